This design comes from an exercise in tuning for small area, a short achievable clock period and few clock cycles per item on the open sky130 flow, not from production work. At most, simulation tests tie the RTL to the original design; equivalence was not proved. Runs are listed by start time; runs that overlapped did not see each other's results, and the first one shown may already differ from the original design. Not every run is shown, and edits may drop behaviour that the tests do not exercise. The RTL of runs 2 and 8 was laid out without a check of its function.

## flow/run.sh

```bash
#!/bin/bash
# synth_recipe.tcl (not shown) runs the flow's synth.tcl, then flattens the netlist and writes it again
# the make line also repeats each setting of config.mk as NAME=value (left out here)
make -C /OpenROAD-flow-scripts/flow DESIGN_CONFIG=/design/flow/config.mk WORK_HOME=/design/flow/orfs CLKGATE_MAP_FILE= SYNTH_SCRIPT=/design/flow/synth_recipe.tcl finish
```

## flow/config.mk

```make
export PLATFORM = sky130hd
export DESIGN_NAME = ofl_fec_rx
export DESIGN_NICKNAME = ofl_fec_rx
export VERILOG_FILES = /design/flow/design.v
export SDC_FILE = /design/flow/constraint.sdc
export NUM_CORES = 8
export LEC_CHECK = 0
export CAP_MARGIN = 20
export CORE_MARGIN = 2
export CORE_UTILIZATION = 35
export SLEW_MARGIN = 20
```

## flow/constraint.sdc

```tcl
create_clock -name core_clock -period 22.0 [get_ports {clk}]
set_input_delay 4.4000 -clock core_clock [delete_from_list [all_inputs] [get_ports {clk}]]
set_output_delay 4.4000 -clock core_clock [all_outputs]
set_load 0.01 [all_outputs]
```

## flow/design.v

```verilog
module ofl_fec_rx (
    input  wire         clk,
    input  wire         rst,
    input  wire         in_valid,
    output wire         in_ready,
    input  wire [63:0]  in_data,
    output wire         out_valid,
    input  wire         out_ready,
    output reg  [63:0]  out_data,
    output wire         out_last,
    output reg          out_fec_fail,
    output reg          out_crc_ok,
    output reg  [2:0]   out_corr
);
  localparam [1:0] ST_RECV  = 2'd0,
                   ST_SOLVE = 2'd1,
                   ST_SEND  = 2'd2;
  localparam [63:0] CRC_POLY = 64'h42F0_E1EB_A9EA_3693;
  function automatic [7:0] gf_mul(input [7:0] a, input [7:0] b);
    reg [7:0] p, x;
    integer i;
    begin
      p = 8'h00;
      x = a;
      for (i = 0; i < 8; i = i + 1) begin
        if (b[i]) p = p ^ x;
        x = {x[6:0], 1'b0} ^ (x[7] ? 8'h1D : 8'h00);
      end
      gf_mul = p;
    end
  endfunction
  function automatic [63:0] crc_byte(input [63:0] crc, input [7:0] d);
    reg [63:0] c;
    integer i;
    begin
      c = crc;
      for (i = 7; i >= 0; i = i - 1)
        c = {c[62:0], 1'b0} ^ ((c[63] ^ d[i]) ? CRC_POLY : 64'd0);
      crc_byte = c;
    end
  endfunction
  function automatic [7:0] gf_inv(input [7:0] a);
    case (a)
      8'h00: gf_inv = 8'h00;
      8'h01: gf_inv = 8'h01;
      8'h02: gf_inv = 8'h8e;
      8'h03: gf_inv = 8'hf4;
      8'h04: gf_inv = 8'h47;
      8'h05: gf_inv = 8'ha7;
      8'h06: gf_inv = 8'h7a;
      8'h07: gf_inv = 8'hba;
      8'h08: gf_inv = 8'had;
      8'h09: gf_inv = 8'h9d;
      8'h0a: gf_inv = 8'hdd;
      8'h0b: gf_inv = 8'h98;
      8'h0c: gf_inv = 8'h3d;
      8'h0d: gf_inv = 8'haa;
      8'h0e: gf_inv = 8'h5d;
      8'h0f: gf_inv = 8'h96;
      8'h10: gf_inv = 8'hd8;
      8'h11: gf_inv = 8'h72;
      8'h12: gf_inv = 8'hc0;
      8'h13: gf_inv = 8'h58;
      8'h14: gf_inv = 8'he0;
      8'h15: gf_inv = 8'h3e;
      8'h16: gf_inv = 8'h4c;
      8'h17: gf_inv = 8'h66;
      8'h18: gf_inv = 8'h90;
      8'h19: gf_inv = 8'hde;
      8'h1a: gf_inv = 8'h55;
      8'h1b: gf_inv = 8'h80;
      8'h1c: gf_inv = 8'ha0;
      8'h1d: gf_inv = 8'h83;
      8'h1e: gf_inv = 8'h4b;
      8'h1f: gf_inv = 8'h2a;
      8'h20: gf_inv = 8'h6c;
      8'h21: gf_inv = 8'hed;
      8'h22: gf_inv = 8'h39;
      8'h23: gf_inv = 8'h51;
      8'h24: gf_inv = 8'h60;
      8'h25: gf_inv = 8'h56;
      8'h26: gf_inv = 8'h2c;
      8'h27: gf_inv = 8'h8a;
      8'h28: gf_inv = 8'h70;
      8'h29: gf_inv = 8'hd0;
      8'h2a: gf_inv = 8'h1f;
      8'h2b: gf_inv = 8'h4a;
      8'h2c: gf_inv = 8'h26;
      8'h2d: gf_inv = 8'h8b;
      8'h2e: gf_inv = 8'h33;
      8'h2f: gf_inv = 8'h6e;
      8'h30: gf_inv = 8'h48;
      8'h31: gf_inv = 8'h89;
      8'h32: gf_inv = 8'h6f;
      8'h33: gf_inv = 8'h2e;
      8'h34: gf_inv = 8'ha4;
      8'h35: gf_inv = 8'hc3;
      8'h36: gf_inv = 8'h40;
      8'h37: gf_inv = 8'h5e;
      8'h38: gf_inv = 8'h50;
      8'h39: gf_inv = 8'h22;
      8'h3a: gf_inv = 8'hcf;
      8'h3b: gf_inv = 8'ha9;
      8'h3c: gf_inv = 8'hab;
      8'h3d: gf_inv = 8'h0c;
      8'h3e: gf_inv = 8'h15;
      8'h3f: gf_inv = 8'he1;
      8'h40: gf_inv = 8'h36;
      8'h41: gf_inv = 8'h5f;
      8'h42: gf_inv = 8'hf8;
      8'h43: gf_inv = 8'hd5;
      8'h44: gf_inv = 8'h92;
      8'h45: gf_inv = 8'h4e;
      8'h46: gf_inv = 8'ha6;
      8'h47: gf_inv = 8'h04;
      8'h48: gf_inv = 8'h30;
      8'h49: gf_inv = 8'h88;
      8'h4a: gf_inv = 8'h2b;
      8'h4b: gf_inv = 8'h1e;
      8'h4c: gf_inv = 8'h16;
      8'h4d: gf_inv = 8'h67;
      8'h4e: gf_inv = 8'h45;
      8'h4f: gf_inv = 8'h93;
      8'h50: gf_inv = 8'h38;
      8'h51: gf_inv = 8'h23;
      8'h52: gf_inv = 8'h68;
      8'h53: gf_inv = 8'h8c;
      8'h54: gf_inv = 8'h81;
      8'h55: gf_inv = 8'h1a;
      8'h56: gf_inv = 8'h25;
      8'h57: gf_inv = 8'h61;
      8'h58: gf_inv = 8'h13;
      8'h59: gf_inv = 8'hc1;
      8'h5a: gf_inv = 8'hcb;
      8'h5b: gf_inv = 8'h63;
      8'h5c: gf_inv = 8'h97;
      8'h5d: gf_inv = 8'h0e;
      8'h5e: gf_inv = 8'h37;
      8'h5f: gf_inv = 8'h41;
      8'h60: gf_inv = 8'h24;
      8'h61: gf_inv = 8'h57;
      8'h62: gf_inv = 8'hca;
      8'h63: gf_inv = 8'h5b;
      8'h64: gf_inv = 8'hb9;
      8'h65: gf_inv = 8'hc4;
      8'h66: gf_inv = 8'h17;
      8'h67: gf_inv = 8'h4d;
      8'h68: gf_inv = 8'h52;
      8'h69: gf_inv = 8'h8d;
      8'h6a: gf_inv = 8'hef;
      8'h6b: gf_inv = 8'hb3;
      8'h6c: gf_inv = 8'h20;
      8'h6d: gf_inv = 8'hec;
      8'h6e: gf_inv = 8'h2f;
      8'h6f: gf_inv = 8'h32;
      8'h70: gf_inv = 8'h28;
      8'h71: gf_inv = 8'hd1;
      8'h72: gf_inv = 8'h11;
      8'h73: gf_inv = 8'hd9;
      8'h74: gf_inv = 8'he9;
      8'h75: gf_inv = 8'hfb;
      8'h76: gf_inv = 8'hda;
      8'h77: gf_inv = 8'h79;
      8'h78: gf_inv = 8'hdb;
      8'h79: gf_inv = 8'h77;
      8'h7a: gf_inv = 8'h06;
      8'h7b: gf_inv = 8'hbb;
      8'h7c: gf_inv = 8'h84;
      8'h7d: gf_inv = 8'hcd;
      8'h7e: gf_inv = 8'hfe;
      8'h7f: gf_inv = 8'hfc;
      8'h80: gf_inv = 8'h1b;
      8'h81: gf_inv = 8'h54;
      8'h82: gf_inv = 8'ha1;
      8'h83: gf_inv = 8'h1d;
      8'h84: gf_inv = 8'h7c;
      8'h85: gf_inv = 8'hcc;
      8'h86: gf_inv = 8'he4;
      8'h87: gf_inv = 8'hb0;
      8'h88: gf_inv = 8'h49;
      8'h89: gf_inv = 8'h31;
      8'h8a: gf_inv = 8'h27;
      8'h8b: gf_inv = 8'h2d;
      8'h8c: gf_inv = 8'h53;
      8'h8d: gf_inv = 8'h69;
      8'h8e: gf_inv = 8'h02;
      8'h8f: gf_inv = 8'hf5;
      8'h90: gf_inv = 8'h18;
      8'h91: gf_inv = 8'hdf;
      8'h92: gf_inv = 8'h44;
      8'h93: gf_inv = 8'h4f;
      8'h94: gf_inv = 8'h9b;
      8'h95: gf_inv = 8'hbc;
      8'h96: gf_inv = 8'h0f;
      8'h97: gf_inv = 8'h5c;
      8'h98: gf_inv = 8'h0b;
      8'h99: gf_inv = 8'hdc;
      8'h9a: gf_inv = 8'hbd;
      8'h9b: gf_inv = 8'h94;
      8'h9c: gf_inv = 8'hac;
      8'h9d: gf_inv = 8'h09;
      8'h9e: gf_inv = 8'hc7;
      8'h9f: gf_inv = 8'ha2;
      8'ha0: gf_inv = 8'h1c;
      8'ha1: gf_inv = 8'h82;
      8'ha2: gf_inv = 8'h9f;
      8'ha3: gf_inv = 8'hc6;
      8'ha4: gf_inv = 8'h34;
      8'ha5: gf_inv = 8'hc2;
      8'ha6: gf_inv = 8'h46;
      8'ha7: gf_inv = 8'h05;
      8'ha8: gf_inv = 8'hce;
      8'ha9: gf_inv = 8'h3b;
      8'haa: gf_inv = 8'h0d;
      8'hab: gf_inv = 8'h3c;
      8'hac: gf_inv = 8'h9c;
      8'had: gf_inv = 8'h08;
      8'hae: gf_inv = 8'hbe;
      8'haf: gf_inv = 8'hb7;
      8'hb0: gf_inv = 8'h87;
      8'hb1: gf_inv = 8'he5;
      8'hb2: gf_inv = 8'hee;
      8'hb3: gf_inv = 8'h6b;
      8'hb4: gf_inv = 8'heb;
      8'hb5: gf_inv = 8'hf2;
      8'hb6: gf_inv = 8'hbf;
      8'hb7: gf_inv = 8'haf;
      8'hb8: gf_inv = 8'hc5;
      8'hb9: gf_inv = 8'h64;
      8'hba: gf_inv = 8'h07;
      8'hbb: gf_inv = 8'h7b;
      8'hbc: gf_inv = 8'h95;
      8'hbd: gf_inv = 8'h9a;
      8'hbe: gf_inv = 8'hae;
      8'hbf: gf_inv = 8'hb6;
      8'hc0: gf_inv = 8'h12;
      8'hc1: gf_inv = 8'h59;
      8'hc2: gf_inv = 8'ha5;
      8'hc3: gf_inv = 8'h35;
      8'hc4: gf_inv = 8'h65;
      8'hc5: gf_inv = 8'hb8;
      8'hc6: gf_inv = 8'ha3;
      8'hc7: gf_inv = 8'h9e;
      8'hc8: gf_inv = 8'hd2;
      8'hc9: gf_inv = 8'hf7;
      8'hca: gf_inv = 8'h62;
      8'hcb: gf_inv = 8'h5a;
      8'hcc: gf_inv = 8'h85;
      8'hcd: gf_inv = 8'h7d;
      8'hce: gf_inv = 8'ha8;
      8'hcf: gf_inv = 8'h3a;
      8'hd0: gf_inv = 8'h29;
      8'hd1: gf_inv = 8'h71;
      8'hd2: gf_inv = 8'hc8;
      8'hd3: gf_inv = 8'hf6;
      8'hd4: gf_inv = 8'hf9;
      8'hd5: gf_inv = 8'h43;
      8'hd6: gf_inv = 8'hd7;
      8'hd7: gf_inv = 8'hd6;
      8'hd8: gf_inv = 8'h10;
      8'hd9: gf_inv = 8'h73;
      8'hda: gf_inv = 8'h76;
      8'hdb: gf_inv = 8'h78;
      8'hdc: gf_inv = 8'h99;
      8'hdd: gf_inv = 8'h0a;
      8'hde: gf_inv = 8'h19;
      8'hdf: gf_inv = 8'h91;
      8'he0: gf_inv = 8'h14;
      8'he1: gf_inv = 8'h3f;
      8'he2: gf_inv = 8'he6;
      8'he3: gf_inv = 8'hf0;
      8'he4: gf_inv = 8'h86;
      8'he5: gf_inv = 8'hb1;
      8'he6: gf_inv = 8'he2;
      8'he7: gf_inv = 8'hf1;
      8'he8: gf_inv = 8'hfa;
      8'he9: gf_inv = 8'h74;
      8'hea: gf_inv = 8'hf3;
      8'heb: gf_inv = 8'hb4;
      8'hec: gf_inv = 8'h6d;
      8'hed: gf_inv = 8'h21;
      8'hee: gf_inv = 8'hb2;
      8'hef: gf_inv = 8'h6a;
      8'hf0: gf_inv = 8'he3;
      8'hf1: gf_inv = 8'he7;
      8'hf2: gf_inv = 8'hb5;
      8'hf3: gf_inv = 8'hea;
      8'hf4: gf_inv = 8'h03;
      8'hf5: gf_inv = 8'h8f;
      8'hf6: gf_inv = 8'hd3;
      8'hf7: gf_inv = 8'hc9;
      8'hf8: gf_inv = 8'h42;
      8'hf9: gf_inv = 8'hd4;
      8'hfa: gf_inv = 8'he8;
      8'hfb: gf_inv = 8'h75;
      8'hfc: gf_inv = 8'h7f;
      8'hfd: gf_inv = 8'hff;
      8'hfe: gf_inv = 8'h7e;
      8'hff: gf_inv = 8'hfd;
    endcase
  endfunction
  function automatic [7:0] byte_locator(input [7:0] o);
    case (o)
      8'd0: byte_locator = 8'hd6;
      8'd1: byte_locator = 8'h6b;
      8'd2: byte_locator = 8'h6b;
      8'd3: byte_locator = 8'h6b;
      8'd4: byte_locator = 8'hbb;
      8'd5: byte_locator = 8'hbb;
      8'd6: byte_locator = 8'hbb;
      8'd7: byte_locator = 8'hd3;
      8'd8: byte_locator = 8'hd3;
      8'd9: byte_locator = 8'hd3;
      8'd10: byte_locator = 8'he7;
      8'd11: byte_locator = 8'he7;
      8'd12: byte_locator = 8'he7;
      8'd13: byte_locator = 8'hfd;
      8'd14: byte_locator = 8'hfd;
      8'd15: byte_locator = 8'hfd;
      8'd16: byte_locator = 8'hf0;
      8'd17: byte_locator = 8'hf0;
      8'd18: byte_locator = 8'hf0;
      8'd19: byte_locator = 8'h78;
      8'd20: byte_locator = 8'h78;
      8'd21: byte_locator = 8'h78;
      8'd22: byte_locator = 8'h3c;
      8'd23: byte_locator = 8'h3c;
      8'd24: byte_locator = 8'h3c;
      8'd25: byte_locator = 8'h1e;
      8'd26: byte_locator = 8'h1e;
      8'd27: byte_locator = 8'h1e;
      8'd28: byte_locator = 8'h0f;
      8'd29: byte_locator = 8'h0f;
      8'd30: byte_locator = 8'h0f;
      8'd31: byte_locator = 8'h89;
      8'd32: byte_locator = 8'h89;
      8'd33: byte_locator = 8'h89;
      8'd34: byte_locator = 8'hca;
      8'd35: byte_locator = 8'hca;
      8'd36: byte_locator = 8'hca;
      8'd37: byte_locator = 8'h65;
      8'd38: byte_locator = 8'h65;
      8'd39: byte_locator = 8'h65;
      8'd40: byte_locator = 8'hbc;
      8'd41: byte_locator = 8'hbc;
      8'd42: byte_locator = 8'hbc;
      8'd43: byte_locator = 8'h5e;
      8'd44: byte_locator = 8'h5e;
      8'd45: byte_locator = 8'h5e;
      8'd46: byte_locator = 8'h2f;
      8'd47: byte_locator = 8'h2f;
      8'd48: byte_locator = 8'h2f;
      8'd49: byte_locator = 8'h99;
      8'd50: byte_locator = 8'h99;
      8'd51: byte_locator = 8'h99;
      8'd52: byte_locator = 8'hc2;
      8'd53: byte_locator = 8'hc2;
      8'd54: byte_locator = 8'hc2;
      8'd55: byte_locator = 8'h61;
      8'd56: byte_locator = 8'h61;
      8'd57: byte_locator = 8'h61;
      8'd58: byte_locator = 8'hbe;
      8'd59: byte_locator = 8'hbe;
      8'd60: byte_locator = 8'hbe;
      8'd61: byte_locator = 8'h5f;
      8'd62: byte_locator = 8'h5f;
      8'd63: byte_locator = 8'h5f;
      8'd64: byte_locator = 8'ha1;
      8'd65: byte_locator = 8'ha1;
      8'd66: byte_locator = 8'ha1;
      8'd67: byte_locator = 8'hde;
      8'd68: byte_locator = 8'hde;
      8'd69: byte_locator = 8'hde;
      8'd70: byte_locator = 8'h6f;
      8'd71: byte_locator = 8'h6f;
      8'd72: byte_locator = 8'h6f;
      8'd73: byte_locator = 8'hb9;
      8'd74: byte_locator = 8'hb9;
      8'd75: byte_locator = 8'hb9;
      8'd76: byte_locator = 8'hd2;
      8'd77: byte_locator = 8'hd2;
      8'd78: byte_locator = 8'hd2;
      8'd79: byte_locator = 8'h69;
      8'd80: byte_locator = 8'h69;
      8'd81: byte_locator = 8'h69;
      8'd82: byte_locator = 8'hba;
      8'd83: byte_locator = 8'hba;
      8'd84: byte_locator = 8'hba;
      8'd85: byte_locator = 8'h5d;
      8'd86: byte_locator = 8'h5d;
      8'd87: byte_locator = 8'h5d;
      8'd88: byte_locator = 8'ha0;
      8'd89: byte_locator = 8'ha0;
      8'd90: byte_locator = 8'ha0;
      8'd91: byte_locator = 8'h50;
      8'd92: byte_locator = 8'h50;
      8'd93: byte_locator = 8'h50;
      8'd94: byte_locator = 8'h28;
      8'd95: byte_locator = 8'h28;
      8'd96: byte_locator = 8'h28;
      8'd97: byte_locator = 8'h14;
      8'd98: byte_locator = 8'h14;
      8'd99: byte_locator = 8'h14;
      8'd100: byte_locator = 8'h0a;
      8'd101: byte_locator = 8'h0a;
      8'd102: byte_locator = 8'h0a;
      8'd103: byte_locator = 8'h05;
      8'd104: byte_locator = 8'h05;
      8'd105: byte_locator = 8'h05;
      8'd106: byte_locator = 8'h8c;
      8'd107: byte_locator = 8'h8c;
      8'd108: byte_locator = 8'h8c;
      8'd109: byte_locator = 8'h46;
      8'd110: byte_locator = 8'h46;
      8'd111: byte_locator = 8'h46;
      8'd112: byte_locator = 8'h23;
      8'd113: byte_locator = 8'h23;
      8'd114: byte_locator = 8'h23;
      8'd115: byte_locator = 8'h9f;
      8'd116: byte_locator = 8'h9f;
      8'd117: byte_locator = 8'h9f;
      8'd118: byte_locator = 8'hc1;
      8'd119: byte_locator = 8'hc1;
      8'd120: byte_locator = 8'hc1;
      8'd121: byte_locator = 8'hee;
      8'd122: byte_locator = 8'hee;
      8'd123: byte_locator = 8'hee;
      8'd124: byte_locator = 8'h77;
      8'd125: byte_locator = 8'h77;
      8'd126: byte_locator = 8'h77;
      8'd127: byte_locator = 8'hb5;
      8'd128: byte_locator = 8'hb5;
      8'd129: byte_locator = 8'hb5;
      8'd130: byte_locator = 8'hd4;
      8'd131: byte_locator = 8'hd4;
      8'd132: byte_locator = 8'hd4;
      8'd133: byte_locator = 8'h6a;
      8'd134: byte_locator = 8'h6a;
      8'd135: byte_locator = 8'h6a;
      8'd136: byte_locator = 8'h35;
      8'd137: byte_locator = 8'h35;
      8'd138: byte_locator = 8'h35;
      8'd139: byte_locator = 8'h94;
      8'd140: byte_locator = 8'h94;
      8'd141: byte_locator = 8'h94;
      8'd142: byte_locator = 8'h4a;
      8'd143: byte_locator = 8'h4a;
      8'd144: byte_locator = 8'h4a;
      8'd145: byte_locator = 8'h25;
      8'd146: byte_locator = 8'h25;
      8'd147: byte_locator = 8'h25;
      8'd148: byte_locator = 8'h9c;
      8'd149: byte_locator = 8'h9c;
      8'd150: byte_locator = 8'h9c;
      8'd151: byte_locator = 8'h4e;
      8'd152: byte_locator = 8'h4e;
      8'd153: byte_locator = 8'h4e;
      8'd154: byte_locator = 8'h27;
      8'd155: byte_locator = 8'h27;
      8'd156: byte_locator = 8'h27;
      8'd157: byte_locator = 8'h9d;
      8'd158: byte_locator = 8'h9d;
      8'd159: byte_locator = 8'h9d;
      8'd160: byte_locator = 8'hc0;
      8'd161: byte_locator = 8'hc0;
      8'd162: byte_locator = 8'hc0;
      8'd163: byte_locator = 8'h60;
      8'd164: byte_locator = 8'h60;
      8'd165: byte_locator = 8'h60;
      8'd166: byte_locator = 8'h30;
      8'd167: byte_locator = 8'h30;
      8'd168: byte_locator = 8'h30;
      8'd169: byte_locator = 8'h18;
      8'd170: byte_locator = 8'h18;
      8'd171: byte_locator = 8'h18;
      8'd172: byte_locator = 8'h0c;
      8'd173: byte_locator = 8'h0c;
      8'd174: byte_locator = 8'h0c;
      8'd175: byte_locator = 8'h06;
      8'd176: byte_locator = 8'h06;
      8'd177: byte_locator = 8'h06;
      8'd178: byte_locator = 8'h03;
      8'd179: byte_locator = 8'h03;
      8'd180: byte_locator = 8'h03;
      8'd181: byte_locator = 8'h8f;
      8'd182: byte_locator = 8'h8f;
      8'd183: byte_locator = 8'h8f;
      8'd184: byte_locator = 8'hc9;
      8'd185: byte_locator = 8'hc9;
      8'd186: byte_locator = 8'hc9;
      8'd187: byte_locator = 8'hea;
      8'd188: byte_locator = 8'hea;
      8'd189: byte_locator = 8'hea;
      8'd190: byte_locator = 8'h75;
      8'd191: byte_locator = 8'h75;
      8'd192: byte_locator = 8'h75;
      8'd193: byte_locator = 8'hb4;
      8'd194: byte_locator = 8'hb4;
      8'd195: byte_locator = 8'hb4;
      8'd196: byte_locator = 8'h5a;
      8'd197: byte_locator = 8'h5a;
      8'd198: byte_locator = 8'h5a;
      8'd199: byte_locator = 8'h2d;
      8'd200: byte_locator = 8'h2d;
      8'd201: byte_locator = 8'h2d;
      8'd202: byte_locator = 8'h98;
      8'd203: byte_locator = 8'h98;
      8'd204: byte_locator = 8'h98;
      8'd205: byte_locator = 8'h4c;
      8'd206: byte_locator = 8'h4c;
      8'd207: byte_locator = 8'h4c;
      8'd208: byte_locator = 8'h26;
      8'd209: byte_locator = 8'h26;
      8'd210: byte_locator = 8'h26;
      8'd211: byte_locator = 8'h13;
      8'd212: byte_locator = 8'h13;
      8'd213: byte_locator = 8'h13;
      8'd214: byte_locator = 8'h87;
      8'd215: byte_locator = 8'h87;
      8'd216: byte_locator = 8'h87;
      8'd217: byte_locator = 8'hcd;
      8'd218: byte_locator = 8'hcd;
      8'd219: byte_locator = 8'hcd;
      8'd220: byte_locator = 8'he8;
      8'd221: byte_locator = 8'he8;
      8'd222: byte_locator = 8'he8;
      8'd223: byte_locator = 8'h74;
      8'd224: byte_locator = 8'h74;
      8'd225: byte_locator = 8'h74;
      8'd226: byte_locator = 8'h3a;
      8'd227: byte_locator = 8'h3a;
      8'd228: byte_locator = 8'h3a;
      8'd229: byte_locator = 8'h1d;
      8'd230: byte_locator = 8'h1d;
      8'd231: byte_locator = 8'h1d;
      8'd232: byte_locator = 8'h80;
      8'd233: byte_locator = 8'h80;
      8'd234: byte_locator = 8'h80;
      8'd235: byte_locator = 8'h40;
      8'd236: byte_locator = 8'h40;
      8'd237: byte_locator = 8'h40;
      8'd238: byte_locator = 8'h20;
      8'd239: byte_locator = 8'h20;
      8'd240: byte_locator = 8'h20;
      8'd241: byte_locator = 8'h10;
      8'd242: byte_locator = 8'h10;
      8'd243: byte_locator = 8'h10;
      8'd244: byte_locator = 8'h08;
      8'd245: byte_locator = 8'h08;
      8'd246: byte_locator = 8'h08;
      8'd247: byte_locator = 8'h04;
      8'd248: byte_locator = 8'h04;
      8'd249: byte_locator = 8'h04;
      8'd250: byte_locator = 8'h02;
      8'd251: byte_locator = 8'h02;
      8'd252: byte_locator = 8'h02;
      8'd253: byte_locator = 8'h01;
      8'd254: byte_locator = 8'h01;
      8'd255: byte_locator = 8'h01;
    endcase
  endfunction
  reg [1:0]   state;
  reg [4:0]   beat;
  reg [63:0]  flit_buf [0:31];
  reg [7:0]   syn [0:11];        
  reg [7:0]   lam1   [0:2];      
  reg [7:0]   lam2   [0:2];
  reg [7:0]   s0     [0:2];      
  reg [7:0]   om1    [0:2];
  reg [7:0]   lam1_inv [0:2];
  reg [1:0]   nerr   [0:2];      
  reg         bad    [0:2];      
  reg [1:0]   nroot  [0:2];      
  reg [63:0]  crc;
  reg [31:0]  crc_rx_hi;         
  reg [31:0]  crc_rx_lo;         
  assign in_ready  = (state == ST_RECV);
  assign out_valid = (state == ST_SEND);
  assign out_last  = (state == ST_SEND) && (beat == 5'd31);
  reg [7:0] syn_next [0:11];
  integer sk, sc, sj;
  always @* begin
    for (sc = 0; sc < 3; sc = sc + 1)
      for (sj = 0; sj < 4; sj = sj + 1)
        syn_next[4*sc+sj] = (beat == 5'd0) ? 8'h00 : syn[4*sc+sj];
    for (sk = 0; sk < 8; sk = sk + 1)
      for (sc = 0; sc < 3; sc = sc + 1)
        if (((2 * 32'(beat) + sk) % 3) == sc)
          for (sj = 0; sj < 4; sj = sj + 1)
            syn_next[4*sc+sj] = gf_mul(syn_next[4*sc+sj], 8'h01 << sj) ^ in_data[8*sk +: 8];
  end
  reg [7:0] v_lam1 [0:2];
  reg [7:0] v_lam2 [0:2];
  reg [7:0] v_om1  [0:2];
  reg [1:0] v_nerr [0:2];
  reg       v_bad  [0:2];
  reg [7:0] t_s0, t_s1, t_s2, t_s3, t_det, t_num1, t_num2, t_dinv;
  integer vc;
  always @* begin
    for (vc = 0; vc < 3; vc = vc + 1) begin
      t_s0   = syn[4*vc+0];
      t_s1   = syn[4*vc+1];
      t_s2   = syn[4*vc+2];
      t_s3   = syn[4*vc+3];
      t_det  = gf_mul(t_s1, t_s1) ^ gf_mul(t_s0, t_s2);
      t_num1 = gf_mul(t_s0, t_s3) ^ gf_mul(t_s1, t_s2);
      t_num2 = gf_mul(t_s1, t_s3) ^ gf_mul(t_s2, t_s2);
      t_dinv = gf_inv(t_det);
      v_lam1[vc] = 8'h00;
      v_lam2[vc] = 8'h00;
      v_nerr[vc] = 2'd0;
      v_bad[vc]  = 1'b0;
      if (t_det != 8'h00) begin
        v_lam1[vc] = gf_mul(t_num1, t_dinv);
        v_lam2[vc] = gf_mul(t_num2, t_dinv);
        v_nerr[vc] = 2'd2;
        if (v_lam1[vc] == 8'h00 || v_lam2[vc] == 8'h00)
          v_bad[vc] = 1'b1;
      end else if ({t_s0, t_s1, t_s2, t_s3} != 32'd0) begin
        v_lam1[vc] = gf_mul(t_s1, gf_inv(t_s0));
        v_nerr[vc] = 2'd1;
        if (t_s0 == 8'h00 || t_s1 == 8'h00 || t_num1 != 8'h00)
          v_bad[vc] = 1'b1;
      end
      v_om1[vc] = t_s1 ^ gf_mul(t_s0, v_lam1[vc]);
    end
  end
  reg [1:0]  beat_roots [0:2];
  reg [63:0] crc_next;
  reg [7:0]  c_x, c_q, c_e, c_byte;
  reg [7:0]  c_off;
  integer ck, cc;
  always @* begin
    for (cc = 0; cc < 3; cc = cc + 1)
      beat_roots[cc] = 2'd0;
    crc_next = (beat == 5'd0) ? 64'hFFFF_FFFF_FFFF_FFFF : crc;
    c_q = 8'h00;
    c_e = 8'h00;
    for (ck = 0; ck < 8; ck = ck + 1) begin
      c_off  = {beat, 3'b000} + 8'(ck);
      c_byte = flit_buf[beat][8*ck +: 8];
      c_x    = byte_locator(c_off);
      for (cc = 0; cc < 3; cc = cc + 1)
        if (((2 * 32'(beat) + ck) % 3) == cc) begin
          c_q = gf_mul(c_x, c_x) ^ gf_mul(lam1[cc], c_x) ^ lam2[cc];
          c_e = gf_mul(gf_mul(s0[cc], c_x) ^ om1[cc], lam1_inv[cc]);
          if (c_q == 8'h00 && nerr[cc] != 2'd0) begin
            c_byte = c_byte ^ c_e;
            beat_roots[cc] = beat_roots[cc] + 2'd1;
          end
        end
      out_data[8*ck +: 8] = c_byte;
      if (c_off < 8'd236)
        crc_next = crc_byte(crc_next, c_byte);
    end
  end
  reg [2:0] root_total;
  integer fc;
  always @* begin
    out_fec_fail = 1'b0;
    out_corr     = 3'd0;
    for (fc = 0; fc < 3; fc = fc + 1) begin
      root_total = {1'b0, nroot[fc]} + {1'b0, beat_roots[fc]};
      if (bad[fc] || root_total != {1'b0, nerr[fc]})
        out_fec_fail = 1'b1;
      out_corr = out_corr + {1'b0, nerr[fc]};
    end
    out_crc_ok = (~crc == {crc_rx_hi, crc_rx_lo});
  end
  integer rc, rj;
  always @(posedge clk) begin
    if (rst) begin
      state <= ST_RECV;
      beat  <= 5'd0;
    end else begin
      case (state)
        ST_RECV:
          if (in_valid) begin
            flit_buf[beat] <= in_data;
            for (rc = 0; rc < 3; rc = rc + 1)
              for (rj = 0; rj < 4; rj = rj + 1)
                syn[4*rc+rj] <= syn_next[4*rc+rj];
            beat <= beat + 5'd1;
            if (beat == 5'd31)
              state <= ST_SOLVE;
          end
        ST_SOLVE: begin
          for (rc = 0; rc < 3; rc = rc + 1) begin
            lam1[rc]     <= v_lam1[rc];
            lam2[rc]     <= v_lam2[rc];
            s0[rc]       <= syn[4*rc];
            om1[rc]      <= v_om1[rc];
            lam1_inv[rc] <= gf_inv(v_lam1[rc]);
            nerr[rc]     <= v_nerr[rc];
            bad[rc]      <= v_bad[rc];
          end
          state <= ST_SEND;
        end
        ST_SEND:
          if (out_ready) begin
            for (rc = 0; rc < 3; rc = rc + 1)
              nroot[rc] <= ((beat == 5'd0) ? 2'd0 : nroot[rc]) + beat_roots[rc];
            crc <= crc_next;
            if (beat == 5'd29)
              crc_rx_hi <= {out_data[39:32], out_data[47:40],
                            out_data[55:48], out_data[63:56]};
            if (beat == 5'd30)
              crc_rx_lo <= {out_data[7:0], out_data[15:8],
                            out_data[23:16], out_data[31:24]};
            beat <= beat + 5'd1;
            if (beat == 5'd31)
              state <= ST_RECV;
          end
        default: state <= ST_RECV;
      endcase
    end
  end
endmodule
```

==> summary.md, run 1 <==
| Metric | Value |
|---|---|
| Average instance area after synthesis | `8.66 sq um` |
| Total of hold buffers inserted after clock tree synthesis | `0` |
| Final worst path period need | `21.24 ns` |
| Yosys warns | `17` |
| Number of antenna violations at the first check in global routing | `85` |
| # setup viols final | `0` |
| Antenna Nets Post-Route | `0` |
| Post-synthesis instance total | `30300` |
| Setup CP Type | `register to register` |
| Kind of launch point of the worst setup path | `register` |
| Routed wire length per instance | `30.8 um` |
| Count of routing violations after the opening detailed-route iteration | `38200` |
| Type of the tightest min-delay check | `register to register` |
| Clock transition at the registers of the reported paths | `0.06 ns` |
| Total of max-cap violations | `0` |
| Worst path max stage delay | `0.84 ns` |
| Count of cells along the worst hold path | `3` |
| Hold Path Sink | `state[1]` |
| # DRC | `0` |
| Setup repair after global routing missed its margin | `no` |
| Die Outline Area | `757000 sq um` |
| Most used standard cell by instance count after synthesis | `sky130_fd_sc_hd__xnor2_1` |
| Flip-flop cell with the highest count after synthesis | `sky130_fd_sc_hd__edfxtp_1` |
| R2r worst-path depth | `58` |
| FF-to-FF Start | `beat[1]` |
| Root buffer cell | `sky130_fd_sc_hd__clkbuf_16` |
| Placer's final routability congestion estimate | `1.02` |
| Number of buffers between clock root and the deepest sink | `4` |
| Std-Cell Rows | `318` |
| Clock tree from TritonCTS | `done` |
| Master of the slowest instance on the critical path | `sky130_fd_sc_hd__xnor2_1` |
| Cell mode on critical path | `sky130_fd_sc_hd__xnor3_1` |
| Synthesis-to-finish area growth | `9.51%` |
| Cell area after synthesis | `262000 sq um` |
| Maximum clock rate | `47.1 MHz` |
| Starting density of the core | `0.351` |
| Share of the synthesized area in the top cell type | `0.276` |
| Share of post-route cells with drive strength above 1 | `0.103` |
| Relative slew margins | `0.0632` |
| I/O Pins | `140` |
| Outcome | `no timing/DRC/antenna violations` |
| Drt via density | `5.98` |
| Post-route clock period utilization | `0.966` |
| Unique cell type count in the Yosys netlist | `124` |
| Number of hold-slack violations in the final timing report | `0` |
| Number of buffer cells added on primary ports | `139` |
| Synthesized flop and latch total | `2451` |
| Post-DP HPWL | `849000 um` |
| Fillers | `74500` |
| Worst-path maximum fanout | `15` |
| Hold path startpoint | `state[1]` |
| Wire length of the first global-routing pass | `1700000 um` |
| Setup total negative slack | `0 ns` |
| Via count of the routed design | `238000` |
| Final net count | `29900` |
| Fraction of the yosys area taken by sequential cells | `0.279` |
| Overall routed net length | `1230000 um` |
| Pin count of the biggest net entering global routing | `129` |
| # H-tree levels | `5` |
| Most area-hungry cell type in the Yosys netlist | `sky130_fd_sc_hd__edfxtp_1` |
| Worst R2R Setup Slack | `0.76 ns` |
| Remaining global-route overflow | `0` |
| Number of synthesized flops with an enable pin | `2407` |
| Async set or reset register ratio after synthesis | `0` |
| Leading cell types by total area after synthesis | `sky130_fd_sc_hd__edfxtp_1, sky130_fd_sc_hd__xnor2_1, sky130_fd_sc_hd__nand2_1, sky130_fd_sc_hd__xor2_1, sky130_fd_sc_hd__mux4_2` |
| Max-slew violation count | `0` |
| Number of global-route vias before repair | `218000` |
| Worst reg2reg path endpoint | `crc[58]` |
| Number of buffers inserted during clock tree synthesis | `277` |
| Data required time of the critical path | `22.66 ns` |
| Data arrival time of the critical path | `21.90 ns` |
| Placeable Area | `748000 sq um` |
| Die Y | `870 um` |
| Skew final | `0.122 ns` |
| Most common library cells after synthesis | `sky130_fd_sc_hd__xnor2_1, sky130_fd_sc_hd__nand2_1, sky130_fd_sc_hd__nor2_1` |
| Clock Sink Count | `2451` |
| Nets in the synthesized netlist | `30600` |
| Slew @ Worst Pin | `1.40 ns` |
| Drt pass-1 iters | `12` |
| Overall global routing resource usage | `0.307` |
| Element type at the critical path end | `register` |
| Clock latency at the later pin of the worst-skew pair | `1.04 ns` |
| Die W | `870 um` |
==> layout by cell type, fill, tap and decap left out, types with 192 or more instances in the layout <==
| master | netlist | layout |
|---|---|---|
| sky130_fd_sc_hd__o211ai_1 | 204 | 204 |
| sky130_fd_sc_hd__buf_4 | 32 | 1241 |
| sky130_fd_sc_hd__nor3_1 | 349 | 332 |
| sky130_fd_sc_hd__edfxtp_1 | 2407 | 2407 |
| sky130_fd_sc_hd__a21oi_1 | 1509 | 1490 |
| sky130_fd_sc_hd__xor2_1 | 1871 | 1846 |
| sky130_fd_sc_hd__mux2i_1 | 355 | 336 |
| sky130_fd_sc_hd__nor2_1 | 2416 | 2381 |
| sky130_fd_sc_hd__a22oi_1 | 372 | 366 |
| sky130_fd_sc_hd__o22ai_1 | 214 | 210 |
| sky130_fd_sc_hd__xnor3_1 | 256 | 255 |
| sky130_fd_sc_hd__clkbuf_16 | 0 | 280 |
| sky130_fd_sc_hd__nand2_1 | 5722 | 5717 |
| sky130_fd_sc_hd__mux4_2 | 719 | 718 |
| sky130_fd_sc_hd__nand3_1 | 266 | 263 |
| sky130_fd_sc_hd__ha_1 | 239 | 239 |
| sky130_fd_sc_hd__a211oi_1 | 193 | 192 |
| sky130_fd_sc_hd__xnor2_1 | 6958 | 6891 |
| sky130_fd_sc_hd__inv_1 | 272 | 261 |
| sky130_fd_sc_hd__o21ai_0 | 1470 | 1458 |
==> flip-flops by register name (all words and copies together), names as in the netlist, 24 cells and up, named ones only <==
register,cells
flit_buf,2048
syn,96
crc,64
crc_rx_hi,32
crc_rx_lo,32
lam1,24
lam1_inv,24
lam2,24
om1,24
s0,24
==> cell type report <==
cell class | count | area (sq um) | area share
inverters | 330 | 1250 | 0.00436
clock inverters | 173 | 1610 | 0.00562
well taps | 9920 | 12400 | 0.0432
multi-input cells | 25100 | 181000 | 0.629
flip-flops and latches | 2451 | 73200 | 0.255
clock buffers | 329 | 7190 | 0.0250
repair buffers | 1401 | 10800 | 0.0376
diodes | 42 | 105 | 0.000366
==> cells by family (layout without fill, tap and decap cells) <==
family | count (synthesis) | count (layout) | synth area share
DFF | 2451 | 2451 | 0.279
adders and majority gates | 250 | 250 | 0.0120
muxes | 1177 | 1177 | 0.0797
and+or+nand+nor | 9510 | 9510 | 0.147
xor gates and xnor gates | 9206 | 9206 | 0.326
AOI/OAI and AO/OA | 4993 | 4993 | 0.116
other | 0 | 42 | 0
buffers and inverters | 2718 | 2233 | 0.0404
==> per-stage QoR <==
stage,instances,cell area (sq um),hold slack [ns],setup WS [ns],util
after global placement,39200,278000,0.639,0.829,0.371
after global routing,39800,287000,0.729,0.00778,0.384
final,39800,287000,0.658,0.758,0.384
after floorplan,30300,262000,0.424,3.13,-
after detailed placement,39200,278000,0.642,1.11,0.372
after CTS,39700,287000,0.669,1.05,0.383
==> repair_timing <==
item                                    CTS  global route
endpoints found under the setup margin    0             5
setup buffers                             0             0
endpoints found under the hold margin     0             0
gates resized for setup                   0             2
==> worst max-delay path: cells and delay by family, from the launching register on <==
| family | cells | cell delay (ns) |
|---|---|---|
| muxes | 2 | 0.51 |
| xor gates and xnor gates | 22 | 9.71 |
| AOI/OAI and AO/OA | 14 | 4.28 |
| adders and majority gates | 4 | 1.42 |
| and+or+nand+nor | 10 | 3.53 |
| buffers and inverters | 6 | 1.18 |
| DFF | 1 | 0.31 |
==> routing by layer <==
metal	GRT usage	share of wire	up-vias
met1	0.414	0.39	116000
met5	0	0.00024	-
met2	0.447	0.41	16700
met4	0.166	0.067	46
li1	-	-	101000
met3	0.0849	0.13	3218
==> worst max-delay path by stage <==
stage          depth (start not counted)  endpoint    start  slack, ns
4_1_cts                               56   crc[38]  beat[1]       1.05
5_1_grt                               56   crc[38]  beat[1]      0.008
2_1_floorplan                         63   crc[58]  beat[0]       3.13
3_5_place_dp                          56   crc[38]  beat[1]       1.11
3_3_place_gp                          56   crc[38]  beat[1]       0.83
6_report                              58   crc[58]  beat[1]       0.76
Testbench counts, summed over its fixed seeds: cycles 124,800, items 1,920.
Power of run 1 is not shown: default switching activity piles up to over one toggle a cycle in this logic, so the estimate is an artifact.
==> inputs of run 2 (changes only) <==
==> flow/design.v (replaced) <==
module ofl_fec_rx (
    input  wire         clk,
    input  wire         rst,
    input  wire         in_valid,
    output wire         in_ready,
    input  wire [63:0]  in_data,
    output wire         out_valid,
    input  wire         out_ready,
    output reg  [63:0]  out_data,
    output reg          out_last,
    output reg          out_fec_fail,
    output reg          out_crc_ok,
    output reg  [2:0]   out_corr
);
  localparam integer R = 37;                   
  localparam [63:0] CRC_POLY = 64'h42F0_E1EB_A9EA_3693;
  localparam [63:0] CRC_PRE  = 64'h928B_C5A5_EFBB_5B37;
  function automatic [7:0] gf_mul(input [7:0] a, input [7:0] b);
    reg [7:0] p, x;
    integer i;
    begin
      p = 8'h00;
      x = a;
      for (i = 0; i < 8; i = i + 1) begin
        if (b[i]) p = p ^ x;
        x = {x[6:0], 1'b0} ^ (x[7] ? 8'h1D : 8'h00);
      end
      gf_mul = p;
    end
  endfunction
  function automatic [7:0] gf_sq(input [7:0] a);
    gf_sq = gf_mul(a, a);
  endfunction
  function automatic [63:0] crc_x64(input [63:0] c);
    reg [63:0] v;
    integer i;
    begin
      v = c;
      for (i = 0; i < 64; i = i + 1)
        v = {v[62:0], 1'b0} ^ (v[63] ? CRC_POLY : 64'd0);
      crc_x64 = v;
    end
  endfunction
  function automatic [7:0] gf_inv(input [7:0] a);
    case (a)
      8'h00: gf_inv = 8'h00;
      8'h01: gf_inv = 8'h01;
      8'h02: gf_inv = 8'h8e;
      8'h03: gf_inv = 8'hf4;
      8'h04: gf_inv = 8'h47;
      8'h05: gf_inv = 8'ha7;
      8'h06: gf_inv = 8'h7a;
      8'h07: gf_inv = 8'hba;
      8'h08: gf_inv = 8'had;
      8'h09: gf_inv = 8'h9d;
      8'h0a: gf_inv = 8'hdd;
      8'h0b: gf_inv = 8'h98;
      8'h0c: gf_inv = 8'h3d;
      8'h0d: gf_inv = 8'haa;
      8'h0e: gf_inv = 8'h5d;
      8'h0f: gf_inv = 8'h96;
      8'h10: gf_inv = 8'hd8;
      8'h11: gf_inv = 8'h72;
      8'h12: gf_inv = 8'hc0;
      8'h13: gf_inv = 8'h58;
      8'h14: gf_inv = 8'he0;
      8'h15: gf_inv = 8'h3e;
      8'h16: gf_inv = 8'h4c;
      8'h17: gf_inv = 8'h66;
      8'h18: gf_inv = 8'h90;
      8'h19: gf_inv = 8'hde;
      8'h1a: gf_inv = 8'h55;
      8'h1b: gf_inv = 8'h80;
      8'h1c: gf_inv = 8'ha0;
      8'h1d: gf_inv = 8'h83;
      8'h1e: gf_inv = 8'h4b;
      8'h1f: gf_inv = 8'h2a;
      8'h20: gf_inv = 8'h6c;
      8'h21: gf_inv = 8'hed;
      8'h22: gf_inv = 8'h39;
      8'h23: gf_inv = 8'h51;
      8'h24: gf_inv = 8'h60;
      8'h25: gf_inv = 8'h56;
      8'h26: gf_inv = 8'h2c;
      8'h27: gf_inv = 8'h8a;
      8'h28: gf_inv = 8'h70;
      8'h29: gf_inv = 8'hd0;
      8'h2a: gf_inv = 8'h1f;
      8'h2b: gf_inv = 8'h4a;
      8'h2c: gf_inv = 8'h26;
      8'h2d: gf_inv = 8'h8b;
      8'h2e: gf_inv = 8'h33;
      8'h2f: gf_inv = 8'h6e;
      8'h30: gf_inv = 8'h48;
      8'h31: gf_inv = 8'h89;
      8'h32: gf_inv = 8'h6f;
      8'h33: gf_inv = 8'h2e;
      8'h34: gf_inv = 8'ha4;
      8'h35: gf_inv = 8'hc3;
      8'h36: gf_inv = 8'h40;
      8'h37: gf_inv = 8'h5e;
      8'h38: gf_inv = 8'h50;
      8'h39: gf_inv = 8'h22;
      8'h3a: gf_inv = 8'hcf;
      8'h3b: gf_inv = 8'ha9;
      8'h3c: gf_inv = 8'hab;
      8'h3d: gf_inv = 8'h0c;
      8'h3e: gf_inv = 8'h15;
      8'h3f: gf_inv = 8'he1;
      8'h40: gf_inv = 8'h36;
      8'h41: gf_inv = 8'h5f;
      8'h42: gf_inv = 8'hf8;
      8'h43: gf_inv = 8'hd5;
      8'h44: gf_inv = 8'h92;
      8'h45: gf_inv = 8'h4e;
      8'h46: gf_inv = 8'ha6;
      8'h47: gf_inv = 8'h04;
      8'h48: gf_inv = 8'h30;
      8'h49: gf_inv = 8'h88;
      8'h4a: gf_inv = 8'h2b;
      8'h4b: gf_inv = 8'h1e;
      8'h4c: gf_inv = 8'h16;
      8'h4d: gf_inv = 8'h67;
      8'h4e: gf_inv = 8'h45;
      8'h4f: gf_inv = 8'h93;
      8'h50: gf_inv = 8'h38;
      8'h51: gf_inv = 8'h23;
      8'h52: gf_inv = 8'h68;
      8'h53: gf_inv = 8'h8c;
      8'h54: gf_inv = 8'h81;
      8'h55: gf_inv = 8'h1a;
      8'h56: gf_inv = 8'h25;
      8'h57: gf_inv = 8'h61;
      8'h58: gf_inv = 8'h13;
      8'h59: gf_inv = 8'hc1;
      8'h5a: gf_inv = 8'hcb;
      8'h5b: gf_inv = 8'h63;
      8'h5c: gf_inv = 8'h97;
      8'h5d: gf_inv = 8'h0e;
      8'h5e: gf_inv = 8'h37;
      8'h5f: gf_inv = 8'h41;
      8'h60: gf_inv = 8'h24;
      8'h61: gf_inv = 8'h57;
      8'h62: gf_inv = 8'hca;
      8'h63: gf_inv = 8'h5b;
      8'h64: gf_inv = 8'hb9;
      8'h65: gf_inv = 8'hc4;
      8'h66: gf_inv = 8'h17;
      8'h67: gf_inv = 8'h4d;
      8'h68: gf_inv = 8'h52;
      8'h69: gf_inv = 8'h8d;
      8'h6a: gf_inv = 8'hef;
      8'h6b: gf_inv = 8'hb3;
      8'h6c: gf_inv = 8'h20;
      8'h6d: gf_inv = 8'hec;
      8'h6e: gf_inv = 8'h2f;
      8'h6f: gf_inv = 8'h32;
      8'h70: gf_inv = 8'h28;
      8'h71: gf_inv = 8'hd1;
      8'h72: gf_inv = 8'h11;
      8'h73: gf_inv = 8'hd9;
      8'h74: gf_inv = 8'he9;
      8'h75: gf_inv = 8'hfb;
      8'h76: gf_inv = 8'hda;
      8'h77: gf_inv = 8'h79;
      8'h78: gf_inv = 8'hdb;
      8'h79: gf_inv = 8'h77;
      8'h7a: gf_inv = 8'h06;
      8'h7b: gf_inv = 8'hbb;
      8'h7c: gf_inv = 8'h84;
      8'h7d: gf_inv = 8'hcd;
      8'h7e: gf_inv = 8'hfe;
      8'h7f: gf_inv = 8'hfc;
      8'h80: gf_inv = 8'h1b;
      8'h81: gf_inv = 8'h54;
      8'h82: gf_inv = 8'ha1;
      8'h83: gf_inv = 8'h1d;
      8'h84: gf_inv = 8'h7c;
      8'h85: gf_inv = 8'hcc;
      8'h86: gf_inv = 8'he4;
      8'h87: gf_inv = 8'hb0;
      8'h88: gf_inv = 8'h49;
      8'h89: gf_inv = 8'h31;
      8'h8a: gf_inv = 8'h27;
      8'h8b: gf_inv = 8'h2d;
      8'h8c: gf_inv = 8'h53;
      8'h8d: gf_inv = 8'h69;
      8'h8e: gf_inv = 8'h02;
      8'h8f: gf_inv = 8'hf5;
      8'h90: gf_inv = 8'h18;
      8'h91: gf_inv = 8'hdf;
      8'h92: gf_inv = 8'h44;
      8'h93: gf_inv = 8'h4f;
      8'h94: gf_inv = 8'h9b;
      8'h95: gf_inv = 8'hbc;
      8'h96: gf_inv = 8'h0f;
      8'h97: gf_inv = 8'h5c;
      8'h98: gf_inv = 8'h0b;
      8'h99: gf_inv = 8'hdc;
      8'h9a: gf_inv = 8'hbd;
      8'h9b: gf_inv = 8'h94;
      8'h9c: gf_inv = 8'hac;
      8'h9d: gf_inv = 8'h09;
      8'h9e: gf_inv = 8'hc7;
      8'h9f: gf_inv = 8'ha2;
      8'ha0: gf_inv = 8'h1c;
      8'ha1: gf_inv = 8'h82;
      8'ha2: gf_inv = 8'h9f;
      8'ha3: gf_inv = 8'hc6;
      8'ha4: gf_inv = 8'h34;
      8'ha5: gf_inv = 8'hc2;
      8'ha6: gf_inv = 8'h46;
      8'ha7: gf_inv = 8'h05;
      8'ha8: gf_inv = 8'hce;
      8'ha9: gf_inv = 8'h3b;
      8'haa: gf_inv = 8'h0d;
      8'hab: gf_inv = 8'h3c;
      8'hac: gf_inv = 8'h9c;
      8'had: gf_inv = 8'h08;
      8'hae: gf_inv = 8'hbe;
      8'haf: gf_inv = 8'hb7;
      8'hb0: gf_inv = 8'h87;
      8'hb1: gf_inv = 8'he5;
      8'hb2: gf_inv = 8'hee;
      8'hb3: gf_inv = 8'h6b;
      8'hb4: gf_inv = 8'heb;
      8'hb5: gf_inv = 8'hf2;
      8'hb6: gf_inv = 8'hbf;
      8'hb7: gf_inv = 8'haf;
      8'hb8: gf_inv = 8'hc5;
      8'hb9: gf_inv = 8'h64;
      8'hba: gf_inv = 8'h07;
      8'hbb: gf_inv = 8'h7b;
      8'hbc: gf_inv = 8'h95;
      8'hbd: gf_inv = 8'h9a;
      8'hbe: gf_inv = 8'hae;
      8'hbf: gf_inv = 8'hb6;
      8'hc0: gf_inv = 8'h12;
      8'hc1: gf_inv = 8'h59;
      8'hc2: gf_inv = 8'ha5;
      8'hc3: gf_inv = 8'h35;
      8'hc4: gf_inv = 8'h65;
      8'hc5: gf_inv = 8'hb8;
      8'hc6: gf_inv = 8'ha3;
      8'hc7: gf_inv = 8'h9e;
      8'hc8: gf_inv = 8'hd2;
      8'hc9: gf_inv = 8'hf7;
      8'hca: gf_inv = 8'h62;
      8'hcb: gf_inv = 8'h5a;
      8'hcc: gf_inv = 8'h85;
      8'hcd: gf_inv = 8'h7d;
      8'hce: gf_inv = 8'ha8;
      8'hcf: gf_inv = 8'h3a;
      8'hd0: gf_inv = 8'h29;
      8'hd1: gf_inv = 8'h71;
      8'hd2: gf_inv = 8'hc8;
      8'hd3: gf_inv = 8'hf6;
      8'hd4: gf_inv = 8'hf9;
      8'hd5: gf_inv = 8'h43;
      8'hd6: gf_inv = 8'hd7;
      8'hd7: gf_inv = 8'hd6;
      8'hd8: gf_inv = 8'h10;
      8'hd9: gf_inv = 8'h73;
      8'hda: gf_inv = 8'h76;
      8'hdb: gf_inv = 8'h78;
      8'hdc: gf_inv = 8'h99;
      8'hdd: gf_inv = 8'h0a;
      8'hde: gf_inv = 8'h19;
      8'hdf: gf_inv = 8'h91;
      8'he0: gf_inv = 8'h14;
      8'he1: gf_inv = 8'h3f;
      8'he2: gf_inv = 8'he6;
      8'he3: gf_inv = 8'hf0;
      8'he4: gf_inv = 8'h86;
      8'he5: gf_inv = 8'hb1;
      8'he6: gf_inv = 8'he2;
      8'he7: gf_inv = 8'hf1;
      8'he8: gf_inv = 8'hfa;
      8'he9: gf_inv = 8'h74;
      8'hea: gf_inv = 8'hf3;
      8'heb: gf_inv = 8'hb4;
      8'hec: gf_inv = 8'h6d;
      8'hed: gf_inv = 8'h21;
      8'hee: gf_inv = 8'hb2;
      8'hef: gf_inv = 8'h6a;
      8'hf0: gf_inv = 8'he3;
      8'hf1: gf_inv = 8'he7;
      8'hf2: gf_inv = 8'hb5;
      8'hf3: gf_inv = 8'hea;
      8'hf4: gf_inv = 8'h03;
      8'hf5: gf_inv = 8'h8f;
      8'hf6: gf_inv = 8'hd3;
      8'hf7: gf_inv = 8'hc9;
      8'hf8: gf_inv = 8'h42;
      8'hf9: gf_inv = 8'hd4;
      8'hfa: gf_inv = 8'he8;
      8'hfb: gf_inv = 8'h75;
      8'hfc: gf_inv = 8'h7f;
      8'hfd: gf_inv = 8'hff;
      8'hfe: gf_inv = 8'h7e;
      8'hff: gf_inv = 8'hfd;
    endcase
  endfunction
  localparam [7:0] A1 = 8'h02, A2 = 8'h04, A3 = 8'h08, A4 = 8'h10, A6 = 8'h40,
                   A9 = 8'h3a;
  localparam [7:0] AM1 = 8'h8e, AM2 = 8'h47, AM3 = 8'had, AM4 = 8'hd8,
                   AM6 = 8'h36;
  localparam [7:0] K0_1 = 8'hd7, K0_2 = 8'hd6, K0_3 = 8'h01;
  localparam [7:0] K1_1 = 8'hb3, K1_2 = 8'h7f, K1_3 = 8'h08;
  reg [64*R-1:0] ring;
  reg [R-1:0]    vb;             
  wire [63:0] st0  = ring[63:0];
  wire [63:0] stl  = ring[64*(R-1) +: 64];
  reg  [5:0] g;
  reg  [5:0] count;        
  reg  [5:0] dr;
  reg        in_rdy;
  reg  [4:0] wbeat;        
  reg  [4:0] rbeat;        
  reg        s0_fresh, s0_first, s0_last;    
  reg        cur_loaded;   
  reg  [1:0] eng_st;       
  reg        ov;
  reg        ob_fresh;     
  reg  [4:0] ob_beat;
  assign in_ready  = in_rdy;
  assign out_valid = ov;
  localparam [5:0] T0 = R - 2, T1 = R - 11, T2 = R - 20, T3 = R - 29;
  wire t0 = (dr == T0), t1 = (dr == T1), t2 = (dr == T2), t3 = (dr == T3);
  wire [63:0] tap = ({64{t0}} & ring[64*T0 +: 64]) | ({64{t1}} & ring[64*T1 +: 64]) |
                    ({64{t2}} & ring[64*T2 +: 64]) | ({64{t3}} & ring[64*T3 +: 64]);
  wire tap_vb = (t0 & vb[T0]) | (t1 & vb[T1]) | (t2 & vb[T2]) | (t3 & vb[T3]);
  wire empty  = (count == 6'd0);
  wire at_tap = !empty && (t0 | t1 | t2 | t3);
  wire wr   = in_valid & in_rdy;
  wire rd   = at_tap && tap_vb && cur_loaded && (!ov || out_ready);
  wire cons = at_tap && (!tap_vb || rd);
  wire [6:0] cnt_w   = empty ? 7'd1 : {1'b0, count} + {1'b0, g} + 7'd1;
  wire [5:0] count_n = (wr ? cnt_w[5:0] : count) - {5'd0, cons};
  wire [5:0] g_n     = wr ? 6'd0 : ((g == R - 1) ? 6'd0 : g + 6'd1);
  wire [5:0] dr_n    = (wr && empty) ? 6'd0 : (cons ? dr : ((dr == R - 1) ? 6'd0 : dr + 6'd1));
  wire [6:0] span_n  = {1'b0, g_n} + {1'b0, count_n};
  wire       last_rd = rd && (rbeat == 5'd31);
  always @(posedge clk) begin
    ring <= {ring[64*(R-1)-1:0], wr ? in_data : stl};
    vb   <= {vb[R-2:0], wr | (vb[R-1] & ~in_rdy)};
  end
  always @(posedge clk) begin
    if (rst) begin
      g        <= 6'd0;
      count    <= 6'd0;
      dr       <= 6'd0;
      in_rdy   <= 1'b1;
      wbeat    <= 5'd0;
      rbeat    <= 5'd0;
      s0_fresh <= 1'b0;
      s0_first <= 1'b0;
      s0_last  <= 1'b0;
    end else begin
      g        <= g_n;
      count    <= count_n;
      dr       <= dr_n;
      in_rdy   <= (count_n == 6'd0) || (span_n < R);
      if (wr) wbeat <= wbeat + 5'd1;
      if (rd) rbeat <= rbeat + 5'd1;
      s0_fresh <= wr;
      s0_first <= wr && (wbeat == 5'd0);
      s0_last  <= wr && (wbeat == 5'd31);
    end
  end
  reg  [7:0] syn [0:11];         
  reg  [7:0] syn_new [0:11];     
  reg  [7:0] sb, l0, l1, l2;
  integer gj, gi;
  always @* begin
    for (gj = 0; gj < 3; gj = gj + 1) begin
      l0 = st0[8*gj +: 8];
      l1 = st0[8*(gj+3) +: 8];
      l2 = (gj < 2) ? st0[8*(gj+6) +: 8] : 8'h00;
      for (gi = 0; gi < 4; gi = gi + 1) begin
        sb = s0_first ? 8'h00 : syn[4*gj+gi];
        if (gj < 2) begin
          case (gi)
            0: syn_new[4*gj+gi] = sb ^ l0 ^ l1 ^ l2;
            1: syn_new[4*gj+gi] = gf_mul(sb, A3) ^ gf_mul(l0, A2) ^ gf_mul(l1, A1) ^ l2;
            2: syn_new[4*gj+gi] = gf_mul(sb, A6) ^ gf_mul(l0, A4) ^ gf_mul(l1, A2) ^ l2;
            default: syn_new[4*gj+gi] = gf_mul(sb, A9) ^ gf_mul(l0, A6) ^ gf_mul(l1, A3) ^ l2;
          endcase
        end else begin
          case (gi)
            0: syn_new[4*gj+gi] = sb ^ l0 ^ l1;
            1: syn_new[4*gj+gi] = gf_mul(sb, A2) ^ gf_mul(l0, A1) ^ l1;
            2: syn_new[4*gj+gi] = gf_mul(sb, A4) ^ gf_mul(l0, A2) ^ l1;
            default: syn_new[4*gj+gi] = gf_mul(sb, A6) ^ gf_mul(l0, A3) ^ l1;
          endcase
        end
      end
    end
  end
  reg [31:0] hold1, hold2;       
  integer ri;
  always @(posedge clk) begin
    if (s0_fresh)
      for (ri = 0; ri < 12; ri = ri + 1)
        syn[(ri + 4) % 12] <= syn_new[ri];
    if (s0_last) begin
      hold1 <= {gf_mul(syn_new[11], K1_3), gf_mul(syn_new[10], K1_2),
                gf_mul(syn_new[9], K1_1), syn_new[8]};
      hold2 <= {gf_mul(syn_new[3], K1_3), gf_mul(syn_new[2], K1_2),
                gf_mul(syn_new[1], K1_1), syn_new[0]};
    end
  end
  wire [31:0] hold0 = {gf_mul(syn[11], K0_3), gf_mul(syn[10], K0_2),
                       gf_mul(syn[9], K0_1), syn[8]};
  reg  [31:0] es;
  always @* begin
    case (eng_st)
      2'd1:    es = hold0;
      2'd2:    es = hold1;
      default: es = hold2;
    endcase
  end
  wire [7:0] e_s0 = es[7:0], e_s1 = es[15:8], e_s2 = es[23:16], e_s3 = es[31:24];
  wire [7:0] e_m02  = gf_mul(e_s0, e_s2);
  wire [7:0] e_m13  = gf_mul(e_s1, e_s3);
  wire [7:0] e_mk   = gf_mul(e_s0 ^ e_s1, e_s2 ^ e_s3);
  wire [7:0] e_det  = gf_sq(e_s1) ^ e_m02;
  wire [7:0] e_num1 = e_mk ^ e_m02 ^ e_m13;
  wire [7:0] e_num2 = e_m13 ^ gf_sq(e_s2);
  wire [7:0] e_p0   = gf_mul(e_s0, e_det);
  wire [7:0] e_p1   = gf_mul(e_s1, e_det);
  wire [7:0] e_iv   = gf_inv(e_num1);
  wire [7:0] e_a    = gf_mul(e_p0, e_iv);
  wire [7:0] e_b    = gf_mul(e_p1, e_iv) ^ e_s0;
  wire       e_two  = (e_det != 8'h00);
  wire       e_nz   = (es != 32'd0);
  wire [7:0] e_c2   = e_two ? e_det  : 8'h00;
  wire [7:0] e_c1   = e_two ? e_num1 : e_s0;
  wire [7:0] e_c0   = e_two ? e_num2 : e_s1;
  wire [1:0] e_ne   = e_two ? 2'd2 : (e_nz ? 2'd1 : 2'd0);
  wire       e_bad  = e_two ? (e_num1 == 8'h00 || e_num2 == 8'h00)
                            : (e_nz && (e_s0 == 8'h00 || e_s1 == 8'h00 || e_num1 != 8'h00));
  wire [42:0] e_res = {e_bad, e_ne, e_b, e_a, e_c0, e_c1, e_c2};
  reg [42:0] next0, next1;
  wire cur_free = !cur_loaded || last_rd;
  wire load = (eng_st == 2'd3) && cur_free;
  always @(posedge clk) begin
    if (eng_st == 2'd1) next0 <= e_res;
    if (eng_st == 2'd2) next1 <= e_res;
  end
  always @(posedge clk) begin
    if (rst) begin
      eng_st     <= 2'd0;
      cur_loaded <= 1'b0;
    end else begin
      case (eng_st)
        2'd0: if (s0_last) eng_st <= 2'd1;
        2'd1: eng_st <= 2'd2;
        2'd2: eng_st <= 2'd3;
        default: if (cur_free) eng_st <= 2'd0;
      endcase
      if (load) cur_loaded <= 1'b1;
      else if (last_rd) cur_loaded <= 1'b0;
    end
  end
  reg [7:0] ch_a2 [0:2];
  reg [7:0] ch_a1 [0:2];
  reg [7:0] ch_c0 [0:2];
  reg [7:0] ch_z  [0:2];
  reg [7:0] ch_b  [0:2];
  reg [1:0] ch_ne [0:2];
  reg       ch_bad[0:2];
  reg [1:0] ch_cnt[0:2];
  reg [63:0] corr;
  reg [1:0]  grp_roots [0:2];
  reg [7:0]  ev, vv;
  reg        fl;
  integer lk, lj, ls;
  always @* begin
    for (lj = 0; lj < 3; lj = lj + 1) grp_roots[lj] = 2'd0;
    for (lk = 0; lk < 8; lk = lk + 1) begin
      lj = lk % 3;
      ls = lk / 3;
      case (ls)
        0: begin
          ev = ch_a2[lj] ^ ch_a1[lj] ^ ch_c0[lj];
          vv = ch_z[lj] ^ ch_b[lj];
        end
        1: begin
          ev = gf_mul(ch_a2[lj], AM2) ^ gf_mul(ch_a1[lj], AM1) ^ ch_c0[lj];
          vv = gf_mul(ch_z[lj], AM1) ^ ch_b[lj];
        end
        default: begin
          ev = gf_mul(ch_a2[lj], AM4) ^ gf_mul(ch_a1[lj], AM2) ^ ch_c0[lj];
          vv = gf_mul(ch_z[lj], AM2) ^ ch_b[lj];
        end
      endcase
      fl = (ev == 8'h00) && (ch_ne[lj] != 2'd0);
      corr[8*lk +: 8] = fl ? vv : 8'h00;
      grp_roots[lj] = grp_roots[lj] + {1'b0, fl};
    end
  end
  reg       fail_now;
  reg [2:0] corr_sum;
  reg [2:0] tot;
  integer fj;
  always @* begin
    fail_now = 1'b0;
    corr_sum = 3'd0;
    for (fj = 0; fj < 3; fj = fj + 1) begin
      tot = {1'b0, ch_cnt[fj]} + {1'b0, grp_roots[fj]};
      if (ch_bad[fj] || tot != {1'b0, ch_ne[fj]})
        fail_now = 1'b1;
      corr_sum = corr_sum + {1'b0, ch_ne[fj]};
    end
  end
  integer cj;
  always @(posedge clk) begin
    if (load) begin
      {ch_bad[0], ch_ne[0], ch_b[0], ch_z[0], ch_c0[0], ch_a1[0], ch_a2[0]} <= next0;
      {ch_bad[1], ch_ne[1], ch_b[1], ch_z[1], ch_c0[1], ch_a1[1], ch_a2[1]} <= next1;
      {ch_bad[2], ch_ne[2], ch_b[2], ch_z[2], ch_c0[2], ch_a1[2], ch_a2[2]} <= e_res;
      for (cj = 0; cj < 3; cj = cj + 1) ch_cnt[cj] <= 2'd0;
    end else if (rd) begin
      ch_a2[1] <= gf_mul(ch_a2[0], AM6);
      ch_a1[1] <= gf_mul(ch_a1[0], AM3);
      ch_z[1]  <= gf_mul(ch_z[0], AM3);
      ch_a2[2] <= gf_mul(ch_a2[1], AM6);
      ch_a1[2] <= gf_mul(ch_a1[1], AM3);
      ch_z[2]  <= gf_mul(ch_z[1], AM3);
      ch_a2[0] <= gf_mul(ch_a2[2], AM4);
      ch_a1[0] <= gf_mul(ch_a1[2], AM2);
      ch_z[0]  <= gf_mul(ch_z[2], AM2);
      for (cj = 0; cj < 3; cj = cj + 1) begin
        ch_c0[(cj+1)%3]  <= ch_c0[cj];
        ch_b[(cj+1)%3]   <= ch_b[cj];
        ch_ne[(cj+1)%3]  <= ch_ne[cj];
        ch_bad[(cj+1)%3] <= ch_bad[cj];
        ch_cnt[(cj+1)%3] <= ch_cnt[cj] + grp_roots[cj];
      end
    end
  end
  always @(posedge clk) begin
    if (rd) out_data <= tap ^ corr;
  end
  always @(posedge clk) begin
    if (rst) begin
      ov       <= 1'b0;
      out_last <= 1'b0;
      ob_fresh <= 1'b0;
    end else begin
      ov       <= rd || (ov && !out_ready);
      out_last <= rd ? (rbeat == 5'd31) : ((ov && !out_ready) ? out_last : 1'b0);
      ob_fresh <= rd;
    end
    if (rd) ob_beat <= rbeat;
    if (last_rd) begin
      out_fec_fail <= fail_now;
      out_corr     <= corr_sum;
    end
  end
  reg [63:0] crc;
  reg [31:0] crc_up;             
  wire [31:0] ob_lo = {out_data[7:0], out_data[15:8], out_data[23:16], out_data[31:24]};
  wire [31:0] ob_hi = {out_data[39:32], out_data[47:40], out_data[55:48], out_data[63:56]};
  wire [63:0] crc_in = (ob_beat == 5'd0) ? (CRC_PRE ^ {32'd0, ob_lo}) : (crc ^ {crc_up, ob_lo});
  always @(posedge clk) begin
    if (ob_fresh) begin
      crc_up <= ob_hi;
      crc    <= crc_x64(crc_in);
      if (ob_beat == 5'd30)
        out_crc_ok <= (crc_in == 64'hFFFF_FFFF_FFFF_FFFF);
    end
  end
endmodule
==> run 2 against run 1 <==
  * Still clean
  * Via count shrank 73%
  * Sequential share of layout area grew 26 points
  * Global-route usage shrank 9.8 points
  * Cell area shrank 56%
  * First-iteration DRC count shrank 82%
  * Wire length shrank 72%
  * Critical path depth shrank 31
  * Die area shrank 58%
  * Core utilization grew 2.3 points
  * Count of clock-buffer cells in the layout grew 72
  * Clock skew shrank 0.034 ns
  * Worst setup slack gained 10 ns
  * Highest routed layer unchanged
==> summary.md, run 2 <==
| Metric | Value |
|---|---|
| Relative slew margins | `0.171 (+0.108)` |
| Synthesis-to-finish area growth | `15.5%` |
| Share of the synthesized netlist area taken by xor and xnor gates | `0.245 (-0.0814)` |
| Number of antenna violations at the first check in global routing | `16 (-81%)` |
| Largest register FFs | `2368 (+16%)` |
| Element type at the critical path end | `register` |
| Final worst path period need | `10.98 ns (-10.26 ns)` |
| Most used standard cell by instance count after synthesis | `sky130_fd_sc_hd__dfxtp_1` |
| Overall routed net length | `339000 um (-72%)` |
| Setup total negative slack | `0 ns (unchanged)` |
| Fillers | `29000 (-61%)` |
| Yosys warns | `12 (-5)` |
| I/O Pins | `140 (unchanged)` |
| Worst R2R Setup Slack | `11.02 ns (+10.26 ns)` |
| Worst Hold Margin | `0.264 ns (-0.394 ns)` |
| Post-DP HPWL | `251000 um (-70%)` |
| Post CTS Setup Buffer Count | `0 (unchanged)` |
| Root buffer cell | `sky130_fd_sc_hd__clkbuf_16` |
| Multiplexer fraction of the synthesized cell area | `0.0101 (-0.0696)` |
| Drt via density | `4.84 (-19%)` |
| Starting density of the core | `0.352 (+0.00190)` |
| Register with the most flip-flops | `ring` |
| Met3 wirelength from detailed routing | `19600 um (-88%)` |
| Number of buffers inserted during clock tree synthesis | `292 (+5.4%)` |
| Area fraction in compound gates after synthesis | `0.0547 (-0.0610)` |
| Most common library cells after synthesis | `sky130_fd_sc_hd__dfxtp_1, sky130_fd_sc_hd__xnor2_1, sky130_fd_sc_hd__nand2_1` |
| Setup CP Type | `register to register` |
| Wire length the detailed router placed on met1 | `152000 um (-68%)` |
| Type of the tightest min-delay check | `register to register` |
| Fraction of the yosys area taken by sequential cells | `0.600 (+0.321)` |
| Number of buffers between clock root and the deepest sink | `4 (unchanged)` |
| Share of the synthesized area in the top cell type | `0.450 (+0.174)` |
| Leading cell types by total area after synthesis | `sky130_fd_sc_hd__dfxtp_1, sky130_fd_sc_hd__edfxtp_1, sky130_fd_sc_hd__xnor2_1, sky130_fd_sc_hd__xnor3_1, sky130_fd_sc_hd__xor2_1` |
| Kind of launch point of the worst setup path | `register` |
| Basic-gate share of the synthesized area counting and, or, nand and nor cells | `0.0667 (-0.0804)` |
| Post-Layout Cell Count | `13400 (-66%)` |
| Unique cell type count in the Yosys netlist | `91 (-27%)` |
| Remaining global-route overflow | `0 (unchanged)` |
| CTS-repair resized insts | `0 (unchanged)` |
| Clock Sink Count | `2994 (+22%)` |
| Total of hold buffers inserted after clock tree synthesis | `0 (unchanged)` |
| Pin count of the biggest net entering global routing | `94 (-27%)` |
| Adder and majority gate portion of the synthesized area | `0.00771 (-0.00430)` |
| Setup repair after global routing missed its margin | `no` |
| Leading cell types in the layout, fill and taps excluded | `sky130_fd_sc_hd__dfxtp_1, sky130_fd_sc_hd__xnor2_1, sky130_fd_sc_hd__nand2_1` |
| # H-tree levels | `5 (unchanged)` |
| Die Y | `562 um (-35%)` |
| Worst-path maximum fanout | `63 (+48)` |
| Average instance area after synthesis | `12.5 sq um (+44%)` |
| Max-slew violation count | `0 (unchanged)` |
| Multi-input gate area in the final layout | `42300 sq um (-77%)` |
| Skew final | `0.0872 ns (-0.0344 ns)` |
| Total of max-cap violations | `0 (unchanged)` |
| Wire length of the first global-routing pass | `478000 um (-72%)` |
| Met2 routed wirelength | `153000 um (-70%)` |
| Hold path startpoint | `ring[2171]` |
| Data required time of the critical path | `22.60 ns (-0.06 ns)` |
| Count of routing violations after the opening detailed-route iteration | `6833 (-82%)` |
| Clock transition at the registers of the reported paths | `0.06 ns (about the same)` |
| # setup viols final | `0 (unchanged)` |
| Post-synthesis instance total | `8746 (-71%)` |
| Combinational family with the most area after synthesis | `XOR/XNOR gates` |
| Flip-flop cell with the highest count after synthesis | `sky130_fd_sc_hd__dfxtp_1` |
| Share of post-route cells with drive strength above 1 | `0.0940 (-0.00925)` |
| Maximum clock rate | `91.0 MHz (+93%)` |
| Slew @ Worst Pin | `1.24 ns (-0.152 ns)` |
| Data arrival time of the critical path | `11.59 ns (-10.31 ns)` |
| Clock tree from TritonCTS | `done` |
| Most area-hungry cell type in the Yosys netlist | `sky130_fd_sc_hd__dfxtp_1` |
| Placer's final routability congestion estimate | `0.947 (-7.5%)` |
| Final net count | `9155 (-69%)` |
| Placeable Area | `309000 sq um (-59%)` |
| Async set or reset register ratio after synthesis | `0 (unchanged)` |
| Number of buffer cells added on primary ports | `139 (unchanged)` |
| FF-to-FF Start | `eng_st[1]` |
| Cell area after synthesis | `109000 sq um (-58%)` |
| Number of hold-slack violations in the final timing report | `0 (unchanged)` |
| Synthesized flop and latch total | `2994 (+22%)` |
| Register Area | `65400 sq um (-11%)` |
| Clock latency at the later pin of the worst-skew pair | `0.87 ns (-0.17 ns)` |
| Commonest non-fill, non-tap cell in the layout | `sky130_fd_sc_hd__dfxtp_1` |
| Overall global routing resource usage | `0.209 (-0.0984)` |
| Largest registers | `ring: 2368 flops, syn: 96 flops` |
| Nets in the synthesized netlist | `8875 (-71%)` |
| Critical Path Source | `eng_st[1]` |
| Cell count after placement | `12900 (-67%)` |
| # DRC | `0 (unchanged)` |
| Die W | `562 um (-35%)` |
| Top routing layer in use | `met5` |
| Drt pass-1 iters | `7 (-5)` |
| Antenna Nets Post-Route | `0 (unchanged)` |
| Post-route clock period utilization | `0.499 (-0.466)` |
| Number of synthesized flops with an enable pin | `545 (-77%)` |
| Number of global-route vias before repair | `64300 (-71%)` |
| Outcome | `no timing/DRC/antenna violations` |
| Die Outline Area | `316000 sq um (-58%)` |
| Routed wire length per instance | `25.3 um (-18%)` |
| Std-Cell Rows | `204 (-36%)` |
| Via count of the routed design | `64800 (-73%)` |
run 2: metal layers:
| layer | global-route usage | vias up |
|---|---|---|
| met5 | 0 | - |
| met4 | 0.0872 | 4 |
| met3 | 0.0247 | 540 |
| met2 | 0.331 | 2471 |
| met1 | 0.289 | 32200 |
| li1 | - | 29600 |
run 2: area by class of cell:
class                      count  share of cell area
tap                         4120              0.0409
multi-input combinational   5288               0.336
inverter                     109             0.00326
sequential                  2994               0.519
timing repair buffer         341              0.0232
antenna                        8            0.000159
clock inverter               122              0.0108
clock buffer                 401              0.0665
run 2: worst paths after layout:
path                 to  cells after the start
min          ring[2235]                      0
max          ch_b[2][5]                     27
min reg2reg  ring[2235]                      0
max reg2reg  ch_b[2][5]                     27
run 2: stage by stage:
stage / util / cell area (sq um) / worst slack (ns)
floorplan: - / 109000 / 11.67
global placement: 0.375 / 116000 / 11.22
detailed placement: 0.375 / 116000 / 11.24
CTS: 0.407 / 126000 / 11.20
global route: 0.407 / 126000 / 10.63
finish: 0.407 / 126000 / 11.02
run 2: logic make-up after synthesis:
group,after synthesis
buffers and inverters,464
multiplexers,103
XOR/XNOR,2565
flip-flops,2994
adder cells (fa/ha/maj),62
AO/OA/AOI/OAI,871
AND/OR/NAND/NOR,1687
run 2: worst max-delay path, cell delays in order (launching register included):
cell,delay [ns]
sky130_fd_sc_hd__dfxtp_1,0.36
sky130_fd_sc_hd__inv_1,0.16
sky130_fd_sc_hd__ha_4,0.27
sky130_fd_sc_hd__buf_4,0.75
sky130_fd_sc_hd__a21o_1,0.51
sky130_fd_sc_hd__nand2_1,0.09
sky130_fd_sc_hd__buf_4,0.25
sky130_fd_sc_hd__inv_1,0.39
sky130_fd_sc_hd__buf_4,0.43
sky130_fd_sc_hd__xnor3_1,0.54
sky130_fd_sc_hd__xnor3_1,0.71
sky130_fd_sc_hd__or2_2,0.20
sky130_fd_sc_hd__o21ai_0,0.09
sky130_fd_sc_hd__a221oi_1,0.65
sky130_fd_sc_hd__xor2_4,0.18
sky130_fd_sc_hd__buf_4,0.45
sky130_fd_sc_hd__buf_4,0.59
sky130_fd_sc_hd__nor2_1,0.36
sky130_fd_sc_hd__o21ai_0,0.69
sky130_fd_sc_hd__a21oi_1,0.13
sky130_fd_sc_hd__o211ai_1,0.22
sky130_fd_sc_hd__nand3_1,0.31
sky130_fd_sc_hd__nand2_1,0.70
sky130_fd_sc_hd__nand2_1,0.16
sky130_fd_sc_hd__xnor3_1,0.39
sky130_fd_sc_hd__xnor2_1,0.26
sky130_fd_sc_hd__xor3_1,0.37
sky130_fd_sc_hd__mux2_2,0.31
Power of run 2 is not shown: the default activity estimate is doubtful for this run.
==> inputs of run 3 (changes only) <==
==> flow/design.v (replaced) <==
module ofl_fec_rx (
    input  wire         clk,
    input  wire         rst,
    input  wire         in_valid,
    output wire         in_ready,
    input  wire [63:0]  in_data,
    output wire         out_valid,
    input  wire         out_ready,
    output reg  [63:0]  out_data,
    output reg          out_last,
    output reg          out_fec_fail,
    output reg          out_crc_ok,
    output reg  [2:0]   out_corr
);
  localparam integer R = 38;                  
  function automatic [7:0] gf_mul(input [7:0] a, input [7:0] b);
    reg [7:0] p, x;
    integer i;
    begin
      p = 8'h00;
      x = a;
      for (i = 0; i < 8; i = i + 1) begin
        if (b[i]) p = p ^ x;
        x = {x[6:0], 1'b0} ^ (x[7] ? 8'h1D : 8'h00);
      end
      gf_mul = p;
    end
  endfunction
  function automatic [7:0] gf_sq(input [7:0] a);
    gf_sq = gf_mul(a, a);
  endfunction
  function automatic [3:0] m16(input [3:0] a, input [3:0] b);
    reg [3:0] p, x;
    integer i;
    begin
      p = 4'h0;
      x = a;
      for (i = 0; i < 4; i = i + 1) begin
        if (b[i]) p = p ^ x;
        x = {x[2:0], 1'b0} ^ (x[3] ? 4'h3 : 4'h0);
      end
      m16 = p;
    end
  endfunction
  function automatic [3:0] inv16(input [3:0] a);
    case (a)
      4'd0: inv16 = 4'd0;
      4'd1: inv16 = 4'd1;
      4'd2: inv16 = 4'd9;
      4'd3: inv16 = 4'd14;
      4'd4: inv16 = 4'd13;
      4'd5: inv16 = 4'd11;
      4'd6: inv16 = 4'd7;
      4'd7: inv16 = 4'd6;
      4'd8: inv16 = 4'd15;
      4'd9: inv16 = 4'd2;
      4'd10: inv16 = 4'd12;
      4'd11: inv16 = 4'd5;
      4'd12: inv16 = 4'd10;
      4'd13: inv16 = 4'd4;
      4'd14: inv16 = 4'd3;
      4'd15: inv16 = 4'd8;
      default: inv16 = 4'd0;
    endcase
  endfunction
  function automatic [7:0] gf_inv(input [7:0] a);
    reg [7:0] t, r;
    reg [3:0] d, di;
    begin
      t[0] = a[0] ^ a[1] ^ a[3] ^ a[5];
      t[1] = a[1] ^ a[4] ^ a[7];
      t[2] = a[7];
      t[3] = a[1] ^ a[6];
      t[4] = a[4] ^ a[7];
      t[5] = a[1] ^ a[3] ^ a[4];
      t[6] = a[2] ^ a[5] ^ a[6];
      t[7] = a[5];
      d  = m16(m16(t[7:4], t[7:4]), 4'd15) ^ m16(t[7:4], t[3:0]) ^ m16(t[3:0], t[3:0]);
      di = inv16(d);
      r  = {m16(t[7:4], di), m16(t[7:4] ^ t[3:0], di)};
      gf_inv[0] = r[0] ^ r[2] ^ r[4] ^ r[5] ^ r[7];
      gf_inv[1] = r[1] ^ r[4];
      gf_inv[2] = r[1] ^ r[3] ^ r[4] ^ r[6] ^ r[7];
      gf_inv[3] = r[1] ^ r[2] ^ r[5];
      gf_inv[4] = r[2] ^ r[4];
      gf_inv[5] = r[7];
      gf_inv[6] = r[1] ^ r[3] ^ r[4];
      gf_inv[7] = r[2];
    end
  endfunction
  localparam [7:0] AP1 = 8'h02, AP2 = 8'h04, AP3 = 8'h08, AP4 = 8'h10,
                   AP6 = 8'h40, AP9 = 8'h3a;
  localparam [7:0] AM1 = 8'h8e, AM2 = 8'h47, AM3 = 8'had, AM4 = 8'hd8,
                   AM6 = 8'h36;
  localparam [7:0] X0_CW0 = 8'hd6, X0SQ_CW0 = 8'hd7;    
  localparam [7:0] X0_CW1 = 8'h6b, X0SQ_CW1 = 8'hfc;    
  reg [64*R-1:0] ring;
  reg [R-1:0]    vb;             
  wire [63:0] stl  = ring[64*(R-1) +: 64];
  reg  [5:0] g;
  reg  [5:0] count;        
  reg  [5:0] dr;
  reg        in_rdy;
  reg  [4:0] wbeat;        
  reg  [4:0] rbeat;        
  reg        cur_loaded;   
  reg  [2:0] eng_st;       
  reg        ov;
  reg        ob_fresh;     
  reg  [4:0] ob_beat;
  assign in_ready  = in_rdy;
  assign out_valid = ov;
  localparam [5:0] T0 = 36, T1 = 27, T2 = 18, T3 = 9;
  wire t0 = (dr == T0), t1 = (dr == T1), t2 = (dr == T2), t3 = (dr == T3);
  wire [63:0] tap = ({64{t0}} & ring[64*T0 +: 64]) | ({64{t1}} & ring[64*T1 +: 64]) |
                    ({64{t2}} & ring[64*T2 +: 64]) | ({64{t3}} & ring[64*T3 +: 64]);
  wire tap_vb = (t0 & vb[T0]) | (t1 & vb[T1]) | (t2 & vb[T2]) | (t3 & vb[T3]);
  wire empty  = (count == 6'd0);
  wire at_tap = !empty && (t0 | t1 | t2 | t3);
  wire rd_pre = at_tap && tap_vb && cur_loaded;
  wire hole   = at_tap && !tap_vb;
  wire wr     = in_valid & in_rdy;
  wire rd     = rd_pre && (!ov || out_ready);
  wire cons   = hole || rd;            
  wire last_rd = rd && (rbeat == 5'd31);
  wire [5:0] cnt_w  = empty ? 6'd1 : count + g + 6'd1;
  wire [5:0] g_inc  = (g == R - 1) ? 6'd0 : g + 6'd1;
  wire [5:0] dr_inc = (dr == R - 1) ? 6'd0 : dr + 6'd1;
  wire [5:0] c00 = count,          c01 = count - 6'd1;
  wire [5:0] c10 = cnt_w,          c11 = cnt_w - 6'd1;
  wire [5:0] d00 = dr_inc,         d01 = dr;
  wire [5:0] d10 = empty ? 6'd0 : dr_inc;
  wire [5:0] d11 = empty ? 6'd0 : dr;
  wire [6:0] s00 = {1'b0, c00} + {1'b0, g_inc};
  wire [6:0] s01 = {1'b0, c01} + {1'b0, g_inc};
  wire r00 = (c00 == 6'd0) || (s00 < R);
  wire r01 = (c01 == 6'd0) || (s01 < R);
  wire r10 = (c10 == 6'd0) || (c10 < R);
  wire r11 = (c11 == 6'd0) || (c11 < R);
  always @(posedge clk) begin
    ring <= {ring[64*(R-1)-1:0], wr ? in_data : stl};
    vb   <= {vb[R-2:0], wr | (vb[R-1] & ~in_rdy)};
  end
  always @(posedge clk) begin
    if (rst) begin
      g        <= 6'd0;
      count    <= 6'd0;
      dr       <= 6'd0;
      in_rdy   <= 1'b1;
      wbeat    <= 5'd0;
      rbeat    <= 5'd0;
    end else begin
      g <= wr ? 6'd0 : g_inc;
      case ({wr, cons})
        2'b00: begin count <= c00; dr <= d00; in_rdy <= r00; end
        2'b01: begin count <= c01; dr <= d01; in_rdy <= r01; end
        2'b10: begin count <= c10; dr <= d10; in_rdy <= r10; end
        default: begin count <= c11; dr <= d11; in_rdy <= r11; end
      endcase
      if (wr) wbeat <= wbeat + 5'd1;
      if (rd) rbeat <= rbeat + 5'd1;
    end
  end
  reg  [7:0] syn [0:11];         
  reg  [7:0] syn_new [0:11];     
  reg  [7:0] sb, l0, l1, l2;
  integer gj, gi;
  always @* begin
    for (gj = 0; gj < 3; gj = gj + 1) begin
      l0 = in_data[8*gj +: 8];
      l1 = in_data[8*(gj+3) +: 8];
      l2 = (gj < 2) ? in_data[8*(gj+6) +: 8] : 8'h00;
      for (gi = 0; gi < 4; gi = gi + 1) begin
        sb = (wbeat == 5'd0) ? 8'h00 : syn[4*gj+gi];
        if (gj < 2) begin
          case (gi)
            0: syn_new[4*gj+gi] = sb ^ l0 ^ l1 ^ l2;
            1: syn_new[4*gj+gi] = gf_mul(sb, AP3) ^ gf_mul(l0, AP2) ^ gf_mul(l1, AP1) ^ l2;
            2: syn_new[4*gj+gi] = gf_mul(sb, AP6) ^ gf_mul(l0, AP4) ^ gf_mul(l1, AP2) ^ l2;
            default: syn_new[4*gj+gi] = gf_mul(sb, AP9) ^ gf_mul(l0, AP6) ^ gf_mul(l1, AP3) ^ l2;
          endcase
        end else begin
          case (gi)
            0: syn_new[4*gj+gi] = sb ^ l0 ^ l1;
            1: syn_new[4*gj+gi] = gf_mul(sb, AP2) ^ gf_mul(l0, AP1) ^ l1;
            2: syn_new[4*gj+gi] = gf_mul(sb, AP4) ^ gf_mul(l0, AP2) ^ l1;
            default: syn_new[4*gj+gi] = gf_mul(sb, AP6) ^ gf_mul(l0, AP3) ^ l1;
          endcase
        end
      end
    end
  end
  reg [31:0] hold1, hold2;
  integer ri;
  always @(posedge clk) begin
    if (wr)
      for (ri = 0; ri < 12; ri = ri + 1)
        syn[(ri + 4) % 12] <= syn_new[ri];
    if (wr && wbeat == 5'd31) begin
      hold1 <= {syn_new[11], syn_new[10], syn_new[9], syn_new[8]};
      hold2 <= {syn_new[3], syn_new[2], syn_new[1], syn_new[0]};
    end
  end
  reg  [31:0] es;
  always @* begin
    case (eng_st)
      3'd1:    es = {syn[11], syn[10], syn[9], syn[8]};
      3'd2:    es = hold1;
      default: es = hold2;
    endcase
  end
  wire [7:0] e_s0 = es[7:0], e_s1 = es[15:8], e_s2 = es[23:16], e_s3 = es[31:24];
  wire [7:0] e_m02  = gf_mul(e_s0, e_s2);
  wire [7:0] e_m13  = gf_mul(e_s1, e_s3);
  wire [7:0] e_mk   = gf_mul(e_s0 ^ e_s1, e_s2 ^ e_s3);
  wire [7:0] e_det  = gf_sq(e_s1) ^ e_m02;
  wire [7:0] e_num1 = e_mk ^ e_m02 ^ e_m13;
  wire [7:0] e_num2 = e_m13 ^ gf_sq(e_s2);
  wire       e_two  = (e_det != 8'h00);
  wire       e_nz   = (es != 32'd0);
  reg  [7:0] q_det, q_num1, q_num2, q_s0, q_s1;
  reg        q_two;
  reg  [1:0] q_ne;
  reg        q_bad;
  always @(posedge clk) begin
    q_det  <= e_det;
    q_num1 <= e_num1;
    q_num2 <= e_num2;
    q_s0   <= e_s0;
    q_s1   <= e_s1;
    q_two  <= e_two;
    q_ne   <= e_two ? 2'd2 : (e_nz ? 2'd1 : 2'd0);
    q_bad  <= e_two ? (e_num1 == 8'h00 || e_num2 == 8'h00)
                    : (e_nz && (e_s0 == 8'h00 || e_s1 == 8'h00 || e_num1 != 8'h00));
  end
  reg  [7:0] p_c2, p_c1, p_c0, p_p0, p_p1, p_iv, p_s0;
  reg  [1:0] p_ne;
  reg        p_bad;
  always @(posedge clk) begin
    p_c2  <= q_two ? q_det  : 8'h00;
    p_c1  <= q_two ? q_num1 : q_s0;
    p_c0  <= q_two ? q_num2 : q_s1;
    p_p0  <= gf_mul(q_s0, q_det);
    p_p1  <= gf_mul(q_s1, q_det);
    p_iv  <= gf_inv(q_num1);
    p_s0  <= q_s0;
    p_ne  <= q_ne;
    p_bad <= q_bad;
  end
  wire [7:0]  e_a   = gf_mul(p_p0, p_iv);
  wire [7:0]  e_b   = gf_mul(p_p1, p_iv) ^ p_s0;
  wire [42:0] e_res = {p_bad, p_ne, e_b, e_a, p_c0, p_c1, p_c2};
  reg [42:0] next0, next1;
  wire cur_free = !cur_loaded || last_rd;
  wire load = (eng_st == 3'd5) && cur_free;
  always @(posedge clk) begin
    if (eng_st == 3'd3) next0 <= e_res;
    if (eng_st == 3'd4) next1 <= e_res;
  end
  always @(posedge clk) begin
    if (rst) begin
      eng_st     <= 3'd0;
      cur_loaded <= 1'b0;
    end else begin
      case (eng_st)
        3'd0: if (wr && wbeat == 5'd31) eng_st <= 3'd1;
        3'd1: eng_st <= 3'd2;
        3'd2: eng_st <= 3'd3;
        3'd3: eng_st <= 3'd4;
        3'd4: eng_st <= 3'd5;
        default: if (cur_free) eng_st <= 3'd0;
      endcase
      if (load) cur_loaded <= 1'b1;
      else if (last_rd) cur_loaded <= 1'b0;
    end
  end
  reg [7:0] ch_a2 [0:2];
  reg [7:0] ch_a1 [0:2];
  reg [7:0] ch_c0 [0:2];
  reg [7:0] ch_z  [0:2];
  reg [7:0] ch_b  [0:2];
  reg [1:0] ch_ne [0:2];
  reg       ch_bad[0:2];
  reg [1:0] ch_cnt[0:2];
  reg [63:0] corr;
  reg [1:0]  grp_roots [0:2];
  reg [7:0]  ev, vv;
  reg        fl;
  integer lk, lj, ls;
  always @* begin
    for (lj = 0; lj < 3; lj = lj + 1) grp_roots[lj] = 2'd0;
    for (lk = 0; lk < 8; lk = lk + 1) begin
      lj = lk % 3;
      ls = lk / 3;
      case (ls)
        0: begin
          ev = ch_a2[lj] ^ ch_a1[lj] ^ ch_c0[lj];
          vv = ch_z[lj] ^ ch_b[lj];
        end
        1: begin
          ev = gf_mul(ch_a2[lj], AM2) ^ gf_mul(ch_a1[lj], AM1) ^ ch_c0[lj];
          vv = gf_mul(ch_z[lj], AM1) ^ ch_b[lj];
        end
        default: begin
          ev = gf_mul(ch_a2[lj], AM4) ^ gf_mul(ch_a1[lj], AM2) ^ ch_c0[lj];
          vv = gf_mul(ch_z[lj], AM2) ^ ch_b[lj];
        end
      endcase
      fl = (ev == 8'h00) && (ch_ne[lj] != 2'd0);
      corr[8*lk +: 8] = fl ? vv : 8'h00;
      grp_roots[lj] = grp_roots[lj] + {1'b0, fl};
    end
  end
  reg       fail_now;
  reg [2:0] corr_sum;
  reg [2:0] tot;
  integer fj;
  always @* begin
    fail_now = 1'b0;
    corr_sum = 3'd0;
    for (fj = 0; fj < 3; fj = fj + 1) begin
      tot = {1'b0, ch_cnt[fj]} + {1'b0, grp_roots[fj]};
      if (ch_bad[fj] || tot != {1'b0, ch_ne[fj]})
        fail_now = 1'b1;
      corr_sum = corr_sum + {1'b0, ch_ne[fj]};
    end
  end
  integer cj;
  always @(posedge clk) begin
    if (load) begin
      ch_a2[0] <= gf_mul(next0[7:0], X0SQ_CW0);
      ch_a1[0] <= gf_mul(next0[15:8], X0_CW0);
      ch_c0[0] <= next0[23:16];
      ch_z[0]  <= gf_mul(next0[31:24], X0_CW0);
      {ch_bad[0], ch_ne[0], ch_b[0]} <= next0[42:32];
      ch_a2[1] <= gf_mul(next1[7:0], X0SQ_CW1);
      ch_a1[1] <= gf_mul(next1[15:8], X0_CW1);
      ch_c0[1] <= next1[23:16];
      ch_z[1]  <= gf_mul(next1[31:24], X0_CW1);
      {ch_bad[1], ch_ne[1], ch_b[1]} <= next1[42:32];
      ch_a2[2] <= gf_mul(e_res[7:0], X0SQ_CW1);
      ch_a1[2] <= gf_mul(e_res[15:8], X0_CW1);
      ch_c0[2] <= e_res[23:16];
      ch_z[2]  <= gf_mul(e_res[31:24], X0_CW1);
      {ch_bad[2], ch_ne[2], ch_b[2]} <= e_res[42:32];
      for (cj = 0; cj < 3; cj = cj + 1) ch_cnt[cj] <= 2'd0;
    end else if (rd) begin
      ch_a2[1] <= gf_mul(ch_a2[0], AM6);
      ch_a1[1] <= gf_mul(ch_a1[0], AM3);
      ch_z[1]  <= gf_mul(ch_z[0], AM3);
      ch_a2[2] <= gf_mul(ch_a2[1], AM6);
      ch_a1[2] <= gf_mul(ch_a1[1], AM3);
      ch_z[2]  <= gf_mul(ch_z[1], AM3);
      ch_a2[0] <= gf_mul(ch_a2[2], AM4);
      ch_a1[0] <= gf_mul(ch_a1[2], AM2);
      ch_z[0]  <= gf_mul(ch_z[2], AM2);
      for (cj = 0; cj < 3; cj = cj + 1) begin
        ch_c0[(cj+1)%3]  <= ch_c0[cj];
        ch_b[(cj+1)%3]   <= ch_b[cj];
        ch_ne[(cj+1)%3]  <= ch_ne[cj];
        ch_bad[(cj+1)%3] <= ch_bad[cj];
        ch_cnt[(cj+1)%3] <= ch_cnt[cj] + grp_roots[cj];
      end
    end
  end
  always @(posedge clk) begin
    if (rd) out_data <= tap ^ corr;
  end
  always @(posedge clk) begin
    if (rst) begin
      ov       <= 1'b0;
      out_last <= 1'b0;
      ob_fresh <= 1'b0;
    end else begin
      ov       <= rd || (ov && !out_ready);
      out_last <= rd ? (rbeat == 5'd31) : ((ov && !out_ready) ? out_last : 1'b0);
      ob_fresh <= rd;
    end
    if (rd) ob_beat <= rbeat;
    if (last_rd) begin
      out_fec_fail <= fail_now;
      out_corr     <= corr_sum;
    end
  end
  reg  [63:0] crc;
  wire [63:0] chunk = {out_data[7:0],   out_data[15:8],  out_data[23:16], out_data[31:24],
                       out_data[39:32], out_data[47:40], out_data[55:48], out_data[63:56]};
  wire [63:0] crc_x = ((ob_beat == 5'd0) ? 64'hFFFF_FFFF_FFFF_FFFF : crc) ^ chunk;
  wire [63:0] crc_y;
  wire crc_t64 = crc_x[0] ^ crc_x[63];
  wire crc_t65 = crc_x[4] ^ crc_x[24];
  wire crc_t66 = crc_x[9] ^ crc_x[16];
  wire crc_t67 = crc_x[10] ^ crc_x[17];
  wire crc_t68 = crc_x[11] ^ crc_x[18];
  wire crc_t69 = crc_x[37] ^ crc_x[42];
  wire crc_t70 = crc_x[19] ^ crc_x[54];
  wire crc_t71 = crc_x[5] ^ crc_x[59];
  wire crc_t72 = crc_x[20] ^ crc_x[55];
  wire crc_t73 = crc_x[36] ^ crc_x[41];
  wire crc_t74 = crc_x[7] ^ crc_x[12];
  wire crc_t75 = crc_x[2] ^ crc_x[22];
  wire crc_t76 = crc_x[29] ^ crc_x[43];
  wire crc_t77 = crc_x[3] ^ crc_x[23];
  wire crc_t78 = crc_x[30] ^ crc_x[44];
  wire crc_t79 = crc_x[31] ^ crc_x[45];
  wire crc_t80 = crc_x[8] ^ crc_x[13];
  wire crc_t81 = crc_x[51] ^ crc_x[58];
  wire crc_t82 = crc_x[14] ^ crc_x[50];
  wire crc_t83 = crc_x[28] ^ crc_x[53];
  wire crc_t84 = crc_x[1] ^ crc_x[48];
  wire crc_t85 = crc_x[35] ^ crc_x[47];
  wire crc_t86 = crc_x[32] ^ crc_x[57];
  wire crc_t87 = crc_x[33] ^ crc_x[56];
  wire crc_t88 = crc_x[21] ^ crc_x[46];
  wire crc_t89 = crc_x[15] ^ crc_t67;
  wire crc_t90 = crc_x[34] ^ crc_x[49];
  wire crc_t91 = crc_x[6] ^ crc_x[39];
  wire crc_t92 = crc_x[38] ^ crc_x[40];
  wire crc_t93 = crc_x[52] ^ crc_t74;
  wire crc_t94 = crc_t66 ^ crc_t68;
  wire crc_t95 = crc_x[26] ^ crc_t64;
  wire crc_t96 = crc_x[27] ^ crc_t73;
  wire crc_t97 = crc_t70 ^ crc_t79;
  wire crc_t98 = crc_t65 ^ crc_t71;
  wire crc_t99 = crc_x[62] ^ crc_t72;
  wire crc_t100 = crc_t69 ^ crc_t75;
  wire crc_t101 = crc_t76 ^ crc_t77;
  wire crc_t102 = crc_t78 ^ crc_t81;
  wire crc_t103 = crc_x[25] ^ crc_t80;
  wire crc_t104 = crc_t82 ^ crc_t87;
  wire crc_t105 = crc_x[41] ^ crc_t83;
  wire crc_t106 = crc_t84 ^ crc_t92;
  wire crc_t107 = crc_x[12] ^ crc_t89;
  wire crc_t108 = crc_x[37] ^ crc_t88;
  wire crc_t109 = crc_t65 ^ crc_t91;
  wire crc_t110 = crc_x[16] ^ crc_t85;
  wire crc_t111 = crc_x[17] ^ crc_x[21];
  wire crc_t112 = crc_x[60] ^ crc_t75;
  wire crc_t113 = crc_x[34] ^ crc_t102;
  wire crc_t114 = crc_x[39] ^ crc_t86;
  wire crc_t115 = crc_x[22] ^ crc_x[25];
  wire crc_t116 = crc_x[57] ^ crc_t94;
  wire crc_t117 = crc_t69 ^ crc_t88;
  wire crc_t118 = crc_x[13] ^ crc_x[61];
  wire crc_t119 = crc_x[58] ^ crc_t76;
  wire crc_t120 = crc_x[19] ^ crc_x[48];
  wire crc_t121 = crc_x[38] ^ crc_x[51];
  wire crc_t122 = crc_x[14] ^ crc_t95;
  wire crc_t123 = crc_x[27] ^ crc_x[35];
  wire crc_t124 = crc_x[15] ^ crc_x[59];
  wire crc_t125 = crc_x[40] ^ crc_x[60];
  wire crc_t126 = crc_x[46] ^ crc_t100;
  wire crc_t127 = crc_x[63] ^ crc_t86;
  wire crc_t128 = crc_x[1] ^ crc_x[50];
  wire crc_t129 = crc_x[2] ^ crc_x[7];
  wire crc_t130 = crc_x[52] ^ crc_t66;
  wire crc_t131 = crc_x[20] ^ crc_t90;
  wire crc_t132 = crc_x[28] ^ crc_t96;
  wire crc_t133 = crc_x[4] ^ crc_t71;
  wire crc_t134 = crc_t68 ^ crc_t78;
  wire crc_t135 = crc_x[8] ^ crc_t101;
  wire crc_t136 = crc_x[18] ^ crc_x[56];
  wire crc_t137 = crc_x[6] ^ crc_t84;
  wire crc_t138 = crc_x[34] ^ crc_x[54];
  wire crc_t139 = crc_x[32] ^ crc_x[48];
  wire crc_t140 = crc_t87 ^ crc_t93;
  wire crc_t141 = crc_x[53] ^ crc_t64;
  wire crc_t142 = crc_x[45] ^ crc_t80;
  wire crc_t143 = crc_x[44] ^ crc_t98;
  wire crc_t144 = crc_x[56] ^ crc_t67;
  wire crc_t145 = crc_x[33] ^ crc_t93;
  wire crc_t146 = crc_x[19] ^ crc_t90;
  wire crc_t147 = crc_t81 ^ crc_t103;
  wire crc_t148 = crc_x[3] ^ crc_t70;
  wire crc_t149 = crc_x[5] ^ crc_x[47];
  wire crc_t150 = crc_x[7] ^ crc_t82;
  wire crc_t151 = crc_x[15] ^ crc_x[30];
  wire crc_t152 = crc_x[26] ^ crc_x[49];
  wire crc_t153 = crc_t73 ^ crc_t74;
  wire crc_t154 = crc_x[21] ^ crc_x[31];
  wire crc_t155 = crc_x[61] ^ crc_t77;
  wire crc_t156 = crc_x[1] ^ crc_x[29];
  wire crc_t157 = crc_t97 ^ crc_t124;
  wire crc_t158 = crc_x[32] ^ crc_t99;
  wire crc_t159 = crc_x[0] ^ crc_t104;
  wire crc_t160 = crc_x[24] ^ crc_t97;
  wire crc_t161 = crc_x[43] ^ crc_t114;
  wire crc_t162 = crc_x[42] ^ crc_t85;
  wire crc_t163 = crc_x[9] ^ crc_x[35];
  wire crc_t164 = crc_x[11] ^ crc_t74;
  wire crc_t165 = crc_x[17] ^ crc_t81;
  wire crc_t166 = crc_t69 ^ crc_t72;
  wire crc_t167 = crc_x[38] ^ crc_x[59];
  wire crc_t168 = crc_t65 ^ crc_t105;
  wire crc_t169 = crc_x[16] ^ crc_t89;
  wire crc_t170 = crc_t109 ^ crc_t132;
  wire crc_t171 = crc_x[25] ^ crc_t110;
  wire crc_t172 = crc_t79 ^ crc_t121;
  wire crc_t173 = crc_t109 ^ crc_t120;
  wire crc_t174 = crc_x[18] ^ crc_t112;
  wire crc_t175 = crc_t92 ^ crc_t113;
  wire crc_t176 = crc_t105 ^ crc_t123;
  wire crc_t177 = crc_x[33] ^ crc_t125;
  wire crc_t178 = crc_x[35] ^ crc_x[42];
  wire crc_t179 = crc_x[23] ^ crc_x[30];
  wire crc_t180 = crc_t76 ^ crc_t83;
  wire crc_t181 = crc_x[31] ^ crc_t70;
  wire crc_t182 = crc_x[46] ^ crc_t118;
  wire crc_t183 = crc_x[47] ^ crc_t133;
  wire crc_t184 = crc_x[49] ^ crc_t101;
  wire crc_t185 = crc_x[3] ^ crc_t78;
  wire crc_t186 = crc_x[8] ^ crc_x[47];
  wire crc_t187 = crc_x[18] ^ crc_x[51];
  wire crc_t188 = crc_x[52] ^ crc_t99;
  wire crc_t189 = crc_x[53] ^ crc_t82;
  wire crc_t190 = crc_x[55] ^ crc_t80;
  wire crc_t191 = crc_t95 ^ crc_t128;
  wire crc_t192 = crc_x[14] ^ crc_t83;
  wire crc_t193 = crc_x[27] ^ crc_t66;
  wire crc_t194 = crc_x[39] ^ crc_x[55];
  wire crc_t195 = crc_t85 ^ crc_t91;
  wire crc_t196 = crc_x[10] ^ crc_t162;
  wire crc_t197 = crc_x[20] ^ crc_x[62];
  wire crc_t198 = crc_x[37] ^ crc_x[45];
  wire crc_t199 = crc_x[58] ^ crc_t83;
  wire crc_t200 = crc_t93 ^ crc_t144;
  wire crc_t201 = crc_t90 ^ crc_t106;
  wire crc_t202 = crc_x[51] ^ crc_t70;
  wire crc_t203 = crc_x[23] ^ crc_t116;
  wire crc_t204 = crc_x[24] ^ crc_x[40];
  wire crc_t205 = crc_x[36] ^ crc_t163;
  wire crc_t206 = crc_x[4] ^ crc_t108;
  wire crc_t207 = crc_t72 ^ crc_t84;
  wire crc_t208 = crc_x[38] ^ crc_t78;
  wire crc_t209 = crc_t107 ^ crc_t136;
  wire crc_t210 = crc_x[40] ^ crc_x[52];
  wire crc_t211 = crc_x[5] ^ crc_x[44];
  wire crc_t212 = crc_x[6] ^ crc_t95;
  wire crc_t213 = crc_x[60] ^ crc_t146;
  wire crc_t214 = crc_t82 ^ crc_t117;
  wire crc_t215 = crc_t129 ^ crc_t130;
  wire crc_t216 = crc_t147 ^ crc_t168;
  wire crc_t217 = crc_x[1] ^ crc_t64;
  wire crc_t218 = crc_t75 ^ crc_t169;
  wire crc_t219 = crc_t108 ^ crc_t119;
  wire crc_t220 = crc_t118 ^ crc_t148;
  wire crc_t221 = crc_x[6] ^ crc_x[28];
  wire crc_t222 = crc_x[29] ^ crc_t77;
  wire crc_t223 = crc_t99 ^ crc_t100;
  wire crc_t224 = crc_t106 ^ crc_t111;
  wire crc_t225 = crc_x[5] ^ crc_t151;
  wire crc_t226 = crc_x[63] ^ crc_t135;
  wire crc_t227 = crc_t152 ^ crc_t173;
  wire crc_t228 = crc_t153 ^ crc_t172;
  wire crc_t229 = crc_x[20] ^ crc_t176;
  wire crc_t230 = crc_t71 ^ crc_t122;
  wire crc_t231 = crc_t114 ^ crc_t154;
  wire crc_t232 = crc_t155 ^ crc_t175;
  wire crc_t233 = crc_x[22] ^ crc_t156;
  wire crc_t234 = crc_x[32] ^ crc_x[52];
  wire crc_t235 = crc_x[58] ^ crc_t170;
  wire crc_t236 = crc_x[7] ^ crc_x[34];
  wire crc_t237 = crc_x[16] ^ crc_t98;
  wire crc_t238 = crc_x[25] ^ crc_t158;
  wire crc_t239 = crc_x[61] ^ crc_t73;
  wire crc_t240 = crc_t126 ^ crc_t179;
  wire crc_t241 = crc_x[17] ^ crc_t181;
  wire crc_t242 = crc_t83 ^ crc_t102;
  wire crc_t243 = crc_t183 ^ crc_t184;
  wire crc_t244 = crc_x[29] ^ crc_t89;
  wire crc_t245 = crc_x[60] ^ crc_t79;
  wire crc_t246 = crc_t98 ^ crc_t127;
  wire crc_t247 = crc_t138 ^ crc_t187;
  wire crc_t248 = crc_t186 ^ crc_t188;
  wire crc_t249 = crc_x[26] ^ crc_t139;
  wire crc_t250 = crc_x[28] ^ crc_x[38];
  wire crc_t251 = crc_x[61] ^ crc_t69;
  wire crc_t252 = crc_t68 ^ crc_t79;
  wire crc_t253 = crc_t71 ^ crc_t251;
  wire crc_t254 = crc_x[37] ^ crc_t119;
  wire crc_t255 = crc_t124 ^ crc_t140;
  wire crc_t256 = crc_x[3] ^ crc_t112;
  wire crc_t257 = crc_x[42] ^ crc_t127;
  wire crc_t258 = crc_t71 ^ crc_t192;
  wire crc_t259 = crc_x[33] ^ crc_x[50];
  wire crc_t260 = crc_x[57] ^ crc_t103;
  wire crc_t261 = crc_t141 ^ crc_t160;
  wire crc_t262 = crc_x[7] ^ crc_x[13];
  wire crc_t263 = crc_x[43] ^ crc_t134;
  wire crc_t264 = crc_x[49] ^ crc_t100;
  wire crc_t265 = crc_x[56] ^ crc_t111;
  wire crc_t266 = crc_t125 ^ crc_t195;
  wire crc_t267 = crc_t262 ^ crc_t265;
  wire crc_t268 = crc_x[21] ^ crc_t72;
  wire crc_t269 = crc_x[44] ^ crc_t106;
  wire crc_t270 = crc_t97 ^ crc_t104;
  wire crc_t271 = crc_t135 ^ crc_t269;
  wire crc_t272 = crc_t174 ^ crc_t270;
  wire crc_t273 = crc_x[9] ^ crc_t88;
  wire crc_t274 = crc_t142 ^ crc_t161;
  wire crc_t275 = crc_x[34] ^ crc_x[43];
  wire crc_t276 = crc_x[57] ^ crc_x[58];
  wire crc_t277 = crc_x[63] ^ crc_t197;
  wire crc_t278 = crc_t77 ^ crc_t275;
  wire crc_t279 = crc_t104 ^ crc_t115;
  wire crc_t280 = crc_t143 ^ crc_t196;
  wire crc_t281 = crc_x[0] ^ crc_x[36];
  wire crc_t282 = crc_x[11] ^ crc_t130;
  wire crc_t283 = crc_t120 ^ crc_t149;
  wire crc_t284 = crc_x[49] ^ crc_t94;
  wire crc_t285 = crc_t81 ^ crc_t107;
  wire crc_t286 = crc_x[8] ^ crc_t134;
  wire crc_t287 = crc_x[45] ^ crc_x[54];
  wire crc_t288 = crc_t107 ^ crc_t122;
  wire crc_t289 = crc_t199 ^ crc_t287;
  wire crc_t290 = crc_x[55] ^ crc_t94;
  wire crc_t291 = crc_t76 ^ crc_t96;
  wire crc_t292 = crc_x[50] ^ crc_t95;
  wire crc_t293 = crc_x[5] ^ crc_x[10];
  wire crc_t294 = crc_x[46] ^ crc_x[60];
  wire crc_t295 = crc_t89 ^ crc_t202;
  wire crc_t296 = crc_t123 ^ crc_t294;
  wire crc_t297 = crc_x[61] ^ crc_t96;
  wire crc_t298 = crc_t144 ^ crc_t164;
  wire crc_t299 = crc_x[18] ^ crc_t131;
  wire crc_t300 = crc_x[23] ^ crc_t85;
  wire crc_t301 = crc_x[26] ^ crc_t117;
  wire crc_t302 = crc_t137 ^ crc_t145;
  wire crc_t303 = crc_t157 ^ crc_t301;
  wire crc_t304 = crc_t165 ^ crc_t300;
  wire crc_t305 = crc_t299 ^ crc_t302;
  wire crc_t306 = crc_x[4] ^ crc_t132;
  wire crc_t307 = crc_x[43] ^ crc_t166;
  wire crc_t308 = crc_x[47] ^ crc_t115;
  wire crc_t309 = crc_t139 ^ crc_t306;
  wire crc_t310 = crc_t137 ^ crc_t143;
  wire crc_t311 = crc_x[14] ^ crc_x[36];
  wire crc_t312 = crc_t79 ^ crc_t126;
  wire crc_t313 = crc_t91 ^ crc_t165;
  wire crc_t314 = crc_x[13] ^ crc_x[25];
  wire crc_t315 = crc_t87 ^ crc_t314;
  wire crc_t316 = crc_t116 ^ crc_t178;
  wire crc_t317 = crc_x[36] ^ crc_t64;
  wire crc_t318 = crc_x[57] ^ crc_t98;
  wire crc_t319 = crc_t72 ^ crc_t121;
  wire crc_t320 = crc_x[8] ^ crc_x[39];
  wire crc_t321 = crc_t68 ^ crc_t90;
  wire crc_t322 = crc_t77 ^ crc_t96;
  wire crc_t323 = crc_x[15] ^ crc_x[53];
  wire crc_t324 = crc_t111 ^ crc_t145;
  wire crc_t325 = crc_t72 ^ crc_t91;
  wire crc_t326 = crc_t73 ^ crc_t129;
  wire crc_t327 = crc_t64 ^ crc_t67;
  wire crc_t328 = crc_t96 ^ crc_t108;
  wire crc_t329 = crc_t68 ^ crc_t110;
  wire crc_t330 = crc_t86 ^ crc_t205;
  wire crc_t331 = crc_x[10] ^ crc_x[11];
  assign crc_y[0] = crc_x[35] ^ crc_t167 ^ crc_t212 ^ crc_t213 ^ crc_t214 ^ crc_t215 ^ crc_t216;
  assign crc_y[1] = crc_t131 ^ crc_t149 ^ crc_t170 ^ crc_t217 ^ crc_t218 ^ crc_t219 ^ crc_t220;
  assign crc_y[2] = crc_t133 ^ crc_t134 ^ crc_t150 ^ crc_t171 ^ crc_t221 ^ crc_t222 ^ crc_t223 ^ crc_t224;
  assign crc_y[3] = crc_t111 ^ crc_t112 ^ crc_t136 ^ crc_t225 ^ crc_t226 ^ crc_t227 ^ crc_t228;
  assign crc_y[4] = crc_t174 ^ crc_t229 ^ crc_t230 ^ crc_t231 ^ crc_t232;
  assign crc_y[5] = crc_x[21] ^ crc_x[62] ^ crc_t155 ^ crc_t157 ^ crc_t177 ^ crc_t178 ^ crc_t233 ^ crc_t234 ^ crc_t235;
  assign crc_y[6] = crc_x[63] ^ crc_t177 ^ crc_t180 ^ crc_t236 ^ crc_t237 ^ crc_t238 ^ crc_t239 ^ crc_t240;
  assign crc_y[7] = crc_x[62] ^ crc_t159 ^ crc_t182 ^ crc_t215 ^ crc_t241 ^ crc_t242 ^ crc_t243;
  assign crc_y[8] = crc_t137 ^ crc_t185 ^ crc_t189 ^ crc_t244 ^ crc_t245 ^ crc_t246 ^ crc_t247 ^ crc_t248;
  assign crc_y[9] = crc_x[24] ^ crc_x[41] ^ crc_t138 ^ crc_t151 ^ crc_t159 ^ crc_t190 ^ crc_t249 ^ crc_t250 ^ crc_t252 ^ crc_t253;
  assign crc_y[10] = crc_x[2] ^ crc_x[27] ^ crc_x[62] ^ crc_t168 ^ crc_t190 ^ crc_t191 ^ crc_t231 ^ crc_t254 ^ crc_t255;
  assign crc_y[11] = crc_x[54] ^ crc_t87 ^ crc_t103 ^ crc_t156 ^ crc_t175 ^ crc_t193 ^ crc_t256 ^ crc_t257 ^ crc_t258;
  assign crc_y[12] = crc_x[7] ^ crc_x[30] ^ crc_x[61] ^ crc_t117 ^ crc_t121 ^ crc_t169 ^ crc_t184 ^ crc_t194 ^ crc_t259 ^ crc_t260 ^ crc_t261;
  assign crc_y[13] = crc_x[59] ^ crc_t105 ^ crc_t158 ^ crc_t181 ^ crc_t217 ^ crc_t263 ^ crc_t264 ^ crc_t266 ^ crc_t267;
  assign crc_y[14] = crc_x[61] ^ crc_t153 ^ crc_t257 ^ crc_t268 ^ crc_t271 ^ crc_t272;
  assign crc_y[15] = crc_x[15] ^ crc_x[41] ^ crc_t65 ^ crc_t87 ^ crc_t102 ^ crc_t146 ^ crc_t155 ^ crc_t223 ^ crc_t273 ^ crc_t274;
  assign crc_y[16] = crc_t79 ^ crc_t88 ^ crc_t92 ^ crc_t130 ^ crc_t276 ^ crc_t277 ^ crc_t278 ^ crc_t279 ^ crc_t280;
  assign crc_y[17] = crc_x[23] ^ crc_x[44] ^ crc_t89 ^ crc_t150 ^ crc_t250 ^ crc_t264 ^ crc_t274 ^ crc_t281 ^ crc_t282 ^ crc_t283;
  assign crc_y[18] = crc_x[20] ^ crc_x[24] ^ crc_x[33] ^ crc_x[46] ^ crc_t91 ^ crc_t189 ^ crc_t198 ^ crc_t271 ^ crc_t284 ^ crc_t285;
  assign crc_y[19] = crc_t69 ^ crc_t266 ^ crc_t286 ^ crc_t288 ^ crc_t289;
  assign crc_y[20] = crc_t74 ^ crc_t106 ^ crc_t157 ^ crc_t182 ^ crc_t290 ^ crc_t291;
  assign crc_y[21] = crc_x[9] ^ crc_x[21] ^ crc_x[53] ^ crc_t85 ^ crc_t109 ^ crc_t113 ^ crc_t167 ^ crc_t200 ^ crc_t238 ^ crc_t292;
  assign crc_y[22] = crc_t97 ^ crc_t116 ^ crc_t126 ^ crc_t159 ^ crc_t201 ^ crc_t235 ^ crc_t293;
  assign crc_y[23] = crc_x[1] ^ crc_x[53] ^ crc_t65 ^ crc_t80 ^ crc_t101 ^ crc_t114 ^ crc_t125 ^ crc_t149 ^ crc_t268 ^ crc_t282 ^ crc_t288;
  assign crc_y[24] = crc_x[22] ^ crc_x[28] ^ crc_t140 ^ crc_t201 ^ crc_t253 ^ crc_t286 ^ crc_t292 ^ crc_t295 ^ crc_t296;
  assign crc_y[25] = crc_x[2] ^ crc_x[12] ^ crc_t80 ^ crc_t128 ^ crc_t172 ^ crc_t180 ^ crc_t188 ^ crc_t195 ^ crc_t203 ^ crc_t213 ^ crc_t297;
  assign crc_y[26] = crc_x[2] ^ crc_x[29] ^ crc_x[39] ^ crc_t139 ^ crc_t200 ^ crc_t204 ^ crc_t205 ^ crc_t214 ^ crc_t220 ^ crc_t242 ^ crc_t277;
  assign crc_y[27] = crc_x[26] ^ crc_x[40] ^ crc_x[46] ^ crc_t99 ^ crc_t116 ^ crc_t119 ^ crc_t151 ^ crc_t160 ^ crc_t196 ^ crc_t221 ^ crc_t236 ^ crc_t256 ^ crc_t259 ^ crc_t281;
  assign crc_y[28] = crc_x[19] ^ crc_x[31] ^ crc_x[32] ^ crc_x[59] ^ crc_t113 ^ crc_t171 ^ crc_t206 ^ crc_t207 ^ crc_t226 ^ crc_t297 ^ crc_t298;
  assign crc_y[29] = crc_x[6] ^ crc_x[16] ^ crc_x[17] ^ crc_x[46] ^ crc_t86 ^ crc_t113 ^ crc_t141 ^ crc_t153 ^ crc_t197 ^ crc_t252 ^ crc_t279 ^ crc_t283;
  assign crc_y[30] = crc_t80 ^ crc_t127 ^ crc_t303 ^ crc_t304 ^ crc_t305;
  assign crc_y[31] = crc_x[33] ^ crc_t187 ^ crc_t212 ^ crc_t307 ^ crc_t308 ^ crc_t309;
  assign crc_y[32] = crc_x[2] ^ crc_x[23] ^ crc_x[41] ^ crc_t66 ^ crc_t76 ^ crc_t104 ^ crc_t141 ^ crc_t147 ^ crc_t296 ^ crc_t310;
  assign crc_y[33] = crc_x[5] ^ crc_t89 ^ crc_t110 ^ crc_t128 ^ crc_t141 ^ crc_t142 ^ crc_t148 ^ crc_t206 ^ crc_t208 ^ crc_t239 ^ crc_t276;
  assign crc_y[34] = crc_x[38] ^ crc_x[54] ^ crc_t84 ^ crc_t94 ^ crc_t99 ^ crc_t183 ^ crc_t311 ^ crc_t312 ^ crc_t313;
  assign crc_y[35] = crc_x[0] ^ crc_x[5] ^ crc_x[40] ^ crc_t66 ^ crc_t82 ^ crc_t162 ^ crc_t194 ^ crc_t209 ^ crc_t216 ^ crc_t249 ^ crc_t278;
  assign crc_y[36] = crc_x[14] ^ crc_t152 ^ crc_t210 ^ crc_t291 ^ crc_t295 ^ crc_t310 ^ crc_t315 ^ crc_t316;
  assign crc_y[37] = crc_t107 ^ crc_t123 ^ crc_t142 ^ crc_t263 ^ crc_t273 ^ crc_t317 ^ crc_t318 ^ crc_t319;
  assign crc_y[38] = crc_x[53] ^ crc_x[56] ^ crc_t75 ^ crc_t191 ^ crc_t228 ^ crc_t280 ^ crc_t320 ^ crc_t321;
  assign crc_y[39] = crc_x[21] ^ crc_t122 ^ crc_t161 ^ crc_t164 ^ crc_t201 ^ crc_t237 ^ crc_t289 ^ crc_t322;
  assign crc_y[40] = crc_x[34] ^ crc_t92 ^ crc_t122 ^ crc_t193 ^ crc_t194 ^ crc_t202 ^ crc_t211 ^ crc_t233 ^ crc_t323 ^ crc_t324;
  assign crc_y[41] = crc_x[1] ^ crc_t136 ^ crc_t138 ^ crc_t142 ^ crc_t176 ^ crc_t179 ^ crc_t210 ^ crc_t218 ^ crc_t325;
  assign crc_y[42] = crc_x[55] ^ crc_x[56] ^ crc_t88 ^ crc_t192 ^ crc_t204 ^ crc_t222 ^ crc_t241 ^ crc_t316 ^ crc_t326;
  assign crc_y[43] = crc_x[30] ^ crc_t65 ^ crc_t73 ^ crc_t86 ^ crc_t115 ^ crc_t119 ^ crc_t148 ^ crc_t166 ^ crc_t186 ^ crc_t209;
  assign crc_y[44] = crc_x[26] ^ crc_x[58] ^ crc_t120 ^ crc_t133 ^ crc_t154 ^ crc_t203 ^ crc_t208 ^ crc_t307 ^ crc_t315;
  assign crc_y[45] = crc_x[4] ^ crc_x[50] ^ crc_x[51] ^ crc_t64 ^ crc_t66 ^ crc_t103 ^ crc_t161 ^ crc_t200 ^ crc_t211 ^ crc_t229 ^ crc_t312;
  assign crc_y[46] = crc_t70 ^ crc_t86 ^ crc_t101 ^ crc_t128 ^ crc_t143 ^ crc_t171 ^ crc_t177 ^ crc_t198 ^ crc_t321 ^ crc_t326 ^ crc_t327;
  assign crc_y[47] = crc_x[45] ^ crc_t118 ^ crc_t185 ^ crc_t207 ^ crc_t258 ^ crc_t284 ^ crc_t317 ^ crc_t324;
  assign crc_y[48] = crc_x[6] ^ crc_x[62] ^ crc_t80 ^ crc_t90 ^ crc_t97 ^ crc_t112 ^ crc_t156 ^ crc_t189 ^ crc_t206 ^ crc_t209;
  assign crc_y[49] = crc_t70 ^ crc_t75 ^ crc_t77 ^ crc_t85 ^ crc_t94 ^ crc_t127 ^ crc_t150 ^ crc_t182 ^ crc_t225 ^ crc_t319;
  assign crc_y[50] = crc_x[16] ^ crc_t77 ^ crc_t87 ^ crc_t154 ^ crc_t173 ^ crc_t248 ^ crc_t285 ^ crc_t311;
  assign crc_y[51] = crc_x[37] ^ crc_x[48] ^ crc_t94 ^ crc_t115 ^ crc_t131 ^ crc_t210 ^ crc_t246 ^ crc_t267 ^ crc_t323;
  assign crc_y[52] = crc_x[9] ^ crc_x[13] ^ crc_x[23] ^ crc_x[28] ^ crc_t126 ^ crc_t145 ^ crc_t247 ^ crc_t318 ^ crc_t327;
  assign crc_y[53] = crc_x[10] ^ crc_x[28] ^ crc_x[41] ^ crc_x[51] ^ crc_t117 ^ crc_t129 ^ crc_t191 ^ crc_t243 ^ crc_t290;
  assign crc_y[54] = crc_x[13] ^ crc_t84 ^ crc_t85 ^ crc_t90 ^ crc_t105 ^ crc_t115 ^ crc_t185 ^ crc_t193 ^ crc_t219 ^ crc_t230 ^ crc_t298;
  assign crc_y[55] = crc_t84 ^ crc_t93 ^ crc_t113 ^ crc_t203 ^ crc_t244 ^ crc_t261 ^ crc_t308 ^ crc_t328;
  assign crc_y[56] = crc_x[12] ^ crc_t67 ^ crc_t103 ^ crc_t152 ^ crc_t160 ^ crc_t167 ^ crc_t199 ^ crc_t207 ^ crc_t234 ^ crc_t240 ^ crc_t329;
  assign crc_y[57] = crc_x[31] ^ crc_t64 ^ crc_t135 ^ crc_t138 ^ crc_t140 ^ crc_t166 ^ crc_t309 ^ crc_t313 ^ crc_t329;
  assign crc_y[58] = crc_x[18] ^ crc_t69 ^ crc_t78 ^ crc_t98 ^ crc_t140 ^ crc_t146 ^ crc_t180 ^ crc_t190 ^ crc_t224 ^ crc_t330;
  assign crc_y[59] = crc_x[53] ^ crc_t73 ^ crc_t91 ^ crc_t131 ^ crc_t163 ^ crc_t208 ^ crc_t254 ^ crc_t260 ^ crc_t272 ^ crc_t293;
  assign crc_y[60] = crc_t150 ^ crc_t232 ^ crc_t303 ^ crc_t325 ^ crc_t330 ^ crc_t331;
  assign crc_y[61] = crc_x[22] ^ crc_x[43] ^ crc_t65 ^ crc_t81 ^ crc_t92 ^ crc_t110 ^ crc_t158 ^ crc_t245 ^ crc_t255 ^ crc_t320 ^ crc_t328 ^ crc_t331;
  assign crc_y[62] = crc_x[36] ^ crc_x[40] ^ crc_x[61] ^ crc_t75 ^ crc_t86 ^ crc_t159 ^ crc_t164 ^ crc_t211 ^ crc_t227 ^ crc_t304;
  assign crc_y[63] = crc_x[15] ^ crc_x[50] ^ crc_x[57] ^ crc_x[62] ^ crc_t71 ^ crc_t147 ^ crc_t198 ^ crc_t204 ^ crc_t305 ^ crc_t322;
  always @(posedge clk) begin
    if (ob_fresh) begin
      crc <= crc_y;
      if (ob_beat == 5'd30)
        out_crc_ok <= (crc == (64'h2D062787539E5AD0 ^ {chunk[63:32], 32'd0}));
    end
  end
endmodule
==> flow/flow/run.sh (new file) <==
#!/bin/bash
# The standard layout, with ORFS's timing repair aiming at a setup slack
# of SETUP_SLACK_MARGIN (period 22 - margin) and port buffers of a chosen cell.
set -e
export SETUP_SLACK_MARGIN=16
export BUFFER_PORTS_ARGS="-buffer_cell sky130_fd_sc_hd__buf_2"
bash standard.sh > standard.log 2>&1
==> flow/standard.sh (new file) <==
#!/bin/bash
# synth_recipe.tcl (not shown) runs the flow's synth.tcl, then flattens the netlist and writes it again
# the make line also repeats each setting of config.mk as NAME=value (left out here)
make -C /OpenROAD-flow-scripts/flow DESIGN_CONFIG=/design/flow/config.mk WORK_HOME=/design/flow/orfs CLKGATE_MAP_FILE= SYNTH_SCRIPT=/design/flow/synth_recipe.tcl "${@:-finish}"
removed: flow/run.sh
==> run 3 against run 2 <==
  * Fmax up 82%
  * Sequential share of layout area rose by 4.1 points
  * Via count fell by 9.1%
  * Flip-flop and latch count up 134
  * Non-clock buffer count is 37 higher
  * Worst setup slack better by 5.0 ns
  * Count of clock-buffer cells in the layout up 7
  * Critical path type is now register to output port
  * Hold slack better by 0.023 ns
  * Highest routed layer unchanged
==> summary.md, run 3 <==
| Metric | Value |
|---|---|
| Outcome | `no timing/DRC/antenna violations` |
| Share of post-route cells with drive strength above 1 | `0.114 (+0.0201)` |
| Average instance area after synthesis | `12.5 sq um (+0.57%)` |
| Placement Cell Area | `110000 sq um (-5.1%)` |
| Final net count | `8802 (-3.9%)` |
| Worst R2R Setup Slack | `16.05 ns (+5.03 ns)` |
| Placeable Area | `297000 sq um (-4.1%)` |
| Master of the slowest instance on the critical path | `sky130_fd_sc_hd__edfxtp_1` |
| Synthesized flop and latch total | `3128 (+4.5%)` |
| Placer's final routability congestion estimate | `0.950 (+0.33%)` |
| Largest register FFs | `2432 (+2.7%)` |
| Die Y | `550 um (-2.2%)` |
| Type of the tightest min-delay check | `register to register` |
| Count of cells along the worst hold path | `0 (unchanged)` |
| Register with the most flip-flops | `ring` |
| # setup viols final | `0 (unchanged)` |
| Yosys warns | `12 (unchanged)` |
| Std-Cell Rows | `200 (-2.0%)` |
| Most area-hungry cell type in the Yosys netlist | `sky130_fd_sc_hd__dfxtp_1` |
| Worst path max stage delay | `0.56 ns (-0.19 ns)` |
| Number of global-route vias before repair | `57900 (-10%)` |
| Async set or reset register ratio after synthesis | `0 (unchanged)` |
| Post-layout instance area | `121000 sq um (-4.0%)` |
| Post-synthesis instance total | `8315 (-4.9%)` |
| Hold Path Sink | `ring[1176]` |
| Data arrival time of the critical path | `1.62 ns (-9.97 ns)` |
| Root buffer cell | `sky130_fd_sc_hd__clkbuf_16` |
| Hold path startpoint | `ring[1112]` |
| Setup CP Type | `register to output port` |
| Wire length of the first global-routing pass | `407000 um (-15%)` |
| Post-DP HPWL | `202000 um (-20%)` |
| Worst Path Buf+Inv | `1 (-6)` |
| Antenna Nets Post-Route | `0 (unchanged)` |
| Number of hold-slack violations in the final timing report | `0 (unchanged)` |
| Number of buffer cells added on primary ports | `139 (unchanged)` |
| Routed wire length per instance | `22.2 um (-13%)` |
| Unique cell type count in the Yosys netlist | `85 (-6.6%)` |
| R2r worst-path depth | `13 (-52%)` |
| Final worst path period need | `6.02 ns (-4.96 ns)` |
| Share of the synthesized area in the top cell type | `0.502 (+0.0525)` |
| Data required time of the critical path | `17.60 ns (-5.00 ns)` |
| Drt via density | `4.59 (-5.2%)` |
| Die Outline Area | `302000 sq um (-4.4%)` |
| Setup total negative slack | `0 ns (unchanged)` |
| Final core utilization | `0.408 (+0.000637)` |
| Leading cell types by total area after synthesis | `sky130_fd_sc_hd__dfxtp_1, sky130_fd_sc_hd__xnor2_1, sky130_fd_sc_hd__edfxtp_1, sky130_fd_sc_hd__xor2_1, sky130_fd_sc_hd__nand2_1` |
| Worst reg2reg path endpoint | `crc[55]` |
| Setup repair after global routing missed its margin | `yes` |
| Family with the most delay on the worst path | `flip-flops` |
| Number of buffers inserted during clock tree synthesis | `292 (unchanged)` |
| Most used standard cell by instance count after synthesis | `sky130_fd_sc_hd__dfxtp_1` |
| Clock latency at the later pin of the worst-skew pair | `0.85 ns (-0.02 ns)` |
| Clock Sink Count | `3128 (+4.5%)` |
| FF-to-FF Start | `ob_beat[0]` |
| Commonest non-fill, non-tap cell in the layout | `sky130_fd_sc_hd__dfxtp_1` |
| Fraction of the yosys area taken by sequential cells | `0.650 (+0.0502)` |
| Post-route clock period utilization | `0.274 (-0.226)` |
| Synthesis-to-finish area growth | `16.0%` |
| Number of synthesized flops with an enable pin | `513 (-5.9%)` |
| Most common library cells after synthesis | `sky130_fd_sc_hd__dfxtp_1, sky130_fd_sc_hd__xnor2_1, sky130_fd_sc_hd__nand2_1` |
| Number of buffers between clock root and the deepest sink | `4 (unchanged)` |
| Via count of the routed design | `58900 (-9.1%)` |
| Slew @ Worst Pin | `1.27 ns (+0.0255 ns)` |
| Worst-path maximum fanout | `2 (-97%)` |
| Count of routing violations after the opening detailed-route iteration | `5065 (-26%)` |
| Drt pass-1 iters | `5 (-2)` |
| Number of antenna violations at the first check in global routing | `20 (+4)` |
| Nets in the synthesized netlist | `8448 (-4.8%)` |
| Sequence of cells on the critical path | `buf_2` |
| Overall global routing resource usage | `0.183 (-0.0258)` |
| Relative slew margins | `0.151 (-0.0199)` |
| Largest registers | `ring: 2432 flops, syn: 96 flops` |
| Flip-flop cell with the highest count after synthesis | `sky130_fd_sc_hd__dfxtp_1` |
| Skew final | `0.0867 ns (-0.000418 ns)` |
| Overall routed net length | `284000 um (-16%)` |
| Remaining global-route overflow | `0 (unchanged)` |
| Die W | `550 um (-2.2%)` |
| Starting density of the core | `0.352 (-0.000891)` |
| I/O Pins | `140 (unchanged)` |
| Total of max-cap violations | `0 (unchanged)` |
| Critical Path Source | `out_data[49]` |
| Fillers | `27500 (-5.5%)` |
| # DRC | `0 (unchanged)` |
| Pin count of the biggest net entering global routing | `105 (+12%)` |
| Element type at the critical path end | `output port` |
| # H-tree levels | `5 (unchanged)` |
| Clock tree from TritonCTS | `done` |
| Kind of launch point of the worst setup path | `register` |
| Maximum clock rate | `166 MHz (+82%)` |
| Cell area after synthesis | `104000 sq um (-4.4%)` |
| Leading cell types in the layout, fill and taps excluded | `sky130_fd_sc_hd__dfxtp_1, sky130_fd_sc_hd__xnor2_1, sky130_fd_sc_hd__nand2_1` |
| Clock transition at the registers of the reported paths | `0.06 ns (about the same)` |
| Max-slew violation count | `0 (unchanged)` |
## run 3: cell types whose count changed in the layout (fill, tap and decap cells not counted), moves of 68 or more
cell,change
sky130_fd_sc_hd__clkdlybuf4s50_1,-139
sky130_fd_sc_hd__nor3_1,-68
sky130_fd_sc_hd__xnor3_1,-189
sky130_fd_sc_hd__nand2_1,+113
sky130_fd_sc_hd__nor2_1,-140
sky130_fd_sc_hd__xor2_1,+161
sky130_fd_sc_hd__a21oi_1,-87
sky130_fd_sc_hd__dfxtp_1,+163
sky130_fd_sc_hd__buf_2,+130
## run 3: stage by stage
stage	worst slack (ns)	cells	hold WS [ns]
after floorplan	15.86	8315	0.310
after global placement	14.50	12200	0.310
after detailed placement	14.39	12200	0.312
after CTS	15.86	12800	0.282
after global routing	15.94	12800	0.284
final	15.98	12800	0.287
## run 3: final cells by class
type                    count  area, sq um  area share
flip-flops and latches   3128        67800       0.560
multi-input cells        4782        35500       0.294
clock buffers             408         8440      0.0698
well taps                3939         4930      0.0408
repair buffers            378         2630      0.0217
clock inverters           115         1260      0.0104
inverters                  87          347     0.00287
diodes                      4         10.0   0.0000828
## run 3: worst max-delay path by stage
stage	end	slack, ns	depth (start not counted)
final	out_data[49]	15.98	1
after global routing	out_fec_fail	15.94	1
after CTS	out_fec_fail	15.86	1
after detailed placement	ch_a2[0][1]	14.39	9
after global placement	ch_a2[0][1]	14.50	9
after floorplan	ch_a1[0][0]	15.86	9
## run 3: per-layer routing
layer	GRT usage	routed length [um]	vias up
met4	0.0547	8260	12
met1	0.258	131000	29100
met5	0	80	-
li1	-	-	27600
met2	0.289	128000	1837
met3	0.0277	17500	430
## run 3: what timing repair did
action,4_1_cts,5_1_grt
hold buffers,0,0
pin swaps,1,4
gates resized for setup,21,40
setup buffers,51,25
gates cloned,2,4
endpoints found under the hold margin,0,0
endpoints found under the setup margin,318,230
## run 3: worst register-to-register path: cells and delay by family (launching register included)
kind | cells | cell delay, ns
simple gates | 3 | 1.24
buf+inv | 3 | 1.06
flops | 1 | 0.38
xor+xnor | 7 | 3.00
## run 3: cells by family after synthesis
logic type / Yosys count / synth area share
flops: 3128 / 0.650
xor+xnor: 2536 / 0.218
simple gates: 1566 / 0.0653
compound gates: 561 / 0.0370
buf+inv: 409 / 0.0159
fa+ha+maj: 66 / 0.00862
mux: 49 / 0.00503
Testbench counts for the RTL of run 3, summed over its fixed seeds: cycles 61,744, items 1,920.
Power of run 3 is not shown: the default activity estimate is doubtful for this run.
==> inputs of run 4 (changes only) <==
--- a/flow/config.mk
+++ b/flow/config.mk
@@ -8,4 +8,7 @@
 export CAP_MARGIN = 20
 export CORE_MARGIN = 2
 export CORE_UTILIZATION = 35
+export CTS_BUF_LIST = sky130_fd_sc_hd__clkbuf_8 sky130_fd_sc_hd__clkbuf_16
+export CTS_CLUSTER_DIAMETER = 60
+export CTS_CLUSTER_SIZE = 30
 export SLEW_MARGIN = 20
==> run 4 against run 3 <==
  * Count of clock-buffer cells in the layout fell by 232
  * Sequential share of layout area grew 2.0 points
  * Critical path type unchanged
  * Critical path depth unchanged
  * Final cell count shrank 2.1%
  * Synthesized cell count unchanged
  * Core utilization fell by 1.4 points
==> summary.md, run 4 <==
| Metric | Value |
|---|---|
| Element type at the critical path end | `output port` |
| Drt via density | `4.60 (+0.12%)` |
| Share of the synthesized area in the top cell type | `0.502 (unchanged)` |
| Pin count of the biggest net entering global routing | `105 (unchanged)` |
| Most used standard cell by instance count after synthesis | `sky130_fd_sc_hd__dfxtp_1` |
| Synthesis-to-finish area growth | `12.0%` |
| Number of buffers inserted during clock tree synthesis | `168 (-42%)` |
| Placement Cell Area | `110000 sq um (unchanged)` |
| Max-slew violation count | `0 (unchanged)` |
| Post-DP HPWL | `202000 um (unchanged)` |
| Kind of launch point of the worst setup path | `register` |
| Skew final | `0.103 ns (+0.0166 ns)` |
| Total of max-cap violations | `0 (unchanged)` |
| Average instance area after synthesis | `12.5 sq um (unchanged)` |
| Setup CP Type | `register to output port` |
| Master of the slowest instance on the critical path | `sky130_fd_sc_hd__edfxtp_1` |
| # setup viols final | `0 (unchanged)` |
| Largest registers | `ring: 2432 flops, syn: 96 flops` |
| Clock tree from TritonCTS | `done` |
| Clock latency at the later pin of the worst-skew pair | `0.87 ns (+0.02 ns)` |
| Relative slew margins | `0.229 (+0.0780)` |
| Antenna Nets Post-Route | `0 (unchanged)` |
| Die Y | `550 um (unchanged)` |
| Worst Path Buf+Inv | `1 (unchanged)` |
| Placeable Area | `297000 sq um (unchanged)` |
| Maximum clock rate | `165 MHz (-0.53%)` |
| Async set or reset register ratio after synthesis | `0 (unchanged)` |
| Most area-hungry cell type in the Yosys netlist | `sky130_fd_sc_hd__dfxtp_1` |
| Fraction of the yosys area taken by sequential cells | `0.650 (unchanged)` |
| Slew @ Worst Pin | `1.15 ns (-0.114 ns)` |
| Worst-path maximum fanout | `2 (unchanged)` |
| Overall global routing resource usage | `0.181 (-0.00224)` |
| Synthesized flop and latch total | `3128 (unchanged)` |
| Cell area after synthesis | `104000 sq um (unchanged)` |
| Final worst path period need | `6.05 ns (+0.0323 ns)` |
| Flip-flop cell with the highest count after synthesis | `sky130_fd_sc_hd__dfxtp_1` |
| Post-route clock period utilization | `0.275 (+0.00147)` |
| Yosys warns | `12 (unchanged)` |
| Std-Cell Rows | `200 (unchanged)` |
| Setup repair after global routing missed its margin | `yes` |
| Share of post-route cells with drive strength above 1 | `0.0934 (-0.0207)` |
| Routed wire length per instance | `22.3 um (+0.74%)` |
| Remaining global-route overflow | `0 (unchanged)` |
| Worst Hold Margin | `0.224 ns (-0.0627 ns)` |
| Starting density of the core | `0.352 (unchanged)` |
| Final net count | `8686 (-1.3%)` |
| Count of routing violations after the opening detailed-route iteration | `5267 (+4.0%)` |
| Family with the most delay on the worst path | `flip-flops` |
| Placer's final routability congestion estimate | `0.950 (unchanged)` |
| Clock transition at the registers of the reported paths | `0.11 ns (+0.05 ns)` |
| Data arrival time of the critical path | `1.65 ns (+0.03 ns)` |
| Largest register FFs | `2432 (unchanged)` |
| Worst path max stage delay | `0.60 ns (+0.04 ns)` |
| Nets in the synthesized netlist | `8448 (unchanged)` |
| Unique cell type count in the Yosys netlist | `85 (unchanged)` |
| Number of synthesized flops with an enable pin | `513 (unchanged)` |
| Post-layout instance area | `117000 sq um (-3.5%)` |
| Leading cell types in the layout, fill and taps excluded | `sky130_fd_sc_hd__dfxtp_1, sky130_fd_sc_hd__xnor2_1, sky130_fd_sc_hd__nand2_1` |
| Die Outline Area | `302000 sq um (unchanged)` |
| Register with the most flip-flops | `ring` |
| Number of hold-slack violations in the final timing report | `0 (unchanged)` |
| Overall routed net length | `281000 um (-1.4%)` |
| I/O Pins | `140 (unchanged)` |
| Clock Sink Count | `3128 (unchanged)` |
| Data required time of the critical path | `17.60 ns (about the same)` |
| Number of antenna violations at the first check in global routing | `19 (-5.0%)` |
| Commonest non-fill, non-tap cell in the layout | `sky130_fd_sc_hd__dfxtp_1` |
| Drt pass-1 iters | `6 (+1)` |
| Setup total negative slack | `0 ns (unchanged)` |
| Number of global-route vias before repair | `56600 (-2.3%)` |
| Worst R2R Setup Slack | `16.23 ns (+0.18 ns)` |
| Via count of the routed design | `57800 (-2.0%)` |
| Die W | `550 um (unchanged)` |
| Leading cell types by total area after synthesis | `sky130_fd_sc_hd__dfxtp_1, sky130_fd_sc_hd__xnor2_1, sky130_fd_sc_hd__edfxtp_1, sky130_fd_sc_hd__xor2_1, sky130_fd_sc_hd__nand2_1` |
| Wire length of the first global-routing pass | `401000 um (-1.5%)` |
| Root buffer cell | `sky130_fd_sc_hd__clkbuf_16` |
| Outcome | `no timing/DRC/antenna violations` |
| Type of the tightest min-delay check | `register to register` |
| Number of buffers between clock root and the deepest sink | `4 (unchanged)` |
| Post-synthesis instance total | `8315 (unchanged)` |
| Number of buffer cells added on primary ports | `139 (unchanged)` |
| Most common library cells after synthesis | `sky130_fd_sc_hd__dfxtp_1, sky130_fd_sc_hd__xnor2_1, sky130_fd_sc_hd__nand2_1` |
| Sequence of cells on the critical path | `buf_2` |
| # DRC | `0 (unchanged)` |
| Final core utilization | `0.394 (-0.0142)` |
| # H-tree levels | `4 (-1)` |
run 4: layout make-up:
type	count	area [sq um]
antenna	3	7.51
clock buffer	176	4380
clock inverter	72	975
fill	27900	180000
inverter	87	343
multi-input combinational	4781	35500
sequential	3128	67800
tap	3939	4930
timing repair buffer	387	2790
run 4: metal layers:
layer,part of all wire,GRT usage,wire length [um]
met5,0.00027,0,76
met4,0.030,0.0514,8320
met3,0.060,0.0254,16800
met2,0.45,0.286,125000
met1,0.46,0.257,130000
run 4: path summary, 6_finish.rpt:
path,start,cells past startpoint,to
setup / recovery,out_data[2],1,out_data[2]
setup reg to reg,eng_st[1],20,q_bad
hold reg to reg,ring[92],0,ring[156]
hold / removal,ring[92],0,ring[156]
run 4: cell families after synthesis:
family / Yosys count / share of synthesized area
compound gates: 561 / 0.0370
xor+xnor: 2536 / 0.218
fa+ha+maj: 66 / 0.00862
buf+inv: 409 / 0.0159
flops: 3128 / 0.650
mux: 49 / 0.00503
simple gates: 1566 / 0.0653
run 4: stage by stage:
step | std cells | setup WS [ns]
global route | 12600 | 15.82
global placement | 12200 | 14.50
finish | 12600 | 15.95
floorplan | 8315 | 15.86
detailed placement | 12200 | 14.39
CTS | 12500 | 15.81
run 4: repair_timing:
item,4_1_cts,5_1_grt
endpoints found under the setup margin,325,223
setup buffers,56,29
gates resized for setup,35,44
hold buffers,0,0
pin swaps,1,4
cloned,2,3
Power of run 4 is not shown: the default activity estimate is doubtful for this run.
==> inputs of run 5 (changes only) <==
==> flow/flow/run.sh (replaced) <==
#!/bin/bash
# The standard layout, with ORFS's timing repair aiming at a setup slack
# of SETUP_SLACK_MARGIN (period 22 - margin) and port buffers of a chosen cell.
set -e
export SETUP_SLACK_MARGIN=16.5
export BUFFER_PORTS_ARGS="-buffer_cell sky130_fd_sc_hd__buf_2"
bash standard.sh > standard.log 2>&1
==> run 5 against run 4 <==
  * Flip-flop and latch count unchanged
  * Non-clock buffer count increased by 84
  * Synthesized cell count unchanged
  * Die area unchanged
  * Final cell count increased by 0.94%
  * Via count increased by 1.7%
  * Global-route usage increased by 0.55 points
  * Critical endpoint is now out_data[20]
  * Largest cell class unchanged
==> summary.md, run 5 <==
| Metric | Value |
|---|---|
| Overall global routing resource usage | `0.187 (+0.00548)` |
| Count of routing violations after the opening detailed-route iteration | `5339 (+1.4%)` |
| Number of hold-slack violations in the final timing report | `0 (unchanged)` |
| Synthesis-to-finish area growth | `14.1%` |
| Slew @ Worst Pin | `1.19 ns (+0.0398 ns)` |
| Largest registers | `ring: 2432 flops, syn: 96 flops` |
| Yosys warns | `12 (unchanged)` |
| Die Y | `550 um (unchanged)` |
| Clock Sink Count | `3128 (unchanged)` |
| Setup CP Type | `register to output port` |
| Type of the tightest min-delay check | `register to register` |
| Skew final | `0.103 ns (-0.000134 ns)` |
| Clock transition at the registers of the reported paths | `0.10 ns (about the same)` |
| Max-slew violation count | `0 (unchanged)` |
| Die W | `550 um (unchanged)` |
| Number of global-route vias before repair | `57500 (+1.7%)` |
| # H-tree levels | `4 (unchanged)` |
| Register with the most flip-flops | `ring` |
| Count of cells along the worst hold path | `0 (unchanged)` |
| Commonest non-fill, non-tap cell in the layout | `sky130_fd_sc_hd__dfxtp_1` |
| Worst Path Buf+Inv | `1 (unchanged)` |
| Share of post-route cells with drive strength above 1 | `0.116 (+0.0229)` |
| Leading cell types by total area after synthesis | `sky130_fd_sc_hd__dfxtp_1, sky130_fd_sc_hd__xnor2_1, sky130_fd_sc_hd__edfxtp_1, sky130_fd_sc_hd__xor2_1, sky130_fd_sc_hd__nand2_1` |
| Element type at the critical path end | `output port` |
| Maximum clock rate | `164 MHz (-0.54%)` |
| Pin count of the biggest net entering global routing | `79 (-25%)` |
| Placeable Area | `297000 sq um (unchanged)` |
| # DRC | `0 (unchanged)` |
| Most common library cells after synthesis | `sky130_fd_sc_hd__dfxtp_1, sky130_fd_sc_hd__xnor2_1, sky130_fd_sc_hd__nand2_1` |
| Worst-path maximum fanout | `2 (unchanged)` |
| Setup repair after global routing missed its margin | `yes` |
| Share of the synthesized area in the top cell type | `0.502 (unchanged)` |
| Worst reg2reg path endpoint | `q_bad` |
| Unique cell type count in the Yosys netlist | `85 (unchanged)` |
| FF-to-FF Start | `eng_st[0]` |
| Worst Hold Margin | `0.249 ns (+0.0247 ns)` |
| # setup viols final | `0 (unchanged)` |
| Most used standard cell by instance count after synthesis | `sky130_fd_sc_hd__dfxtp_1` |
| Fraction of the yosys area taken by sequential cells | `0.650 (unchanged)` |
| Largest register FFs | `2432 (unchanged)` |
| Number of buffers inserted during clock tree synthesis | `176 (+4.8%)` |
| Clock tree from TritonCTS | `done` |
| Worst R2R Setup Slack | `16.55 ns (+0.32 ns)` |
| Via count of the routed design | `58800 (+1.7%)` |
| Worst path max stage delay | `0.61 ns (about the same)` |
| Cell count after placement | `12200 (+0.065%)` |
| Post-DP HPWL | `204000 um (+1.1%)` |
| Clock latency at the later pin of the worst-skew pair | `0.90 ns (+0.03 ns)` |
| Average instance area after synthesis | `12.5 sq um (unchanged)` |
| Leading cell types in the layout, fill and taps excluded | `sky130_fd_sc_hd__dfxtp_1, sky130_fd_sc_hd__xnor2_1, sky130_fd_sc_hd__nand2_1` |
| Sequence of cells on the critical path | `buf_2` |
| Total of max-cap violations | `0 (unchanged)` |
| Kind of launch point of the worst setup path | `register` |
| Hold Path Sink | `ring[513]` |
| Relative slew margins | `0.193 (-0.0363)` |
| Post-synthesis instance total | `8315 (unchanged)` |
| Placer's final routability congestion estimate | `0.965 (+1.5%)` |
| Synthesized flop and latch total | `3128 (unchanged)` |
| Post-layout instance area | `119000 sq um (+1.9%)` |
| Hold path startpoint | `ring[449]` |
| Wire length of the first global-routing pass | `411000 um (+2.6%)` |
| Number of buffers between clock root and the deepest sink | `4 (unchanged)` |
| Antenna Nets Post-Route | `0 (unchanged)` |
| Root buffer cell | `sky130_fd_sc_hd__clkbuf_16` |
| Most area-hungry cell type in the Yosys netlist | `sky130_fd_sc_hd__dfxtp_1` |
| Drt via density | `4.63 (+0.77%)` |
| Overall routed net length | `291000 um (+3.7%)` |
| Cell area after synthesis | `104000 sq um (unchanged)` |
| Nets in the synthesized netlist | `8448 (unchanged)` |
| Async set or reset register ratio after synthesis | `0 (unchanged)` |
| Final net count | `8786 (+1.2%)` |
| Flip-flop cell with the highest count after synthesis | `sky130_fd_sc_hd__dfxtp_1` |
| Family with the most delay on the worst path | `flip-flops` |
| Post-Layout Cell Count | `12700 (+0.94%)` |
| Routed wire length per instance | `22.9 um (+2.8%)` |
| Master of the slowest instance on the critical path | `sky130_fd_sc_hd__edfxtp_1` |
| Number of synthesized flops with an enable pin | `513 (unchanged)` |
| Std-Cell Rows | `200 (unchanged)` |
| Post-route clock period utilization | `0.277 (+0.00150)` |
| Outcome | `no timing/DRC/antenna violations` |
| Die Outline Area | `302000 sq um (unchanged)` |
| Data required time of the critical path | `17.60 ns (about the same)` |
| R2r worst-path depth | `16 (-20%)` |
| Placement Cell Area | `111000 sq um (+0.40%)` |
| Drt pass-1 iters | `5 (-1)` |
| Setup total negative slack | `0 ns (unchanged)` |
| Starting density of the core | `0.352 (unchanged)` |
| I/O Pins | `140 (unchanged)` |
| Remaining global-route overflow | `0 (unchanged)` |
| Final worst path period need | `6.08 ns (+0.0329 ns)` |
| Number of antenna violations at the first check in global routing | `23 (+4)` |
| Number of buffer cells added on primary ports | `139 (unchanged)` |
| Data arrival time of the critical path | `1.68 ns (+0.03 ns)` |
| Fillers | `27800 (-0.22%)` |
run 5: cell counts after synthesis:
Identical to the previous run, type by type.
run 5: worst max-delay path by stage:
stage / from / to / cells after the start
after detailed placement: out_ready / ch_a2[2][0] / 9
final: out_data[20] / out_data[20] / 1
after floorplan: out_ready / ch_a1[0][0] / 9
after global routing: out_data[20] / out_data[20] / 1
after CTS: out_crc_ok / out_crc_ok / 1
after global placement: out_ready / ch_a2[1][3] / 9
run 5: cell type report:
class                           count  area, sq um  area share
Multi-Input combinational cell   4785        36300       0.305
Inverter                           87          390     0.00328
Sequential cell                  3128        67800       0.570
Clock buffer                      184         4540      0.0381
Tap cell                         3939         4930      0.0414
Antenna cell                        4         10.0   0.0000842
Timing Repair inverter              4         31.3    0.000263
Clock inverter                     89         1050     0.00885
Timing Repair Buffer              471         3920      0.0330
run 5: cell families after synthesis:
group                    synth area share
multiplexers                      0.00503
XOR/XNOR                            0.218
AO/OA/AOI/OAI                      0.0370
flip-flops                          0.650
adder cells (fa/ha/maj)           0.00862
AND/OR/NAND/NOR                    0.0653
buffers and inverters              0.0159
run 5: layer usage:
layer	global-route usage	share of wire	wire length, um	vias up
li1	-	-	-	27400
met5	0	0.00041	118	-
met1	0.262	0.46	133000	29000
met4	0.0622	0.036	10500	18
met3	0.0317	0.067	19400	472
met2	0.290	0.44	128000	1806
run 5: repair_timing:
item / in CTS / in global routing
setup endpoints to repair: 485 / 321
hold buffers: 0 / 0
cloned: 15 / 14
setup buffers: 88 / 57
resized for setup: 133 / 66
pin swaps: 6 / 10
run 5: per-stage QoR:
stage,util,setup WS (ns)
finish,0.401,15.92
global route,0.401,15.87
CTS,0.397,15.84
detailed placement,0.373,14.05
global placement,0.373,14.14
floorplan,-,15.86
Power of run 5 is not shown: the default activity estimate is doubtful for this run.
==> inputs of run 6 (changes only) <==
==> flow/flow/run.sh (replaced) <==
#!/bin/bash
# The standard layout, with ORFS's timing repair aiming at a setup slack
# of SETUP_SLACK_MARGIN (period 22 - margin) and port buffers of a chosen cell.
set -e
export SETUP_SLACK_MARGIN=16
export BUFFER_PORTS_ARGS="-buffer_cell sky130_fd_sc_hd__buf_2"
bash standard.sh > standard.log 2>&1
--- a/flow/config.mk
+++ b/flow/config.mk
@@ -7,7 +7,7 @@
 export LEC_CHECK = 0
 export CAP_MARGIN = 20
 export CORE_MARGIN = 2
-export CORE_UTILIZATION = 35
+export CORE_UTILIZATION = 55
 export CTS_BUF_LIST = sky130_fd_sc_hd__clkbuf_8 sky130_fd_sc_hd__clkbuf_16
 export CTS_CLUSTER_DIAMETER = 60
 export CTS_CLUSTER_SIZE = 30
==> run 6 against run 5 <==
  * Hold slack gained 0.019 ns
  * Die area shrank 36%
  * Sequential share of layout area grew 2.1 points
  * Synthesized cell count is the same
  * Non-clock buffer count shrank 101
  * Count of clock-buffer cells in the layout shrank 18
  * Via count shrank 2.9%
  * Flip-flop and latch count is the same
  * Global-route usage grew 8.5 points
  * Clock skew shrank 0.026 ns
  * Core utilization grew 21 points
  * Worst setup slack gained 0.052 ns
  * Critical endpoint is now out_data[59]
==> summary.md, run 6 <==
| Metric | Value |
|---|---|
| Post-route clock period utilization | `0.274 (-0.00236)` |
| Yosys warns | `12 (unchanged)` |
| Type of the tightest min-delay check | `register to register` |
| Remaining global-route overflow | `0 (unchanged)` |
| Async set or reset register ratio after synthesis | `0 (unchanged)` |
| Share of post-route cells with drive strength above 1 | `0.0896 (-0.0266)` |
| Final core utilization | `0.610 (+0.209)` |
| Number of buffer cells added on primary ports | `139 (unchanged)` |
| Overall global routing resource usage | `0.272 (+0.0854)` |
| Flip-flop cell with the highest count after synthesis | `sky130_fd_sc_hd__dfxtp_1` |
| Outcome | `no timing/DRC/antenna violations` |
| # setup viols final | `0 (unchanged)` |
| Std-Cell Rows | `159 (-21%)` |
| Clock transition at the registers of the reported paths | `0.11 ns (about the same)` |
| Via count of the routed design | `57100 (-2.9%)` |
| Data arrival time of the critical path | `1.63 ns (-0.05 ns)` |
| Largest register FFs | `2432 (unchanged)` |
| Worst path max stage delay | `0.55 ns (-0.06 ns)` |
| Synthesized flop and latch total | `3128 (unchanged)` |
| # H-tree levels | `4 (unchanged)` |
| Drt via density | `5.13 (+11%)` |
| # DRC | `0 (unchanged)` |
| Placeable Area | `188000 sq um (-37%)` |
| Setup repair after global routing missed its margin | `yes` |
| Kind of launch point of the worst setup path | `register` |
| Final worst path period need | `6.03 ns (-0.0519 ns)` |
| Skew final | `0.0773 ns (-0.0260 ns)` |
| Drt pass-1 iters | `5 (unchanged)` |
| Leading cell types by total area after synthesis | `sky130_fd_sc_hd__dfxtp_1, sky130_fd_sc_hd__xnor2_1, sky130_fd_sc_hd__edfxtp_1, sky130_fd_sc_hd__xor2_1, sky130_fd_sc_hd__nand2_1` |
| Synthesis-to-finish area growth | `9.99%` |
| Leading cell types in the layout, fill and taps excluded | `sky130_fd_sc_hd__dfxtp_1, sky130_fd_sc_hd__xnor2_1, sky130_fd_sc_hd__nand2_1` |
| Count of routing violations after the opening detailed-route iteration | `4454 (-17%)` |
| Routed wire length per instance | `23.8 um (+4.0%)` |
| Number of buffers between clock root and the deepest sink | `3 (-1)` |
| Die Y | `439 um (-20%)` |
| Clock latency at the later pin of the worst-skew pair | `0.88 ns (-0.02 ns)` |
| Wire length of the first global-routing pass | `382000 um (-7.2%)` |
| Overall routed net length | `265000 um (-8.9%)` |
| Antenna Nets Post-Route | `0 (unchanged)` |
| Data required time of the critical path | `17.60 ns (about the same)` |
| Setup CP Type | `register to output port` |
| Number of buffers inserted during clock tree synthesis | `160 (-9.1%)` |
| Die Outline Area | `193000 sq um (-36%)` |
| Number of antenna violations at the first check in global routing | `8 (-65%)` |
| Worst-path maximum fanout | `2 (unchanged)` |
| Clock Sink Count | `3128 (unchanged)` |
| Maximum clock rate | `166 MHz (+0.86%)` |
| Commonest non-fill, non-tap cell in the layout | `sky130_fd_sc_hd__dfxtp_1` |
| Largest registers | `ring: 2432 flops, syn: 96 flops` |
| Post-synthesis instance total | `8315 (unchanged)` |
| Setup total negative slack | `0 ns (unchanged)` |
| Worst Hold Margin | `0.268 ns (+0.0191 ns)` |
| Most used standard cell by instance count after synthesis | `sky130_fd_sc_hd__dfxtp_1` |
| Starting density of the core | `0.554 (+0.203)` |
| Fraction of the yosys area taken by sequential cells | `0.650 (unchanged)` |
| Number of hold-slack violations in the final timing report | `0 (unchanged)` |
| Clock tree from TritonCTS | `done` |
| Root buffer cell | `sky130_fd_sc_hd__clkbuf_16` |
| Relative slew margins | `0.178 (-0.0156)` |
| Share of the synthesized area in the top cell type | `0.502 (unchanged)` |
| Placer's final routability congestion estimate | `1.00 (+4.0%)` |
| Pin count of the biggest net entering global routing | `130 (+65%)` |
| Slew @ Worst Pin | `1.22 ns (+0.0284 ns)` |
| Element type at the critical path end | `output port` |
| Cell area after synthesis | `104000 sq um (unchanged)` |
| I/O Pins | `140 (unchanged)` |
| Max-slew violation count | `0 (unchanged)` |
| Most area-hungry cell type in the Yosys netlist | `sky130_fd_sc_hd__dfxtp_1` |
| Number of global-route vias before repair | `55500 (-3.6%)` |
| Die W | `439 um (-20%)` |
| Master of the slowest instance on the critical path | `sky130_fd_sc_hd__edfxtp_1` |
| Unique cell type count in the Yosys netlist | `85 (unchanged)` |
| Worst Path Buf+Inv | `1 (unchanged)` |
| Total of max-cap violations | `0 (unchanged)` |
| Post-DP HPWL | `188000 um (-7.6%)` |
| Final net count | `8661 (-1.4%)` |
| Sequence of cells on the critical path | `buf_2` |
| Register with the most flip-flops | `ring` |
| Average instance area after synthesis | `12.5 sq um (unchanged)` |
| Most common library cells after synthesis | `sky130_fd_sc_hd__dfxtp_1, sky130_fd_sc_hd__xnor2_1, sky130_fd_sc_hd__nand2_1` |
| Nets in the synthesized netlist | `8448 (unchanged)` |
| Number of synthesized flops with an enable pin | `513 (unchanged)` |
| Family with the most delay on the worst path | `flip-flops` |
## run 6: final cells by class
type / instances / area [sq um]
inverters: 87 / 344
repair buffers: 370 / 2570
clock inverters: 93 / 1480
clock buffers: 166 / 4090
fillers: 15000 / 73300
flip-flops and latches: 3128 / 67800
diodes: 5 / 12.5
well taps: 2495 / 3120
multi-input cells: 4781 / 35300
## run 6: logic make-up after synthesis
| family | after synthesis | synth area share |
|---|---|---|
| XOR/XNOR | 2536 | 0.218 |
| flip-flops | 3128 | 0.650 |
| AND/OR/NAND/NOR | 1566 | 0.0653 |
| multiplexers | 49 | 0.00503 |
| buffers and inverters | 409 | 0.0159 |
| adder cells (fa/ha/maj) | 66 | 0.00862 |
| AO/OA/AOI/OAI | 561 | 0.0370 |
## run 6: final timing paths
check | cells past startpoint | slack, ns | start | end
setup / recovery | 1 | 15.97 | out_data[59] | out_data[59]
hold / removal | 0 | 0.27 | ring[1591] | ring[1655]
setup reg to reg | 12 | 16.01 | ob_beat[0] | crc[18]
hold reg to reg | 0 | 0.27 | ring[1591] | ring[1655]
## run 6: metal layers
metal	vias up	GRT usage	routed length, um
met5	-	0	0
met4	0	0.113	11800
met3	440	0.0350	13300
met2	1554	0.425	119000
met1	27900	0.382	121000
li1	27200	-	-
## run 6: timing repair
item,CTS,global route
gates cloned,2,4
setup buffers,45,21
hold buffers,0,0
pin swaps,1,2
resized for setup,30,20
endpoints found under the setup margin,172,177
## run 6: stage by stage
stage | area [sq um] | instances | setup WS [ns]
final | 115000 | 11100 | 15.97
after CTS | 114000 | 11100 | 15.87
after global routing | 115000 | 11100 | 15.83
after detailed placement | 108000 | 10800 | 14.11
after floorplan | 104000 | 8315 | 15.86
after global placement | 108000 | 10800 | 14.18
Power of run 6 is not shown: the default activity estimate is doubtful for this run.
==> inputs of run 7 (changes only) <==
--- a/flow/config.mk
+++ b/flow/config.mk
@@ -7,8 +7,9 @@
 export LEC_CHECK = 0
 export CAP_MARGIN = 20
 export CORE_MARGIN = 2
-export CORE_UTILIZATION = 55
+export CORE_UTILIZATION = 65
 export CTS_BUF_LIST = sky130_fd_sc_hd__clkbuf_8 sky130_fd_sc_hd__clkbuf_16
 export CTS_CLUSTER_DIAMETER = 60
 export CTS_CLUSTER_SIZE = 30
+export PLACE_DENSITY = 0.75
 export SLEW_MARGIN = 20
==> run 7 against run 6 <==
  * Still clean
  * Cell area decreased by 1.3%
  * Area after synthesis unchanged
  * Non-clock buffer count decreased by 52
  * Global-route usage increased by 6.0 points
  * Synthesized cell count unchanged
  * Via count increased by 2.7%
  * Register-to-register slack improved by 0.12 ns
  * Worst setup slack improved by 0.026 ns
  * Highest routed layer is now met5
==> summary.md, run 7 <==
| Metric | Value |
|---|---|
| Largest registers | `ring: 2432 flops, syn: 96 flops` |
| Number of buffer cells added on primary ports | `139 (unchanged)` |
| Clock latency at the later pin of the worst-skew pair | `0.84 ns (-0.04 ns)` |
| Share of the synthesized area in the top cell type | `0.502 (unchanged)` |
| Setup total negative slack | `0 ns (unchanged)` |
| Fillers | `10600 (-30%)` |
| WP depth | `1 (unchanged)` |
| Area fraction in compound gates after synthesis | `0.0370 (unchanged)` |
| Final worst path period need | `6.01 ns (-0.0261 ns)` |
| Family with the most delay on the worst path | `flip-flops` |
| Cell area after synthesis | `104000 sq um (unchanged)` |
| Most used standard cell by instance count after synthesis | `sky130_fd_sc_hd__dfxtp_1` |
| Via count of the routed design | `58600 (+2.7%)` |
| Multiplexer fraction of the synthesized cell area | `0.00503 (unchanged)` |
| Die W | `404 um (-7.9%)` |
| Most common library cells after synthesis | `sky130_fd_sc_hd__dfxtp_1, sky130_fd_sc_hd__xnor2_1, sky130_fd_sc_hd__nand2_1` |
| Sequence of cells on the critical path | `buf_2` |
| Final net count | `8604 (-0.66%)` |
| Die Y | `404 um (-7.9%)` |
| Number of buffers between clock root and the deepest sink | `3 (unchanged)` |
| Async set or reset register ratio after synthesis | `0 (unchanged)` |
| Die Outline Area | `164000 sq um (-15%)` |
| Nets in the synthesized netlist | `8448 (unchanged)` |
| Data required time of the critical path | `17.60 ns (about the same)` |
| Adder and majority gate portion of the synthesized area | `0.00862 (unchanged)` |
| Register with the most flip-flops | `ring` |
| Number of buffers inserted during clock tree synthesis | `156 (-2.5%)` |
| # setup viols final | `0 (unchanged)` |
| Number of global-route vias before repair | `58200 (+4.9%)` |
| Skew final | `0.0696 ns (-0.00765 ns)` |
| Setup CP Type | `register to output port` |
| Placement Cell Area | `108000 sq um (-0.63%)` |
| Std-Cell Rows | `146 (-8.2%)` |
| Number of synthesized flops with an enable pin | `513 (unchanged)` |
| Drt via density | `5.51 (+7.4%)` |
| Overall routed net length | `274000 um (+3.2%)` |
| Relative slew margins | `0.119 (-0.0588)` |
| Post-layout instance area | `113000 sq um (-1.3%)` |
| Share of post-route cells with drive strength above 1 | `0.0824 (-0.00722)` |
| Kind of launch point of the worst setup path | `register` |
| Remaining global-route overflow | `0 (unchanged)` |
| Combinational family with the most area after synthesis | `XOR/XNOR gates` |
| Synthesized flop and latch total | `3128 (unchanged)` |
| Number of antenna violations at the first check in global routing | `12 (+4)` |
| Element type at the critical path end | `output port` |
| Type of the tightest min-delay check | `register to register` |
| Synthesis-to-finish area growth | `8.59%` |
| Placer's final routability congestion estimate | `1.02 (+1.3%)` |
| Data arrival time of the critical path | `1.61 ns (-0.02 ns)` |
| Unique cell type count in the Yosys netlist | `85 (unchanged)` |
| Routed wire length per instance | `25.7 um (+8.0%)` |
| # H-tree levels | `4 (unchanged)` |
| Outcome | `no timing/DRC/antenna violations` |
| Clock Sink Count | `3128 (unchanged)` |
| Max-slew violation count | `0 (unchanged)` |
| Commonest non-fill, non-tap cell in the layout | `sky130_fd_sc_hd__dfxtp_1` |
| Total of max-cap violations | `0 (unchanged)` |
| Wire length of the first global-routing pass | `394000 um (+3.3%)` |
| Flip-flop cell with the highest count after synthesis | `sky130_fd_sc_hd__dfxtp_1` |
| Largest register FFs | `2432 (unchanged)` |
| Count of routing violations after the opening detailed-route iteration | `5589 (+25%)` |
| Post-route clock period utilization | `0.273 (-0.00119)` |
| Average instance area after synthesis | `12.5 sq um (unchanged)` |
| Worst Path Buf+Inv | `1 (unchanged)` |
| Basic-gate share of the synthesized area counting and, or, nand and nor cells | `0.0653 (unchanged)` |
| # DRC | `0 (unchanged)` |
| Yosys warns | `12 (unchanged)` |
| Post-synthesis instance total | `8315 (unchanged)` |
| Number of hold-slack violations in the final timing report | `0 (unchanged)` |
| Clock tree from TritonCTS | `done` |
| Clock transition at the registers of the reported paths | `0.10 ns (about the same)` |
| Master of the slowest instance on the critical path | `sky130_fd_sc_hd__edfxtp_1` |
| Worst Hold Margin | `0.289 ns (+0.0209 ns)` |
| Overall global routing resource usage | `0.332 (+0.0603)` |
| Fraction of the yosys area taken by sequential cells | `0.650 (unchanged)` |
| Root buffer cell | `sky130_fd_sc_hd__clkbuf_16` |
| Most area-hungry cell type in the Yosys netlist | `sky130_fd_sc_hd__dfxtp_1` |
| Post-DP HPWL | `188000 um (-0.26%)` |
| Share of the synthesized netlist area taken by xor and xnor gates | `0.218 (unchanged)` |
| Drt pass-1 iters | `6 (+1)` |
| I/O Pins | `140 (unchanged)` |
| Maximum clock rate | `166 MHz (+0.43%)` |
| Setup repair after global routing missed its margin | `yes` |
| Multi-input gate area in the final layout | `35200 sq um (about the same)` |
| Count of cells along the worst hold path | `0 (unchanged)` |
| R2r worst-path depth | `12 (unchanged)` |
| Worst-path maximum fanout | `2 (unchanged)` |
| Leading cell types in the layout, fill and taps excluded | `sky130_fd_sc_hd__dfxtp_1, sky130_fd_sc_hd__xnor2_1, sky130_fd_sc_hd__nand2_1` |
| Leading cell types by total area after synthesis | `sky130_fd_sc_hd__dfxtp_1, sky130_fd_sc_hd__xnor2_1, sky130_fd_sc_hd__edfxtp_1, sky130_fd_sc_hd__xor2_1, sky130_fd_sc_hd__nand2_1` |
| Antenna Nets Post-Route | `0 (unchanged)` |
| Register Area | `67800 sq um (about the same)` |
| Pin count of the biggest net entering global routing | `88 (-32%)` |
| Starting density of the core | `0.657 (+0.102)` |
| Worst path max stage delay | `0.57 ns (+0.02 ns)` |
| Placeable Area | `159000 sq um (-16%)` |
| Slew @ Worst Pin | `1.32 ns (+0.0995 ns)` |
## run 7: cell counts after synthesis
No cell type changed its count.
## run 7: metrics by stage
stage / setup WS, ns / utilization / instances
after floorplan: 15.86 / - / 8315
after global placement: 14.38 / 0.678 / 10400
after detailed placement: 14.31 / 0.678 / 10400
after CTS: 15.95 / 0.712 / 10600
after global routing: 15.93 / 0.713 / 10600
final: 15.99 / 0.713 / 10600
## run 7: timing repair
| action | in CTS | in global routing |
|---|---|---|
| setup endpoints to repair | 233 | 66 |
| hold buffers | 0 | 0 |
| pin swaps | 2 | 1 |
| cloned | 2 | 2 |
| endpoints found under the hold margin | 0 | 0 |
| setup buffers | 25 | 5 |
| resized for setup | 20 | 24 |
## run 7: kinds of logic (layout without fill, tap and decap cells)
logic type                 count (synthesis)  count (layout)
DFF                                     3128            3128
and+or+nand+nor                         1566            1568
AOI/OAI and AO/OA                        561             561
adders and majority gates                 66              66
other                                      0               4
xor gates and xnor gates                2536            2536
buffers and inverters                    409             648
muxes                                     49              49
## run 7: path summary, 6_finish.rpt
kind	from	endpoint	slack, ns
min	ring[61]	ring[125]	0.29
min reg2reg	ring[61]	ring[125]	0.29
max reg2reg	ob_beat[0]	crc[22]	16.13
max	out_data[7]	out_data[7]	15.99
## run 7: layout make-up
cell class	instances	area share
flip-flops and latches	3128	0.599
clock inverters	80	0.00939
repair buffers	318	0.0188
well taps	2072	0.0229
inverters	87	0.00309
multi-input cells	4780	0.311
diodes	4	0.0000884
clock buffers	163	0.0356
## run 7: layer usage
metal / wire [um] / vias up / global-route usage
met4: 15800 / 4 / 0.169
met2: 126000 / 2169 / 0.531
met5: 26 / - / 0
met3: 17000 / 557 / 0.0407
li1: - / 27000 / -
met1: 114000 / 28800 / 0.449
Power of run 7 is not shown: the default activity estimate is doubtful for this run.
==> inputs of run 8 (changes only) <==
--- a/flow/design.v
+++ b/flow/design.v
@@ -13,17 +13,18 @@
     output reg  [2:0]   out_corr
 );
   localparam integer R = 38;                  
+  localparam [119:0] RED = {15'h3880, 15'h1c40, 15'h0e20, 15'h4710,
+                            15'h1b08, 15'h3504, 15'h6202, 15'h7101};
   function automatic [7:0] gf_mul(input [7:0] a, input [7:0] b);
-    reg [7:0] p, x;
-    integer i;
+    reg [14:0] c;
+    integer i, j;
     begin
-      p = 8'h00;
-      x = a;
-      for (i = 0; i < 8; i = i + 1) begin
-        if (b[i]) p = p ^ x;
-        x = {x[6:0], 1'b0} ^ (x[7] ? 8'h1D : 8'h00);
-      end
-      gf_mul = p;
+      c = 15'd0;
+      for (i = 0; i < 8; i = i + 1)
+        for (j = 0; j < 8; j = j + 1)
+          c[i+j] = c[i+j] ^ (a[i] & b[j]);
+      for (j = 0; j < 8; j = j + 1)
+        gf_mul[j] = ^(c & RED[15*j +: 15]);
     end
   endfunction
   function automatic [7:0] gf_sq(input [7:0] a);
@@ -92,8 +93,7 @@
                    AP6 = 8'h40, AP9 = 8'h3a;
   localparam [7:0] AM1 = 8'h8e, AM2 = 8'h47, AM3 = 8'had, AM4 = 8'hd8,
                    AM6 = 8'h36;
-  localparam [7:0] X0_CW0 = 8'hd6, X0SQ_CW0 = 8'hd7;    
-  localparam [7:0] X0_CW1 = 8'h6b, X0SQ_CW1 = 8'hfc;    
+  localparam [7:0] X0_CW1 = 8'h6b, X0SQ_CW1 = 8'hfc;
   reg [64*R-1:0] ring;
   reg [R-1:0]    vb;             
   wire [63:0] stl  = ring[64*(R-1) +: 64];
@@ -190,25 +190,23 @@
       end
     end
   end
-  reg [31:0] hold1, hold2;
+  reg [31:0] h0, h1, h2;
+  wire fin = wr && (wbeat == 5'd31);
   integer ri;
   always @(posedge clk) begin
     if (wr)
       for (ri = 0; ri < 12; ri = ri + 1)
         syn[(ri + 4) % 12] <= syn_new[ri];
-    if (wr && wbeat == 5'd31) begin
-      hold1 <= {syn_new[11], syn_new[10], syn_new[9], syn_new[8]};
-      hold2 <= {syn_new[3], syn_new[2], syn_new[1], syn_new[0]};
+    if (fin) begin
+      h0 <= {syn_new[7], syn_new[6], syn_new[5], syn_new[4]};
+      h1 <= {syn_new[11], syn_new[10], syn_new[9], syn_new[8]};
+      h2 <= {syn_new[3], syn_new[2], syn_new[1], syn_new[0]};
+    end else begin
+      h0 <= h1;
+      h1 <= h2;
     end
   end
-  reg  [31:0] es;
-  always @* begin
-    case (eng_st)
-      3'd1:    es = {syn[11], syn[10], syn[9], syn[8]};
-      3'd2:    es = hold1;
-      default: es = hold2;
-    endcase
-  end
+  wire [31:0] es = h0;
   wire [7:0] e_s0 = es[7:0], e_s1 = es[15:8], e_s2 = es[23:16], e_s3 = es[31:24];
   wire [7:0] e_m02  = gf_mul(e_s0, e_s2);
   wire [7:0] e_m13  = gf_mul(e_s1, e_s3);
@@ -237,10 +235,10 @@
   reg  [1:0] p_ne;
   reg        p_bad;
   always @(posedge clk) begin
-    p_c2  <= q_two ? q_det  : 8'h00;
-    p_c1  <= q_two ? q_num1 : q_s0;
+    p_c2  <= q_two ? gf_mul(q_det, X0SQ_CW1) : 8'h00;
+    p_c1  <= gf_mul(q_two ? q_num1 : q_s0, X0_CW1);
     p_c0  <= q_two ? q_num2 : q_s1;
-    p_p0  <= gf_mul(q_s0, q_det);
+    p_p0  <= gf_mul(gf_mul(q_s0, q_det), X0_CW1);
     p_p1  <= gf_mul(q_s1, q_det);
     p_iv  <= gf_inv(q_num1);
     p_s0  <= q_s0;
@@ -263,7 +261,7 @@
       cur_loaded <= 1'b0;
     end else begin
       case (eng_st)
-        3'd0: if (wr && wbeat == 5'd31) eng_st <= 3'd1;
+        3'd0: if (fin) eng_st <= 3'd1;
         3'd1: eng_st <= 3'd2;
         3'd2: eng_st <= 3'd3;
         3'd3: eng_st <= 3'd4;
@@ -328,21 +326,13 @@
   integer cj;
   always @(posedge clk) begin
     if (load) begin
-      ch_a2[0] <= gf_mul(next0[7:0], X0SQ_CW0);
-      ch_a1[0] <= gf_mul(next0[15:8], X0_CW0);
+      ch_a2[0] <= gf_mul(next0[7:0], AP2);
+      ch_a1[0] <= gf_mul(next0[15:8], AP1);
       ch_c0[0] <= next0[23:16];
-      ch_z[0]  <= gf_mul(next0[31:24], X0_CW0);
+      ch_z[0]  <= gf_mul(next0[31:24], AP1);
       {ch_bad[0], ch_ne[0], ch_b[0]} <= next0[42:32];
-      ch_a2[1] <= gf_mul(next1[7:0], X0SQ_CW1);
-      ch_a1[1] <= gf_mul(next1[15:8], X0_CW1);
-      ch_c0[1] <= next1[23:16];
-      ch_z[1]  <= gf_mul(next1[31:24], X0_CW1);
-      {ch_bad[1], ch_ne[1], ch_b[1]} <= next1[42:32];
-      ch_a2[2] <= gf_mul(e_res[7:0], X0SQ_CW1);
-      ch_a1[2] <= gf_mul(e_res[15:8], X0_CW1);
-      ch_c0[2] <= e_res[23:16];
-      ch_z[2]  <= gf_mul(e_res[31:24], X0_CW1);
-      {ch_bad[2], ch_ne[2], ch_b[2]} <= e_res[42:32];
+      {ch_bad[1], ch_ne[1], ch_b[1], ch_z[1], ch_c0[1], ch_a1[1], ch_a2[1]} <= next1;
+      {ch_bad[2], ch_ne[2], ch_b[2], ch_z[2], ch_c0[2], ch_a1[2], ch_a2[2]} <= e_res;
       for (cj = 0; cj < 3; cj = cj + 1) ch_cnt[cj] <= 2'd0;
     end else if (rd) begin
       ch_a2[1] <= gf_mul(ch_a2[0], AM6);
@@ -385,7 +375,7 @@
   reg  [63:0] crc;
   wire [63:0] chunk = {out_data[7:0],   out_data[15:8],  out_data[23:16], out_data[31:24],
                        out_data[39:32], out_data[47:40], out_data[55:48], out_data[63:56]};
-  wire [63:0] crc_x = ((ob_beat == 5'd0) ? 64'hFFFF_FFFF_FFFF_FFFF : crc) ^ chunk;
+  wire [63:0] crc_x = crc ^ chunk;
   wire [63:0] crc_y;
   wire crc_t64 = crc_x[0] ^ crc_x[63];
   wire crc_t65 = crc_x[4] ^ crc_x[24];
@@ -720,8 +710,11 @@
   assign crc_y[62] = crc_x[36] ^ crc_x[40] ^ crc_x[61] ^ crc_t75 ^ crc_t86 ^ crc_t159 ^ crc_t164 ^ crc_t211 ^ crc_t227 ^ crc_t304;
   assign crc_y[63] = crc_x[15] ^ crc_x[50] ^ crc_x[57] ^ crc_x[62] ^ crc_t71 ^ crc_t147 ^ crc_t198 ^ crc_t204 ^ crc_t305 ^ crc_t322;
   always @(posedge clk) begin
-    if (ob_fresh) begin
+    if (rst || (ob_fresh && ob_beat == 5'd31))
+      crc <= 64'hFFFF_FFFF_FFFF_FFFF;
+    else if (ob_fresh)
       crc <= crc_y;
+    if (ob_fresh) begin
       if (ob_beat == 5'd30)
         out_crc_ok <= (crc == (64'h2D062787539E5AD0 ^ {chunk[63:32], 32'd0}));
     end
==> run 8 against run 7 <==
  * Non-clock buffer count decreased by 39
  * Still clean on timing, DRC and antenna
  * Core utilization shrank 0.058 points
  * First-iteration DRC count decreased by 8.8%
  * Largest cell class unchanged
  * Synthesized cell count fell by 2.5%
==> summary.md, run 8 <==
| Metric | Value |
|---|---|
| # DRC | `0 (unchanged)` |
| Average instance area after synthesis | `12.5 sq um (-0.59%)` |
| Worst R2R Setup Slack | `16.22 ns (+0.09 ns)` |
| Clock Sink Count | `3160 (+1.0%)` |
| Skew final | `0.0854 ns (+0.0158 ns)` |
| Worst path max stage delay | `0.57 ns (about the same)` |
| Number of buffers inserted during clock tree synthesis | `153 (-1.9%)` |
| Worst reg2reg path endpoint | `p_iv[3]` |
| Register with the most flip-flops | `ring` |
| Root buffer cell | `sky130_fd_sc_hd__clkbuf_16` |
| Die Outline Area | `159000 sq um (-3.1%)` |
| Critical Path Source | `out_data[51]` |
| Post-layout instance area | `110000 sq um (-2.9%)` |
| Most area-hungry cell type in the Yosys netlist | `sky130_fd_sc_hd__dfxtp_1` |
| Leading cell types by total area after synthesis | `sky130_fd_sc_hd__dfxtp_1, sky130_fd_sc_hd__xnor2_1, sky130_fd_sc_hd__edfxtp_1, sky130_fd_sc_hd__xor2_1, sky130_fd_sc_hd__nand2_1` |
| Family with the most delay on the worst path | `flip-flops` |
| Setup CP Type | `register to output port` |
| Worst Path Buf+Inv | `1 (unchanged)` |
| Relative slew margins | `0.146 (+0.0272)` |
| Die Y | `398 um (-1.6%)` |
| Master of the slowest instance on the critical path | `sky130_fd_sc_hd__edfxtp_1` |
| Flip-flop cell with the highest count after synthesis | `sky130_fd_sc_hd__dfxtp_1` |
| Number of antenna violations at the first check in global routing | `12 (unchanged)` |
| R2r worst-path depth | `22 (+10)` |
| Async set or reset register ratio after synthesis | `0 (unchanged)` |
| FF-to-FF Start | `q_num1[3]` |
| Clock tree from TritonCTS | `done` |
| Overall global routing resource usage | `0.324 (-0.00858)` |
| Routed wire length per instance | `24.8 um (-3.6%)` |
| Yosys warns | `12 (unchanged)` |
| Clock transition at the registers of the reported paths | `0.11 ns (about the same)` |
| Share of the synthesized area in the top cell type | `0.544 (+0.0416)` |
| Final net count | `8370 (-2.7%)` |
| Most used standard cell by instance count after synthesis | `sky130_fd_sc_hd__dfxtp_1` |
| Worst Hold Margin | `0.272 ns (-0.0168 ns)` |
| Placeable Area | `154000 sq um (-2.8%)` |
| Synthesis-to-finish area growth | `8.82%` |
| Setup total negative slack | `0 ns (unchanged)` |
| Largest register FFs | `2432 (unchanged)` |
| WP depth | `1 (unchanged)` |
| Cell area after synthesis | `101000 sq um (-3.1%)` |
| # setup viols final | `0 (unchanged)` |
| Worst-path maximum fanout | `2 (unchanged)` |
| Nets in the synthesized netlist | `8238 (-2.5%)` |
| Max-slew violation count | `0 (unchanged)` |
| Placement Cell Area | `104000 sq um (-3.0%)` |
| Number of hold-slack violations in the final timing report | `0 (unchanged)` |
| Placer's final routability congestion estimate | `1.01 (-0.28%)` |
| Data required time of the critical path | `17.60 ns (about the same)` |
| Setup repair after global routing missed its margin | `yes` |
| Leading cell types in the layout, fill and taps excluded | `sky130_fd_sc_hd__dfxtp_1, sky130_fd_sc_hd__xnor2_1, sky130_fd_sc_hd__nand2_1` |
| Unique cell type count in the Yosys netlist | `79 (-7.1%)` |
| Starting density of the core | `0.655 (-0.00192)` |
| Fraction of the yosys area taken by sequential cells | `0.668 (+0.0178)` |
| Die W | `398 um (-1.6%)` |
| Sequence of cells on the critical path | `buf_2` |
| Element type at the critical path end | `output port` |
| Most common library cells after synthesis | `sky130_fd_sc_hd__dfxtp_1, sky130_fd_sc_hd__xnor2_1, sky130_fd_sc_hd__nand2_1` |
| Drt pass-1 iters | `8 (+2)` |
| Number of buffer cells added on primary ports | `139 (unchanged)` |
| Kind of launch point of the worst setup path | `register` |
| Pin count of the biggest net entering global routing | `80 (-9.1%)` |
| Post-synthesis instance total | `8103 (-2.5%)` |
| Number of global-route vias before repair | `55400 (-4.9%)` |
| Post-DP HPWL | `176000 um (-6.3%)` |
| Count of routing violations after the opening detailed-route iteration | `5097 (-8.8%)` |
| Synthesized flop and latch total | `3160 (+1.0%)` |
| Drt via density | `5.36 (-2.7%)` |
| Outcome | `no timing/DRC/antenna violations` |
| Overall routed net length | `257000 um (-6.0%)` |
| Data arrival time of the critical path | `1.60 ns (about the same)` |
| Final worst path period need | `6.00 ns (-0.00690 ns)` |
| Std-Cell Rows | `144 (-1.4%)` |
| Clock latency at the later pin of the worst-skew pair | `0.85 ns (about the same)` |
| Antenna Nets Post-Route | `0 (unchanged)` |
| Wire length of the first global-routing pass | `374000 um (-5.2%)` |
| Post-route clock period utilization | `0.273 (-0.000314)` |
| I/O Pins | `140 (unchanged)` |
| Total of max-cap violations | `0 (unchanged)` |
| Number of buffers between clock root and the deepest sink | `3 (unchanged)` |
| Share of post-route cells with drive strength above 1 | `0.0762 (-0.00619)` |
| Via count of the routed design | `55600 (-5.1%)` |
| Slew @ Worst Pin | `1.28 ns (-0.0408 ns)` |
| Number of synthesized flops with an enable pin | `417 (-19%)` |
| Remaining global-route overflow | `0 (unchanged)` |
| Destination of the critical timing path | `out_data[51]` |
| Maximum clock rate | `167 MHz (+0.12%)` |
| Largest registers | `ring: 2432 flops, syn: 96 flops` |
| # H-tree levels | `4 (unchanged)` |
| Commonest non-fill, non-tap cell in the layout | `sky130_fd_sc_hd__dfxtp_1` |
| Type of the tightest min-delay check | `register to register` |
==> run 8: changes by cell type in the layout (fill, tap and decap cells not counted), moves of 76 or more <==
cell / change
sky130_fd_sc_hd__dfxtp_1: +132
sky130_fd_sc_hd__nand2_1: +407
sky130_fd_sc_hd__xnor2_1: -76
sky130_fd_sc_hd__edfxtp_1: -96
sky130_fd_sc_hd__nor2_1: -130
sky130_fd_sc_hd__xor2_1: -109
==> run 8: layout make-up <==
cell class              count  area (sq um)
clock buffers             157          3890
diodes                      2          5.00
multi-input cells        4583         32700
well taps                2044          2560
repair buffers            279          1810
flip-flops and latches   3160         67400
clock inverters            82          1250
inverters                  55           241
repair inverters            3          26.3
fillers                 10400         44300
==> run 8: logic make-up (layout without fill, tap and decap cells) <==
family	Yosys count	count (layout)	synth area share
flip-flops	3160	3160	0.668
AND/OR/NAND/NOR	1712	1713	0.0691
XOR/XNOR	2346	2346	0.207
other	0	2	0
adder cells (fa/ha/maj)	67	67	0.00904
buffers and inverters	361	576	0.0139
multiplexers	53	53	0.00558
AO/OA/AOI/OAI	404	404	0.0273
==> run 8: what timing repair did <==
| action | 4_1_cts | 5_1_grt |
|---|---|---|
| setup buffers | 12 | 10 |
| endpoints found under the setup margin | 368 | 10 |
| gates resized for setup | 26 | 11 |
| pin swaps | 1 | 1 |
| cloned | 4 | 0 |
| hold buffers | 0 | 0 |
==> run 8: worst min-delay path by stage <==
stage                    start    endpoint  slack [ns]  cells after the start
floorplan                q_bad       p_bad        0.31                      0
global placement     ring[571]   ring[635]        0.31                      0
detailed placement  ring[1300]  ring[1364]        0.31                      0
CTS                    q_ne[1]     p_ne[1]        0.27                      0
global route           q_ne[1]     p_ne[1]        0.27                      0
finish                 q_ne[1]     p_ne[1]        0.27                      0
==> run 8: routing by layer <==
layer | vias up | share of wire | GRT usage
li1 | 25900 | - | -
met1 | 27200 | 0.43 | 0.444
met2 | 2009 | 0.46 | 0.515
met3 | 495 | 0.060 | 0.0419
met4 | 10 | 0.053 | 0.150
met5 | - | 0.00026 | 0
==> run 8: through the flow <==
step / cells / setup slack, ns / utilization
after global placement: 10100 / 14.05 / 0.676
after global routing: 10400 / 15.94 / 0.712
after detailed placement: 10100 / 13.87 / 0.677
after floorplan: 8103 / 15.81 / -
after CTS: 10400 / 15.94 / 0.711
final: 10400 / 16.00 / 0.713
Power of run 8 is not shown: the default activity estimate is doubtful for this run.

-- static timing again, ports no longer ideal --
Ports are ideal in the flow. The routed layouts listed here were re-timed in OpenROAD.
Step 1 sets driving cells, clkbuf_16 on the clock port and buf_2 on the other inputs (assumed; they add their load-dependent delay and slew).
Step 2 also shifts input and output timing later by t, the mid clock arrival at the registers, as if the neighbouring blocks saw the same clock.
a / b / c = no drivers / after step 1 / after step 2; a / b = the first two.
| run | shift t [ns] | setup WS [ns] | latest minus earliest clock arrival (ns) |
|---|---|---|---|
| run 1 | 1.119 | 0.758 / 0.758 / 0.758 | 0.122 / 0.122 |
| run 2 | 0.917 | 11.016 / 11.016 / 11.016 | 0.095 / 0.094 |
| run 3 | 0.889 | 15.981 / 15.903 / 15.212 | 0.098 / 0.098 |
| run 4 | 0.897 | 15.949 / 15.862 / 15.186 | 0.116 / 0.116 |
| run 5 | 0.923 | 15.916 / 15.839 / 15.608 | 0.105 / 0.105 |
| run 6 | 0.934 | 15.968 / 15.875 / 15.258 | 0.079 / 0.079 |
| run 7 | 0.900 | 15.994 / 15.898 / 15.310 | 0.080 / 0.080 |
| run 8 | 0.894 | 16.001 / 15.916 / 15.219 | 0.112 / 0.113 |
After both steps every run listed still meets setup and hold. For run 8, which loses most, drivers alone change the setup slack by -0.085 ns; drivers and shift together by -0.782 ns.
